Background: an optimization exercise with open tools, aiming at small area. Do not read the settings as production practice.
RTL that was checked went through simulation tests only; none was proved equivalent to the original.
The runs stand in the order in which they began. Some may have run side by side, so a run need not build on the results above it, and the first need not be the original design.
Not every run is shown, and edits may drop behaviour that the tests do not exercise.
Function not checked in runs 4, 5 and 8 to 11: the RTL went through the layout flow alone.
Power is estimated from default activity; no workload was simulated.

==> flow/design.v <==
module filter_chan (
    input  wire        clk,
    input  wire        rst,           
    input  wire [5:0]  cfg_dec,       
    input  wire [1:0]  cfg_ord,       
    input  wire [3:0]  cfg_taps,      
    input  wire        cfg_sat32,     
    input  wire        coef_we,       
    input  wire [3:0]  coef_addr,
    input  wire [15:0] coef_data,
    input  wire        start,         
    input  wire        stop,          
    input  wire        in_valid,      
    input  wire [31:0] in_data,
    output wire        out_valid,     
    output wire [31:0] out_data
);
    localparam [2:0] S_STOP  = 3'd0,
                     S_POW   = 3'd1,    
                     S_DIV   = 3'd2,    
                     S_RUN   = 3'd3,
                     S_SCALE = 3'd4,
                     S_FIR   = 3'd5,
                     S_OUT   = 3'd6;
    reg [2:0]  state;
    reg [6:0]  d;                       
    reg [1:0]  ord;
    reg [3:0]  ntaps;
    reg        sat32;
    reg signed [15:0] coef [0:15];
    reg [24:0] dpow;                    
    reg [1:0]  pow_cnt;
    reg [32:0] div_rem;
    reg [32:0] div_q;
    reg [5:0]  div_cnt;
    reg [31:0] kscale;                  
    reg signed [63:0] integ [0:3];
    reg signed [63:0] comb_d [0:3];     
    reg [5:0]  dcnt;
    reg signed [63:0] cic_s;
    reg signed [47:0] hist [0:15];
    reg signed [47:0] acc;
    reg [3:0]  tap;
    reg [31:0] y_out;
    integer i;
    wire signed [63:0] x64 = {{32{in_data[31]}}, in_data};
    wire signed [63:0] i1 = integ[0] + x64;
    wire signed [63:0] i2 = integ[1] + i1;
    wire signed [63:0] i3 = integ[2] + i2;
    wire signed [63:0] i4 = integ[3] + i3;
    wire signed [63:0] i_last = (ord == 2'd0) ? i1 : (ord == 2'd1) ? i2 :
                                (ord == 2'd2) ? i3 : i4;
    wire signed [63:0] c1 = i_last - comb_d[0];
    wire signed [63:0] c2 = c1 - comb_d[1];
    wire signed [63:0] c3 = c2 - comb_d[2];
    wire signed [63:0] c4 = c3 - comb_d[3];
    wire signed [63:0] c_last = (ord == 2'd0) ? c1 : (ord == 2'd1) ? c2 :
                                (ord == 2'd2) ? c3 : c4;
    wire signed [96:0] scaled = cic_s * $signed({1'b0, kscale}) + 97'sd2147483648;
    wire signed [47:0] v_cic  = scaled[79:32];
    wire [33:0] rem2   = {div_rem, (div_cnt == 6'd0)};
    wire        div_ge = rem2 >= {9'd0, dpow};
    wire [33:0] rem_nx = div_ge ? rem2 - {9'd0, dpow} : rem2;
    wire signed [47:0] acc_nx  = acc + coef[tap] * hist[tap];
    wire signed [47:0] rnd     = acc_nx + 48'sd8192;
    wire signed [33:0] y_full  = rnd[47:14];
    wire [31:0] y_sat16 = y_full < 0 ? 32'd0 :
                          y_full > 34'sd65535 ? 32'd65535 : y_full[31:0];
    wire [31:0] y_sat32 = y_full < -34'sd2147483648 ? 32'h8000_0000 :
                          y_full > 34'sd2147483647 ? 32'h7FFF_FFFF : y_full[31:0];
    always @(posedge clk) begin
        if (coef_we && (state == S_STOP))
            coef[coef_addr] <= coef_data;
    end
    always @(posedge clk) begin
        if (rst) begin
            state <= S_STOP;
        end else if (stop) begin
            state <= S_STOP;
        end else begin
            case (state)
                S_STOP: if (start) begin
                    d       <= {1'b0, cfg_dec} + 7'd1;
                    ord     <= cfg_ord;
                    ntaps   <= cfg_taps;
                    sat32   <= cfg_sat32;
                    dpow    <= {19'd0, cfg_dec} + 25'd1;
                    pow_cnt <= 2'd0;
                    dcnt    <= 6'd0;
                    for (i = 0; i < 4; i = i + 1) begin
                        integ[i]  <= 64'sd0;
                        comb_d[i] <= 64'sd0;
                    end
                    for (i = 0; i < 16; i = i + 1)
                        hist[i] <= 48'sd0;
                    state   <= S_POW;
                end
                S_POW: begin
                    if (pow_cnt == ord) begin
                        div_rem <= 33'd0;
                        div_q   <= 33'd0;
                        div_cnt <= 6'd0;
                        state   <= S_DIV;
                    end else begin
                        dpow    <= dpow * d;
                        pow_cnt <= pow_cnt + 2'd1;
                    end
                end
                S_DIV: begin
                    div_rem <= rem_nx[32:0];
                    div_q   <= {div_q[31:0], div_ge};
                    div_cnt <= div_cnt + 6'd1;
                    if (div_cnt == 6'd32)
                        state <= S_RUN;
                end
                S_RUN: begin
                    kscale <= div_q[31:0] + {31'd0, ({div_rem, 1'b0} >= {9'd0, dpow})};
                    if (in_valid) begin
                        if (d == 7'd1) begin
                            for (i = 15; i > 0; i = i - 1)
                                hist[i] <= hist[i-1];
                            hist[0] <= {{16{in_data[31]}}, in_data};
                            acc     <= 48'sd0;
                            tap     <= 4'd0;
                            state   <= S_FIR;
                        end else begin
                            integ[0] <= i1;
                            integ[1] <= i2;
                            integ[2] <= i3;
                            integ[3] <= i4;
                            if (dcnt == d[5:0] - 6'd1) begin
                                dcnt      <= 6'd0;
                                comb_d[0] <= i_last;
                                comb_d[1] <= c1;
                                comb_d[2] <= c2;
                                comb_d[3] <= c3;
                                cic_s     <= c_last;
                                state     <= S_SCALE;
                            end else begin
                                dcnt <= dcnt + 6'd1;
                            end
                        end
                    end
                end
                S_SCALE: begin
                    for (i = 15; i > 0; i = i - 1)
                        hist[i] <= hist[i-1];
                    hist[0] <= v_cic;
                    acc     <= 48'sd0;
                    tap     <= 4'd0;
                    state   <= S_FIR;
                end
                S_FIR: begin
                    acc <= acc_nx;
                    tap <= tap + 4'd1;
                    if (tap == ntaps) begin
                        y_out <= sat32 ? y_sat32 : y_sat16;
                        state <= S_OUT;
                    end
                end
                S_OUT: state <= S_RUN;
                default: state <= S_STOP;
            endcase
        end
    end
    assign out_valid = (state == S_OUT);
    assign out_data  = y_out;
endmodule
==> flow/run.sh <==
#!/bin/bash
# synth_recipe.tcl (not shown) runs the flow's synth.tcl, then flattens the netlist and writes it again
# the make line also repeats each setting of config.mk as NAME=value (left out here)
make -C /OpenROAD-flow-scripts/flow DESIGN_CONFIG=/design/flow/config.mk WORK_HOME=/design/flow/orfs CLKGATE_MAP_FILE= SYNTH_SCRIPT=/design/flow/synth_recipe.tcl finish
==> flow/config.mk <==
export PLATFORM = sky130hd
export DESIGN_NAME = filter_chan
export DESIGN_NICKNAME = filter_chan
export VERILOG_FILES = /design/flow/design.v
export SDC_FILE = /design/flow/constraint.sdc
export NUM_CORES = 4
export LEC_CHECK = 0
export CAP_MARGIN = 20
export CORE_MARGIN = 2
export CORE_UTILIZATION = 40
export SLEW_MARGIN = 20
==> flow/constraint.sdc <==
create_clock -name core_clock -period 25.0 [get_ports {clk}]
set_input_delay 5.0000 -clock core_clock [delete_from_list [all_inputs] [get_ports {clk}]]
set_output_delay 5.0000 -clock core_clock [all_outputs]
set_load 0.01 [all_outputs]
==> summary.md, run 1 <==
| Metric | Value |
|---|---|
| Net switching power figure | between 10 and 15 mW |
| Power Internal | ~13 mW |
| Finished Cell Area | 0.203 mm^2 |
| Power share of the combinational group | between 70% and 80% |
| Number of buffers inserted to repair setup after CTS | 0 |
| Worst VDD drop | just over 0.2 mV |
| # H-tree levels | 4 |
| Final hold vios | 0 |
| Master cell of the clock root buffer | sky130_fd_sc_hd__clkbuf_16 |
| Tightest Hold Check Type | register to register |
| Worst slew margin | 21.6% |
| DRC violations left | 0 |
| WL per Instance | 22.9 um |
| Register bit total from synthesis | 1841 |
| Number of buffers on the longest clock path | 4 |
| Resized Gates After CTS | 0 |
| Register area share after synthesis | 29.4% |
| Fin Setup TNS | 0 ns |
| Area enclosed by the die boundary | 0.474 mm^2 |
| Area of the placeable core | 0.467 mm^2 |
| Syn nets | 22000 |
| Global placement routability congestion | 0.922 |
| Setup repair after global routing missed its margin | false |
| Via count of the routed design | 135000 |
| Footprint of the multi-input gates | between 0.1 and 0.15 mm^2 |
| Leakage power | 88.2 nW |
| Outcome | complete, no violations |
| Post-synthesis average cell area | 10.2 um^2 |
| Kind of end point of the critical path | register |
| Gate Count Post-Synth | 18400 |
| Layout cell share with drive strength beyond 1 | under 10% |
| Commonest cells after routing, fill and taps aside | 2829 x sky130_fd_sc_hd__inv_1, 2473 x sky130_fd_sc_hd__fa_1, 2332 x sky130_fd_sc_hd__nand2_1, 1834 x sky130_fd_sc_hd__edfxtp_1, 1581 x sky130_fd_sc_hd__and2_1 |
| Least-Margin Pin Slew | between 1 and 1.5 ns |
| Number of port buffers | 103 |
| Most used cell, CP | sky130_fd_sc_hd__a21o_1 |
| Async set-or-reset flop fraction in the synthesized netlist | 0% |
| Placed wire-length estimate | between 400000 and 500000 um |
| Sum of routed wire length over all layers | 563000 um |
| Cell area power density | roughly 120 mW/mm^2 |
| Share of the clock period used by the worst path | 93.2% |
| Final net count | 21700 |
| Num ports | 104 |
| Most frequent standard cell in the layout excluding fill and tap cells | sky130_fd_sc_hd__inv_1 |
| Top flip-flop cell by instance count after synthesis | sky130_fd_sc_hd__edfxtp_1 |
| Number of global-route vias before repair | 138000 |
| Clk Latency, worst-skew pair | between 0.9 and 1 ns |
| Min cycle time layout | between 20 and 25 ns |
| Core utilization of the finished layout | 43.4% |
| Final setup fails | 0 |
| Clock power share | between 10% and 20% |
| Row count | 251 |
| Clock tree skew after final layout | 0.118 ns |
| Worst-path maximum fanout | 7 |
| Antenna violations before repair | 63 |
| Detailed Routing Iterations Pass 1 | 6 |
| Fill count | 44400 |
| Cell area after synthesis | 0.188 mm^2 |
| Clock sink count | ~1800 |
| Number of nets with antenna violations after routing | 0 |
| Reg area | roughly 0.055 mm^2 |
| GR Overflow Total | 0 |
| Area growth syn-to-layout | 8.00% |
| Width of the chip | 689 um |
| Type of origin of the critical path | primary input |
| Clock transition time at the flip-flop clock pins of the worst setup and hold paths | ~0.07 ns |
| Max-capacitance violation count | 0 |
| CP arrival | roughly 24 ns |
| CTS tree | done |
| Global-route wire length before repair | between 800000 and 900000 um |
| Unique cell type count in the Yosys netlist | just under 100 |
| Die height | 689 um |
| Pre-CTS worst setup slack | 0.865 ns |
| Total cell area at the placement stage | 0.196 mm^2 |
| CP max-delay cell | sky130_fd_sc_hd__clkdlybuf4s50_1 |
| Maximum achievable frequency | ~0.043 GHz |
| Global-route total usage across every layer | a little under a quarter |
| DRT iter0 DRCs | between 10000 and 15000 |
| Initial standard-cell utilization of the core | about two fifths |
| Drt via density | 5.49 |
| Switching power share of the total | roughly half |
| Synthesis warning total | 4 |
| Sequential Power Share | 15.4% |
| Slowest cell delay on critical path | 0.75 ns |
| Count of flip-flops with a built-in enable after synthesis | 1834 |
| Hold-fix buffer count after cts | 0 |
| Data required time at the worst endpoint | around 26 ns |
| Critical path class | primary input to register |
| Worst-case setup margin in the final layout | 1.70 ns |
| Count of final max-slew check failures | 0 |
| Pin count of the biggest net entering global routing | ~290 |
| Number of buffers inserted during clock tree synthesis | 208 |
[routing by layer]
| layer | global-route usage, % | share of wire (%) |
|---|---|---|
| met1 | 32.4 | 42 |
| met2 | 37.9 | 46 |
| met3 | 4.44 | 8.2 |
| met4 | 8.21 | 4.0 |
| met5 | 0 | 0.057 |
[power groups by stage]
stage / combinational, mW / clock [mW] / sequential [mW]
2_1_floorplan: 12.8 / 0 / 3.80
4_1_cts: 17.1 / 3.18 / 3.73
3_3_place_gp: 16.9 / 0 / 3.79
5_1_grt: 19.0 / 3.29 / 3.73
6_report: 17.4 / 3.12 / 3.73
3_5_place_dp: 16.9 / 0 / 3.79
[path summary, 6_finish.rpt]
path | startpoint | slack, ns | endpoint | cells after the start
hold reg to reg | hist[2][12]$_SDFFCE_PN0P_ | 0.48 | hist[3][12]$_SDFFCE_PN0P_ | 1
hold / removal | hist[2][12]$_SDFFCE_PN0P_ | 0.48 | hist[3][12]$_SDFFCE_PN0P_ | 1
setup / recovery | in_data[0] | 1.70 | cic_s[63]$_DFFE_PP_ | 89
setup reg to reg | integ[0][0]$_SDFFCE_PP0P_ | 6.37 | cic_s[63]$_DFFE_PP_ | 88
[kinds of logic after synthesis]
family | after synthesis | share of synthesized area, %
xor gates and xnor gates | 780 | 3.65
and+or+nand+nor | 5793 | 14.9
DFF | 1841 | 29.4
adders and majority gates | 3461 | 33.0
buffers and inverters | 3725 | 7.47
muxes | 204 | 2.12
AOI/OAI and AO/OA | 2635 | 9.41
[synthesized netlist by cell type, drive strengths merged (16+ instances only)]
library cell     n  share of area [%]
a21oi          724                1.9
nand4          124               0.41
nand2         2334                4.7
a222oi          44               0.23
nand3          151               0.41
edfxtp        1834                 29
ha             988                6.6
inv           2830                5.7
a31o            21              0.098
o21bai         108               0.43
o211ai          52               0.21
a221o           16              0.085
a41oi           21              0.098
and3           166               0.55
clkbuf         791                1.6
nor2           932                1.9
a211oi          97               0.39
a22oi          110               0.44
nor4            24              0.099
a221oi         105               0.49
nor3           111               0.30
xor2           279                1.3
or3             31               0.11
o31a            20              0.093
fa            2473                 26
nor2b          122               0.41
a21o           435                1.7
buf            103               0.22
xnor2          500                2.3
mux4           152                1.8
o21a           124               0.50
and4            21              0.098
a22o            98               0.46
a211o           22               0.10
and2          1594                5.3
o21ai          421                1.1
mux2i           26               0.14
or2             26              0.087
a31oi           49               0.16
o31ai           32               0.14
nand2b          97               0.32
mux2            26               0.16
[layout make-up]
type | count | area share [%]
clock inverters | 124 | 0.628
multi-input cells | 12900 | 58.6
well taps | 6198 | 3.83
diodes | 42 | 0.0519
flip-flops and latches | 1841 | 27.3
inverters | 2831 | 5.25
repair buffers | 411 | 1.72
clock buffers | 254 | 2.71
[metrics by stage]
stage | total power [mW] | cells | hold WS (ns)
2_1_floorplan | 16.6 | 18400 | 0.518
5_1_grt | 26.0 | 24500 | 0.513
3_3_place_gp | 20.7 | 24200 | 0.524
4_1_cts | 24.0 | 24500 | 0.473
3_5_place_dp | 20.7 | 24200 | 0.534
6_report | 24.2 | 24600 | 0.476
[critical path, delay by kind of cell]
kind                     cells  cell delay (ns)
adder cells (fa/ha/maj)      9             3.33
buffers and inverters        5             1.09
AND/OR/NAND/NOR             18             2.53
XOR/XNOR                     9             1.95
AO/OA/AOI/OAI               48            10.07
[state kept, by name, summed over array words and instances (netlist names), named ones only]
register,count
ntaps,4
state,3
hist,768
cic_s,64
ord,2
div_cnt,6
div_q,32
comb_d,256
acc,48
d,7
kscale,32
pow_cnt,2
coef,256
tap,4
sat32,1
div_rem,33
integ,256
dpow,25
dcnt,6
y_out,32
==> run 2: changes to the inputs <==
==> flow/design.v (replaced) <==
module filter_chan (
    input  wire        clk,
    input  wire        rst,           
    input  wire [5:0]  cfg_dec,       
    input  wire [1:0]  cfg_ord,       
    input  wire [3:0]  cfg_taps,      
    input  wire        cfg_sat32,     
    input  wire        coef_we,       
    input  wire [3:0]  coef_addr,
    input  wire [15:0] coef_data,
    input  wire        start,         
    input  wire        stop,          
    input  wire        in_valid,      
    input  wire [31:0] in_data,
    output wire        out_valid,     
    output wire [31:0] out_data
);
    localparam [1:0] ST_STOP = 2'd0, ST_SETUP = 2'd1, ST_RUN = 2'd2;
    reg [1:0]  st;
    reg [5:0]  dm1;                     
    reg [1:0]  ord;                     
    reg [3:0]  ntaps;                   
    reg        sat32;
    reg [15:0] coef [0:15];
    reg [3:0]  ph;                      
    reg [16*33-1:0] hr;                 
    reg [8*56-1:0]  cr;                 
    reg [55:0] c;                       
    reg [32:0] vreg;                    
    reg [31:0] kq;                      
    reg        rho;                     
    reg [47:0] acc;
    reg [47:0] preg;                    
    reg [3:0]  s_new;                   
    reg [5:0]  scnt;                    
    reg [5:0]  dcnt;                    
    reg        cic_pend, cic_go, cic_due;
    reg        sk_on;
    reg [2:0]  skcnt;
    reg        c0_on, c0cnt;
    reg        fir_on, fir_pre;
    reg [4:0]  fcnt;
    reg        pre_req, ins_pend;
    reg        ovalid;
    wire run   = (st == ST_RUN);
    wire setup = (st == ST_SETUP);
    wire [2:0] ph3 = ph[2:0];
    wire [32:0] head    = hr[16*33-1 -: 33];
    wire [3:0]  idx     = s_new - ph;                        
    wire        ins_now = ins_pend & (idx == 4'd0);
    wire        hclr    = setup & (scnt >= 6'd39) & (scnt <= 6'd54);
    wire [32:0] h_tail  = (ins_now | hclr) ? vreg : head;
    wire [55:0] chead   = cr[8*56-1 -: 56];
    wire        cic_act = run & (cic_go | (cic_pend & (ph3 == 3'd0)));
    wire        is_comb = ph3[2];
    wire        c_en    = cic_act & (is_comb ? (cic_due & (ph3[1:0] <= ord)) : (ph3[1:0] <= ord));
    wire [55:0] c_opb   = c_en ? chead : 56'd0;
    wire        c_sub   = cic_act & is_comb;
    wire [55:0] c_sum   = c + (c_sub ? ~c_opb : c_opb) + {55'd0, c_sub};
    wire        c_clr   = setup & (scnt >= 6'd39) & (scnt <= 6'd46);
    wire [55:0] c_tail  = c_clr ? 56'd0 : (c_en ? (is_comb ? c : c_sum) : chead);
    wire        ld_x    = run & in_valid & (dm1 != 6'd0);
    wire [3:0]  cidx  = c0_on ? 4'd0 : (idx + {3'd0, fir_pre});
    wire [15:0] cval  = coef[cidx];
    wire        cok   = c0_on | ((cidx <= ntaps) & ~(fir_pre & (idx == 4'd15)));
    wire        c_hi  = c0_on ? ~c0cnt : ~fcnt[4];
    wire [8:0]  cbyte = ~cok ? 9'd0 : c_hi ? {cval[15], cval[15:8]} : {1'b0, cval[7:0]};
    wire [7:0]  sbyte = c[skcnt*8 +: 8];
    reg  [8:0]  ma;
    reg         use_v;
    reg  [1:0]  psh;
    reg  [1:0]  ai;                     
    reg  [47:0] kc;
    reg         rsh;
    always @* begin
        ma = 9'd0; use_v = 1'b1; psh = 2'd0; ai = 2'd0; kc = 48'd0; rsh = 1'b0;
        if (setup) begin
            if (scnt <= 6'd3) begin
                ma = {2'b0, {1'b0, dm1} + 7'd1};
                ai = 2'd1;
            end else if (scnt <= 6'd37) begin
                ai = (scnt == 6'd4) ? 2'd1 : 2'd2;
                kc = 48'd1;
                ma = ((scnt == 6'd4) | ~acc[47]) ? 9'h1FF : 9'd1;
            end else if (scnt == 6'd55) begin
                ai = 2'd1;
                kc = 48'd8192;
            end else begin
                ai = 2'd1;
            end
        end else if (sk_on) begin
            ma  = {(skcnt == 3'd6) & sbyte[7], sbyte};
            ai  = (skcnt == 3'd0) ? 2'd1 : 2'd0;
            kc  = 48'h0000_8000_0000;
            rsh = ~skcnt[2];
            psh = skcnt[2] ? skcnt[1:0] : 2'd0;
        end else if (c0_on) begin
            ma  = cbyte;
            psh = {1'b0, ~c0cnt};
            ai  = c0cnt ? 2'd0 : 2'd3;
        end else if (fir_on) begin
            ma    = cbyte;
            use_v = ins_now;
            psh   = {1'b0, ~fcnt[4]};
            ai    = (fcnt == 5'd0) ? 2'd1 : 2'd0;
            kc    = 48'd8192;
        end
    end
    wire signed [32:0] mb     = use_v ? vreg : head;
    wire signed [41:0] prod   = $signed(ma) * mb;
    wire        [47:0] prod48 = {{6{prod[41]}}, prod};
    wire        [47:0] prods  = (psh == 2'd1) ? {prod48[39:0], 8'd0} :
                                (psh == 2'd2) ? {prod48[31:0], 16'd0} : prod48;
    wire        [47:0] acc_in = (ai == 2'd0) ? acc :
                                (ai == 2'd1) ? kc :
                                (ai == 2'd2) ? {acc[46:0], 1'b0} : preg;
    wire        [47:0] sum    = acc_in + prods;
    wire        [47:0] acc_nx = rsh ? {8'd0, sum[47:8]} : sum;
    wire signed [33:0] y = acc[47:14];
    wire [31:0] y_sat16 = y[33] ? 32'd0 : (|y[32:16]) ? 32'd65535 : {16'd0, y[15:0]};
    wire [31:0] y_sat32 = (y[33:31] == 3'b000 || y[33:31] == 3'b111) ? y[31:0] :
                          y[33] ? 32'h8000_0000 : 32'h7FFF_FFFF;
    assign out_valid = ovalid;
    assign out_data  = sat32 ? y_sat32 : y_sat16;
    always @(posedge clk) begin
        if (coef_we && (st == ST_STOP))
            coef[coef_addr] <= coef_data;
    end
    always @(posedge clk) begin
        hr <= {hr[15*33-1:0], h_tail};
        cr <= {cr[7*56-1:0], c_tail};
        c  <= ld_x ? {{24{in_data[31]}}, in_data} : c_sum;
        ph <= rst ? 4'd0 : ph + 4'd1;
    end
    always @(posedge clk) begin
        ovalid <= 1'b0;
        if (rst || stop) begin
            st <= ST_STOP;
        end else begin
            case (st)
                ST_STOP: if (start) begin
                    dm1      <= cfg_dec;
                    ord      <= cfg_ord;
                    ntaps    <= cfg_taps;
                    sat32    <= cfg_sat32;
                    vreg     <= 33'd1;
                    s_new    <= 4'd0;
                    dcnt     <= 6'd0;
                    scnt     <= 6'd0;
                    cic_pend <= 1'b0;
                    cic_go   <= 1'b0;
                    sk_on    <= 1'b0;
                    c0_on    <= 1'b0;
                    fir_on   <= 1'b0;
                    pre_req  <= 1'b0;
                    ins_pend <= 1'b0;
                    st       <= ST_SETUP;
                end
                ST_SETUP: begin
                    scnt <= scnt + 6'd1;
                    if (scnt <= 6'd3) begin
                        if (scnt[1:0] <= ord)
                            vreg <= sum[32:0];                  
                    end else if (scnt <= 6'd37) begin
                        acc <= sum;                             
                        if (scnt <= 6'd36)
                            kq <= {kq[30:0], ~sum[47]};
                        else
                            rho <= ~sum[47];
                    end else if (scnt == 6'd38) begin
                        vreg <= 33'd0;
                    end else if (scnt == 6'd55) begin
                        preg <= sum;                            
                        st   <= ST_RUN;
                    end
                end
                ST_RUN: begin
                    if (in_valid) begin
                        if (dm1 == 6'd0) begin
                            vreg     <= {in_data[31], in_data};
                            s_new    <= s_new + 4'd1;
                            ins_pend <= 1'b1;
                            fir_on   <= 1'b1;
                            fir_pre  <= 1'b0;
                            fcnt     <= 5'd0;
                        end else begin
                            vreg     <= {1'b0, kq} + {32'd0, rho};
                            cic_pend <= 1'b1;
                            cic_due  <= (dcnt == dm1);
                            if (dcnt == dm1) begin
                                dcnt  <= 6'd0;
                                s_new <= s_new + 4'd1;
                            end else
                                dcnt  <= dcnt + 6'd1;
                        end
                    end
                    if (cic_pend && ph3 == 3'd0) begin
                        cic_pend <= 1'b0;
                        cic_go   <= 1'b1;
                    end
                    if (cic_go && ph3 == 3'd7) begin
                        cic_go <= 1'b0;
                        if (cic_due) begin
                            sk_on <= 1'b1;
                            skcnt <= 3'd0;
                        end
                    end
                    if (ins_now)
                        ins_pend <= 1'b0;
                    if (sk_on) begin
                        acc   <= acc_nx;
                        skcnt <= skcnt + 3'd1;
                        if (skcnt == 3'd6) begin
                            sk_on    <= 1'b0;
                            vreg     <= sum[32:0];
                            ins_pend <= 1'b1;
                            c0_on    <= 1'b1;
                            c0cnt    <= 1'b0;
                        end
                    end
                    if (c0_on) begin
                        acc   <= sum;
                        c0cnt <= 1'b1;
                        if (c0cnt) begin
                            c0_on   <= 1'b0;
                            ovalid  <= 1'b1;
                            pre_req <= 1'b1;
                        end
                    end
                    if (fir_on) begin
                        acc  <= sum;
                        fcnt <= fcnt + 5'd1;
                        if (fcnt == 5'd31) begin
                            fir_on <= 1'b0;
                            if (fir_pre)
                                preg   <= sum;
                            else
                                ovalid <= 1'b1;
                        end
                    end
                    if (pre_req && !ins_pend && !fir_on && !sk_on && !c0_on) begin
                        pre_req <= 1'b0;
                        fir_on  <= 1'b1;
                        fir_pre <= 1'b1;
                        fcnt    <= 5'd0;
                    end
                end
                default: st <= ST_STOP;
            endcase
        end
    end
endmodule
==> run 2 against run 1 <==
Net effect:
- core utilization up 2.1 points
- sequential cell count fell by 337
- die area fell by 66%
- synthesized cell count fell by 69%
- setup slack improved by 9.3 ns
- first-iteration DRC count fell by 69%
- cell count down 68%
- clock skew down 0.064 ns
- highest routed layer is now met4
==> summary.md, run 2 <==
| Metric | Value |
|---|---|
| Slowest cell delay on critical path | between 0.7 and 0.8 ns |
| Clk Latency, worst-skew pair | 0.78 ns |
| Share of the clock period used by the worst path | 56.0% |
| Number of buffers inserted to repair setup after CTS | 0 |
| Top flip-flop cell by instance count after synthesis | sky130_fd_sc_hd__dfxtp_1 |
| Worst-path maximum fanout | 66 |
| Number of buffers on the longest clock path | 3 |
| Ranking of synthesized cells by instance count | 1039 x sky130_fd_sc_hd__dfxtp_1, 695 x sky130_fd_sc_hd__nand2_1, 465 x sky130_fd_sc_hd__edfxtp_1 |
| Number of port buffers | about 100 |
| Maximum achievable frequency | 0.0714 GHz |
| Count of flip-flops with a built-in enable after synthesis | 465 |
| Initial standard-cell utilization of the core | 40.3% |
| Tightest Hold Check Type | register to register |
| Least-Margin Pin Slew | approximately 1.3 ns |
| Fin Setup TNS | 0 ns |
| Area of the placeable core | 0.156 mm^2 |
| Area enclosed by the die boundary | 0.161 mm^2 |
| Max-capacitance violation count | 0 |
| Number of instances in the placed design | 7603 |
| Commonest cells after routing, fill and taps aside | 1038 x sky130_fd_sc_hd__dfxtp_1, 694 x sky130_fd_sc_hd__nand2_1, 465 x sky130_fd_sc_hd__edfxtp_1, 456 x sky130_fd_sc_hd__nor2_1, 333 x sky130_fd_sc_hd__a21oi_1 |
| Register area share after synthesis | 55.1% |
| WL met2 | between 70000 and 80000 um |
| Final cell count without fillers | 7873 |
| # H-tree levels | 4 |
| Total cell area at the placement stage | 0.0661 mm^2 |
| Final hold vios | 0 |
| Data required time at the worst endpoint | 25.49 ns |
| Area share of the largest cell type after synthesis | ~33% |
| CP max-delay cell | sky130_fd_sc_hd__and2_4 |
| Clock transition time at the flip-flop clock pins of the worst setup and hold paths | about 0.060 ns |
| CTS tree | done |
| Worst slew margin | 15.8% |
| Gate Count Post-Synth | 5636 |
| Final setup fails | 0 |
| Register bit total from synthesis | 1504 |
| Most frequent standard cell in the layout excluding fill and tap cells | sky130_fd_sc_hd__dfxtp_1 |
| Global placement routability congestion | 0.919 |
| Routed met1 length | 71900 um |
| Count of final max-slew check failures | 0 |
| Async set-or-reset flop fraction in the synthesized netlist | 0% |
| Kind of end point of the critical path | register |
| Num ports | 104 |
| Number of flip-flops under the largest register name | 528 |
| Unique cell type count in the Yosys netlist | 107 |
| Number of global-route vias before repair | 41200 |
| Die height | around 400 um |
| Outcome | complete, no violations |
| Number of buffers inserted during clock tree synthesis | 146 |
| Min cycle time layout | 14.00 ns |
| DRC violations left | 0 |
| Hold-fix buffer count after cts | 0 |
| Sum of routed wire length over all layers | 164000 um |
| Via count of the routed design | 41700 |
| Number of nets with antenna violations after routing | 0 |
| Master cell of the clock root buffer | sky130_fd_sc_hd__clkbuf_16 |
| Global-route wire length before repair | 251000 um |
| Biggest regs | hr x528, cr x448, coef x256 |
| Row count | around 150 |
| Most common cell in the netlist | sky130_fd_sc_hd__dfxtp_1 |
| Fill count | 14500 |
| Syn nets | 6173 |
| Top reg by flops | hr |
| Width of the chip | between 400 and 500 um |
| Finished Cell Area | 0.0711 mm^2 |
| Setup slack of the most critical reg-to-reg path | around 11 ns |
| Type of origin of the critical path | register |
| Detail Route met3 WL | about 10000 um |
| Antenna violations before repair | 4 |
| WL per Instance | 20.8 um |
| GR Overflow Total | 0 |
| R2R depth | 45 |
| Top metal layer carrying routed signals | met4 |
| Global-route total usage across every layer | 20.2% |
| Post-synthesis average cell area | approximately 11 um^2 |
| Cell area after synthesis | approximately 0.063 mm^2 |
| Clock sink count | 1504 |
| Drt via density | 5.30 |
| CP arrival | 14.49 ns |
| DRT iter0 DRCs | 3605 |
| Final net count | 6230 |
| Synth area leaders | sky130_fd_sc_hd__dfxtp_1 33%, sky130_fd_sc_hd__edfxtp_1 22%, sky130_fd_sc_hd__fa_1 7.6% |
| Critical path class | register to register |
| Clock tree skew after final layout | 0.0534 ns |
| Setup repair after global routing missed its margin | false |
| Hold Path Depth | 0 |
| Pin count of the biggest net entering global routing | 75 |
| Synthesis warning total | 1 |
| Area growth syn-to-layout | 12.7% |
| Layout cell share with drive strength beyond 1 | 7.74% |
| Placed wire-length estimate | about 120000 um |
| Cell taking the most area after synthesis | sky130_fd_sc_hd__dfxtp_1 |
| Resized Gates After CTS | 0 |
| Detailed Routing Iterations Pass 1 | 8 |
==> run 2: cells by family after synthesis <==
group                    share of synthesized area [%]
AND/OR/NAND/NOR                                   11.1
XOR/XNOR                                          3.43
AO/OA/AOI/OAI                                     11.9
flip-flops                                        55.1
adder cells (fa/ha/maj)                           12.1
buffers and inverters                             3.58
multiplexers                                      2.79
==> run 2: layout make-up <==
type | instances | area, um^2 | area share, %
sequential | 1504 | 34800 | 48.9
multi-input combinational | 3600 | 26200 | 36.9
clock buffer | 197 | 4110 | 5.79
tap | 2058 | 2570 | 3.62
timing repair buffer | 170 | 1530 | 2.15
inverter | 271 | 1020 | 1.44
clock inverter | 70 | 846 | 1.19
antenna | 3 | 7.51 | 0.0106
==> run 2: metal layers <==
metal / up-vias / GRT usage [%]
met1: 20500 / 27.4
met4: 0 / 7.15
met5: - / 0
met3: 277 / 3.23
met2: 1319 / 32.6
li1: 19600 / -
==> run 2: worst max-delay path: cells and delay by family (launching register included) <==
kind | cells | cell delay, ns
xor gates and xnor gates | 3 | 1.00
DFF | 1 | 0.43
and+or+nand+nor | 10 | 2.58
buffers and inverters | 7 | 1.34
adders and majority gates | 10 | 4.54
AOI/OAI and AO/OA | 15 | 3.67
==> run 2: metrics by stage <==
stage | worst slack, ns | hold slack [ns] | util, %
6_report | 11.00 | 0.303 | 45.5
5_1_grt | 10.15 | 0.316 | 45.4
4_1_cts | 11.06 | 0.299 | 45.4
3_5_place_dp | 11.18 | 0.312 | 42.3
3_3_place_gp | 10.44 | 0.310 | 42.3
2_1_floorplan | 13.39 | 0.310 | -
==> run 2: final timing paths <==
| path | from | end |
|---|---|---|
| max reg2reg | s_new[0]$_SDFFCE_PN0P_ | acc[39]$_DFFE_PP_ |
| max | s_new[0]$_SDFFCE_PN0P_ | acc[39]$_DFFE_PP_ |
| min | hr[265]$_DFF_P_ | hr[298]$_DFF_P_ |
| min reg2reg | hr[265]$_DFF_P_ | hr[298]$_DFF_P_ |
Power of run 2 is not shown: default switching activity piles up to over one toggle a cycle in this logic, so the estimate is an artifact.
==> run 3: changes to the inputs <==
--- a/flow/design.v
+++ b/flow/design.v
@@ -1,3 +1,74 @@
+module filter_chan_add #(parameter W = 8) (
+    input  wire [W-1:0] x,
+    input  wire [W-1:0] y,
+    input  wire         ci,
+    output wire [W-1:0] s
+);
+    wire [W:0] cy;
+    assign cy[0] = ci;
+    genvar i;
+    generate
+        for (i = 0; i < W; i = i + 1) begin : g
+            assign s[i]    = x[i] ^ y[i] ^ cy[i];
+            assign cy[i+1] = (x[i] & y[i]) | (x[i] & cy[i]) | (y[i] & cy[i]);
+        end
+    endgenerate
+endmodule
+module filter_chan_csa #(parameter W = 8) (
+    input  wire [W-1:0] x,
+    input  wire [W-1:0] y,
+    input  wire [W-1:0] z,
+    output wire [W-1:0] s,
+    output wire [W-1:0] c
+);
+    wire [W-1:0] cc = (x & y) | (x & z) | (y & z);
+    assign s = x ^ y ^ z;
+    assign c = {cc[W-2:0], 1'b0};
+endmodule
+module filter_chan_mac (
+    input  wire [8:0]  a,
+    input  wire [32:0] b,
+    input  wire [47:0] acc_in,
+    input  wire [47:0] kin,
+    output wire [47:0] sum
+);
+    localparam [47:0] SE = 48'hFAAC_0000_0000;    
+    wire [10:0] ax = {a[8], a, 1'b0};             
+    wire [35:0] bx = {b[32], b[32], b, 1'b0};     
+    wire [4:0]  neg;
+    wire [5*35-1:0] r;                           
+    genvar k, j;
+    generate
+        for (k = 0; k < 5; k = k + 1) begin : bk
+            wire t0 = ax[2*k];
+            wire t1 = ax[2*k+1];
+            wire t2 = ax[2*k+2];
+            wire one = t1 ^ t0;
+            wire two = (t2 & ~t1 & ~t0) | (~t2 & t1 & t0);
+            assign neg[k] = t2;
+            for (j = 0; j < 35; j = j + 1) begin : bj
+                wire m = (one & bx[j+1]) | (two & bx[j]);
+                if (j == 34)
+                    assign r[35*k+j] = ~(m ^ t2);
+                else
+                    assign r[35*k+j] = m ^ t2;
+            end
+        end
+    endgenerate
+    wire [47:0] v1 = kin | SE | {39'd0, neg[4], 8'd0};
+    wire [47:0] v2 = {13'd0, r[0 +: 35]};
+    wire [47:0] v3 = {11'd0, r[35 +: 35], 1'b0, neg[0]};
+    wire [47:0] v4 = {9'd0,  r[70 +: 35], 1'b0, neg[1], 2'd0};
+    wire [47:0] v5 = {7'd0,  r[105 +: 35], 1'b0, neg[2], 4'd0};
+    wire [47:0] v6 = {5'd0,  r[140 +: 35], 1'b0, neg[3], 6'd0};
+    wire [47:0] s1, c1, s2, c2, s3, c3, s4, c4, s5, c5;
+    filter_chan_csa #(48) u1 (.x(acc_in), .y(v1), .z(v2), .s(s1), .c(c1));
+    filter_chan_csa #(48) u2 (.x(v3),     .y(v4), .z(v5), .s(s2), .c(c2));
+    filter_chan_csa #(48) u3 (.x(s1),     .y(c1), .z(s2), .s(s3), .c(c3));
+    filter_chan_csa #(48) u4 (.x(c2),     .y(v6), .z(s3), .s(s4), .c(c4));
+    filter_chan_csa #(48) u5 (.x(c3),     .y(s4), .z(c4), .s(s5), .c(c5));
+    filter_chan_add #(48) u6 (.x(s5), .y(c5), .ci(1'b0), .s(sum));
+endmodule
 module filter_chan (
     input  wire        clk,
     input  wire        rst,           
@@ -16,6 +87,13 @@
     output wire [31:0] out_data
 );
     localparam [1:0] ST_STOP = 2'd0, ST_SETUP = 2'd1, ST_RUN = 2'd2;
+    localparam [2:0] AI_ZERO = 3'd0,    
+                     AI_ACC  = 3'd1,    
+                     AI_SHL1 = 3'd2,    
+                     AI_SHL8 = 3'd3,    
+                     AI_SHLP = 3'd4,    
+                     AI_SHR8 = 3'd5,    
+                     AI_PSH  = 3'd6;    
     reg [1:0]  st;
     reg [5:0]  dm1;                     
     reg [1:0]  ord;                     
@@ -48,16 +126,17 @@
     wire [32:0] head    = hr[16*33-1 -: 33];
     wire [3:0]  idx     = s_new - ph;                        
     wire        ins_now = ins_pend & (idx == 4'd0);
-    wire        hclr    = setup & (scnt >= 6'd39) & (scnt <= 6'd54);
+    wire        hclr    = setup & (scnt >= 6'd40) & (scnt <= 6'd55);
     wire [32:0] h_tail  = (ins_now | hclr) ? vreg : head;
     wire [55:0] chead   = cr[8*56-1 -: 56];
     wire        cic_act = run & (cic_go | (cic_pend & (ph3 == 3'd0)));
     wire        is_comb = ph3[2];
     wire        c_en    = cic_act & (is_comb ? (cic_due & (ph3[1:0] <= ord)) : (ph3[1:0] <= ord));
-    wire [55:0] c_opb   = c_en ? chead : 56'd0;
     wire        c_sub   = cic_act & is_comb;
-    wire [55:0] c_sum   = c + (c_sub ? ~c_opb : c_opb) + {55'd0, c_sub};
-    wire        c_clr   = setup & (scnt >= 6'd39) & (scnt <= 6'd46);
+    wire [55:0] c_opb   = (c_en ? chead : 56'd0) ^ {56{c_sub}};
+    wire [55:0] c_sum;
+    filter_chan_add #(56) u_cadd (.x(c), .y(c_opb), .ci(c_sub), .s(c_sum));
+    wire        c_clr   = setup & (scnt >= 6'd40) & (scnt <= 6'd47);
     wire [55:0] c_tail  = c_clr ? 56'd0 : (c_en ? (is_comb ? c : c_sum) : chead);
     wire        ld_x    = run & in_valid & (dm1 != 6'd0);
     wire [3:0]  cidx  = c0_on ? 4'd0 : (idx + {3'd0, fir_pre});
@@ -68,54 +147,58 @@
     wire [7:0]  sbyte = c[skcnt*8 +: 8];
     reg  [8:0]  ma;
     reg         use_v;
-    reg  [1:0]  psh;
-    reg  [1:0]  ai;                     
+    reg  [2:0]  ai;
     reg  [47:0] kc;
-    reg         rsh;
     always @* begin
-        ma = 9'd0; use_v = 1'b1; psh = 2'd0; ai = 2'd0; kc = 48'd0; rsh = 1'b0;
+        ma = 9'd0; use_v = 1'b1; ai = AI_ACC; kc = 48'd0;
         if (setup) begin
-            if (scnt <= 6'd3) begin
-                ma = {2'b0, {1'b0, dm1} + 7'd1};
-                ai = 2'd1;
-            end else if (scnt <= 6'd37) begin
-                ai = (scnt == 6'd4) ? 2'd1 : 2'd2;
-                kc = 48'd1;
-                ma = ((scnt == 6'd4) | ~acc[47]) ? 9'h1FF : 9'd1;
-            end else if (scnt == 6'd55) begin
-                ai = 2'd1;
-                kc = 48'd8192;
-            end else begin
-                ai = 2'd1;
+            ai = AI_ZERO;
+            if (scnt == 6'd0) begin
+                kc = 48'd1;                                     
+            end else if (scnt <= 6'd4) begin
+                ma = {2'b0, {1'b0, dm1} + 7'd1};                
+            end else if (scnt <= 6'd38) begin
+                if (scnt == 6'd5) begin                         
+                    kc = 48'd1;
+                    ma = 9'h1FF;
+                end else begin                                  
+                    ai = AI_SHL1;
+                    ma = acc[47] ? 9'd1 : 9'h1FF;
+                end
+            end else if (scnt == 6'd56) begin
+                kc = 48'd8192;                                  
             end
         end else if (sk_on) begin
-            ma  = {(skcnt == 3'd6) & sbyte[7], sbyte};
-            ai  = (skcnt == 3'd0) ? 2'd1 : 2'd0;
-            kc  = 48'h0000_8000_0000;
-            rsh = ~skcnt[2];
-            psh = skcnt[2] ? skcnt[1:0] : 2'd0;
+            ma = {(skcnt == 3'd6) & sbyte[7], sbyte};
+            ai = (skcnt == 3'd0) ? AI_ZERO : (skcnt <= 3'd4) ? AI_SHR8 : AI_ACC;
+            kc = (skcnt == 3'd0) ? 48'h0000_8000_0000 : 48'd0;
         end else if (c0_on) begin
-            ma  = cbyte;
-            psh = {1'b0, ~c0cnt};
-            ai  = c0cnt ? 2'd0 : 2'd3;
+            ma = cbyte;
+            ai = c0cnt ? AI_SHLP : AI_PSH;
         end else if (fir_on) begin
             ma    = cbyte;
             use_v = ins_now;
-            psh   = {1'b0, ~fcnt[4]};
-            ai    = (fcnt == 5'd0) ? 2'd1 : 2'd0;
-            kc    = 48'd8192;
+            ai    = (fcnt == 5'd0) ? AI_ZERO : (fcnt == 5'd16) ? AI_SHL8 : AI_ACC;
+            kc    = (fcnt == 5'd0) ? 48'd32 : 48'd0;
         end
     end
-    wire signed [32:0] mb     = use_v ? vreg : head;
-    wire signed [41:0] prod   = $signed(ma) * mb;
-    wire        [47:0] prod48 = {{6{prod[41]}}, prod};
-    wire        [47:0] prods  = (psh == 2'd1) ? {prod48[39:0], 8'd0} :
-                                (psh == 2'd2) ? {prod48[31:0], 16'd0} : prod48;
-    wire        [47:0] acc_in = (ai == 2'd0) ? acc :
-                                (ai == 2'd1) ? kc :
-                                (ai == 2'd2) ? {acc[46:0], 1'b0} : preg;
-    wire        [47:0] sum    = acc_in + prods;
-    wire        [47:0] acc_nx = rsh ? {8'd0, sum[47:8]} : sum;
+    wire [32:0] mb = use_v ? vreg : head;
+    reg  [47:0] acc_in;
+    always @* begin
+        case (ai)
+            AI_ACC:  acc_in = acc;
+            AI_SHL1: acc_in = {acc[46:0], 1'b0};
+            AI_SHL8: acc_in = {acc[39:0], 8'd0};
+            AI_SHLP: acc_in = {acc[39:0], preg[7:0]};
+            AI_SHR8: acc_in = {8'd0, acc[47:8]};
+            AI_PSH:  acc_in = {8'd0, preg[47:8]};
+            default: acc_in = 48'd0;
+        endcase
+    end
+    wire [47:0] sum;
+    filter_chan_mac u_mac (.a(ma), .b(mb), .acc_in(acc_in), .kin(kc), .sum(sum));
+    wire [32:0] kinc;
+    filter_chan_add #(33) u_kinc (.x({1'b0, kq}), .y(33'd0), .ci(rho), .s(kinc));
     wire signed [33:0] y = acc[47:14];
     wire [31:0] y_sat16 = y[33] ? 32'd0 : (|y[32:16]) ? 32'd65535 : {16'd0, y[15:0]};
     wire [31:0] y_sat32 = (y[33:31] == 3'b000 || y[33:31] == 3'b111) ? y[31:0] :
@@ -127,10 +210,11 @@
             coef[coef_addr] <= coef_data;
     end
     always @(posedge clk) begin
-        hr <= {hr[15*33-1:0], h_tail};
-        cr <= {cr[7*56-1:0], c_tail};
-        c  <= ld_x ? {{24{in_data[31]}}, in_data} : c_sum;
-        ph <= rst ? 4'd0 : ph + 4'd1;
+        hr  <= {hr[15*33-1:0], h_tail};
+        cr  <= {cr[7*56-1:0], c_tail};
+        c   <= ld_x ? {{24{in_data[31]}}, in_data} : c_sum;
+        acc <= sum;
+        ph  <= rst ? 4'd0 : ph + 4'd1;
     end
     always @(posedge clk) begin
         ovalid <= 1'b0;
@@ -143,7 +227,6 @@
                     ord      <= cfg_ord;
                     ntaps    <= cfg_taps;
                     sat32    <= cfg_sat32;
-                    vreg     <= 33'd1;
                     s_new    <= 4'd0;
                     dcnt     <= 6'd0;
                     scnt     <= 6'd0;
@@ -158,18 +241,14 @@
                 end
                 ST_SETUP: begin
                     scnt <= scnt + 6'd1;
-                    if (scnt <= 6'd3) begin
-                        if (scnt[1:0] <= ord)
-                            vreg <= sum[32:0];                  
-                    end else if (scnt <= 6'd37) begin
-                        acc <= sum;                             
-                        if (scnt <= 6'd36)
-                            kq <= {kq[30:0], ~sum[47]};
-                        else
-                            rho <= ~sum[47];
-                    end else if (scnt == 6'd38) begin
-                        vreg <= 33'd0;
-                    end else if (scnt == 6'd55) begin
+                    if (scnt == 6'd0 || (scnt <= 6'd4 && scnt[1:0] - 2'd1 <= ord) ||
+                        scnt == 6'd39)
+                        vreg <= sum[32:0];                      
+                    if (scnt >= 6'd5 && scnt <= 6'd37)
+                        kq <= {kq[30:0], ~sum[47]};
+                    if (scnt == 6'd38)
+                        rho <= ~sum[47];
+                    if (scnt == 6'd56) begin
                         preg <= sum;                            
                         st   <= ST_RUN;
                     end
@@ -184,7 +263,7 @@
                             fir_pre  <= 1'b0;
                             fcnt     <= 5'd0;
                         end else begin
-                            vreg     <= {1'b0, kq} + {32'd0, rho};
+                            vreg     <= kinc;
                             cic_pend <= 1'b1;
                             cic_due  <= (dcnt == dm1);
                             if (dcnt == dm1) begin
@@ -208,18 +287,18 @@
                     if (ins_now)
                         ins_pend <= 1'b0;
                     if (sk_on) begin
-                        acc   <= acc_nx;
                         skcnt <= skcnt + 3'd1;
+                        if (skcnt == 3'd4 || skcnt == 3'd5)
+                            vreg <= {vreg[24:0], 8'd0};         
                         if (skcnt == 3'd6) begin
                             sk_on    <= 1'b0;
-                            vreg     <= sum[32:0];
+                            vreg     <= sum[32:0];              
                             ins_pend <= 1'b1;
                             c0_on    <= 1'b1;
                             c0cnt    <= 1'b0;
                         end
                     end
                     if (c0_on) begin
-                        acc   <= sum;
                         c0cnt <= 1'b1;
                         if (c0cnt) begin
                             c0_on   <= 1'b0;
@@ -228,7 +307,6 @@
                         end
                     end
                     if (fir_on) begin
-                        acc  <= sum;
                         fcnt <= fcnt + 5'd1;
                         if (fcnt == 5'd31) begin
                             fir_on <= 1'b0;
==> run 3 against run 2 <==
Net effect:
- core utilization increased by 1.3 points
- critical path type unchanged
- clock skew shrank 0.012 ns
- cell count fell by 10%
- worst hold slack better by 0.0096 ns
- critical path depth up 22
- critical endpoint is now c[55]$_DFF_P_
==> summary.md, run 3 <==
| Metric | Value |
|---|---|
| Critical path class | register to register |
| WL per Instance | 21.0 um |
| Row count | 139 |
| Register bit total from synthesis | 1504 |
| Area growth syn-to-layout | 16.0% |
| Tightest Hold Check Type | register to register |
| Area share of the largest cell type after synthesis | 37.6% |
| Initial standard-cell utilization of the core | 40.3% |
| Drt via density | 5.31 |
| Register area share after synthesis | between 50% and 60% |
| Most common cell in the netlist | sky130_fd_sc_hd__dfxtp_1 |
| Placed wire-length estimate | between 90000 and 100000 um |
| # H-tree levels | 4 |
| Outcome | complete, no violations |
| Kind of end point of the critical path | register |
| Most frequent standard cell in the layout excluding fill and tap cells | sky130_fd_sc_hd__dfxtp_1 |
| GR Overflow Total | 0 |
| Area enclosed by the die boundary | 0.148 mm^2 |
| Data required time at the worst endpoint | 25.70 ns |
| CP max-delay cell | sky130_fd_sc_hd__fa_1 |
| DRC violations left | 0 |
| DRT iter0 DRCs | roughly 3500 |
| Number of nets with antenna violations after routing | 0 |
| Family with the most delay on the worst path | adder cells |
| Worst-path maximum fanout | 4 |
| Unique cell type count in the Yosys netlist | between 80 and 90 |
| Pin count of the biggest net entering global routing | 88 |
| Setup repair after global routing missed its margin | false |
| Layout cell share with drive strength beyond 1 | 12.0% |
| Commonest cells after routing, fill and taps aside | 1086 x sky130_fd_sc_hd__dfxtp_1, 656 x sky130_fd_sc_hd__nand2_1, 417 x sky130_fd_sc_hd__edfxtp_1, 311 x sky130_fd_sc_hd__a21oi_1, 291 x sky130_fd_sc_hd__inv_1 |
| Hold-fix buffer count after cts | 0 |
| Die height | 385 um |
| Global-route wire length before repair | 225000 um |
| Top reg by flops | hr |
| Number of buffers inserted during clock tree synthesis | 149 |
| Via count of the routed design | 37600 |
| Master cell of the clock root buffer | sky130_fd_sc_hd__clkbuf_16 |
| Ranking of synthesized cells by instance count | 1087 x sky130_fd_sc_hd__dfxtp_1, 657 x sky130_fd_sc_hd__nand2_1, 417 x sky130_fd_sc_hd__edfxtp_1 |
| Final setup fails | 0 |
| Global placement routability congestion | between 0.9 and 1 |
| Biggest regs | hr x528, cr x448, coef x256 |
| Async set-or-reset flop fraction in the synthesized netlist | 0% |
| Detailed Routing Iterations Pass 1 | 8 |
| Number of buffers on the longest clock path | 3 |
| Finished Cell Area | about 0.067 mm^2 |
| Type of origin of the critical path | register |
| Total cell area at the placement stage | roughly 0.061 mm^2 |
| Number of port buffers | a little over 100 |
| Min cycle time layout | roughly 24 ns |
| Final net count | about 5500 |
| Cell area after synthesis | 0.0579 mm^2 |
| Syn nets | 5360 |
| Synthesis warning total | 1 |
| Num ports | 104 |
| CTS tree | done |
| CP arrival | 24.73 ns |
| Fin Setup TNS | 0 ns |
| Slowest cell delay on critical path | 0.44 ns |
| Antenna violations before repair | 1 |
| Count of final max-slew check failures | 0 |
| Global-route total usage across every layer | 19.9% |
| Post-synthesis average cell area | 11.8 um^2 |
| Clock sink count | 1504 |
| Final hold vios | 0 |
| Number of flip-flops under the largest register name | 528 |
| Gate Count Post-Synth | 4924 |
| Clk Latency, worst-skew pair | 0.82 ns |
| Number of global-route vias before repair | 36800 |
| Maximum achievable frequency | 0.0416 GHz |
| Width of the chip | 385 um |
| Top flip-flop cell by instance count after synthesis | sky130_fd_sc_hd__dfxtp_1 |
| Buffers plus inverters on the worst setup path | 3 |
| Share of the clock period used by the worst path | 96.1% |
| Count of flip-flops with a built-in enable after synthesis | 417 |
| Fill count | 13000 |
| Reg area | 0.0343 mm^2 |
| Cell taking the most area after synthesis | sky130_fd_sc_hd__dfxtp_1 |
| Clock transition time at the flip-flop clock pins of the worst setup and hold paths | 0.06 ns |
| Footprint of the multi-input gates | around 0.022 mm^2 |
| Worst slew margin | approximately 27% |
| Clock tree skew after final layout | 0.0416 ns |
| Area of the placeable core | 0.144 mm^2 |
| Sum of routed wire length over all layers | about 150000 um |
| Most used cell, CP | sky130_fd_sc_hd__fa_2 |
| Least-Margin Pin Slew | 1.06 ns |
| Synth area leaders | sky130_fd_sc_hd__dfxtp_1 38%, sky130_fd_sc_hd__edfxtp_1 22%, sky130_fd_sc_hd__fa_1 8.4% |
| Max-capacitance violation count | 0 |
[run 3: final cells by class]
type,instances,area share [%]
clock buffer,209,6.55
timing repair buffer,277,3.61
tap,1903,3.54
sequential,1504,51.0
antenna,2,0.00745
clock inverter,68,1.42
inverter,300,1.68
multi-input combinational,2811,32.2
[run 3: logic make-up after synthesis]
kind of cell / Yosys count / share of synthesized area (%)
AO/OA/AOI/OAI: 984 / 11.3
XOR/XNOR: 104 / 1.67
adder cells (fa/ha/maj): 396 / 11.6
buffers and inverters: 609 / 4.25
flip-flops: 1504 / 59.2
multiplexers: 188 / 3.85
AND/OR/NAND/NOR: 1139 / 8.17
[run 3: final timing paths]
kind                     from              end  slack [ns]  cells after the start
max reg2reg  ord[1]$_DFFE_PP_    c[55]$_DFF_P_        0.96                     67
min reg2reg    hr[90]$_DFF_P_  hr[123]$_DFF_P_        0.31                      0
min            hr[90]$_DFF_P_  hr[123]$_DFF_P_        0.31                      0
max          ord[1]$_DFFE_PP_    c[55]$_DFF_P_        0.96                     67
[run 3: per-layer routing]
| metal | global-route usage (%) | part of all wire [%] |
|---|---|---|
| met5 | 0 | 0.0088 |
| met2 | 31.2 | 46 |
| met1 | 26.8 | 43 |
| met4 | 8.81 | 4.6 |
| met3 | 3.91 | 6.8 |
[run 3: stage by stage]
step           setup WS [ns]  hold slack [ns]  cells  utilization, %
2_1_floorplan         0.0163            0.310   4924               -
3_5_place_dp          -0.865            0.312   6780            42.8
4_1_cts               0.0103            0.316   7057            46.5
6_report               0.964            0.313   7074            46.8
5_1_grt               0.0335            0.321   7072            46.8
3_3_place_gp          -0.727            0.310   6780            42.8
[run 3: what timing repair did]
action / in CTS / in global routing
endpoints found under the setup margin: 6 / 9
resized for setup: 18 / 41
cloned: 0 / 2
setup buffers: 0 / 12
pin swaps: 0 / 10
Power of run 3 is not shown: the default activity estimate is doubtful for this run.
==> run 4: changes to the inputs <==
--- a/flow/design.v
+++ b/flow/design.v
@@ -91,7 +91,6 @@
                      AI_ACC  = 3'd1,    
                      AI_SHL1 = 3'd2,    
                      AI_SHL8 = 3'd3,    
-                     AI_SHLP = 3'd4,    
                      AI_SHR8 = 3'd5,    
                      AI_PSH  = 3'd6;    
     reg [1:0]  st;
@@ -113,6 +112,7 @@
     reg [5:0]  scnt;                    
     reg [5:0]  dcnt;                    
     reg        cic_pend, cic_go, cic_due;
+    reg        cic_fresh_i, cic_fresh_m;    
     reg        sk_on;
     reg [2:0]  skcnt;
     reg        c0_on, c0cnt;
@@ -132,12 +132,12 @@
     wire        cic_act = run & (cic_go | (cic_pend & (ph3 == 3'd0)));
     wire        is_comb = ph3[2];
     wire        c_en    = cic_act & (is_comb ? (cic_due & (ph3[1:0] <= ord)) : (ph3[1:0] <= ord));
+    wire        c_rd    = c_en & ~(is_comb ? cic_fresh_m : cic_fresh_i);
     wire        c_sub   = cic_act & is_comb;
-    wire [55:0] c_opb   = (c_en ? chead : 56'd0) ^ {56{c_sub}};
+    wire [55:0] c_opb   = (c_rd ? chead : 56'd0) ^ {56{c_sub}};
     wire [55:0] c_sum;
     filter_chan_add #(56) u_cadd (.x(c), .y(c_opb), .ci(c_sub), .s(c_sum));
-    wire        c_clr   = setup & (scnt >= 6'd40) & (scnt <= 6'd47);
-    wire [55:0] c_tail  = c_clr ? 56'd0 : (c_en ? (is_comb ? c : c_sum) : chead);
+    wire [55:0] c_tail  = c_en ? (is_comb ? c : c_sum) : chead;
     wire        ld_x    = run & in_valid & (dm1 != 6'd0);
     wire [3:0]  cidx  = c0_on ? 4'd0 : (idx + {3'd0, fir_pre});
     wire [15:0] cval  = coef[cidx];
@@ -174,7 +174,7 @@
             kc = (skcnt == 3'd0) ? 48'h0000_8000_0000 : 48'd0;
         end else if (c0_on) begin
             ma = cbyte;
-            ai = c0cnt ? AI_SHLP : AI_PSH;
+            ai = c0cnt ? AI_SHL8 : AI_PSH;
         end else if (fir_on) begin
             ma    = cbyte;
             use_v = ins_now;
@@ -188,8 +188,7 @@
         case (ai)
             AI_ACC:  acc_in = acc;
             AI_SHL1: acc_in = {acc[46:0], 1'b0};
-            AI_SHL8: acc_in = {acc[39:0], 8'd0};
-            AI_SHLP: acc_in = {acc[39:0], preg[7:0]};
+            AI_SHL8: acc_in = {acc[39:0], preg[7:0] & {8{c0_on}}};
             AI_SHR8: acc_in = {8'd0, acc[47:8]};
             AI_PSH:  acc_in = {8'd0, preg[47:8]};
             default: acc_in = 48'd0;
@@ -232,6 +231,8 @@
                     scnt     <= 6'd0;
                     cic_pend <= 1'b0;
                     cic_go   <= 1'b0;
+                    cic_fresh_i <= 1'b1;
+                    cic_fresh_m <= 1'b1;
                     sk_on    <= 1'b0;
                     c0_on    <= 1'b0;
                     fir_on   <= 1'b0;
@@ -279,6 +280,9 @@
                     end
                     if (cic_go && ph3 == 3'd7) begin
                         cic_go <= 1'b0;
+                        cic_fresh_i <= 1'b0;
+                        if (cic_due)
+                            cic_fresh_m <= 1'b0;
                         if (cic_due) begin
                             sk_on <= 1'b1;
                             skcnt <= 3'd0;
--- a/flow/config.mk
+++ b/flow/config.mk
@@ -5,7 +5,11 @@
 export SDC_FILE = /design/flow/constraint.sdc
 export NUM_CORES = 4
 export LEC_CHECK = 0
-export CAP_MARGIN = 20
+export ABC_AREA = 1
+export CAP_MARGIN = 0
 export CORE_MARGIN = 2
 export CORE_UTILIZATION = 40
-export SLEW_MARGIN = 20
+export CTS_BUF_LIST = sky130_fd_sc_hd__clkbuf_8
+export CTS_CLUSTER_DIAMETER = 40
+export CTS_CLUSTER_SIZE = 12
+export SLEW_MARGIN = 0
==> run 4 against run 3 <==
Net effect:
- setup slack improved by 0.037 ns
- global-route usage barely moved
- maximum frequency rose by 0.15%
- cell count rose by 5.1%
- highest routed layer unchanged
==> summary.md, run 4 <==
| Metric | Value |
|---|---|
| Outcome | complete, no violations |
| Count of final max-slew check failures | 0 |
| Pin count of the biggest net entering global routing | 113 |
| Ranking of synthesized cells by instance count | 1087 x sky130_fd_sc_hd__dfxtp_1, 1034 x sky130_fd_sc_hd__nand2_1, 539 x sky130_fd_sc_hd__inv_1 |
| Master cell of the clock root buffer | sky130_fd_sc_hd__clkbuf_8 |
| Sum of routed wire length over all layers | 145000 um |
| Drt via density | 5.05 |
| Global placement routability congestion | approximately 0.92 |
| Max-capacitance violation count | 0 |
| Cell taking the most area after synthesis | sky130_fd_sc_hd__dfxtp_1 |
| Kind of end point of the critical path | register |
| Initial standard-cell utilization of the core | 40.2% |
| Number of nets with antenna violations after routing | 0 |
| Fill count | 13200 |
| Type of origin of the critical path | register |
| Post-synthesis average cell area | around 11 um^2 |
| Most frequent standard cell in the layout excluding fill and tap cells | sky130_fd_sc_hd__dfxtp_1 |
| Number of instances in the placed design | 7125 |
| Maximum achievable frequency | around 0.042 GHz |
| Most common cell in the netlist | sky130_fd_sc_hd__dfxtp_1 |
| Syn nets | 5675 |
| Synth area leaders | sky130_fd_sc_hd__dfxtp_1 38%, sky130_fd_sc_hd__edfxtp_1 22%, sky130_fd_sc_hd__fa_1 8.5% |
| Die height | 381 um |
| Register area share after synthesis | 60.5% |
| Biggest regs | hr x528, cr x448, coef x256 |
| Clock sink count | 1506 |
| CTS tree | done |
| Number of buffers inserted during clock tree synthesis | 182 |
| CP max-delay cell | sky130_fd_sc_hd__fa_1 |
| R2R depth | 74 |
| Core utilization of the finished layout | 45.3% |
| Area enclosed by the die boundary | 0.145 mm^2 |
| Hold-fix buffer count after cts | 0 |
| Data required time at the worst endpoint | 25.76 ns |
| Async set-or-reset flop fraction in the synthesized netlist | 0% |
| Cell area after synthesis | between 0.05 and 0.06 mm^2 |
| Start of the worst register-to-register path | ord[1]$_DFFE_PP_ |
| Share of the clock period used by the worst path | 96.0% |
| Count of flip-flops with a built-in enable after synthesis | 419 |
| Clock transition time at the flip-flop clock pins of the worst setup and hold paths | approximately 0.070 ns |
| Antenna violations before repair | 8 |
| Global-route total usage across every layer | 19.9% |
| Unique cell type count in the Yosys netlist | 56 |
| Top reg by flops | hr |
| Worst-path maximum fanout | 4 |
| Via count of the routed design | 37600 |
| Width of the chip | between 300 and 400 um |
| Fin Setup TNS | 0 ns |
| Slowest cell delay on critical path | 0.43 ns |
| Final cell count without fillers | around 7400 |
| Final setup fails | 0 |
| Placed wire-length estimate | 101000 um |
| Critical path class | register to register |
| Detailed Routing Iterations Pass 1 | 6 |
| Capturing point of the worst reg2reg path | cr[55]$_DFF_P_ |
| Number of port buffers | 103 |
| Layout cell share with drive strength beyond 1 | approximately a tenth |
| Area of the placeable core | 0.141 mm^2 |
| Hold Path Depth | 0 |
| Clock tree skew after final layout | 0.0963 ns |
| Number of flip-flops under the largest register name | 528 |
| Tightest Hold Check Type | register to register |
| Row count | 138 |
| GR Overflow Total | 0 |
| Number of global-route vias before repair | 36600 |
| Gate Count Post-Synth | 5239 |
| Number of buffers on the longest clock path | 3 |
| # H-tree levels | 4 |
| Final net count | just under 6000 |
| Worst slew margin | 20.4% |
| DRT iter0 DRCs | 3708 |
| Top flip-flop cell by instance count after synthesis | sky130_fd_sc_hd__dfxtp_1 |
| Min cycle time layout | 24.00 ns |
| Most used cell, CP | sky130_fd_sc_hd__fa_2 |
| Synthesis warning total | 1 |
| Hold endpoint | hr[496]$_DFF_P_ |
| Final hold vios | 0 |
| Area share of the largest cell type after synthesis | a little under two fifths |
| Global-route wire length before repair | between 200000 and 250000 um |
| Commonest cells after routing, fill and taps aside | 1087 x sky130_fd_sc_hd__dfxtp_1, 1031 x sky130_fd_sc_hd__nand2_1, 556 x sky130_fd_sc_hd__inv_1, 419 x sky130_fd_sc_hd__edfxtp_1, 384 x sky130_fd_sc_hd__nand3_1 |
| DRC violations left | 0 |
| Setup slack of the most critical reg-to-reg path | 1.00 ns |
| Num ports | 104 |
| Clk Latency, worst-skew pair | 0.95 ns |
| Least-Margin Pin Slew | 1.18 ns |
| Register bit total from synthesis | 1506 |
| WL per Instance | 19.5 um |
| CP arrival | 24.76 ns |
| Area growth syn-to-layout | 12.6% |
| Startpoint of the tightest hold check path | hr[463]$_DFF_P_ |
[run 4: cell types whose count changed after synthesis, moves of 97 or more]
cell	delta
sky130_fd_sc_hd__o211ai_1	+100
sky130_fd_sc_hd__a21oi_1	-221
sky130_fd_sc_hd__mux2i_1	-98
sky130_fd_sc_hd__clkbuf_1	-97
sky130_fd_sc_hd__nand2_1	+377
sky130_fd_sc_hd__nand3_1	+337
sky130_fd_sc_hd__inv_1	+247
sky130_fd_sc_hd__o21ai_0	+140
[run 4: layer usage]
layer  part of all wire [%]  GRT usage (%)  vias to the layer above  wire (um)
met5                  0.017              0                        -         25
met4                    3.5           7.40                        4       5010
met3                    8.2           4.05                      329      12000
met2                     43           29.9                     1525      62600
met1                     45           28.4                    18100      65400
li1                       -              -                    17600          -
[run 4: metrics by stage]
stage | cell area, um^2 | worst slack [ns] | hold WS (ns)
6_report | 63900 | 1.00 | 0.298
5_1_grt | 63900 | -0.00890 | 0.290
4_1_cts | 63700 | 0.0407 | 0.295
3_5_place_dp | 60000 | -0.751 | 0.312
3_3_place_gp | 60000 | -0.686 | 0.310
2_1_floorplan | 56800 | 0.00961 | 0.310
[run 4: cell families (layout without fill, tap and decap cells)]
logic type,Yosys count,in the layout,synth area share (%)
buffers and inverters,807,1112,6.02
XOR/XNOR,103,103,1.59
AND/OR/NAND/NOR,1705,1705,12.5
flip-flops,1506,1506,60.5
adder cells (fa/ha/maj),365,365,11.2
other,0,1,0
AO/OA/AOI/OAI,753,753,8.09
[run 4: worst max path at each step]
| stage | start | to | slack, ns | depth (start not counted) |
|---|---|---|---|---|
| 6_report | ord[1]$_DFFE_PP_ | cr[55]$_DFF_P_ | 1.00 | 74 |
| 2_1_floorplan | ord[1]$_DFFE_PP_ | cr[55]$_DFF_P_ | 0.01 | 72 |
| 3_5_place_dp | ord[1]$_DFFE_PP_ | cr[55]$_DFF_P_ | -0.75 | 71 |
| 3_3_place_gp | ord[1]$_DFFE_PP_ | cr[55]$_DFF_P_ | -0.69 | 74 |
| 5_1_grt | s_new[0]$_SDFFCE_PP0P_ | kq[0]$_DFFE_PP_ | -0.009 | 87 |
| 4_1_cts | ord[1]$_DFFE_PP_ | cr[55]$_DFF_P_ | 0.04 | 74 |
[run 4: final cells by class]
cell class	count	area [um^2]	area share [%]
flip-flops and latches	1506	34300	53.7
repair buffers	240	2200	3.43
diodes	1	2.50	0.00391
well taps	1890	2360	3.70
multi-input cells	2926	19200	30.0
clock buffers	187	2570	4.03
inverters	573	2170	3.39
clock inverters	112	1070	1.68
[run 4: critical path: cells and delay by family, from the launching register on]
kind	cells	cell delay (ns)
fa+ha+maj	55	21.55
compound gates	5	0.52
flops	1	0.35
xor+xnor	3	0.51
buf+inv	5	0.48
simple gates	6	0.43
[run 4: repair_timing]
item,4_1_cts,5_1_grt
setup buffers,0,8
pin swaps,1,4
cloned,0,1
gates resized for setup,17,35
setup endpoints to repair,7,10
Power of run 4 is not shown: default switching activity piles up to over one toggle a cycle in this logic, so the estimate is an artifact.
==> run 5: changes to the inputs <==
--- a/flow/config.mk
+++ b/flow/config.mk
@@ -9,7 +9,7 @@
 export CAP_MARGIN = 0
 export CORE_MARGIN = 2
 export CORE_UTILIZATION = 40
-export CTS_BUF_LIST = sky130_fd_sc_hd__clkbuf_8
-export CTS_CLUSTER_DIAMETER = 40
-export CTS_CLUSTER_SIZE = 12
+export CTS_BUF_LIST = sky130_fd_sc_hd__clkbuf_16
+export CTS_CLUSTER_DIAMETER = 60
+export CTS_CLUSTER_SIZE = 30
 export SLEW_MARGIN = 0
==> run 5 against run 4 <==
Net effect:
- maximum frequency barely moved
- clock skew decreased by 0.014 ns
- sequential cell count unchanged
- non-clock buffer count grew 1
- routed wire length down 0.56%
- setup slack better by 0.022 ns
- via count down 1.0%
- critical path type unchanged
- critical endpoint unchanged
==> summary.md, run 5 <==
| Metric | Value |
|---|---|
| Share of the synthesized area in compound gates (AO/OA/AOI/OAI) | around 8% |
| Clock tree skew after final layout | 0.0818 ns |
| Post-synthesis mux area share | 0% |
| Fin Setup TNS | 0 ns |
| Synth area leaders | sky130_fd_sc_hd__dfxtp_1 38%, sky130_fd_sc_hd__edfxtp_1 22%, sky130_fd_sc_hd__fa_1 8.5% |
| Footprint of the multi-input gates | approximately 0.019 mm^2 |
| Combinational family with the most area after synthesis | simple AND/OR/NAND/NOR gates |
| Global-route wire length before repair | 219000 um |
| Tightest Hold Check Type | register to register |
| Async set-or-reset flop fraction in the synthesized netlist | 0% |
| Width of the chip | around 380 um |
| Syn nets | 5675 |
| Unique cell type count in the Yosys netlist | 56 |
| Most used cell, CP | sky130_fd_sc_hd__fa_2 |
| Commonest cells after routing, fill and taps aside | 1087 x sky130_fd_sc_hd__dfxtp_1, 1031 x sky130_fd_sc_hd__nand2_1, 540 x sky130_fd_sc_hd__inv_1, 419 x sky130_fd_sc_hd__edfxtp_1, 384 x sky130_fd_sc_hd__nand3_1 |
| Most frequent standard cell in the layout excluding fill and tap cells | sky130_fd_sc_hd__dfxtp_1 |
| Worst slew margin | 16.8% |
| Critical path class | register to register |
| Final net count | 5786 |
| Outcome | complete, no violations |
| Gate Count Post-Synth | 5239 |
| Via count of the routed design | 37200 |
| Maximum achievable frequency | roughly 0.042 GHz |
| Area of the placeable core | between 0.1 and 0.15 mm^2 |
| Share of the clock period used by the worst path | 95.9% |
| Least-Margin Pin Slew | roughly 1.2 ns |
| Area growth syn-to-layout | 13.3% |
| Post-synthesis adder-cell area fraction | ~11% |
| Final setup fails | 0 |
| Type of origin of the critical path | register |
| Synthesized-area fraction occupied by xor and xnor cells | 1.59% |
| Num ports | 104 |
| Top reg by flops | hr |
| Fill count | 13100 |
| Most common cell in the netlist | sky130_fd_sc_hd__dfxtp_1 |
| Final hold vios | 0 |
| Hold-fix buffer count after cts | 0 |
| Top flip-flop cell by instance count after synthesis | sky130_fd_sc_hd__dfxtp_1 |
| Row count | 138 |
| Number of flip-flops under the largest register name | about 530 |
| Number of buffers inserted during clock tree synthesis | 101 |
| Detailed Routing Iterations Pass 1 | 6 |
| Number of port buffers | 103 |
| WL per Instance | 19.7 um |
| Cell area after synthesis | about 0.057 mm^2 |
| CP max-delay cell | sky130_fd_sc_hd__fa_1 |
| Cell taking the most area after synthesis | sky130_fd_sc_hd__dfxtp_1 |
| Clock sink count | 1506 |
| Min cycle time layout | ~24 ns |
| Antenna diodes | 0 |
| Global-route total usage across every layer | 19.7% |
| Clock transition time at the flip-flop clock pins of the worst setup and hold paths | roughly 0.1 ns |
| Master cell of the clock root buffer | sky130_fd_sc_hd__clkbuf_16 |
| CP arrival | 24.60 ns |
| Count of final max-slew check failures | 0 |
| Number of global-route vias before repair | 35800 |
| Kind of end point of the critical path | register |
| Synthesis warning total | 1 |
| Register area share after synthesis | 60.5% |
| Placed wire-length estimate | 101000 um |
| DRT iter0 DRCs | 3774 |
| Sum of routed wire length over all layers | 144000 um |
| Die height | 381 um |
| Area share of the largest cell type after synthesis | between 30% and 40% |
| DRC violations left | 0 |
| Register bit total from synthesis | about 1500 |
| Number of buffers on the longest clock path | 3 |
| Pin count of the biggest net entering global routing | approximately 110 |
| Data required time at the worst endpoint | approximately 26 ns |
| Layout cell share with drive strength beyond 1 | between 8 and 9% |
| # H-tree levels | 3 |
| Area enclosed by the die boundary | around 0.14 mm^2 |
| Number of nets with antenna violations after routing | 0 |
| Reg area | around 0.034 mm^2 |
| Drt via density | 5.08 |
| CTS tree | done |
| Global placement routability congestion | between 0.9 and 1 |
| Post-synthesis average cell area | 10.8 um^2 |
| Biggest regs | hr x528, cr x448, coef x256 |
| Fraction of the mapped netlist area in simple logic gates | 12.5% |
| Ranking of synthesized cells by instance count | 1087 x sky130_fd_sc_hd__dfxtp_1, 1034 x sky130_fd_sc_hd__nand2_1, 539 x sky130_fd_sc_hd__inv_1 |
| GR Overflow Total | 0 |
| Worst-path maximum fanout | 4 |
| Clk Latency, worst-skew pair | 0.77 ns |
| Count of flip-flops with a built-in enable after synthesis | 419 |
| Antenna violations before repair | 6 |
| Max-capacitance violation count | 0 |
| Slowest cell delay on critical path | 0.43 ns |
| Initial standard-cell utilization of the core | about 40% |
| Setup repair after global routing missed its margin | false |
[run 5: changes by cell type in the layout (fill, tap and decap cells not counted), moves of 10 or more]
cell and change:
sky130_fd_sc_hd__clkbuf_8 -187, sky130_fd_sc_hd__clkbuf_16 +103, sky130_fd_sc_hd__clkinv_16 +17, sky130_fd_sc_hd__inv_1 -16, sky130_fd_sc_hd__clkinv_2 -11, sky130_fd_sc_hd__clkinv_8 +10
[run 5: area by class of cell]
cell class / count / area share [%]
clock buffers: 103 / 4.01
clock inverters: 88 / 2.21
inverters: 573 / 3.38
multi-input cells: 2926 / 29.9
flip-flops and latches: 1506 / 53.4
well taps: 1890 / 3.68
repair buffers: 241 / 3.42
repair inverters: 1 / 0.0136
[run 5: metal layers]
metal / up-vias / routed length (um) / GRT usage (%)
met5: - / 28 / 0
met4: 4 / 4870 / 6.52
met3: 278 / 11000 / 3.60
met2: 1452 / 62500 / 29.9
met1: 18000 / 65800 / 28.5
li1: 17400 / - / -
[run 5: critical path: cells and delay by family, from the launching register on]
family | cells | cell delay, ns
xor gates and xnor gates | 3 | 0.51
and+or+nand+nor | 6 | 0.43
AOI/OAI and AO/OA | 5 | 0.52
buffers and inverters | 5 | 0.46
DFF | 1 | 0.37
adders and majority gates | 55 | 21.51
[run 5: final timing paths]
path	startpoint	to	slack, ns	cells past startpoint
setup / recovery	ord[1]$_DFFE_PP_	cr[55]$_DFF_P_	1.02	74
hold / removal	cr[216]$_DFF_P_	cr[272]$_DFF_P_	0.29	0
hold reg to reg	cr[216]$_DFF_P_	cr[272]$_DFF_P_	0.29	0
setup reg to reg	ord[1]$_DFFE_PP_	cr[55]$_DFF_P_	1.02	74
[run 5: what timing repair did]
item	4_1_cts	5_1_grt
hold endpoints to repair	0	0
cloned	0	2
setup buffers	0	9
pin swaps	1	5
setup endpoints to repair	8	11
gates resized for setup	17	36
[run 5: cells by family after synthesis]
family	after synthesis
and+or+nand+nor	1705
DFF	1506
buffers and inverters	807
AOI/OAI and AO/OA	753
adders and majority gates	365
xor gates and xnor gates	103
[run 5: per-stage QoR]
stage	area [um^2]	util [%]	hold slack, ns	std cells	setup WS (ns)
final	64300	45.5	0.293	7328	1.02
after global routing	64300	45.5	0.296	7328	0.0187
after CTS	64000	45.3	0.289	7316	0.0204
after detailed placement	60000	42.5	0.312	7125	-0.751
after global placement	60000	42.5	0.310	7125	-0.686
after floorplan	56800	-	0.310	5239	0.00961
Power of run 5 is left out for the same reason.
==> run 6: changes to the inputs <==
--- a/flow/design.v
+++ b/flow/design.v
@@ -101,8 +101,11 @@
     reg [15:0] coef [0:15];
     reg [3:0]  ph;                      
     reg [16*33-1:0] hr;                 
-    reg [8*56-1:0]  cr;                 
-    reg [55:0] c;                       
+    reg [8*28-1:0]  crl;                
+    reg [8*28-1:0]  crh;                
+    reg [27:0] c_lo;                    
+    reg [27:0] c_hi;                    
+    reg        ch_en, ch_rd, ch_sub, ch_comb, ch_cy;    
     reg [32:0] vreg;                    
     reg [31:0] kq;                      
     reg        rho;                     
@@ -128,22 +131,28 @@
     wire        ins_now = ins_pend & (idx == 4'd0);
     wire        hclr    = setup & (scnt >= 6'd40) & (scnt <= 6'd55);
     wire [32:0] h_tail  = (ins_now | hclr) ? vreg : head;
-    wire [55:0] chead   = cr[8*56-1 -: 56];
+    wire [27:0] chead_l = crl[8*28-1 -: 28];
+    wire [27:0] chead_h = crh[8*28-1 -: 28];
+    wire [55:0] c       = {c_hi, c_lo};
     wire        cic_act = run & (cic_go | (cic_pend & (ph3 == 3'd0)));
     wire        is_comb = ph3[2];
     wire        c_en    = cic_act & (is_comb ? (cic_due & (ph3[1:0] <= ord)) : (ph3[1:0] <= ord));
     wire        c_rd    = c_en & ~(is_comb ? cic_fresh_m : cic_fresh_i);
     wire        c_sub   = cic_act & is_comb;
-    wire [55:0] c_opb   = (c_rd ? chead : 56'd0) ^ {56{c_sub}};
-    wire [55:0] c_sum;
-    filter_chan_add #(56) u_cadd (.x(c), .y(c_opb), .ci(c_sub), .s(c_sum));
-    wire [55:0] c_tail  = c_en ? (is_comb ? c : c_sum) : chead;
+    wire [27:0] cl_opb  = (c_rd ? chead_l : 28'd0) ^ {28{c_sub}};
+    wire [28:0] cl_sum;
+    filter_chan_add #(29) u_caddl (.x({1'b0, c_lo}), .y({1'b0, cl_opb}), .ci(c_sub), .s(cl_sum));
+    wire [27:0] cl_tail = c_en ? (is_comb ? c_lo : cl_sum[27:0]) : chead_l;
+    wire [27:0] ch_opb  = (ch_rd ? chead_h : 28'd0) ^ {28{ch_sub}};
+    wire [27:0] ch_sum;
+    filter_chan_add #(28) u_caddh (.x(c_hi), .y(ch_opb), .ci(ch_cy), .s(ch_sum));
+    wire [27:0] ch_tail = ch_en ? (ch_comb ? c_hi : ch_sum) : chead_h;
     wire        ld_x    = run & in_valid & (dm1 != 6'd0);
     wire [3:0]  cidx  = c0_on ? 4'd0 : (idx + {3'd0, fir_pre});
     wire [15:0] cval  = coef[cidx];
     wire        cok   = c0_on | ((cidx <= ntaps) & ~(fir_pre & (idx == 4'd15)));
-    wire        c_hi  = c0_on ? ~c0cnt : ~fcnt[4];
-    wire [8:0]  cbyte = ~cok ? 9'd0 : c_hi ? {cval[15], cval[15:8]} : {1'b0, cval[7:0]};
+    wire        cb_hi = c0_on ? ~c0cnt : ~fcnt[4];
+    wire [8:0]  cbyte = ~cok ? 9'd0 : cb_hi ? {cval[15], cval[15:8]} : {1'b0, cval[7:0]};
     wire [7:0]  sbyte = c[skcnt*8 +: 8];
     reg  [8:0]  ma;
     reg         use_v;
@@ -210,8 +219,15 @@
     end
     always @(posedge clk) begin
         hr  <= {hr[15*33-1:0], h_tail};
-        cr  <= {cr[7*56-1:0], c_tail};
-        c   <= ld_x ? {{24{in_data[31]}}, in_data} : c_sum;
+        crl <= {crl[7*28-1:0], cl_tail};
+        crh <= {crh[7*28-1:0], ch_tail};
+        c_lo <= ld_x ? in_data[27:0] : cl_sum[27:0];
+        c_hi <= ld_x ? {{24{in_data[31]}}, in_data[31:28]} : ch_sum;
+        ch_en   <= c_en;
+        ch_rd   <= c_rd;
+        ch_sub  <= c_sub;
+        ch_comb <= is_comb;
+        ch_cy   <= cl_sum[28];
         acc <= sum;
         ph  <= rst ? 4'd0 : ph + 4'd1;
     end
--- a/flow/config.mk
+++ b/flow/config.mk
@@ -9,7 +9,7 @@
 export CAP_MARGIN = 0
 export CORE_MARGIN = 2
 export CORE_UTILIZATION = 40
-export CTS_BUF_LIST = sky130_fd_sc_hd__clkbuf_16
-export CTS_CLUSTER_DIAMETER = 60
-export CTS_CLUSTER_SIZE = 30
+export CTS_BUF_LIST = sky130_fd_sc_hd__clkbuf_8
+export CTS_CLUSTER_DIAMETER = 40
+export CTS_CLUSTER_SIZE = 12
 export SLEW_MARGIN = 0
==> run 6 against run 5 <==
Net effect:
- via count rose by 2.4%
- global-route usage rose by 0.27 points
- setup slack improved by 0.17 ns
- cell count rose by 3.1%
- maximum frequency rose by 0.72%
- non-clock buffer count fell by 34
- sequential cell count rose by 5
- area after synthesis rose by 0.20%
- die area rose by 0.19%
- clock skew fell by 0.031 ns
- cell area fell by 0.34%
==> summary.md, run 6 <==
| Metric | Value |
|---|---|
| Register area share after synthesis | 60.6% |
| Master cell of the clock root buffer | sky130_fd_sc_hd__clkbuf_8 |
| Clk Latency, worst-skew pair | 0.92 ns |
| GR Overflow Total | 0 |
| Pin count of the biggest net entering global routing | 129 |
| Start of the worst register-to-register path | s_new[0]$_SDFFCE_PN0P_ |
| Sum of routed wire length over all layers | 146000 um |
| Width of the chip | 381 um |
| Synthesis warning total | 1 |
| Via count of the routed design | approximately 38000 |
| Top reg by flops | hr |
| # H-tree levels | 4 |
| Critical path capture point | preg[47]$_DFFE_PP_ |
| Area growth syn-to-layout | 12.7% |
| Type of origin of the critical path | register |
| Die height | ~380 um |
| Layout cell share with drive strength beyond 1 | 8.06% |
| Row count | between 100 and 150 |
| Tightest Hold Check Type | register to register |
| Least-Margin Pin Slew | 1.21 ns |
| Clock tree skew after final layout | 0.0507 ns |
| Worst-path maximum fanout | 31 |
| R2R depth | 84 |
| Number of port buffers | 103 |
| Post-synthesis average cell area | 10.6 um^2 |
| Share of the clock period used by the worst path | 95.2% |
| CP max-delay cell | sky130_fd_sc_hd__fa_2 |
| Final hold vios | 0 |
| Outcome | complete, no violations |
| Setup slack of the most critical reg-to-reg path | 1.20 ns |
| Most used cell, CP | sky130_fd_sc_hd__fa_1 |
| Clock sink count | 1511 |
| Capturing point of the worst reg2reg path | preg[47]$_DFFE_PP_ |
| Num ports | 104 |
| Unique cell type count in the Yosys netlist | 56 |
| Number of buffers on the longest clock path | 3 |
| Min Hold Slack | 0.311 ns |
| CP arrival | 24.45 ns |
| Pre-CTS worst setup slack | 0.259 ns |
| Global placement routability congestion | 0.924 |
| Number of buffers inserted during clock tree synthesis | 184 |
| Clock transition time at the flip-flop clock pins of the worst setup and hold paths | 0.08 ns |
| Antenna violations before repair | 9 |
| Number of flip-flops under the largest register name | ~530 |
| Cell area after synthesis | 0.0569 mm^2 |
| Worst Setup SP | s_new[0]$_SDFFCE_PN0P_ |
| Final net count | 5977 |
| Number of nets with antenna violations after routing | 0 |
| Number of global-route vias before repair | 36500 |
| DRT iter0 DRCs | 3844 |
| DRC violations left | 0 |
| Async set-or-reset flop fraction in the synthesized netlist | 0% |
| Drt via density | 5.04 |
| Count of final max-slew check failures | 0 |
| CTS tree | done |
| Most common cell in the netlist | sky130_fd_sc_hd__nand2_1 |
| WL per Instance | 19.3 um |
| Data required time at the worst endpoint | 25.64 ns |
| Global-route total usage across every layer | 20.0% |
| Number of instances in the placed design | 7240 |
| Final setup fails | 0 |
| Global-route wire length before repair | 222000 um |
| Worst-case setup margin in the final layout | 1.20 ns |
| Detailed Routing Iterations Pass 1 | 6 |
| Min cycle time layout | approximately 24 ns |
| Placed wire-length estimate | 100000 um |
| Fin Setup TNS | 0 ns |
| Gate Count Post-Synth | 5383 |
| Max-capacitance violation count | 0 |
| Commonest cells after routing, fill and taps aside | 1226 x sky130_fd_sc_hd__nand2_1, 1090 x sky130_fd_sc_hd__dfxtp_1, 561 x sky130_fd_sc_hd__inv_1, 420 x sky130_fd_sc_hd__nand3_1, 419 x sky130_fd_sc_hd__edfxtp_1 |
| Biggest regs | hr x528, coef x256 |
| Area of the placeable core | 0.141 mm^2 |
| Critical path class | register to register |
| Syn nets | just under 6000 |
| Worst slew margin | 18.9% |
| Area share of the largest cell type after synthesis | about 38% |
| Slowest cell delay on critical path | around 0.57 ns |
| Hold-fix buffer count after cts | 0 |
| Initial standard-cell utilization of the core | 40.3% |
| Cell taking the most area after synthesis | sky130_fd_sc_hd__dfxtp_1 |
| Maximum achievable frequency | ~0.042 GHz |
| Area enclosed by the die boundary | 0.145 mm^2 |
| Synth area leaders | sky130_fd_sc_hd__dfxtp_1 38%, sky130_fd_sc_hd__edfxtp_1 22%, sky130_fd_sc_hd__fa_1 8.5% |
| Most frequent standard cell in the layout excluding fill and tap cells | sky130_fd_sc_hd__nand2_1 |
| Top flip-flop cell by instance count after synthesis | sky130_fd_sc_hd__dfxtp_1 |
| Ranking of synthesized cells by instance count | 1227 x sky130_fd_sc_hd__nand2_1, 1092 x sky130_fd_sc_hd__dfxtp_1, 546 x sky130_fd_sc_hd__inv_1 |
| Count of flip-flops with a built-in enable after synthesis | 419 |
| Fill count | 13300 |
| Final cell count without fillers | 7554 |
| Kind of end point of the critical path | register |
| Register bit total from synthesis | between 1500 and 2000 |
run 6: changes by cell type after synthesis, moves of 14 or more:
cell / before / now
sky130_fd_sc_hd__a21oi_1: 91 / 123
sky130_fd_sc_hd__buf_2: 53 / 67
sky130_fd_sc_hd__buf_6: 28 / 8
sky130_fd_sc_hd__nand2_1: 1034 / 1227
sky130_fd_sc_hd__nand3_1: 385 / 426
sky130_fd_sc_hd__o211ai_1: 109 / 38
sky130_fd_sc_hd__o21a_1: 3 / 29
sky130_fd_sc_hd__o21ai_0: 319 / 253
sky130_fd_sc_hd__o21ai_1: 43 / 62
sky130_fd_sc_hd__o221ai_1: 20 / 37
sky130_fd_sc_hd__xor2_1: 96 / 65
run 6: layout make-up:
cell class | count | area (um^2) | area share (%)
antenna | 5 | 12.5 | 0.0195
clock buffer | 195 | 2680 | 4.19
clock inverter | 109 | 1170 | 1.83
inverter | 565 | 2140 | 3.35
multi-input combinational | 3072 | 19300 | 30.2
sequential | 1511 | 34400 | 53.8
tap | 1890 | 2360 | 3.69
timing repair buffer | 207 | 1900 | 2.96
run 6: worst max-delay path, delay by kind of cell, from the launching register on:
family,cells,cell delay [ns]
compound gates,4,0.68
xor+xnor,3,0.47
fa+ha+maj,46,18.64
buf+inv,17,1.61
flops,1,0.43
simple gates,14,1.64
run 6: what timing repair did:
item,4_1_cts,5_1_grt
setup buffers,0,4
endpoints found under the setup margin,0,8
gates resized for setup,0,29
run 6: cells by family (layout without fill, tap and decap cells):
group | after synthesis | in the layout | share of synthesized area, %
AND/OR/NAND/NOR | 1935 | 1936 | 14.0
flip-flops | 1511 | 1511 | 60.6
AO/OA/AOI/OAI | 699 | 699 | 7.39
buffers and inverters | 801 | 1076 | 5.68
XOR/XNOR | 71 | 71 | 1.09
other | 0 | 5 | 0
adder cells (fa/ha/maj) | 365 | 365 | 11.2
multiplexers | 1 | 1 | 0.0176
run 6: metrics by stage:
step	cell area, um^2	utilization, %
final	64100	45.4
after global routing	64100	45.4
after CTS	63900	45.2
after detailed placement	60000	42.5
after global placement	60000	42.5
after floorplan	56900	-
run 6: worst min-delay path by stage:
stage                           from          endpoint  slack, ns  depth (start not counted)
floorplan            crh[72]$_DFF_P_  crh[100]$_DFF_P_       0.31                          0
global placement      hr[76]$_DFF_P_   hr[109]$_DFF_P_       0.31                          0
detailed placement     hr[6]$_DFF_P_    hr[39]$_DFF_P_       0.31                          0
CTS                  hr[287]$_DFF_P_   hr[320]$_DFF_P_       0.30                          0
global route         hr[287]$_DFF_P_   hr[320]$_DFF_P_       0.31                          0
finish              crh[193]$_DFF_P_  crh[221]$_DFF_P_       0.31                          0
run 6: metal layers:
metal / share of wire (%) / routed length [um] / global-route usage [%]
met1: 46 / 66800 / 29.2
met2: 42 / 61100 / 28.8
met3: 8.0 / 11600 / 3.69
met4: 4.1 / 6020 / 8.69
met5: 0.023 / 33 / 0
Power of run 6 is left out for the same reason.
==> run 7: changes to the inputs <==
--- a/flow/config.mk
+++ b/flow/config.mk
@@ -8,8 +8,9 @@
 export ABC_AREA = 1
 export CAP_MARGIN = 0
 export CORE_MARGIN = 2
-export CORE_UTILIZATION = 40
+export CORE_UTILIZATION = 65
 export CTS_BUF_LIST = sky130_fd_sc_hd__clkbuf_8
 export CTS_CLUSTER_DIAMETER = 40
 export CTS_CLUSTER_SIZE = 12
+export PLACE_DENSITY = 0.75
 export SLEW_MARGIN = 0
==> run 7 against run 6 <==
Net effect:
- routed wire length shrank 2.7%
- sequential cell count is the same
- non-clock buffer count grew 6
- global-route usage grew 12 points
- critical endpoint unchanged
- still clean
- first-iteration DRC count grew 15%
- via count grew 1.5%
- maximum frequency shrank 0.78%
- worst hold slack lost 0.0067 ns
- synthesized cell count is the same
- cell count shrank 10%
==> summary.md, run 7 <==
| Metric | Value |
|---|---|
| Global-route wire length before repair | 218000 um |
| Sum of routed wire length over all layers | between 100000 and 150000 um |
| Least-Margin Pin Slew | 1.31 ns |
| Synthesis warning total | 1 |
| Area share of the largest cell type after synthesis | 38.4% |
| Cell area after synthesis | around 0.057 mm^2 |
| Placed wire-length estimate | 98600 um |
| Syn nets | 5819 |
| Fraction of the mapped netlist area in simple logic gates | 14.0% |
| Width of the chip | between 200 and 300 um |
| Type of origin of the critical path | register |
| Tightest Hold Check Type | register to register |
| Clock transition time at the flip-flop clock pins of the worst setup and hold paths | 0.07 ns |
| R2R depth | 78 |
| Area of the placeable core | 0.0868 mm^2 |
| Critical path capture point | preg[47]$_DFFE_PP_ |
| Capturing point of the worst reg2reg path | preg[47]$_DFFE_PP_ |
| Via count of the routed design | 38700 |
| Worst Setup SP | s_new[0]$_SDFFCE_PN0P_ |
| Layout cell share with drive strength beyond 1 | 7.11% |
| Detailed Routing Iterations Pass 1 | 12 |
| Commonest cells after routing, fill and taps aside | 1226 x sky130_fd_sc_hd__nand2_1, 1090 x sky130_fd_sc_hd__dfxtp_1, 564 x sky130_fd_sc_hd__inv_1, 424 x sky130_fd_sc_hd__nand3_1, 419 x sky130_fd_sc_hd__edfxtp_1 |
| Share of the synthesized area in compound gates (AO/OA/AOI/OAI) | 7.39% |
| Clk Latency, worst-skew pair | a little under 0.9 ns |
| Setup slack of the most critical reg-to-reg path | 1.01 ns |
| Number of buffers on the longest clock path | 3 |
| Post-synthesis adder-cell area fraction | 11.2% |
| Number of nets with antenna violations after routing | 0 |
| Global placement routability congestion | between 0.9 and 1 |
| # H-tree levels | 4 |
| Die height | 300 um |
| Start of the worst register-to-register path | s_new[0]$_SDFFCE_PN0P_ |
| Combinational family with the most area after synthesis | simple AND/OR/NAND/NOR gates |
| DRT iter0 DRCs | between 4000 and 5000 |
| Slowest cell delay on critical path | 0.61 ns |
| Biggest regs | hr x528, coef x256 |
| Master cell of the clock root buffer | sky130_fd_sc_hd__clkbuf_8 |
| Post-synthesis average cell area | 10.6 um^2 |
| Hold-fix buffer count after cts | 0 |
| Share of the clock period used by the worst path | 96.0% |
| GR Overflow Total | 0 |
| Number of global-route vias before repair | 37200 |
| Area enclosed by the die boundary | 0.0899 mm^2 |
| Gate Count Post-Synth | around 5400 |
| DRC violations left | 0 |
| Max-capacitance violation count | 0 |
| Synthesized-area fraction occupied by xor and xnor cells | 1.09% |
| Initial standard-cell utilization of the core | 65.5% |
| Final hold vios | 0 |
| Fill count | 6227 |
| Register bit total from synthesis | about 1500 |
| CTS tree | done |
| Most frequent standard cell in the layout excluding fill and tap cells | sky130_fd_sc_hd__nand2_1 |
| Num ports | 104 |
| Most common cell in the netlist | sky130_fd_sc_hd__nand2_1 |
| Min cycle time layout | 23.99 ns |
| Ranking of synthesized cells by instance count | 1227 x sky130_fd_sc_hd__nand2_1, 1092 x sky130_fd_sc_hd__dfxtp_1, 546 x sky130_fd_sc_hd__inv_1 |
| Worst-case setup margin in the final layout | 1.01 ns |
| WL per Instance | 20.9 um |
| Number of port buffers | 103 |
| Finished Cell Area | 0.0625 mm^2 |
| CP arrival | between 20 and 25 ns |
| Cell taking the most area after synthesis | sky130_fd_sc_hd__dfxtp_1 |
| Pre-CTS worst setup slack | 0.169 ns |
| Number of buffers inserted during clock tree synthesis | between 150 and 200 |
| Final setup fails | 0 |
| Global-route total usage across every layer | 32.1% |
| Row count | 108 |
| Number of flip-flops under the largest register name | 528 |
| Clock sink count | 1511 |
| Kind of end point of the critical path | register |
| Worst slew margin | 12.3% |
| Area growth syn-to-layout | 9.92% |
| Post-synthesis mux area share | 0.0176% |
| Clock tree skew after final layout | 0.0517 ns |
| Register area share after synthesis | 60.6% |
| Count of flip-flops with a built-in enable after synthesis | 419 |
| Antenna violations before repair | 9 |
| Startpoint of the tightest hold check path | hr[42]$_DFF_P_ |
| Outcome | complete, no violations |
| Top flip-flop cell by instance count after synthesis | sky130_fd_sc_hd__dfxtp_1 |
| Worst-path maximum fanout | 21 |
| Synth area leaders | sky130_fd_sc_hd__dfxtp_1 38%, sky130_fd_sc_hd__edfxtp_1 22%, sky130_fd_sc_hd__fa_1 8.5% |
| Final net count | 5964 |
| Drt via density | about 5.7 |
| Maximum achievable frequency | ~0.042 GHz |
| Count of final max-slew check failures | 0 |
| Critical path class | register to register |
| CP max-delay cell | sky130_fd_sc_hd__fa_1 |
| Pin count of the biggest net entering global routing | 82 |
| Data required time at the worst endpoint | approximately 26 ns |
| Unique cell type count in the Yosys netlist | 56 |
| Most used cell, CP | sky130_fd_sc_hd__fa_1 |
| Total cell area at the placement stage | 0.0591 mm^2 |
| Top reg by flops | hr |
| Async set-or-reset flop fraction in the synthesized netlist | 0% |
[run 7: cell types whose count changed in the layout (fill, tap and decap cells not counted), sizes merged]
cell	previous run	this run
clkbuf	195	170
clkinv	40	24
clkinvlp	14	6
bufinv	17	10
buf	104	110
inv	603	604
[run 7: timing repair]
item	in CTS	in global routing
setup buffers	0	6
endpoints found under the setup margin	0	6
gates resized for setup	0	19
[run 7: how the worst min path moves through the flow]
stage | end | cells past startpoint
floorplan | crh[100]$_DFF_P_ | 0
CTS | crh[140]$_DFF_P_ | 0
detailed placement | crh[121]$_DFF_P_ | 0
global route | crh[92]$_DFF_P_ | 0
global placement | crl[119]$_DFF_P_ | 0
finish | hr[75]$_DFF_P_ | 0
[run 7: layout make-up]
class | count | area [um^2] | share of cell area, %
clock buffers | 170 | 2340 | 3.74
flip-flops and latches | 1511 | 34400 | 55.1
clock inverters | 79 | 855 | 1.37
multi-input cells | 3072 | 19300 | 30.9
diodes | 5 | 12.5 | 0.0200
inverters | 565 | 2140 | 3.42
repair buffers | 213 | 1930 | 3.08
well taps | 1155 | 1450 | 2.31
[run 7: metrics by stage]
step / hold WS [ns] / utilization [%] / std cells / setup TNS, ns
global placement: 0.310 / 68.1 / 6509 / 0
global route: 0.309 / 72.0 / 6768 / -0.0125
finish: 0.304 / 72.0 / 6770 / 0
CTS: 0.302 / 71.8 / 6758 / 0
floorplan: 0.310 / - / 5383 / 0
detailed placement: 0.312 / 68.1 / 6509 / 0
[run 7: critical path, delay by kind of cell, from the launching register on]
family / cells / cell delay (ns)
adders and majority gates: 48 / 18.98
buffers and inverters: 16 / 1.90
and+or+nand+nor: 7 / 1.16
AOI/OAI and AO/OA: 4 / 0.68
xor gates and xnor gates: 3 / 0.49
DFF: 1 / 0.44
[run 7: cells by family after synthesis]
group / Yosys count
flops: 1511
xor+xnor: 71
fa+ha+maj: 365
compound gates: 699
buf+inv: 801
mux: 1
simple gates: 1935
[run 7: layer usage]
metal / GRT usage, % / up-vias / part of all wire [%]
li1: - / 17800 / -
met1: 44.7 / 18400 / 41
met2: 48.5 / 2068 / 44
met3: 7.31 / 348 / 11
met4: 14.3 / 6 / 4.4
met5: 0 / - / 0.028
Power of run 7 is left out for the same reason.
==> run 8: changes to the inputs <==
--- a/flow/design.v
+++ b/flow/design.v
@@ -105,7 +105,7 @@
     reg [8*28-1:0]  crh;                
     reg [27:0] c_lo;                    
     reg [27:0] c_hi;                    
-    reg        ch_en, ch_rd, ch_sub, ch_comb, ch_cy;    
+    reg        ch_en, ch_rd, ch_one, ch_comb, ch_cy;    
     reg [32:0] vreg;                    
     reg [31:0] kq;                      
     reg        rho;                     
@@ -138,15 +138,16 @@
     wire        is_comb = ph3[2];
     wire        c_en    = cic_act & (is_comb ? (cic_due & (ph3[1:0] <= ord)) : (ph3[1:0] <= ord));
     wire        c_rd    = c_en & ~(is_comb ? cic_fresh_m : cic_fresh_i);
-    wire        c_sub   = cic_act & is_comb;
-    wire [27:0] cl_opb  = (c_rd ? chead_l : 28'd0) ^ {28{c_sub}};
+    wire        c_one   = c_en & ~c_rd & is_comb;    
+    wire        c_sub   = c_en & is_comb;
+    wire [27:0] cl_opb  = (chead_l & {28{c_rd}}) | {28{c_one}};
     wire [28:0] cl_sum;
     filter_chan_add #(29) u_caddl (.x({1'b0, c_lo}), .y({1'b0, cl_opb}), .ci(c_sub), .s(cl_sum));
-    wire [27:0] cl_tail = c_en ? (is_comb ? c_lo : cl_sum[27:0]) : chead_l;
-    wire [27:0] ch_opb  = (ch_rd ? chead_h : 28'd0) ^ {28{ch_sub}};
+    wire [27:0] cl_tail = c_en ? (is_comb ? ~c_lo : cl_sum[27:0]) : chead_l;
+    wire [27:0] ch_opb  = (chead_h & {28{ch_rd}}) | {28{ch_one}};
     wire [27:0] ch_sum;
     filter_chan_add #(28) u_caddh (.x(c_hi), .y(ch_opb), .ci(ch_cy), .s(ch_sum));
-    wire [27:0] ch_tail = ch_en ? (ch_comb ? c_hi : ch_sum) : chead_h;
+    wire [27:0] ch_tail = ch_en ? (ch_comb ? ~c_hi : ch_sum) : chead_h;
     wire        ld_x    = run & in_valid & (dm1 != 6'd0);
     wire [3:0]  cidx  = c0_on ? 4'd0 : (idx + {3'd0, fir_pre});
     wire [15:0] cval  = coef[cidx];
@@ -225,7 +226,7 @@
         c_hi <= ld_x ? {{24{in_data[31]}}, in_data[31:28]} : ch_sum;
         ch_en   <= c_en;
         ch_rd   <= c_rd;
-        ch_sub  <= c_sub;
+        ch_one  <= c_one;
         ch_comb <= is_comb;
         ch_cy   <= cl_sum[28];
         acc <= sum;
==> flow/flow/run.sh (new file) <==
#!/bin/bash
# The standard layout (standard.sh, ORFS from synthesis to finish),
# with two changes in what the flow is asked for:
#  - clock tree: clkbuf_8 buffers, sink clusters of 12, no dummy loads;
#  - port buffers: the smallest buffer cell (every port is still buffered).
# Each tool's full output is in the ORFS logs; make's output is in standard.log.
set -euo pipefail
export CTS_ARGS="-sink_clustering_enable -repair_clock_nets -sink_clustering_size 12 -sink_clustering_max_diameter 40 -buf_list sky130_fd_sc_hd__clkbuf_8 -dont_use_dummy_load"
export BUFFER_PORTS_ARGS="-buffer_cell sky130_fd_sc_hd__buf_1"
bash standard.sh > standard.log 2>&1
==> flow/standard.sh (new file) <==
#!/bin/bash
# synth_recipe.tcl (not shown) runs the flow's synth.tcl, then flattens the netlist and writes it again
# the make line also repeats each setting of config.mk as NAME=value (left out here)
make -C /OpenROAD-flow-scripts/flow DESIGN_CONFIG=/design/flow/config.mk WORK_HOME=/design/flow/orfs CLKGATE_MAP_FILE= SYNTH_SCRIPT=/design/flow/synth_recipe.tcl "${@:-finish}"
--- a/flow/config.mk
+++ b/flow/config.mk
@@ -8,9 +8,8 @@
 export ABC_AREA = 1
 export CAP_MARGIN = 0
 export CORE_MARGIN = 2
-export CORE_UTILIZATION = 65
+export CORE_UTILIZATION = 40
 export CTS_BUF_LIST = sky130_fd_sc_hd__clkbuf_8
 export CTS_CLUSTER_DIAMETER = 40
 export CTS_CLUSTER_SIZE = 12
-export PLACE_DENSITY = 0.75
 export SLEW_MARGIN = 0
removed: flow/run.sh
==> run 8 against run 7 <==
Net effect:
- still clean on timing, DRC and antenna
- die area is 61% higher
- register-to-register slack better by 0.06 ns
- synthesized cell count is 1.4% lower
- highest routed layer unchanged
- critical endpoint unchanged
==> summary.md, run 8 <==
| Metric | Value |
|---|---|
| Outcome | complete, no violations |
| CP arrival | 24.52 ns |
| Final hold vios | 0 |
| Total cell area at the placement stage | 0.0590 mm^2 |
| Clock transition time at the flip-flop clock pins of the worst setup and hold paths | approximately 0.080 ns |
| Worst-path maximum fanout | 20 |
| Ranking of synthesized cells by instance count | 1184 x sky130_fd_sc_hd__nand2_1, 1092 x sky130_fd_sc_hd__dfxtp_1, 523 x sky130_fd_sc_hd__inv_1 |
| DRT iter0 DRCs | between 3000 and 4000 |
| Master cell of the clock root buffer | sky130_fd_sc_hd__clkbuf_8 |
| Synth area leaders | sky130_fd_sc_hd__dfxtp_1 39%, sky130_fd_sc_hd__edfxtp_1 22%, sky130_fd_sc_hd__fa_1 8.6% |
| WL per Instance | between 15 and 20 um |
| Area enclosed by the die boundary | between 0.1 and 0.15 mm^2 |
| Number of port buffers | between 100 and 150 |
| Antenna violations before repair | 13 |
| Gate Count Post-Synth | 5305 |
| Area growth syn-to-layout | 8.99% |
| Most used cell, CP | sky130_fd_sc_hd__fa_1 |
| Top flip-flop cell by instance count after synthesis | sky130_fd_sc_hd__dfxtp_1 |
| # H-tree levels | 4 |
| Share of the clock period used by the worst path | 95.7% |
| Final setup fails | 0 |
| Most common cell in the netlist | sky130_fd_sc_hd__nand2_1 |
| Least-Margin Pin Slew | 1.13 ns |
| Worst slew margin | 24.3% |
| Initial standard-cell utilization of the core | 40.2% |
| Tightest Hold Check Type | register to register |
| Global-route total usage across every layer | 20.1% |
| Type of origin of the critical path | register |
| Number of nets with antenna violations after routing | 0 |
| Max-capacitance violation count | 0 |
| Drt via density | around 5.1 |
| Cell taking the most area after synthesis | sky130_fd_sc_hd__dfxtp_1 |
| CP max-delay cell | sky130_fd_sc_hd__fa_2 |
| Layout cell share with drive strength beyond 1 | 7.39% |
| Biggest regs | hr x528, coef x256 |
| Register area share after synthesis | between 60% and 70% |
| Cell area after synthesis | 0.0567 mm^2 |
| Count of final max-slew check failures | 0 |
| Final cell count without fillers | 7361 |
| Global-route wire length before repair | about 220000 um |
| Post-synthesis average cell area | 10.7 um^2 |
| Count of flip-flops with a built-in enable after synthesis | 419 |
| Finished Cell Area | 0.0618 mm^2 |
| Critical path class | register to register |
| Number of instances in the placed design | ~7000 |
| Min cycle time layout | 23.93 ns |
| Register bit total from synthesis | 1511 |
| Final net count | 5908 |
| Maximum achievable frequency | 0.0418 GHz |
| Pre-CTS worst setup slack | 0.638 ns |
| Area of the placeable core | 0.141 mm^2 |
| Number of buffers on the longest clock path | 3 |
| Clk Latency, worst-skew pair | 0.91 ns |
| Area share of the largest cell type after synthesis | 38.6% |
| Kind of end point of the critical path | register |
| Top reg by flops | hr |
| Worst-case setup margin in the final layout | between 1 and 1.5 ns |
| Via count of the routed design | 37600 |
| Clock tree skew after final layout | 0.111 ns |
| Synthesis warning total | 1 |
| Width of the chip | 380 um |
| Number of flip-flops under the largest register name | around 530 |
| Clock sink count | approximately 1500 |
| Placed wire-length estimate | 98900 um |
| DRC violations left | 0 |
| Detailed Routing Iterations Pass 1 | 6 |
| Syn nets | 5742 |
| Most frequent standard cell in the layout excluding fill and tap cells | sky130_fd_sc_hd__nand2_1 |
| Die height | 380 um |
| Async set-or-reset flop fraction in the synthesized netlist | 0% |
| Global placement routability congestion | 0.944 |
| Core utilization of the finished layout | approximately 44% |
| Num ports | 104 |
| Number of global-route vias before repair | 36100 |
| CTS tree | done |
| Pin count of the biggest net entering global routing | 115 |
| Data required time at the worst endpoint | 25.59 ns |
| Commonest cells after routing, fill and taps aside | 1183 x sky130_fd_sc_hd__nand2_1, 1092 x sky130_fd_sc_hd__dfxtp_1, 522 x sky130_fd_sc_hd__inv_1, 419 x sky130_fd_sc_hd__edfxtp_1, 407 x sky130_fd_sc_hd__nand3_1 |
| GR Overflow Total | 0 |
| Slowest cell delay on critical path | 0.58 ns |
| Sum of routed wire length over all layers | 145000 um |
| Row count | 138 |
| Unique cell type count in the Yosys netlist | 59 |
| Number of buffers inserted during clock tree synthesis | 190 |
[run 8: timing repair]
action,CTS,global route
gates resized for setup,0,17
setup buffers,0,8
endpoints found under the setup margin,0,4
hold buffers,0,0
[run 8: cells by family (layout without fill, tap and decap cells)]
kind of cell | after synthesis | count (layout) | synth area share [%]
AOI/OAI and AO/OA | 776 | 776 | 8.24
xor gates and xnor gates | 15 | 15 | 0.232
adders and majority gates | 366 | 366 | 11.3
buffers and inverters | 783 | 947 | 5.81
DFF | 1511 | 1511 | 60.8
muxes | 1 | 1 | 0.0177
other | 0 | 2 | 0
and+or+nand+nor | 1853 | 1853 | 13.6
[run 8: final timing paths]
| check | end | cells after the start | startpoint | slack [ns] |
|---|---|---|---|---|
| worst max register to register | preg[47]$_DFFE_PP_ | 78 | s_new[0]$_SDFFCE_PN0P_ | 1.07 |
| worst max-delay path | preg[47]$_DFFE_PP_ | 78 | s_new[0]$_SDFFCE_PN0P_ | 1.07 |
| worst min-delay path | hr[257]$_DFF_P_ | 0 | hr[224]$_DFF_P_ | 0.27 |
| worst min register to register | hr[257]$_DFF_P_ | 0 | hr[224]$_DFF_P_ | 0.27 |
[run 8: per-stage QoR]
| step | hold slack, ns | TNS [ns] |
|---|---|---|
| floorplan | 0.310 | 0 |
| global placement | 0.310 | 0 |
| detailed placement | 0.312 | 0 |
| CTS | 0.270 | 0 |
| global route | 0.274 | -0.0112 |
| finish | 0.265 | 0 |
[run 8: layout make-up]
| class | instances | area [um^2] |
|---|---|---|
| inverters | 547 | 2080 |
| repair buffers | 209 | 1230 |
| flip-flops and latches | 1511 | 34400 |
| diodes | 2 | 5.00 |
| clock buffers | 190 | 2620 |
| well taps | 1890 | 2360 |
| multi-input cells | 3011 | 19000 |
| fillers | 13300 | 79300 |
| repair inverters | 1 | 8.76 |
[run 8: metal layers]
metal  vias to the layer above  track usage, %  wire [um]
met4                        12            7.64       4940
met1                     18200            28.1      64500
met3                       299            4.20      11800
met5                         -               0         77
li1                      17600               -          -
met2                      1501            30.5      64100
[run 8: worst max-delay path: cells and delay by family, from the launching register on]
kind	cells	cell delay, ns
flip-flops	1	0.42
adder cells (fa/ha/maj)	49	19.64
XOR/XNOR	4	0.65
buffers and inverters	14	1.20
AND/OR/NAND/NOR	8	1.20
AO/OA/AOI/OAI	3	0.50
Power of run 8 is left out for the same reason.
==> run 9: changes to the inputs <==
==> flow/flow/run.sh (replaced) <==
#!/bin/bash
# The standard layout (standard.sh, ORFS from synthesis to finish),
# with two changes in what the flow is asked for:
#  - clock tree: clkbuf_8 buffers, sink clusters of 12, no dummy loads;
#  - port buffers: the smallest buffer cell (every port is still buffered).
# Each tool's full output is in the ORFS logs; make's output is in standard.log.
set -euo pipefail
export CTS_ARGS="-sink_clustering_enable -repair_clock_nets -sink_clustering_size 8 -sink_clustering_max_diameter 30 -buf_list {sky130_fd_sc_hd__clkbuf_4 sky130_fd_sc_hd__clkbuf_8} -dont_use_dummy_load"
export BUFFER_PORTS_ARGS="-buffer_cell sky130_fd_sc_hd__buf_1"
bash standard.sh > standard.log 2>&1
==> run 9 against run 8 <==
Net effect:
- critical path depth unchanged
- register-to-register slack better by 0.11 ns
- global-route usage up 0.23 points
- cell count up 1.5%
- synthesized cell count unchanged
- maximum frequency up 0.46%
- critical endpoint unchanged
==> summary.md, run 9 <==
| Metric | Value |
|---|---|
| Type of origin of the critical path | register |
| Register bit total from synthesis | 1511 |
| GR Overflow Total | 0 |
| Maximum achievable frequency | 0.0420 GHz |
| Clock transition time at the flip-flop clock pins of the worst setup and hold paths | 0.06 ns |
| Commonest cells after routing, fill and taps aside | 1183 x sky130_fd_sc_hd__nand2_1, 1092 x sky130_fd_sc_hd__dfxtp_1, 522 x sky130_fd_sc_hd__inv_1, 419 x sky130_fd_sc_hd__edfxtp_1, 408 x sky130_fd_sc_hd__nand3_1 |
| Synthesized-area fraction occupied by xor and xnor cells | 0.232% |
| Cell taking the most area after synthesis | sky130_fd_sc_hd__dfxtp_1 |
| Area of the placeable core | 0.141 mm^2 |
| Number of buffers on the longest clock path | 4 |
| Global placement routability congestion | about 0.94 |
| Register area share after synthesis | 60.8% |
| Row count | about 140 |
| Number of nets with antenna violations after routing | 0 |
| Worst-path maximum fanout | 20 |
| Setup repair after global routing missed its margin | false |
| Async set-or-reset flop fraction in the synthesized netlist | 0% |
| DRC violations left | 0 |
| Post-synthesis average cell area | 10.7 um^2 |
| Max-capacitance violation count | 0 |
| Least-Margin Pin Slew | 1.16 ns |
| Global Route met1 Usage | 27.9% |
| Share of the clock period used by the worst path | about 95% |
| Width of the chip | 380 um |
| Synth area leaders | sky130_fd_sc_hd__dfxtp_1 39%, sky130_fd_sc_hd__edfxtp_1 22%, sky130_fd_sc_hd__fa_1 8.6% |
| Final hold vios | 0 |
| Most frequent standard cell in the layout excluding fill and tap cells | sky130_fd_sc_hd__nand2_1 |
| Number of flip-flops under the largest register name | ~530 |
| Ranking of synthesized cells by instance count | 1184 x sky130_fd_sc_hd__nand2_1, 1092 x sky130_fd_sc_hd__dfxtp_1, 523 x sky130_fd_sc_hd__inv_1 |
| Drt via density | around 5 |
| Setup slack of the most critical reg-to-reg path | 1.18 ns |
| Core utilization of the finished layout | ~45% |
| Initial standard-cell utilization of the core | 40.2% |
| Antenna violations before repair | 15 |
| Number of buffers inserted during clock tree synthesis | 302 |
| Number of port buffers | 103 |
| Final net count | 6018 |
| M2 GR Usage | 30.5% |
| Top reg by flops | hr |
| Outcome | complete, no violations |
| Share of the synthesized area in compound gates (AO/OA/AOI/OAI) | 8.24% |
| Gate Count Post-Synth | 5305 |
| Syn nets | between 5000 and 6000 |
| GR met3 Demand/Resource | about 4.4% |
| Worst slew margin | 22.3% |
| Worst-case setup margin in the final layout | 1.18 ns |
| Kind of end point of the critical path | register |
| Start of the worst register-to-register path | s_new[0]$_SDFFCE_PN0P_ |
| Placed wire-length estimate | 98900 um |
| # H-tree levels | 5 |
| Pin count of the biggest net entering global routing | approximately 120 |
| Slowest cell delay on critical path | 0.58 ns |
| Cell area after synthesis | 0.0567 mm^2 |
| Count of flip-flops with a built-in enable after synthesis | 419 |
| Pre-CTS worst setup slack | 0.638 ns |
| Number of instances in the placed design | between 7000 and 8000 |
| Global-route wire length before repair | between 200000 and 250000 um |
| Tightest Hold Check Type | register to register |
| Clock sink count | around 1500 |
| Hold-fix buffer count after cts | 0 |
| Combinational family with the most area after synthesis | simple AND/OR/NAND/NOR gates |
| Num ports | 104 |
| Most used cell, CP | sky130_fd_sc_hd__fa_1 |
| DRT iter0 DRCs | about 3800 |
| Detailed Routing Iterations Pass 1 | 6 |
| Data required time at the worst endpoint | 25.69 ns |
| Min cycle time layout | 23.82 ns |
| Top flip-flop cell by instance count after synthesis | sky130_fd_sc_hd__dfxtp_1 |
| Post-synthesis adder-cell area fraction | 11.3% |
| Post-synthesis mux area share | 0.0177% |
| Via count of the routed design | 38200 |
| Clock tree skew after final layout | 0.112 ns |
| Critical path class | register to register |
| Fill count | 13200 |
| CP max-delay cell | sky130_fd_sc_hd__fa_2 |
| WL per Instance | a little under 20 um |
| Area growth syn-to-layout | 11.7% |
| Area share of the largest cell type after synthesis | 38.6% |
| Synthesis warning total | 1 |
| Layout cell share with drive strength beyond 1 | 9.20% |
| Startpoint of the tightest hold check path | hr[281]$_DFF_P_ |
| Final cell count without fillers | about 7500 |
| Clk Latency, worst-skew pair | around 0.99 ns |
| Global-route total usage across every layer | about a fifth |
| Most common cell in the netlist | sky130_fd_sc_hd__nand2_1 |
| Number of global-route vias before repair | 37300 |
| Final setup fails | 0 |
| CTS tree | done |
| GRT busiest layer | met2 |
| Fraction of the mapped netlist area in simple logic gates | between 10 and 15% |
| Biggest regs | hr x528, coef x256 |
| Master cell of the clock root buffer | sky130_fd_sc_hd__clkbuf_8 |
| CP arrival | 24.50 ns |
| Die height | 380 um |
| Fin Setup TNS | 0 ns |
| Sum of routed wire length over all layers | 147000 um |
| Area enclosed by the die boundary | approximately 0.14 mm^2 |
| Worst Setup SP | s_new[0]$_SDFFCE_PN0P_ |
| Count of final max-slew check failures | 0 |
| Unique cell type count in the Yosys netlist | between 50 and 60 |
[run 9: cell counts after synthesis]
No cell type changed its count.
[run 9: worst max-delay path: cells and delay by family (launching register included)]
family | cells | cell delay [ns]
simple gates | 8 | 1.19
xor+xnor | 4 | 0.65
buf+inv | 14 | 1.16
flops | 1 | 0.43
fa+ha+maj | 49 | 19.62
compound gates | 3 | 0.50
[run 9: logic make-up after synthesis]
| family | Yosys count |
|---|---|
| muxes | 1 |
| AOI/OAI and AO/OA | 776 |
| DFF | 1511 |
| and+or+nand+nor | 1853 |
| xor gates and xnor gates | 15 |
| adders and majority gates | 366 |
| buffers and inverters | 783 |
[run 9: per-stage QoR]
step	hold WS (ns)	instance area (um^2)
5_1_grt	0.277	63300
4_1_cts	0.267	63200
3_5_place_dp	0.312	59000
6_report	0.264	63300
3_3_place_gp	0.310	59000
2_1_floorplan	0.310	56700
[run 9: layout make-up]
cell class	instances	area, um^2	area share, %
antenna	3	7.51	0.0119
clock buffer	302	4160	6.57
inverter	547	2080	3.29
multi-input combinational	3011	19000	30.1
sequential	1511	34400	54.4
tap	1890	2360	3.74
timing repair buffer	207	1210	1.91
timing repair inverter	1	8.76	0.0138
[run 9: worst paths after layout]
| check | end | cells past startpoint |
|---|---|---|
| hold reg to reg | hr[314]$_DFF_P_ | 0 |
| setup reg to reg | preg[47]$_DFFE_PP_ | 78 |
| hold / removal | hr[314]$_DFF_P_ | 0 |
| setup / recovery | preg[47]$_DFFE_PP_ | 78 |
[run 9: per-layer routing]
| metal | share of wire [%] | routed length [um] | vias to the layer above |
|---|---|---|---|
| met5 | 0.048 | 70 | - |
| met4 | 3.9 | 5730 | 12 |
| met2 | 44 | 64600 | 1596 |
| met3 | 8.1 | 11900 | 332 |
| li1 | - | - | 17800 |
| met1 | 44 | 64500 | 18400 |
[run 9: repair_timing]
action	CTS	global route
resized for setup	0	14
setup buffers	0	6
endpoints found under the setup margin	0	4
Power of run 9 is left out for the same reason.
==> run 10: changes to the inputs <==
==> flow/flow/run.sh (replaced) <==
#!/bin/bash
# The standard layout (standard.sh, ORFS from synthesis to finish),
# with two changes in what the flow is asked for:
#  - clock tree: clkbuf_8 buffers, sink clusters of 12, no dummy loads;
#  - port buffers: the smallest buffer cell (every port is still buffered).
# Each tool's full output is in the ORFS logs; make's output is in standard.log.
set -euo pipefail
export CTS_ARGS="-sink_clustering_enable -repair_clock_nets -sink_clustering_size 18 -sink_clustering_max_diameter 50 -buf_list sky130_fd_sc_hd__clkbuf_8 -dont_use_dummy_load"
export BUFFER_PORTS_ARGS="-buffer_cell sky130_fd_sc_hd__buf_1"
bash standard.sh > standard.log 2>&1
==> run 10 against run 9 <==
Net effect:
- synthesized cell count is the same
- core utilization fell by 1.6 points
- clock skew up 0.020 ns
- setup slack worse by 0.15 ns
- sequential cell count unchanged
- critical path depth unchanged
- still clean on timing, DRC and antenna
- count of clock-buffer cells in the layout shrank 170
- highest routed layer unchanged
- worst hold slack lost 0.025 ns
==> summary.md, run 10 <==
| Metric | Value |
|---|---|
| Outcome | complete, no violations |
| Min cycle time layout | 23.97 ns |
| Master cell of the clock root buffer | sky130_fd_sc_hd__clkbuf_8 |
| Clock tree skew after final layout | roughly 0.13 ns |
| Number of buffers on the longest clock path | 3 |
| Clk Latency, worst-skew pair | between 0.9 and 1 ns |
| Ranking of synthesized cells by instance count | 1184 x sky130_fd_sc_hd__nand2_1, 1092 x sky130_fd_sc_hd__dfxtp_1, 523 x sky130_fd_sc_hd__inv_1 |
| Most used cell, CP | sky130_fd_sc_hd__fa_1 |
| Footprint of the multi-input gates | around 0.019 mm^2 |
| Area enclosed by the die boundary | 0.145 mm^2 |
| Most frequent standard cell in the layout excluding fill and tap cells | sky130_fd_sc_hd__nand2_1 |
| Global placement routability congestion | 0.944 |
| Count of final max-slew check failures | 0 |
| # H-tree levels | 4 |
| DRT iter0 DRCs | 3859 |
| Global-route wire length before repair | roughly 220000 um |
| Data required time at the worst endpoint | around 26 ns |
| Via count of the routed design | ~37000 |
| Top metal layer carrying routed signals | met5 |
| Final setup fails | 0 |
| Fill count | around 13000 |
| Pin count of the biggest net entering global routing | around 120 |
| Register area share after synthesis | roughly 61% |
| Max-capacitance violation count | 0 |
| Row count | ~140 |
| Family with the most delay on the worst path | adder cells |
| Placed wire-length estimate | 98900 um |
| Area of the placeable core | ~0.14 mm^2 |
| Clock transition time at the flip-flop clock pins of the worst setup and hold paths | 0.09 ns |
| Gate Count Post-Synth | 5305 |
| Number of global-route vias before repair | approximately 36000 |
| Number of flip-flops under the largest register name | 528 |
| Antenna violations before repair | 13 |
| CP max-delay cell | sky130_fd_sc_hd__fa_2 |
| Buffers plus inverters on the worst setup path | 14 |
| Width of the chip | ~380 um |
| Share of the clock period used by the worst path | 95.9% |
| Worst-path maximum fanout | 20 |
| WL met2 | 63500 um |
| Final hold vios | 0 |
| Synth area leaders | sky130_fd_sc_hd__dfxtp_1 39%, sky130_fd_sc_hd__edfxtp_1 22%, sky130_fd_sc_hd__fa_1 8.6% |
| Top flip-flop cell by instance count after synthesis | sky130_fd_sc_hd__dfxtp_1 |
| Final net count | around 5900 |
| Routed met1 length | roughly 65000 um |
| Number of buffers inserted during clock tree synthesis | between 100 and 150 |
| Biggest regs | hr x528, coef x256 |
| Maximum achievable frequency | 0.0417 GHz |
| Detail Route met3 WL | 11500 um |
| Top reg by flops | hr |
| CP arrival | approximately 25 ns |
| Worst slew margin | 24.5% |
| Global-route total usage across every layer | 19.9% |
| Synthesis warning total | 1 |
| Area share of the largest cell type after synthesis | 38.6% |
| Reg area | 0.0344 mm^2 |
| Type of origin of the critical path | register |
| Number of nets with antenna violations after routing | 0 |
| Slowest cell delay on critical path | 0.58 ns |
| Cell taking the most area after synthesis | sky130_fd_sc_hd__dfxtp_1 |
| Register bit total from synthesis | 1511 |
| Detailed Routing Iterations Pass 1 | 6 |
| Start of the worst register-to-register path | s_new[0]$_SDFFCE_PN0P_ |
| Syn nets | 5742 |
| Startpoint of the tightest hold check path | hr[412]$_DFF_P_ |
| Cell area after synthesis | roughly 0.057 mm^2 |
| Least-Margin Pin Slew | 1.13 ns |
| Fin Setup TNS | 0 ns |
| Setup repair after global routing missed its margin | false |
| Sum of routed wire length over all layers | 144000 um |
| Initial standard-cell utilization of the core | 40.2% |
| Commonest cells after routing, fill and taps aside | 1183 x sky130_fd_sc_hd__nand2_1, 1092 x sky130_fd_sc_hd__dfxtp_1, 522 x sky130_fd_sc_hd__inv_1, 419 x sky130_fd_sc_hd__edfxtp_1, 407 x sky130_fd_sc_hd__nand3_1 |
| Layout cell share with drive strength beyond 1 | 6.39% |
| Unique cell type count in the Yosys netlist | 59 |
| Most common cell in the netlist | sky130_fd_sc_hd__nand2_1 |
| Clock sink count | 1511 |
| Num ports | between 100 and 150 |
| Drt via density | 5.08 |
| Kind of end point of the critical path | register |
| Area growth syn-to-layout | 7.59% |
| GR Overflow Total | 0 |
| Worst Setup SP | s_new[0]$_SDFFCE_PN0P_ |
| CTS tree | done |
| Number of port buffers | roughly 100 |
| Post-synthesis average cell area | 10.7 um^2 |
| WL per Instance | 19.8 um |
| DRC violations left | 0 |
| Critical path class | register to register |
| Tightest Hold Check Type | register to register |
| Count of flip-flops with a built-in enable after synthesis | 419 |
| Die height | between 300 and 400 um |
| Async set-or-reset flop fraction in the synthesized netlist | 0% |
-- run 10: cell counts after synthesis --
No cell type changed its count.
-- run 10: path summary, 6_finish.rpt --
kind | depth (start not counted) | endpoint | slack [ns]
worst max-delay path | 78 | preg[47]$_DFFE_PP_ | 1.03
worst min-delay path | 0 | hr[445]$_DFF_P_ | 0.24
worst max register to register | 78 | preg[47]$_DFFE_PP_ | 1.03
worst min register to register | 0 | hr[445]$_DFF_P_ | 0.24
-- run 10: layer usage --
metal  vias up  global-route usage (%)
met4        12                    6.75
met1     17900                    28.0
li1      17500                       -
met3       256                    4.17
met2      1477                    30.4
met5         -                       0
-- run 10: metrics by stage --
step	cells	setup slack (ns)	cell area, um^2	hold slack [ns]	util [%]
finish	7304	1.03	61000	0.239	43.2
global route	7304	0.00491	61000	0.251	43.2
CTS	7292	0.547	60800	0.241	43.1
detailed placement	7160	0.638	59000	0.312	41.8
global placement	7160	0.829	59000	0.310	41.8
floorplan	5305	1.86	56700	0.310	-
-- run 10: worst register-to-register path: cells and delay by family (launching register included) --
family	cells	cell delay [ns]
AOI/OAI and AO/OA	3	0.51
adders and majority gates	49	19.67
buffers and inverters	14	1.21
DFF	1	0.42
and+or+nand+nor	8	1.23
xor gates and xnor gates	4	0.65
-- run 10: area by class of cell --
| type | instances | share of cell area, % |
|---|---|---|
| sequential | 1511 | 56.5 |
| multi-input combinational | 3011 | 31.2 |
| tap | 1890 | 3.88 |
| inverter | 547 | 3.41 |
| clock buffer | 132 | 2.98 |
| timing repair buffer | 209 | 2.02 |
| timing repair inverter | 1 | 0.0144 |
| antenna | 3 | 0.0123 |
-- run 10: cells by family (layout without fill, tap and decap cells) --
logic type | after synthesis | count (layout) | share of synthesized area [%]
buffers and inverters | 783 | 889 | 5.81
other | 0 | 3 | 0
AOI/OAI and AO/OA | 776 | 776 | 8.24
and+or+nand+nor | 1853 | 1853 | 13.6
muxes | 1 | 1 | 0.0177
xor gates and xnor gates | 15 | 15 | 0.232
DFF | 1511 | 1511 | 60.8
adders and majority gates | 366 | 366 | 11.3
-- run 10: repair_timing --
item                                   CTS  global route
setup buffers                            0             8
endpoints found under the hold margin    0             0
setup endpoints to repair                0             4
resized for setup                        0            17
hold buffers                             0             0
Power of run 10 is left out for the same reason.
==> run 11: changes to the inputs <==
==> flow/flow/run.sh (replaced) <==
#!/bin/bash
# The standard layout (standard.sh, ORFS from synthesis to finish),
# with two changes in what the flow is asked for:
#  - clock tree: clkbuf_8 buffers, sink clusters of 12, no dummy loads;
#  - port buffers: the smallest buffer cell (every port is still buffered).
# Each tool's full output is in the ORFS logs; make's output is in standard.log.
set -euo pipefail
export CTS_ARGS="-sink_clustering_enable -repair_clock_nets -sink_clustering_size 12 -sink_clustering_max_diameter 40 -buf_list sky130_fd_sc_hd__clkbuf_8 -dont_use_dummy_load"
export BUFFER_PORTS_ARGS="-buffer_cell sky130_fd_sc_hd__buf_1"
bash standard.sh > standard.log 2>&1
--- a/flow/config.mk
+++ b/flow/config.mk
@@ -8,7 +8,7 @@
 export ABC_AREA = 1
 export CAP_MARGIN = 0
 export CORE_MARGIN = 2
-export CORE_UTILIZATION = 40
+export CORE_UTILIZATION = 60
 export CTS_BUF_LIST = sky130_fd_sc_hd__clkbuf_8
 export CTS_CLUSTER_DIAMETER = 40
 export CTS_CLUSTER_SIZE = 12
==> run 11 against run 10 <==
Net effect:
- cell count is 8.4% lower
- cell area is 0.60% lower
- still clean on timing, DRC and antenna
- die area is 33% lower
- via count is 0.18% higher
- routed wire length is 4.4% lower
- core utilization is 22 points higher
- critical endpoint unchanged
- count of clock-buffer cells in the layout is 36 higher
- critical path depth is 3 higher
- global-route usage is 8.7 points higher
==> summary.md, run 11 <==
| Metric | Value |
|---|---|
| Tightest Hold Check Type | register to register |
| Critical path class | register to register |
| Critical path capture point | preg[47]$_DFFE_PP_ |
| Setup slack of the most critical reg-to-reg path | 0.99 ns |
| Global placement routability congestion | 0.920 |
| Post-synthesis average cell area | 10.7 um^2 |
| Clk Latency, worst-skew pair | 0.86 ns |
| Final setup fails | 0 |
| Global-route total usage across every layer | between 20 and 30% |
| Ranking of synthesized cells by instance count | 1184 x sky130_fd_sc_hd__nand2_1, 1092 x sky130_fd_sc_hd__dfxtp_1, 523 x sky130_fd_sc_hd__inv_1 |
| Most common cell in the netlist | sky130_fd_sc_hd__nand2_1 |
| Slowest cell delay on critical path | between 0.6 and 0.7 ns |
| Die height | 311 um |
| Kind of end point of the critical path | register |
| Commonest cells after routing, fill and taps aside | 1183 x sky130_fd_sc_hd__nand2_1, 1092 x sky130_fd_sc_hd__dfxtp_1, 522 x sky130_fd_sc_hd__inv_1, 419 x sky130_fd_sc_hd__edfxtp_1, 406 x sky130_fd_sc_hd__nand3_1 |
| Sum of routed wire length over all layers | 138000 um |
| Least-Margin Pin Slew | 1.27 ns |
| Detailed Routing Iterations Pass 1 | 6 |
| Worst-case setup margin in the final layout | 0.993 ns |
| Row count | approximately 110 |
| Number of port buffers | 103 |
| Width of the chip | 311 um |
| Number of buffers on the longest clock path | 3 |
| Layout cell share with drive strength beyond 1 | under 10% |
| Number of global-route vias before repair | 35200 |
| Cell area after synthesis | 0.0567 mm^2 |
| Data required time at the worst endpoint | 25.56 ns |
| Register area share after synthesis | 60.8% |
| CTS tree | done |
| Global-route wire length before repair | approximately 210000 um |
| Master cell of the clock root buffer | sky130_fd_sc_hd__clkbuf_8 |
| Async set-or-reset flop fraction in the synthesized netlist | 0% |
| Most used cell, CP | sky130_fd_sc_hd__fa_1 |
| Synthesis warning total | 1 |
| Start of the worst register-to-register path | s_new[0]$_SDFFCE_PN0P_ |
| Top flip-flop cell by instance count after synthesis | sky130_fd_sc_hd__dfxtp_1 |
| Top reg by flops | hr |
| Worst slew margin | 14.8% |
| Final hold vios | 0 |
| Count of flip-flops with a built-in enable after synthesis | 419 |
| Fill count | roughly 7600 |
| R2R depth | 81 |
| Via count of the routed design | between 30000 and 40000 |
| Most frequent standard cell in the layout excluding fill and tap cells | sky130_fd_sc_hd__nand2_1 |
| Pin count of the biggest net entering global routing | 84 |
| Outcome | complete, no violations |
| Worst Setup SP | s_new[0]$_SDFFCE_PN0P_ |
| Placed wire-length estimate | 95100 um |
| CP max-delay cell | sky130_fd_sc_hd__fa_1 |
| Area share of the largest cell type after synthesis | 38.6% |
| Initial standard-cell utilization of the core | 60.6% |
| Biggest regs | hr x528, coef x256 |
| CP arrival | 24.57 ns |
| Worst-path maximum fanout | 27 |
| Hold-fix buffer count after cts | 0 |
| Area enclosed by the die boundary | 0.0970 mm^2 |
| WL per Instance | approximately 21 um |
| Maximum achievable frequency | 0.0417 GHz |
| Pre-CTS worst setup slack | between 0.5 and 0.6 ns |
| Clock tree skew after final layout | 0.0918 ns |
| Share of the clock period used by the worst path | 96.0% |
| Count of final max-slew check failures | 0 |
| Number of flip-flops under the largest register name | 528 |
| DRT iter0 DRCs | 3912 |
| Gate Count Post-Synth | 5305 |
| Cell taking the most area after synthesis | sky130_fd_sc_hd__dfxtp_1 |
| GR Overflow Total | 0 |
| Antenna violations before repair | 9 |
| Number of buffers inserted during clock tree synthesis | about 170 |
| Clock transition time at the flip-flop clock pins of the worst setup and hold paths | 0.07 ns |
| Drt via density | 5.56 |
| Num ports | 104 |
| # H-tree levels | 4 |
| Min cycle time layout | roughly 24 ns |
| Area of the placeable core | 0.0935 mm^2 |
| Area growth syn-to-layout | 6.95% |
| Type of origin of the critical path | register |
| Register bit total from synthesis | about 1500 |
| Synth area leaders | sky130_fd_sc_hd__dfxtp_1 39%, sky130_fd_sc_hd__edfxtp_1 22%, sky130_fd_sc_hd__fa_1 8.6% |
| Max-capacitance violation count | 0 |
| Unique cell type count in the Yosys netlist | 59 |
| DRC violations left | 0 |
| Final net count | 5873 |
| Clock sink count | 1511 |
| Syn nets | about 5700 |
| Capturing point of the worst reg2reg path | preg[47]$_DFFE_PP_ |
| Number of nets with antenna violations after routing | 0 |
run 11: how the worst min path moves through the flow:
stage / slack [ns] / cells after the start / startpoint / end
finish: 0.25 / 0 / hr[316]$_DFF_P_ / hr[349]$_DFF_P_
global route: 0.25 / 0 / hr[316]$_DFF_P_ / hr[349]$_DFF_P_
CTS: 0.24 / 0 / hr[316]$_DFF_P_ / hr[349]$_DFF_P_
detailed placement: 0.31 / 0 / crl[180]$_DFF_P_ / crl[208]$_DFF_P_
global placement: 0.31 / 0 / hr[253]$_DFF_P_ / hr[286]$_DFF_P_
floorplan: 0.31 / 0 / crh[72]$_DFF_P_ / crh[100]$_DFF_P_
run 11: metal layers:
metal	part of all wire (%)	vias to the layer above	track usage, %
li1	-	17500	-
met1	45	17800	43.2
met2	42	1573	41.2
met3	9.7	260	6.06
met4	2.7	2	9.16
met5	0.0094	-	0
run 11: what timing repair did:
item / 4_1_cts / 5_1_grt
gates resized for setup: 0 / 21
endpoints found under the setup margin: 0 / 4
setup buffers: 0 / 2
run 11: per-stage QoR:
step | instances | util (%) | area [um^2] | hold slack [ns] | setup TNS (ns)
2_1_floorplan | 5305 | - | 56700 | 0.310 | 0
3_3_place_gp | 6518 | 62.3 | 58200 | 0.310 | 0
3_5_place_dp | 6518 | 62.3 | 58200 | 0.312 | 0
4_1_cts | 6686 | 64.7 | 60500 | 0.245 | 0
5_1_grt | 6690 | 64.9 | 60600 | 0.250 | -0.0379
6_report | 6694 | 64.9 | 60600 | 0.253 | 0
run 11: cell type report:
type                       count  area, um^2  share of cell area (%)
sequential                  1511       34400                    56.8
multi-input combinational   3011       19100                    31.4
inverter                     547        2070                    3.42
tap                         1254        1570                    2.59
antenna                        6        15.0                  0.0248
timing repair buffer         197        1160                    1.91
clock buffer                 168        2310                    3.81
run 11: kinds of logic (layout without fill, tap and decap cells):
| family | count (synthesis) | after routing | synth area share, % |
|---|---|---|---|
| buf+inv | 783 | 912 | 5.81 |
| xor+xnor | 15 | 15 | 0.232 |
| simple gates | 1853 | 1853 | 13.6 |
| compound gates | 776 | 776 | 8.24 |
| fa+ha+maj | 366 | 366 | 11.3 |
| mux | 1 | 1 | 0.0177 |
| flops | 1511 | 1511 | 60.8 |
| other cells | 0 | 6 | 0 |
run 11: critical path, delay by kind of cell (launching register included):
family	cells	cell delay, ns
adders and majority gates	49	19.70
buffers and inverters	15	1.35
and+or+nand+nor	11	1.21
AOI/OAI and AO/OA	3	0.53
xor gates and xnor gates	3	0.49
DFF	1	0.43
Power of run 11 is left out for the same reason.
==> run 12: changes to the inputs <==
--- a/flow/design.v
+++ b/flow/design.v
@@ -93,6 +93,11 @@
                      AI_SHL8 = 3'd3,    
                      AI_SHR8 = 3'd5,    
                      AI_PSH  = 3'd6;    
+    localparam [5:0] SU_POW  = 6'd1,    
+                     SU_DIV  = 6'd7,    
+                     SU_ZERO = 6'd40,   
+                     SU_CLR  = 6'd41,   
+                     SU_END  = 6'd57;
     reg [1:0]  st;
     reg [5:0]  dm1;                     
     reg [1:0]  ord;                     
@@ -106,9 +111,7 @@
     reg [27:0] c_lo;                    
     reg [27:0] c_hi;                    
     reg        ch_en, ch_rd, ch_one, ch_comb, ch_cy;    
-    reg [32:0] vreg;                    
-    reg [31:0] kq;                      
-    reg        rho;                     
+    reg [39:0] kr;                      
     reg [47:0] acc;
     reg [47:0] preg;                    
     reg [3:0]  s_new;                   
@@ -126,14 +129,15 @@
     wire run   = (st == ST_RUN);
     wire setup = (st == ST_SETUP);
     wire [2:0] ph3 = ph[2:0];
+    wire [55:0] c  = {c_hi, c_lo};
+    wire [32:0] cv = c[32:0];           
     wire [32:0] head    = hr[16*33-1 -: 33];
     wire [3:0]  idx     = s_new - ph;                        
     wire        ins_now = ins_pend & (idx == 4'd0);
-    wire        hclr    = setup & (scnt >= 6'd40) & (scnt <= 6'd55);
-    wire [32:0] h_tail  = (ins_now | hclr) ? vreg : head;
+    wire        hclr    = setup & (scnt >= SU_CLR) & (scnt < SU_END);
+    wire [32:0] h_tail  = (ins_now | hclr) ? cv : head;
     wire [27:0] chead_l = crl[8*28-1 -: 28];
     wire [27:0] chead_h = crh[8*28-1 -: 28];
-    wire [55:0] c       = {c_hi, c_lo};
     wire        cic_act = run & (cic_go | (cic_pend & (ph3 == 3'd0)));
     wire        is_comb = ph3[2];
     wire        c_en    = cic_act & (is_comb ? (cic_due & (ph3[1:0] <= ord)) : (ph3[1:0] <= ord));
@@ -148,56 +152,64 @@
     wire [27:0] ch_sum;
     filter_chan_add #(28) u_caddh (.x(c_hi), .y(ch_opb), .ci(ch_cy), .s(ch_sum));
     wire [27:0] ch_tail = ch_en ? (ch_comb ? ~c_hi : ch_sum) : chead_h;
-    wire        ld_x    = run & in_valid & (dm1 != 6'd0);
+    wire        ld_x    = run & in_valid;
     wire [3:0]  cidx  = c0_on ? 4'd0 : (idx + {3'd0, fir_pre});
     wire [15:0] cval  = coef[cidx];
     wire        cok   = c0_on | ((cidx <= ntaps) & ~(fir_pre & (idx == 4'd15)));
     wire        cb_hi = c0_on ? ~c0cnt : ~fcnt[4];
     wire [8:0]  cbyte = ~cok ? 9'd0 : cb_hi ? {cval[15], cval[15:8]} : {1'b0, cval[7:0]};
     wire [7:0]  sbyte = c[skcnt*8 +: 8];
+    wire [5:0]  djx   = SU_DIV + 6'd33 - scnt;               
+    wire        dbit  = c[djx];                              
     reg  [8:0]  ma;
-    reg         use_v;
+    reg  [1:0]  bsel;                   
     reg  [2:0]  ai;
     reg  [47:0] kc;
+    reg         ld_s;                   
     always @* begin
-        ma = 9'd0; use_v = 1'b1; ai = AI_ACC; kc = 48'd0;
+        ma = 9'd0; bsel = 2'd1; ai = AI_ACC; kc = 48'd0; ld_s = 1'b0;
         if (setup) begin
             ai = AI_ZERO;
             if (scnt == 6'd0) begin
-                kc = 48'd1;                                     
-            end else if (scnt <= 6'd4) begin
-                ma = {2'b0, {1'b0, dm1} + 7'd1};                
-            end else if (scnt <= 6'd38) begin
-                if (scnt == 6'd5) begin                         
-                    kc = 48'd1;
-                    ma = 9'h1FF;
-                end else begin                                  
-                    ai = AI_SHL1;
-                    ma = acc[47] ? 9'd1 : 9'h1FF;
-                end
-            end else if (scnt == 6'd56) begin
+                kc   = 48'd1;                                   
+                ld_s = 1'b1;
+            end else if (scnt < SU_POW + 6'd4) begin
+                ma   = {2'b0, {1'b0, dm1} + 7'd1};              
+                ld_s = (scnt[1:0] - 2'd1 <= ord);
+            end else if (scnt == SU_DIV) begin                  
+                kc = 48'd1;
+                ma = 9'h1FF;
+            end else if (scnt > SU_DIV && scnt < SU_DIV + 6'd33) begin
+                ai = AI_SHL1;                                   
+                ma = acc[47] ? 9'd1 : 9'h1FF;
+            end else if (scnt == SU_ZERO) begin
+                ld_s = 1'b1;                                    
+            end else if (scnt == SU_END) begin
                 kc = 48'd8192;                                  
             end
         end else if (sk_on) begin
-            ma = {(skcnt == 3'd6) & sbyte[7], sbyte};
-            ai = (skcnt == 3'd0) ? AI_ZERO : (skcnt <= 3'd4) ? AI_SHR8 : AI_ACC;
-            kc = (skcnt == 3'd0) ? 48'h0000_8000_0000 : 48'd0;
+            ma   = {(skcnt == 3'd6) & sbyte[7], sbyte};
+            bsel = 2'd2;
+            ai   = (skcnt == 3'd0) ? AI_ZERO : (skcnt <= 3'd4) ? AI_SHR8 : AI_ACC;
+            kc   = (skcnt == 3'd0) ? 48'h0000_8000_0000 : 48'd0;
+            ld_s = (skcnt == 3'd6);                             
         end else if (c0_on) begin
             ma = cbyte;
             ai = c0cnt ? AI_SHL8 : AI_PSH;
         end else if (fir_on) begin
-            ma    = cbyte;
-            use_v = ins_now;
-            ai    = (fcnt == 5'd0) ? AI_ZERO : (fcnt == 5'd16) ? AI_SHL8 : AI_ACC;
-            kc    = (fcnt == 5'd0) ? 48'd32 : 48'd0;
+            ma   = cbyte;
+            bsel = {1'b0, ins_now};
+            ai   = (fcnt == 5'd0) ? AI_ZERO : (fcnt == 5'd16) ? AI_SHL8 : AI_ACC;
+            kc   = (fcnt == 5'd0) ? 48'd32 : 48'd0;
         end
     end
-    wire [32:0] mb = use_v ? vreg : head;
+    wire [32:0] kb = {kr[32:8], kr[7:0] & {8{~(sk_on & (skcnt == 3'd6))}}};
+    wire [32:0] mb = (bsel == 2'd0) ? head : (bsel == 2'd1) ? cv : kb;
     reg  [47:0] acc_in;
     always @* begin
         case (ai)
             AI_ACC:  acc_in = acc;
-            AI_SHL1: acc_in = {acc[46:0], 1'b0};
+            AI_SHL1: acc_in = {acc[46:0], dbit};
             AI_SHL8: acc_in = {acc[39:0], preg[7:0] & {8{c0_on}}};
             AI_SHR8: acc_in = {8'd0, acc[47:8]};
             AI_PSH:  acc_in = {8'd0, preg[47:8]};
@@ -206,8 +218,6 @@
     end
     wire [47:0] sum;
     filter_chan_mac u_mac (.a(ma), .b(mb), .acc_in(acc_in), .kin(kc), .sum(sum));
-    wire [32:0] kinc;
-    filter_chan_add #(33) u_kinc (.x({1'b0, kq}), .y(33'd0), .ci(rho), .s(kinc));
     wire signed [33:0] y = acc[47:14];
     wire [31:0] y_sat16 = y[33] ? 32'd0 : (|y[32:16]) ? 32'd65535 : {16'd0, y[15:0]};
     wire [31:0] y_sat32 = (y[33:31] == 3'b000 || y[33:31] == 3'b111) ? y[31:0] :
@@ -218,19 +228,26 @@
         if (coef_we && (st == ST_STOP))
             coef[coef_addr] <= coef_data;
     end
+    wire kr_sh  = setup & (scnt < SU_DIV + 6'd33);              
+    wire kr_rot = (sk_on & (skcnt >= 3'd4)) | c0_on;           
     always @(posedge clk) begin
-        hr  <= {hr[15*33-1:0], h_tail};
-        crl <= {crl[7*28-1:0], cl_tail};
-        crh <= {crh[7*28-1:0], ch_tail};
-        c_lo <= ld_x ? in_data[27:0] : cl_sum[27:0];
-        c_hi <= ld_x ? {{24{in_data[31]}}, in_data[31:28]} : ch_sum;
+        hr   <= {hr[15*33-1:0], h_tail};
+        crl  <= {crl[7*28-1:0], cl_tail};
+        crh  <= {crh[7*28-1:0], ch_tail};
+        c_lo <= ld_x ? in_data[27:0] : ld_s ? sum[27:0] : cl_sum[27:0];
+        c_hi <= ld_x ? {{24{in_data[31]}}, in_data[31:28]} :
+                ld_s ? {ch_sum[27:5], sum[32:28]} : ch_sum;
         ch_en   <= c_en;
         ch_rd   <= c_rd;
         ch_one  <= c_one;
         ch_comb <= is_comb;
         ch_cy   <= cl_sum[28];
-        acc <= sum;
-        ph  <= rst ? 4'd0 : ph + 4'd1;
+        acc  <= sum;
+        ph   <= rst ? 4'd0 : ph + 4'd1;
+        if (kr_sh)
+            kr <= {kr[38:0], (scnt >= SU_DIV) & ~sum[47]};
+        else if (kr_rot)
+            kr <= {kr[31:0], kr[39:32]};
     end
     always @(posedge clk) begin
         ovalid <= 1'b0;
@@ -259,14 +276,7 @@
                 end
                 ST_SETUP: begin
                     scnt <= scnt + 6'd1;
-                    if (scnt == 6'd0 || (scnt <= 6'd4 && scnt[1:0] - 2'd1 <= ord) ||
-                        scnt == 6'd39)
-                        vreg <= sum[32:0];                      
-                    if (scnt >= 6'd5 && scnt <= 6'd37)
-                        kq <= {kq[30:0], ~sum[47]};
-                    if (scnt == 6'd38)
-                        rho <= ~sum[47];
-                    if (scnt == 6'd56) begin
+                    if (scnt == SU_END) begin
                         preg <= sum;                            
                         st   <= ST_RUN;
                     end
@@ -274,14 +284,12 @@
                 ST_RUN: begin
                     if (in_valid) begin
                         if (dm1 == 6'd0) begin
-                            vreg     <= {in_data[31], in_data};
                             s_new    <= s_new + 4'd1;
                             ins_pend <= 1'b1;
                             fir_on   <= 1'b1;
                             fir_pre  <= 1'b0;
                             fcnt     <= 5'd0;
                         end else begin
-                            vreg     <= kinc;
                             cic_pend <= 1'b1;
                             cic_due  <= (dcnt == dm1);
                             if (dcnt == dm1) begin
@@ -309,11 +317,8 @@
                         ins_pend <= 1'b0;
                     if (sk_on) begin
                         skcnt <= skcnt + 3'd1;
-                        if (skcnt == 3'd4 || skcnt == 3'd5)
-                            vreg <= {vreg[24:0], 8'd0};         
                         if (skcnt == 3'd6) begin
                             sk_on    <= 1'b0;
-                            vreg     <= sum[32:0];              
                             ins_pend <= 1'b1;
                             c0_on    <= 1'b1;
                             c0cnt    <= 1'b0;
==> flow/flow/run.sh (replaced) <==
#!/bin/bash
# The standard layout (standard.sh, ORFS from synthesis to finish),
# with two changes in what the flow is asked for:
#  - clock tree: clkbuf_8 buffers, sink clusters of 18, no dummy loads;
#  - port buffers: the smallest buffer cell (every port is still buffered).
# Each tool's full output is in the ORFS logs; make's output is in standard.log.
set -euo pipefail
export CTS_ARGS="-sink_clustering_enable -repair_clock_nets -sink_clustering_size 18 -sink_clustering_max_diameter 50 -buf_list sky130_fd_sc_hd__clkbuf_8 -dont_use_dummy_load"
export BUFFER_PORTS_ARGS="-buffer_cell sky130_fd_sc_hd__buf_1"
bash standard.sh > standard.log 2>&1
--- a/flow/config.mk
+++ b/flow/config.mk
@@ -10,6 +10,6 @@
 export CORE_MARGIN = 2
 export CORE_UTILIZATION = 60
 export CTS_BUF_LIST = sky130_fd_sc_hd__clkbuf_8
-export CTS_CLUSTER_DIAMETER = 40
-export CTS_CLUSTER_SIZE = 12
+export CTS_CLUSTER_DIAMETER = 50
+export CTS_CLUSTER_SIZE = 18
 export SLEW_MARGIN = 0
==> run 12 against run 11 <==
Net effect:
- die area down 1.9%
- cell count decreased by 0.60%
- via count decreased by 0.65%
- non-clock buffer count grew 11
- critical path depth up 9
==> summary.md, run 12 <==
| Metric | Value |
|---|---|
| Data required time at the worst endpoint | 25.51 ns |
| Synthesized-area fraction occupied by xor and xnor cells | less than 1% |
| Ranking of synthesized cells by instance count | 1138 x sky130_fd_sc_hd__nand2_1, 1092 x sky130_fd_sc_hd__dfxtp_1, 517 x sky130_fd_sc_hd__inv_1 |
| Setup slack of the most critical reg-to-reg path | 1.20 ns |
| DRC violations left | 0 |
| Number of buffers inserted to repair setup after CTS | 0 |
| WL per Instance | 21.5 um |
| DRT iter0 DRCs | 3858 |
| Synthesis warning total | 1 |
| Via count of the routed design | 36900 |
| Register area share after synthesis | 60.5% |
| Top flip-flop cell by instance count after synthesis | sky130_fd_sc_hd__dfxtp_1 |
| Most used cell, CP | sky130_fd_sc_hd__fa_1 |
| Number of buffers on the longest clock path | 3 |
| Clock transition time at the flip-flop clock pins of the worst setup and hold paths | 0.11 ns |
| Width of the chip | 308 um |
| Global placement routability congestion | 0.952 |
| Max-capacitance violation count | 0 |
| Worst-path maximum fanout | 14 |
| Count of final max-slew check failures | 0 |
| Fill count | 7442 |
| Final setup fails | 0 |
| Hold-fix buffer count after cts | 0 |
| Post-synthesis adder-cell area fraction | 10.7% |
| Clk Latency, worst-skew pair | just over 0.8 ns |
| Post-synthesis mux area share | 0.0180% |
| Master cell of the clock root buffer | sky130_fd_sc_hd__clkbuf_8 |
| Num ports | 104 |
| Drt via density | 5.55 |
| Number of nets with antenna violations after routing | 0 |
| Initial standard-cell utilization of the core | 60.6% |
| GR Overflow Total | 0 |
| Unique cell type count in the Yosys netlist | between 50 and 60 |
| CTS tree | done |
| Global-route total usage across every layer | 30.3% |
| Cell area after synthesis | 0.0556 mm^2 |
| Sum of routed wire length over all layers | 143000 um |
| Area share of the largest cell type after synthesis | 39.3% |
| Capturing point of the worst reg2reg path | kr[0]$_DFFE_PP_ |
| Biggest regs | hr x528, coef x256 |
| Kind of end point of the critical path | register |
| Share of the clock period used by the worst path | a little over nine tenths |
| Async set-or-reset flop fraction in the synthesized netlist | 0% |
| Fraction of the mapped netlist area in simple logic gates | 13.7% |
| Cell taking the most area after synthesis | sky130_fd_sc_hd__dfxtp_1 |
| Antenna violations before repair | 8 |
| CP max-delay cell | sky130_fd_sc_hd__fa_1 |
| Register bit total from synthesis | approximately 1500 |
| Type of origin of the critical path | register |
| Area of the placeable core | 0.0918 mm^2 |
| Global-route wire length before repair | around 210000 um |
| Count of flip-flops with a built-in enable after synthesis | 393 |
| Most common cell in the netlist | sky130_fd_sc_hd__nand2_1 |
| Slowest cell delay on critical path | 0.56 ns |
| Maximum achievable frequency | 0.0420 GHz |
| Syn nets | 5725 |
| Share of the synthesized area in compound gates (AO/OA/AOI/OAI) | 8.43% |
| Clock sink count | 1485 |
| Startpoint of the tightest hold check path | crl[34]$_DFF_P_ |
| Combinational family with the most area after synthesis | simple AND/OR/NAND/NOR gates |
| Commonest cells after routing, fill and taps aside | 1134 x sky130_fd_sc_hd__nand2_1, 1092 x sky130_fd_sc_hd__dfxtp_1, 517 x sky130_fd_sc_hd__inv_1, 442 x sky130_fd_sc_hd__o21ai_0, 415 x sky130_fd_sc_hd__nand3_1 |
| Outcome | complete, no violations |
| Number of flip-flops under the largest register name | around 530 |
| Clock tree skew after final layout | 0.146 ns |
| Area enclosed by the die boundary | 0.0951 mm^2 |
| Hold Path Depth | 0 |
| # H-tree levels | 3 |
| Number of port buffers | 103 |
| Critical path class | register to register |
| Post-synthesis average cell area | 10.4 um^2 |
| CP arrival | between 20 and 25 ns |
| Least-Margin Pin Slew | 1.14 ns |
| Number of buffers inserted during clock tree synthesis | between 100 and 150 |
| Detailed Routing Iterations Pass 1 | 6 |
| Synth area leaders | sky130_fd_sc_hd__dfxtp_1 39%, sky130_fd_sc_hd__edfxtp_1 21%, sky130_fd_sc_hd__fa_1 8.7% |
| Pin count of the biggest net entering global routing | 124 |
| Fin Setup TNS | 0 ns |
| Final net count | 5809 |
| Worst slew margin | between 20% and 30% |
| Family with the most delay on the worst path | adder cells |
| R2R depth | 90 |
| Area growth syn-to-layout | 5.88% |
| Start of the worst register-to-register path | s_new[0]$_SDFFCE_PP0P_ |
| Gate Count Post-Synth | 5324 |
| Most frequent standard cell in the layout excluding fill and tap cells | sky130_fd_sc_hd__nand2_1 |
| Min cycle time layout | 23.80 ns |
| Placed wire-length estimate | a little over 100000 um |
| Die height | 308 um |
| Buffers plus inverters on the worst setup path | 19 |
| Setup repair after global routing missed its margin | false |
| Resized Gates After CTS | 0 |
| Core utilization of the finished layout | between 60% and 70% |
| Tightest Hold Check Type | register to register |
| Final hold vios | 0 |
| Hold endpoint | crl[62]$_DFF_P_ |
| Top reg by flops | hr |
| Number of global-route vias before repair | 34800 |
| Layout cell share with drive strength beyond 1 | ~5.6% |
| Row count | 111 |
==> run 12: how the worst max path moves through the flow <==
stage                                start               to  cells past startpoint
floorplan                 ph[2]$_SDFF_PP0_  kr[0]$_DFFE_PP_                     94
global route        s_new[0]$_SDFFCE_PP0P_  kr[0]$_DFFE_PP_                     90
finish              s_new[0]$_SDFFCE_PP0P_  kr[0]$_DFFE_PP_                     90
detailed placement  s_new[0]$_SDFFCE_PP0P_  kr[0]$_DFFE_PP_                     92
CTS                 s_new[0]$_SDFFCE_PP0P_  kr[0]$_DFFE_PP_                     92
global placement    s_new[0]$_SDFFCE_PP0P_  kr[0]$_DFFE_PP_                     92
==> run 12: cell type report <==
| class | instances | area, um^2 | area share (%) |
|---|---|---|---|
| Clock buffer | 116 | 1600 | 2.71 |
| Multi-Input combinational cell | 3043 | 18700 | 31.8 |
| Sequential cell | 1485 | 33700 | 57.2 |
| Antenna cell | 5 | 12.5 | 0.0212 |
| Timing Repair Buffer | 208 | 1230 | 2.09 |
| Tap cell | 1243 | 1560 | 2.64 |
| Inverter | 554 | 2090 | 3.54 |
==> run 12: layer usage <==
| layer | up-vias | global-route usage [%] | wire length (um) |
|---|---|---|---|
| met5 | - | 0.465 | 109 |
| met4 | 10 | 16.8 | 8930 |
| met3 | 350 | 5.17 | 11000 |
| met2 | 1497 | 45.7 | 62300 |
| met1 | 17700 | 41.9 | 60500 |
| li1 | 17400 | - | - |
==> run 12: cells by family after synthesis <==
logic type	after synthesis
simple gates	1834
flops	1485
compound gates	831
buf+inv	796
fa+ha+maj	330
xor+xnor	47
mux	1
==> run 12: through the flow <==
step | hold slack (ns) | area [um^2] | worst slack, ns | cells
after floorplan | 0.310 | 55600 | 1.89 | 5324
after global placement | 0.309 | 57300 | 1.25 | 6533
after detailed placement | 0.312 | 57300 | 1.13 | 6533
after CTS | 0.279 | 58900 | 0.970 | 6649
after global routing | 0.280 | 58900 | 0.0281 | 6651
final | 0.282 | 58900 | 1.20 | 6654
Power of run 12 is left out for the same reason.
==> run 13: changes to the inputs <==
--- a/flow/config.mk
+++ b/flow/config.mk
@@ -12,4 +12,5 @@
 export CTS_BUF_LIST = sky130_fd_sc_hd__clkbuf_8
 export CTS_CLUSTER_DIAMETER = 50
 export CTS_CLUSTER_SIZE = 18
+export GPL_TIMING_DRIVEN = 0
 export SLEW_MARGIN = 0
==> run 13 against run 12 <==
Net effect:
- synthesized cell count unchanged
- maximum frequency down 1.0%
- largest cell class unchanged
- worst hold slack worse by 0.052 ns
- count of clock-buffer cells in the layout unchanged
- critical path depth up 3
==> summary.md, run 13 <==
| Metric | Value |
|---|---|
| Most common cell in the netlist | sky130_fd_sc_hd__nand2_1 |
| Post-synthesis average cell area | 10.4 um^2 |
| Count of flip-flops with a built-in enable after synthesis | 393 |
| Count of final max-slew check failures | 0 |
| Slowest cell delay on critical path | 0.55 ns |
| Cell area after synthesis | 0.0556 mm^2 |
| Synth area leaders | sky130_fd_sc_hd__dfxtp_1 39%, sky130_fd_sc_hd__edfxtp_1 21%, sky130_fd_sc_hd__fa_1 8.7% |
| Sum of routed wire length over all layers | 157000 um |
| Commonest cells after routing, fill and taps aside | 1133 x sky130_fd_sc_hd__nand2_1, 1090 x sky130_fd_sc_hd__dfxtp_1, 515 x sky130_fd_sc_hd__inv_1, 442 x sky130_fd_sc_hd__o21ai_0, 411 x sky130_fd_sc_hd__nand3_1 |
| Ranking of synthesized cells by instance count | 1138 x sky130_fd_sc_hd__nand2_1, 1092 x sky130_fd_sc_hd__dfxtp_1, 517 x sky130_fd_sc_hd__inv_1 |
| Top flip-flop cell by instance count after synthesis | sky130_fd_sc_hd__dfxtp_1 |
| Async set-or-reset flop fraction in the synthesized netlist | 0% |
| Die height | 308 um |
| DRC violations left | 0 |
| CP max-delay cell | sky130_fd_sc_hd__fa_1 |
| Min cycle time layout | 24.05 ns |
| Type of origin of the critical path | register |
| Worst slew margin | 6.45% |
| Area growth syn-to-layout | 7.85% |
| Synthesis warning total | 1 |
| Max-capacitance violation count | 0 |
| Global placement routability congestion | 1.01 |
| Width of the chip | 308 um |
| Finished Cell Area | about 0.060 mm^2 |
| Number of buffers inserted during clock tree synthesis | between 100 and 150 |
| Top reg by flops | hr |
| Detailed Routing Iterations Pass 1 | 7 |
| Number of flip-flops under the largest register name | 528 |
| Clk Latency, worst-skew pair | 0.86 ns |
| Gate Count Post-Synth | 5324 |
| Antenna violations before repair | 8 |
| Area of the placeable core | 0.0918 mm^2 |
| Least-Margin Pin Slew | 1.40 ns |
| Drt via density | 5.63 |
| Master cell of the clock root buffer | sky130_fd_sc_hd__clkbuf_8 |
| Unique cell type count in the Yosys netlist | 58 |
| Final hold vios | 0 |
| Placed wire-length estimate | approximately 120000 um |
| Row count | 111 |
| Initial standard-cell utilization of the core | between 60% and 70% |
| Layout cell share with drive strength beyond 1 | 7.00% |
| Tightest Hold Check Type | register to register |
| Clock sink count | 1485 |
| Maximum achievable frequency | around 0.042 GHz |
| Number of global-route vias before repair | 36900 |
| WL per Instance | 23.0 um |
| Most frequent standard cell in the layout excluding fill and tap cells | sky130_fd_sc_hd__nand2_1 |
| Outcome | complete, no violations |
| Number of buffers on the longest clock path | 3 |
| Worst-path maximum fanout | 10 |
| Register area share after synthesis | about 61% |
| CTS tree | done |
| Most used cell, CP | sky130_fd_sc_hd__fa_1 |
| Startpoint of the tightest hold check path | hr[386]$_DFF_P_ |
| Number of nets with antenna violations after routing | 0 |
| Final setup fails | 0 |
| Start of the worst register-to-register path | ph[2]$_SDFF_PP0_ |
| Final net count | 5988 |
| Fill count | approximately 7300 |
| Critical path class | register to register |
| Setup repair after global routing missed its margin | false |
| Clock tree skew after final layout | 0.144 ns |
| Data required time at the worst endpoint | between 20 and 30 ns |
| Hold-fix buffer count after cts | 0 |
| Pin count of the biggest net entering global routing | 32 |
| Via count of the routed design | 38500 |
| Share of the clock period used by the worst path | 96.2% |
| Syn nets | between 5000 and 6000 |
| Total cell area at the placement stage | 0.0580 mm^2 |
| CP arrival | 24.52 ns |
| # H-tree levels | 3 |
| Cell taking the most area after synthesis | sky130_fd_sc_hd__dfxtp_1 |
| GR Overflow Total | 0 |
| Area enclosed by the die boundary | 0.0951 mm^2 |
| Global-route total usage across every layer | about a third |
| Kind of end point of the critical path | register |
| DRT iter0 DRCs | 4063 |
| Clock transition time at the flip-flop clock pins of the worst setup and hold paths | 0.10 ns |
| Register bit total from synthesis | approximately 1500 |
| Number of port buffers | 103 |
| Area share of the largest cell type after synthesis | between 30% and 40% |
| Global-route wire length before repair | 231000 um |
| Biggest regs | hr x528, coef x256 |
| Worst Setup SP | ph[2]$_SDFF_PP0_ |
| Num ports | 104 |
run 13: cell counts after synthesis:
No cell type changed its count.
run 13: per-layer routing:
metal  share of wire (%)  GRT usage, %
met5               0.038             0
met1                  40          43.5
met2                  45          51.9
met3                 8.8          7.26
met4                 6.5          18.5
run 13: path summary, 6_finish.rpt:
check | to | slack, ns | cells after the start
worst max-delay path | preg[47]$_DFFE_PP_ | 0.95 | 93
worst min-delay path | hr[419]$_DFF_P_ | 0.23 | 0
worst max register to register | preg[47]$_DFFE_PP_ | 0.95 | 93
worst min register to register | hr[419]$_DFF_P_ | 0.23 | 0
run 13: layout make-up:
type	count	area (um^2)	share of cell area [%]
tap	1243	1560	2.59
multi-input combinational	3043	18900	31.5
buffer	240	1250	2.09
clock buffer	116	1600	2.66
sequential	1485	33700	56.1
inverter	554	2090	3.48
antenna	3	7.51	0.0125
timing repair buffer	147	936	1.56
run 13: critical path, delay by kind of cell, from the launching register on:
family,cells,cell delay (ns)
adder cells (fa/ha/maj),47,18.16
AO/OA/AOI/OAI,3,0.34
AND/OR/NAND/NOR,14,1.89
buffers and inverters,27,2.56
flip-flops,1,0.36
XOR/XNOR,2,0.33
run 13: what timing repair did:
item	CTS	global route
setup endpoints to repair	13	8
gates resized for setup	22	39
cloned	0	0
hold endpoints to repair	0	0
setup buffers	7	9
pin swaps	3	6
run 13: logic make-up (layout without fill, tap and decap cells):
logic type	Yosys count	after routing	synth area share, %
AO/OA/AOI/OAI	831	831	8.43
XOR/XNOR	47	47	0.740
adder cells (fa/ha/maj)	330	330	10.7
buffers and inverters	796	1057	5.88
flip-flops	1485	1485	60.5
multiplexers	1	1	0.0180
other	0	3	0
AND/OR/NAND/NOR	1834	1834	13.7
run 13: metrics by stage:
| stage | hold slack, ns | instances | util (%) | setup WS [ns] | TNS [ns] |
|---|---|---|---|---|---|
| 3_3_place_gp | 0.310 | 6670 | 62.7 | -1.72 | -9.67 |
| 3_5_place_dp | 0.312 | 6698 | 63.2 | -1.89 | -11.24 |
| 4_1_cts | 0.232 | 6819 | 65.1 | 0.00685 | 0 |
| 2_1_floorplan | 0.310 | 5324 | - | 1.89 | 0 |
| 5_1_grt | 0.255 | 6829 | 65.3 | 0.00367 | 0 |
| 6_report | 0.230 | 6831 | 65.3 | 0.954 | 0 |
Power of run 13 is left out for the same reason.
==> run 14: changes to the inputs <==
--- a/flow/design.v
+++ b/flow/design.v
@@ -115,21 +115,23 @@
     reg [47:0] acc;
     reg [47:0] preg;                    
     reg [3:0]  s_new;                   
-    reg [5:0]  scnt;                    
+    reg [5:0]  cnt;                     
     reg [5:0]  dcnt;                    
     reg        cic_pend, cic_go, cic_due;
     reg        cic_fresh_i, cic_fresh_m;    
     reg        sk_on;
-    reg [2:0]  skcnt;
-    reg        c0_on, c0cnt;
+    reg        c0_on;
     reg        fir_on, fir_pre;
-    reg [4:0]  fcnt;
     reg        pre_req, ins_pend;
     reg        ovalid;
     wire run   = (st == ST_RUN);
     wire setup = (st == ST_SETUP);
     wire [2:0] ph3 = ph[2:0];
     wire [55:0] c  = {c_hi, c_lo};
+    wire [5:0]  scnt  = cnt;
+    wire [2:0]  skcnt = cnt[2:0];
+    wire [4:0]  fcnt  = cnt[4:0];
+    wire        c0cnt = cnt[3];                            
     wire [32:0] cv = c[32:0];           
     wire [32:0] head    = hr[16*33-1 -: 33];
     wire [3:0]  idx     = s_new - ph;                        
@@ -262,7 +264,7 @@
                     sat32    <= cfg_sat32;
                     s_new    <= 4'd0;
                     dcnt     <= 6'd0;
-                    scnt     <= 6'd0;
+                    cnt      <= 6'd0;
                     cic_pend <= 1'b0;
                     cic_go   <= 1'b0;
                     cic_fresh_i <= 1'b1;
@@ -275,7 +277,7 @@
                     st       <= ST_SETUP;
                 end
                 ST_SETUP: begin
-                    scnt <= scnt + 6'd1;
+                    cnt <= cnt + 6'd1;
                     if (scnt == SU_END) begin
                         preg <= sum;                            
                         st   <= ST_RUN;
@@ -288,7 +290,7 @@
                             ins_pend <= 1'b1;
                             fir_on   <= 1'b1;
                             fir_pre  <= 1'b0;
-                            fcnt     <= 5'd0;
+                            cnt      <= 6'd0;
                         end else begin
                             cic_pend <= 1'b1;
                             cic_due  <= (dcnt == dm1);
@@ -310,22 +312,21 @@
                             cic_fresh_m <= 1'b0;
                         if (cic_due) begin
                             sk_on <= 1'b1;
-                            skcnt <= 3'd0;
+                            cnt   <= 6'd0;
                         end
                     end
                     if (ins_now)
                         ins_pend <= 1'b0;
+                    if (sk_on | c0_on | fir_on)
+                        cnt <= cnt + 6'd1;
                     if (sk_on) begin
-                        skcnt <= skcnt + 3'd1;
                         if (skcnt == 3'd6) begin
                             sk_on    <= 1'b0;
                             ins_pend <= 1'b1;
                             c0_on    <= 1'b1;
-                            c0cnt    <= 1'b0;
                         end
                     end
                     if (c0_on) begin
-                        c0cnt <= 1'b1;
                         if (c0cnt) begin
                             c0_on   <= 1'b0;
                             ovalid  <= 1'b1;
@@ -333,7 +334,6 @@
                         end
                     end
                     if (fir_on) begin
-                        fcnt <= fcnt + 5'd1;
                         if (fcnt == 5'd31) begin
                             fir_on <= 1'b0;
                             if (fir_pre)
@@ -346,7 +346,7 @@
                         pre_req <= 1'b0;
                         fir_on  <= 1'b1;
                         fir_pre <= 1'b1;
-                        fcnt    <= 5'd0;
+                        cnt     <= 6'd0;
                     end
                 end
                 default: st <= ST_STOP;
--- a/flow/config.mk
+++ b/flow/config.mk
@@ -12,5 +12,4 @@
 export CTS_BUF_LIST = sky130_fd_sc_hd__clkbuf_8
 export CTS_CLUSTER_DIAMETER = 50
 export CTS_CLUSTER_SIZE = 18
-export GPL_TIMING_DRIVEN = 0
 export SLEW_MARGIN = 0
==> run 14 against run 13 <==
Net effect:
- global-route usage is 3.5 points lower
- worst hold slack improved by 0.018 ns
- non-clock buffer count is 180 lower
- critical path depth is 9 lower
- die area fell by 0.87%
- highest routed layer unchanged
- critical path type unchanged
- still clean on timing, DRC and antenna
- count of clock-buffer cells in the layout shrank 1
- first-iteration DRC count shrank 12%
- via count decreased by 4.8%
- register-to-register slack improved by 0.33 ns
- clock skew is 0.047 ns lower
- maximum frequency increased by 1.4%
- synthesized cell count down 1.5%
==> summary.md, run 14 <==
| Metric | Value |
|---|---|
| Area growth syn-to-layout | 5.87% |
| Async set-or-reset flop fraction in the synthesized netlist | 0% |
| Area enclosed by the die boundary | between 0.09 and 0.1 mm^2 |
| CP arrival | 24.19 ns |
| Clock tree skew after final layout | 0.0969 ns |
| Finished Cell Area | 0.0584 mm^2 |
| Most used cell, CP | sky130_fd_sc_hd__fa_1 |
| DRC violations left | 0 |
| GR met3 Demand/Resource | 5.80% |
| Syn nets | 5647 |
| Total cell area at the placement stage | 0.0567 mm^2 |
| Register bit total from synthesis | 1476 |
| Global placement routability congestion | around 0.94 |
| M2 GR Usage | 45.7% |
| # H-tree levels | 3 |
| Footprint of the multi-input gates | approximately 0.019 mm^2 |
| Biggest regs | hr x528, coef x256 |
| Reg area | ~0.033 mm^2 |
| Min cycle time layout | 23.72 ns |
| Antenna violations before repair | 11 |
| Number of global-route vias before repair | 34700 |
| Number of buffers inserted during clock tree synthesis | 115 |
| Worst-path maximum fanout | 31 |
| Ranking of synthesized cells by instance count | 1179 x sky130_fd_sc_hd__nand2_1, 1092 x sky130_fd_sc_hd__dfxtp_1, 494 x sky130_fd_sc_hd__inv_1 |
| Fin Setup TNS | 0 ns |
| Layout cell share with drive strength beyond 1 | 5.37% |
| Width of the chip | 307 um |
| Global-route wire length before repair | 211000 um |
| Final net count | 5730 |
| Synthesis warning total | 1 |
| Detailed Routing Iterations Pass 1 | 7 |
| Clock transition time at the flip-flop clock pins of the worst setup and hold paths | 0.11 ns |
| Least-Margin Pin Slew | 1.26 ns |
| Most frequent standard cell in the layout excluding fill and tap cells | sky130_fd_sc_hd__nand2_1 |
| Min Hold Slack | roughly 0.25 ns |
| Type of origin of the critical path | register |
| Top flip-flop cell by instance count after synthesis | sky130_fd_sc_hd__dfxtp_1 |
| Register area share after synthesis | 60.6% |
| Die height | 307 um |
| Initial standard-cell utilization of the core | 60.3% |
| Number of buffers on the longest clock path | 3 |
| Worst slew margin | 15.7% |
| Cell taking the most area after synthesis | sky130_fd_sc_hd__dfxtp_1 |
| Pre-CTS worst setup slack | 0.943 ns |
| Row count | 111 |
| Global-route total usage across every layer | 29.8% |
| Data required time at the worst endpoint | between 20 and 30 ns |
| Slowest cell delay on critical path | between 0.5 and 0.6 ns |
| Fill count | 7473 |
| Cell area after synthesis | between 0.05 and 0.06 mm^2 |
| Kind of end point of the critical path | register |
| Drt via density | 5.62 |
| Share of the clock period used by the worst path | 94.9% |
| Outcome | complete, no violations |
| Clk Latency, worst-skew pair | 0.85 ns |
| Gate Count Post-Synth | ~5200 |
| GR Overflow Total | 0 |
| Commonest cells after routing, fill and taps aside | 1173 x sky130_fd_sc_hd__nand2_1, 1091 x sky130_fd_sc_hd__dfxtp_1, 493 x sky130_fd_sc_hd__inv_1, 447 x sky130_fd_sc_hd__nand3_1, 384 x sky130_fd_sc_hd__edfxtp_1 |
| CP max-delay cell | sky130_fd_sc_hd__fa_1 |
| Hold-fix buffer count after cts | 0 |
| DRT iter0 DRCs | around 3600 |
| Post-synthesis average cell area | between 10 and 15 um^2 |
| Count of flip-flops with a built-in enable after synthesis | 384 |
| CTS tree | done |
| Area share of the largest cell type after synthesis | 39.7% |
| Number of port buffers | 103 |
| Most common cell in the netlist | sky130_fd_sc_hd__nand2_1 |
| Tightest Hold Check Type | register to register |
| Clock sink count | 1476 |
| Unique cell type count in the Yosys netlist | 60 |
| Num ports | roughly 100 |
| Number of nets with antenna violations after routing | 0 |
| Maximum achievable frequency | 0.0422 GHz |
| Area of the placeable core | 0.0914 mm^2 |
| Final hold vios | 0 |
| Number of flip-flops under the largest register name | 528 |
| Max-capacitance violation count | 0 |
| Setup repair after global routing missed its margin | false |
| Placed wire-length estimate | 97700 um |
| WL per Instance | 21.5 um |
| Top reg by flops | hr |
| GRT busiest layer | met2 |
| Sum of routed wire length over all layers | ~140000 um |
| Count of final max-slew check failures | 0 |
| Via count of the routed design | 36600 |
| Final setup fails | 0 |
| Critical path class | register to register |
| Synth area leaders | sky130_fd_sc_hd__dfxtp_1 40%, sky130_fd_sc_hd__edfxtp_1 21%, sky130_fd_sc_hd__fa_1 8.8% |
| Master cell of the clock root buffer | sky130_fd_sc_hd__clkbuf_8 |
| Global Route met1 Usage | 41.4% |
| Pin count of the biggest net entering global routing | 118 |
| Worst-case setup margin in the final layout | 1.28 ns |
## run 14: final cells by class
class	count	area share, %
inverters	510	3.29
well taps	1186	2.54
flip-flops and latches	1476	57.2
multi-input cells	3018	32.1
clock buffers	115	2.71
diodes	4	0.0172
repair buffers	207	2.12
## run 14: metrics by stage
step,utilization (%),std cells
5_1_grt,63.9,6514
3_5_place_dp,62.0,6392
6_report,63.9,6516
2_1_floorplan,-,5245
4_1_cts,63.7,6507
3_3_place_gp,62.0,6392
## run 14: critical path, delay by kind of cell, from the launching register on
kind | cells | cell delay [ns]
buffers and inverters | 22 | 2.21
DFF | 1 | 0.44
xor gates and xnor gates | 2 | 0.40
adders and majority gates | 48 | 18.76
and+or+nand+nor | 10 | 1.24
AOI/OAI and AO/OA | 2 | 0.29
## run 14: kinds of logic (layout without fill, tap and decap cells)
group	after synthesis	after routing	share of synthesized area [%]
AND/OR/NAND/NOR	1857	1858	14.0
other	0	4	0
flip-flops	1476	1476	60.6
adder cells (fa/ha/maj)	331	331	10.8
XOR/XNOR	46	46	0.731
AO/OA/AOI/OAI	779	779	8.17
buffers and inverters	752	832	5.64
multiplexers	4	4	0.0794
## run 14: repair_timing
action / in CTS / in global routing
endpoints found under the setup margin: 0 / 4
gates resized for setup: 0 / 12
setup buffers: 0 / 2
hold endpoints to repair: 0 / 0
## run 14: worst paths after layout
| path | startpoint | to | slack, ns | cells past startpoint |
|---|---|---|---|---|
| worst min register to register | hr[470]$_DFF_P_ | hr[503]$_DFF_P_ | 0.25 | 0 |
| worst max register to register | s_new[0]$_SDFFCE_PP0P_ | kr[0]$_DFFE_PP_ | 1.28 | 84 |
| worst max-delay path | s_new[0]$_SDFFCE_PP0P_ | kr[0]$_DFFE_PP_ | 1.28 | 84 |
| worst min-delay path | hr[470]$_DFF_P_ | hr[503]$_DFF_P_ | 0.25 | 0 |
## run 14: metal layers
metal  up-vias  part of all wire (%)  wire length, um
li1      17300                     -                -
met1     17500                    42            59000
met2      1473                    44            62000
met3       367                   8.3            11600
met4        16                   5.3             7420
met5         -                 0.070               98
Power of run 14 is left out for the same reason.
==> run 15: changes to the inputs <==
==> flow/flow/run.sh (replaced) <==
#!/bin/bash
# The standard layout (standard.sh, ORFS from synthesis to finish),
# with two changes in what the flow is asked for:
#  - clock tree: clkbuf_8 buffers, sink clusters of 24, no dummy loads;
#  - port buffers: the smallest buffer cell (every port is still buffered).
# Each tool's full output is in the ORFS logs; make's output is in standard.log.
set -euo pipefail
export CTS_ARGS="-sink_clustering_enable -repair_clock_nets -sink_clustering_size 24 -sink_clustering_max_diameter 50 -buf_list sky130_fd_sc_hd__clkbuf_8 -dont_use_dummy_load"
export BUFFER_PORTS_ARGS="-buffer_cell sky130_fd_sc_hd__buf_1"
bash standard.sh > standard.log 2>&1
--- a/flow/config.mk
+++ b/flow/config.mk
@@ -11,5 +11,5 @@
 export CORE_UTILIZATION = 60
 export CTS_BUF_LIST = sky130_fd_sc_hd__clkbuf_8
 export CTS_CLUSTER_DIAMETER = 50
-export CTS_CLUSTER_SIZE = 18
+export CTS_CLUSTER_SIZE = 24
 export SLEW_MARGIN = 0
==> run 15 against run 14 <==
Net effect:
- sequential cell count unchanged
- worst hold slack better by 0.015 ns
- first-iteration DRC count up 0.81%
- clock skew up 0.028 ns
- area after synthesis unchanged
==> summary.md, run 15 <==
| Metric | Value |
|---|---|
| Area share of the largest cell type after synthesis | between 30% and 40% |
| Syn nets | 5647 |
| Buffers plus inverters on the worst setup path | 20 |
| Gate Count Post-Synth | roughly 5200 |
| CTS tree | done |
| Final cell count without fillers | 6516 |
| Detailed Routing Iterations Pass 1 | 6 |
| Slowest cell delay on critical path | 0.90 ns |
| Post-synthesis mux area share | 0.0794% |
| Share of the synthesized area in compound gates (AO/OA/AOI/OAI) | 8.17% |
| Drt via density | 5.63 |
| Area enclosed by the die boundary | 0.0943 mm^2 |
| DRC violations left | 0 |
| Data required time at the worst endpoint | 25.45 ns |
| Number of buffers inserted during clock tree synthesis | 108 |
| Maximum achievable frequency | 0.0421 GHz |
| Global-route wire length before repair | 211000 um |
| Fill count | 7494 |
| Setup repair after global routing missed its margin | false |
| Final setup fails | 0 |
| Synthesis warning total | 1 |
| Share of the clock period used by the worst path | 95.0% |
| Row count | 111 |
| Initial standard-cell utilization of the core | 60.3% |
| Clock transition time at the flip-flop clock pins of the worst setup and hold paths | 0.12 ns |
| Count of flip-flops with a built-in enable after synthesis | 384 |
| Sum of routed wire length over all layers | 140000 um |
| Unique cell type count in the Yosys netlist | 60 |
| Number of nets with antenna violations after routing | 0 |
| Biggest regs | hr x528, coef x256 |
| CP max-delay cell | sky130_fd_sc_hd__edfxtp_1 |
| WL per Instance | 21.5 um |
| Most common cell in the netlist | sky130_fd_sc_hd__nand2_1 |
| Number of buffers on the longest clock path | 3 |
| Commonest cells after routing, fill and taps aside | 1173 x sky130_fd_sc_hd__nand2_1, 1091 x sky130_fd_sc_hd__dfxtp_1, 493 x sky130_fd_sc_hd__inv_1, 447 x sky130_fd_sc_hd__nand3_1, 384 x sky130_fd_sc_hd__edfxtp_1 |
| Die height | 307 um |
| Combinational family with the most area after synthesis | simple AND/OR/NAND/NOR gates |
| Register area share after synthesis | 60.6% |
| Post-synthesis adder-cell area fraction | between 10 and 15% |
| Max-capacitance violation count | 0 |
| Master cell of the clock root buffer | sky130_fd_sc_hd__clkbuf_8 |
| Width of the chip | 307 um |
| Count of final max-slew check failures | 0 |
| Cell taking the most area after synthesis | sky130_fd_sc_hd__dfxtp_1 |
| Top reg by flops | hr |
| Least-Margin Pin Slew | 1.28 ns |
| Hold-fix buffer count after cts | 0 |
| Register bit total from synthesis | around 1500 |
| Min cycle time layout | 23.74 ns |
| Fin Setup TNS | 0 ns |
| Async set-or-reset flop fraction in the synthesized netlist | 0% |
| Fraction of the mapped netlist area in simple logic gates | 14.0% |
| Kind of end point of the critical path | register |
| Placed wire-length estimate | 97700 um |
| Outcome | complete, no violations |
| Type of origin of the critical path | register |
| Cell area after synthesis | 0.0551 mm^2 |
| CP arrival | 24.19 ns |
| Top flip-flop cell by instance count after synthesis | sky130_fd_sc_hd__dfxtp_1 |
| DRT iter0 DRCs | 3592 |
| Clock tree skew after final layout | around 0.13 ns |
| Ranking of synthesized cells by instance count | 1179 x sky130_fd_sc_hd__nand2_1, 1092 x sky130_fd_sc_hd__dfxtp_1, 494 x sky130_fd_sc_hd__inv_1 |
| Clock sink count | 1476 |
| Worst-path maximum fanout | 21 |
| Global-route total usage across every layer | between 20% and 30% |
| Number of instances in the placed design | 6392 |
| Final hold vios | 0 |
| # H-tree levels | 3 |
| GR Overflow Total | 0 |
| Worst slew margin | 14.5% |
| Number of global-route vias before repair | 34700 |
| Via count of the routed design | 36700 |
| Family with the most delay on the worst path | adder cells |
| Number of flip-flops under the largest register name | 528 |
| Global placement routability congestion | 0.939 |
| Pin count of the biggest net entering global routing | 118 |
| Num ports | 104 |
| Critical path class | register to register |
| Area of the placeable core | 0.0914 mm^2 |
| Final net count | 5724 |
| Layout cell share with drive strength beyond 1 | 5.26% |
| Synthesized-area fraction occupied by xor and xnor cells | 0.731% |
| Number of port buffers | 103 |
| Most frequent standard cell in the layout excluding fill and tap cells | sky130_fd_sc_hd__nand2_1 |
| Post-synthesis average cell area | about 11 um^2 |
| Antenna violations before repair | 11 |
| Most used cell, CP | sky130_fd_sc_hd__fa_1 |
| Synth area leaders | sky130_fd_sc_hd__dfxtp_1 40%, sky130_fd_sc_hd__edfxtp_1 21%, sky130_fd_sc_hd__fa_1 8.8% |
| Clk Latency, worst-skew pair | approximately 0.85 ns |
| Area growth syn-to-layout | 5.74% |
| Tightest Hold Check Type | register to register |
run 15: final timing paths:
check	depth (start not counted)	endpoint	slack [ns]	start
worst max-delay path	78	kr[0]$_DFFE_PP_	1.26	cnt[1]$_DFFE_PP_
worst min-delay path	0	crh[211]$_DFF_P_	0.26	crh[183]$_DFF_P_
worst max register to register	78	kr[0]$_DFFE_PP_	1.26	cnt[1]$_DFFE_PP_
worst min register to register	0	crh[211]$_DFF_P_	0.26	crh[183]$_DFF_P_
run 15: cell families (layout without fill, tap and decap cells):
logic type                 after synthesis  in the layout
and+or+nand+nor                       1857           1858
DFF                                   1476           1476
AOI/OAI and AO/OA                      779            779
buffers and inverters                  752            826
adders and majority gates              331            331
xor gates and xnor gates                46             46
muxes                                    4              4
other                                    0             10
run 15: through the flow:
step / instance area (um^2) / setup slack [ns] / util (%) / hold slack, ns
final: 58300 / 1.26 / 63.8 / 0.263
after CTS: 58100 / 0.794 / 63.6 / 0.260
after global placement: 56700 / 1.12 / 62.0 / 0.310
after floorplan: 55100 / 1.86 / - / 0.310
after detailed placement: 56700 / 0.943 / 62.0 / 0.312
after global routing: 58300 / 0.00307 / 63.8 / 0.258
run 15: final cells by class:
type	count	area, um^2	share of cell area (%)
diodes	10	25.0	0.0429
clock buffers	108	1490	2.55
well taps	1186	1480	2.55
inverters	510	1920	3.29
multi-input cells	3018	18700	32.1
flip-flops and latches	1476	33400	57.3
repair buffers	208	1250	2.14
run 15: layer usage:
metal / part of all wire, % / track usage, % / wire (um) / up-vias
met5: 0.049 / 0 / 69 / -
met4: 5.5 / 14.1 / 7660 / 12
met1: 42 / 41.5 / 58700 / 17600
met3: 8.1 / 5.30 / 11300 / 366
met2: 44 / 45.6 / 62000 / 1467
li1: - / - / - / 17300
run 15: timing repair:
action	4_1_cts	5_1_grt
gates resized for setup	0	12
endpoints found under the hold margin	0	0
endpoints found under the setup margin	0	5
setup buffers	0	3
Power of run 15 is left out for the same reason.
==> run 16: changes to the inputs <==
==> flow/flow/run.sh (replaced) <==
#!/bin/bash
# The standard layout (standard.sh, ORFS from synthesis to finish),
# with two changes in what the flow is asked for:
#  - clock tree: clkbuf_8 buffers, sink clusters of 21, no dummy loads;
#  - port buffers: the smallest buffer cell (every port is still buffered).
# Each tool's full output is in the ORFS logs; make's output is in standard.log.
set -euo pipefail
export CTS_ARGS="-sink_clustering_enable -repair_clock_nets -sink_clustering_size 21 -sink_clustering_max_diameter 50 -buf_list sky130_fd_sc_hd__clkbuf_8 -dont_use_dummy_load"
export BUFFER_PORTS_ARGS="-buffer_cell sky130_fd_sc_hd__buf_1"
bash standard.sh > standard.log 2>&1
--- a/flow/config.mk
+++ b/flow/config.mk
@@ -11,5 +11,5 @@
 export CORE_UTILIZATION = 60
 export CTS_BUF_LIST = sky130_fd_sc_hd__clkbuf_8
 export CTS_CLUSTER_DIAMETER = 50
-export CTS_CLUSTER_SIZE = 24
+export CTS_CLUSTER_SIZE = 21
 export SLEW_MARGIN = 0
==> run 16 against run 15 <==
Net effect:
- sequential share of layout area barely moved
- core utilization barely moved
- first-iteration DRC count rose by 3.8%
- count of clock-buffer cells in the layout rose by 1
- die area did not move
- routed wire length rose by 0.15%
- sequential cell count did not move
- synthesized cell count did not move
- global-route usage barely moved
- via count fell by 0.39%
==> summary.md, run 16 <==
| Metric | Value |
|---|---|
| Initial standard-cell utilization of the core | 60.3% |
| Startpoint of the tightest hold check path | hr[470]$_DFF_P_ |
| Hold Path Depth | 0 |
| Clock sink count | roughly 1500 |
| # H-tree levels | 3 |
| DRT iter0 DRCs | 3728 |
| CP arrival | approximately 24 ns |
| Clk Latency, worst-skew pair | 0.83 ns |
| Area enclosed by the die boundary | 0.0943 mm^2 |
| Area of the placeable core | 0.0914 mm^2 |
| M2 GR Usage | 45.9% |
| Number of nets with antenna violations after routing | 0 |
| Global Route met1 Usage | 41.6% |
| Detailed Routing Iterations Pass 1 | 6 |
| Register area share after synthesis | roughly 60% |
| Final cell count without fillers | between 6000 and 7000 |
| Cell taking the most area after synthesis | sky130_fd_sc_hd__dfxtp_1 |
| CP max-delay cell | sky130_fd_sc_hd__fa_1 |
| Biggest regs | hr x528, coef x256 |
| Cell area after synthesis | 0.0551 mm^2 |
| Fill count | around 7500 |
| Data required time at the worst endpoint | 25.45 ns |
| Async set-or-reset flop fraction in the synthesized netlist | 0% |
| Clock transition time at the flip-flop clock pins of the worst setup and hold paths | 0.12 ns |
| Final net count | 5724 |
| Commonest cells after routing, fill and taps aside | 1173 x sky130_fd_sc_hd__nand2_1, 1091 x sky130_fd_sc_hd__dfxtp_1, 493 x sky130_fd_sc_hd__inv_1, 447 x sky130_fd_sc_hd__nand3_1, 384 x sky130_fd_sc_hd__edfxtp_1 |
| Post-synthesis average cell area | around 11 um^2 |
| Number of instances in the placed design | 6392 |
| GR Overflow Total | 0 |
| Outcome | complete, no violations |
| Most common cell in the netlist | sky130_fd_sc_hd__nand2_1 |
| Drt via density | about 5.6 |
| Number of flip-flops under the largest register name | 528 |
| Max-capacitance violation count | 0 |
| Register bit total from synthesis | ~1500 |
| Master cell of the clock root buffer | sky130_fd_sc_hd__clkbuf_8 |
| Width of the chip | about 310 um |
| Row count | around 110 |
| Area share of the largest cell type after synthesis | about two fifths |
| Count of final max-slew check failures | 0 |
| Worst slew margin | between 10% and 20% |
| Critical path class | register to register |
| Synth area leaders | sky130_fd_sc_hd__dfxtp_1 40%, sky130_fd_sc_hd__edfxtp_1 21%, sky130_fd_sc_hd__fa_1 8.8% |
| Die height | 307 um |
| Global-route total usage across every layer | 29.8% |
| GRT busiest layer | met2 |
| Most used cell, CP | sky130_fd_sc_hd__fa_1 |
| Slowest cell delay on critical path | around 0.54 ns |
| Via count of the routed design | 36500 |
| Final setup fails | 0 |
| Num ports | between 100 and 150 |
| DRC violations left | 0 |
| Least-Margin Pin Slew | 1.27 ns |
| Clock tree skew after final layout | 0.102 ns |
| CTS tree | done |
| Number of port buffers | 103 |
| Layout cell share with drive strength beyond 1 | 5.26% |
| Pin count of the biggest net entering global routing | 118 |
| Start of the worst register-to-register path | s_new[0]$_SDFFCE_PP0P_ |
| GR met3 Demand/Resource | 5.62% |
| Number of buffers inserted during clock tree synthesis | 109 |
| Placed wire-length estimate | 97700 um |
| Syn nets | about 5600 |
| Antenna violations before repair | 11 |
| Min cycle time layout | between 20 and 25 ns |
| Tightest Hold Check Type | register to register |
| Min Hold Slack | between 0.2 and 0.25 ns |
| Hold endpoint | hr[503]$_DFF_P_ |
| Hold-fix buffer count after cts | 0 |
| Sum of routed wire length over all layers | 140000 um |
| Kind of end point of the critical path | register |
| Capturing point of the worst reg2reg path | kr[0]$_DFFE_PP_ |
| Worst-path maximum fanout | 31 |
| Global-route wire length before repair | about 210000 um |
| Most frequent standard cell in the layout excluding fill and tap cells | sky130_fd_sc_hd__nand2_1 |
| Synthesis warning total | 1 |
| Final hold vios | 0 |
| R2R depth | between 80 and 90 |
| Top reg by flops | hr |
| Global placement routability congestion | 0.939 |
| Setup repair after global routing missed its margin | false |
| Setup slack of the most critical reg-to-reg path | 1.26 ns |
| Area growth syn-to-layout | 5.71% |
| Type of origin of the critical path | register |
| Ranking of synthesized cells by instance count | 1179 x sky130_fd_sc_hd__nand2_1, 1092 x sky130_fd_sc_hd__dfxtp_1, 494 x sky130_fd_sc_hd__inv_1 |
| WL per Instance | 21.5 um |
| Share of the clock period used by the worst path | 95.0% |
| Unique cell type count in the Yosys netlist | 60 |
| Count of flip-flops with a built-in enable after synthesis | 384 |
| Top flip-flop cell by instance count after synthesis | sky130_fd_sc_hd__dfxtp_1 |
| Maximum achievable frequency | 0.0421 GHz |
| Number of global-route vias before repair | between 30000 and 40000 |
| Gate Count Post-Synth | 5245 |
| Number of buffers on the longest clock path | 3 |
| Fin Setup TNS | 0 ns |
[run 16: cell count changes in the layout (fill, tap and decap cells not counted)]
cell	previous run	this run
sky130_fd_sc_hd__diode_2	10	2
sky130_fd_sc_hd__clkbuf_8	109	110
sky130_fd_sc_hd__buf_4	98	97
[run 16: metrics by stage]
stage | instance area (um^2) | utilization, % | worst slack, ns
6_report | 58300 | 63.8 | 1.26
3_5_place_dp | 56700 | 62.0 | 0.943
3_3_place_gp | 56700 | 62.0 | 1.12
5_1_grt | 58300 | 63.8 | 0.0141
4_1_cts | 58200 | 63.6 | 0.817
2_1_floorplan | 55100 | - | 1.86
[run 16: what timing repair did]
item | CTS | global route
setup buffers | 0 | 2
resized for setup | 0 | 12
endpoints found under the setup margin | 0 | 5
[run 16: cell families after synthesis]
logic type	Yosys count	share of synthesized area [%]
AOI/OAI and AO/OA	779	8.17
buffers and inverters	752	5.64
and+or+nand+nor	1857	14.0
adders and majority gates	331	10.8
DFF	1476	60.6
muxes	4	0.0794
xor gates and xnor gates	46	0.731
[run 16: metal layers]
metal,up-vias,share of wire (%)
met1,17400,42
met4,16,5.1
met5,-,0.072
met2,1520,44
li1,17200,-
met3,346,8.3
[run 16: critical path: cells and delay by family, from the launching register on]
kind            cells  cell delay (ns)
xor+xnor            2             0.40
fa+ha+maj          48            18.76
simple gates       10             1.24
buf+inv            22             2.22
flops               1             0.45
compound gates      2             0.29
[run 16: worst max path at each step]
stage | end | slack (ns) | from
floorplan | kr[0]$_DFFE_PP_ | 1.86 | ph[2]$_SDFF_PP0_
global placement | kr[0]$_DFFE_PP_ | 1.12 | s_new[0]$_SDFFCE_PP0P_
detailed placement | kr[0]$_DFFE_PP_ | 0.94 | s_new[0]$_SDFFCE_PP0P_
CTS | kr[0]$_DFFE_PP_ | 0.82 | s_new[0]$_SDFFCE_PP0P_
global route | kr[0]$_DFFE_PP_ | 0.01 | s_new[0]$_SDFFCE_PP0P_
finish | kr[0]$_DFFE_PP_ | 1.26 | s_new[0]$_SDFFCE_PP0P_
[run 16: final cells by class]
type	count	area (um^2)	area share, %
Antenna cell	2	5.00	0.00859
Clock buffer	109	1500	2.57
Inverter	510	1920	3.29
Multi-Input combinational cell	3018	18700	32.1
Sequential cell	1476	33400	57.3
Tap cell	1186	1480	2.55
Timing Repair Buffer	207	1240	2.13
Power of run 16 is left out for the same reason.
==> run 17: changes to the inputs <==
--- a/flow/design.v
+++ b/flow/design.v
@@ -113,7 +113,7 @@
     reg        ch_en, ch_rd, ch_one, ch_comb, ch_cy;    
     reg [39:0] kr;                      
     reg [47:0] acc;
-    reg [47:0] preg;                    
+    reg [14:0] plo;                     
     reg [3:0]  s_new;                   
     reg [5:0]  cnt;                     
     reg [5:0]  dcnt;                    
@@ -123,6 +123,7 @@
     reg        c0_on;
     reg        fir_on, fir_pre;
     reg        pre_req, ins_pend;
+    reg        pw_pend;                 
     reg        ovalid;
     wire run   = (st == ST_RUN);
     wire setup = (st == ST_SETUP);
@@ -132,12 +133,14 @@
     wire [2:0]  skcnt = cnt[2:0];
     wire [4:0]  fcnt  = cnt[4:0];
     wire        c0cnt = cnt[3];                            
+    wire        c0_go = c0_on & (c0cnt | ins_now);         
     wire [32:0] cv = c[32:0];           
     wire [32:0] head    = hr[16*33-1 -: 33];
     wire [3:0]  idx     = s_new - ph;                        
     wire        ins_now = ins_pend & (idx == 4'd0);
     wire        hclr    = setup & (scnt >= SU_CLR) & (scnt < SU_END);
-    wire [32:0] h_tail  = (ins_now | hclr) ? cv : head;
+    wire        pw_now  = pw_pend & (idx == 4'd15);
+    wire [32:0] h_tail  = (ins_now | hclr) ? cv : pw_now ? acc[47:15] : head;
     wire [27:0] chead_l = crl[8*28-1 -: 28];
     wire [27:0] chead_h = crh[8*28-1 -: 28];
     wire        cic_act = run & (cic_go | (cic_pend & (ph3 == 3'd0)));
@@ -195,9 +198,11 @@
             ai   = (skcnt == 3'd0) ? AI_ZERO : (skcnt <= 3'd4) ? AI_SHR8 : AI_ACC;
             kc   = (skcnt == 3'd0) ? 48'h0000_8000_0000 : 48'd0;
             ld_s = (skcnt == 3'd6);                             
-        end else if (c0_on) begin
+        end else if (c0_go) begin
             ma = cbyte;
             ai = c0cnt ? AI_SHL8 : AI_PSH;
+        end else if (c0_on) begin
+            ma = 9'd0;                                          
         end else if (fir_on) begin
             ma   = cbyte;
             bsel = {1'b0, ins_now};
@@ -212,9 +217,9 @@
         case (ai)
             AI_ACC:  acc_in = acc;
             AI_SHL1: acc_in = {acc[46:0], dbit};
-            AI_SHL8: acc_in = {acc[39:0], preg[7:0] & {8{c0_on}}};
+            AI_SHL8: acc_in = {acc[39:0], plo[7:0] & {8{c0_on}}};
             AI_SHR8: acc_in = {8'd0, acc[47:8]};
-            AI_PSH:  acc_in = {8'd0, preg[47:8]};
+            AI_PSH:  acc_in = {8'd0, head, plo[14:8]};
             default: acc_in = 48'd0;
         endcase
     end
@@ -231,7 +236,7 @@
             coef[coef_addr] <= coef_data;
     end
     wire kr_sh  = setup & (scnt < SU_DIV + 6'd33);              
-    wire kr_rot = (sk_on & (skcnt >= 3'd4)) | c0_on;           
+    wire kr_rot = (sk_on & (skcnt >= 3'd4)) | c0_go;           
     always @(posedge clk) begin
         hr   <= {hr[15*33-1:0], h_tail};
         crl  <= {crl[7*28-1:0], cl_tail};
@@ -274,12 +279,13 @@
                     fir_on   <= 1'b0;
                     pre_req  <= 1'b0;
                     ins_pend <= 1'b0;
+                    pw_pend  <= 1'b0;
                     st       <= ST_SETUP;
                 end
                 ST_SETUP: begin
                     cnt <= cnt + 6'd1;
                     if (scnt == SU_END) begin
-                        preg <= sum;                            
+                        plo  <= sum[14:0];                      
                         st   <= ST_RUN;
                     end
                 end
@@ -317,7 +323,9 @@
                     end
                     if (ins_now)
                         ins_pend <= 1'b0;
-                    if (sk_on | c0_on | fir_on)
+                    if (pw_now)
+                        pw_pend <= 1'b0;
+                    if (sk_on | c0_go | fir_on)
                         cnt <= cnt + 6'd1;
                     if (sk_on) begin
                         if (skcnt == 3'd6) begin
@@ -326,7 +334,7 @@
                             c0_on    <= 1'b1;
                         end
                     end
-                    if (c0_on) begin
+                    if (c0_go) begin
                         if (c0cnt) begin
                             c0_on   <= 1'b0;
                             ovalid  <= 1'b1;
@@ -336,9 +344,10 @@
                     if (fir_on) begin
                         if (fcnt == 5'd31) begin
                             fir_on <= 1'b0;
-                            if (fir_pre)
-                                preg   <= sum;
-                            else
+                            if (fir_pre) begin
+                                plo     <= sum[14:0];
+                                pw_pend <= 1'b1;
+                            end else
                                 ovalid <= 1'b1;
                         end
                     end
==> flow/flow/run.sh (replaced) <==
#!/bin/bash
# The standard layout (standard.sh, ORFS from synthesis to finish),
# with two changes in what the flow is asked for:
#  - clock tree: clkbuf_8 buffers, sink clusters of 18, no dummy loads;
#  - port buffers: the smallest buffer cell (every port is still buffered).
# Each tool's full output is in the ORFS logs; make's output is in standard.log.
set -euo pipefail
export CTS_ARGS="-sink_clustering_enable -repair_clock_nets -sink_clustering_size 18 -sink_clustering_max_diameter 50 -buf_list sky130_fd_sc_hd__clkbuf_8 -dont_use_dummy_load"
export BUFFER_PORTS_ARGS="-buffer_cell sky130_fd_sc_hd__buf_1"
bash standard.sh > standard.log 2>&1
--- a/flow/config.mk
+++ b/flow/config.mk
@@ -11,5 +11,5 @@
 export CORE_UTILIZATION = 60
 export CTS_BUF_LIST = sky130_fd_sc_hd__clkbuf_8
 export CTS_CLUSTER_DIAMETER = 50
-export CTS_CLUSTER_SIZE = 21
+export CTS_CLUSTER_SIZE = 18
 export SLEW_MARGIN = 0
==> run 17 against run 16 <==
Net effect:
- still clean on timing, DRC and antenna
- critical path depth is 9 higher
- count of clock-buffer cells in the layout up 10
- via count grew 3.4%
- maximum frequency down 0.26%
- cell count grew 1.7%
- clock skew up 0.064 ns
- sequential share of layout area is 1.4 points lower
- sequential cell count is 32 lower
- non-clock buffer count up 16
- setup slack worse by 0.063 ns
- synthesized cell count up 1.7%
- critical endpoint unchanged
- largest cell class unchanged
==> summary.md, run 17 <==
| Metric | Value |
|---|---|
| Outcome | complete, no violations |
| Sum of routed wire length over all layers | 151000 um |
| Most used cell, CP | sky130_fd_sc_hd__fa_1 |
| Share of the clock period used by the worst path | 95.2% |
| Final cell count without fillers | 6616 |
| Max-capacitance violation count | 0 |
| Number of flip-flops under the largest register name | 528 |
| Area enclosed by the die boundary | 0.0934 mm^2 |
| Data required time at the worst endpoint | 25.52 ns |
| Final hold vios | 0 |
| Number of buffers on the longest clock path | 3 |
| Syn nets | 5737 |
| Width of the chip | just over 300 um |
| Count of flip-flops with a built-in enable after synthesis | 352 |
| Commonest cells after routing, fill and taps aside | 1291 x sky130_fd_sc_hd__nand2_1, 1091 x sky130_fd_sc_hd__dfxtp_1, 478 x sky130_fd_sc_hd__inv_1, 424 x sky130_fd_sc_hd__o21ai_0, 421 x sky130_fd_sc_hd__nand3_1 |
| Worst slew margin | 6.58% |
| Post-synthesis average cell area | 10.2 um^2 |
| Number of instances in the placed design | 6482 |
| Pin count of the biggest net entering global routing | 78 |
| Count of final max-slew check failures | 0 |
| WL per Instance | ~23 um |
| Reg area | 0.0324 mm^2 |
| Global-route total usage across every layer | 32.3% |
| CP arrival | 24.32 ns |
| Clock transition time at the flip-flop clock pins of the worst setup and hold paths | 0.10 ns |
| Maximum achievable frequency | 0.0420 GHz |
| Tightest Hold Check Type | register to register |
| Register area share after synthesis | 59.4% |
| Layout cell share with drive strength beyond 1 | 5.71% |
| Number of cells on the critical path | a little over 90 |
| Number of nets with antenna violations after routing | 0 |
| Num ports | 104 |
| Final setup fails | 0 |
| Placed wire-length estimate | 107000 um |
| Min cycle time layout | 23.81 ns |
| Initial standard-cell utilization of the core | between 60% and 70% |
| Area growth syn-to-layout | 6.39% |
| Global-route wire length before repair | 225000 um |
| Biggest regs | hr x528, coef x256 |
| Top flip-flop cell by instance count after synthesis | sky130_fd_sc_hd__dfxtp_1 |
| Detailed Routing Iterations Pass 1 | 8 |
| Drt via density | 5.71 |
| Hold endpoint | crh[140]$_DFF_P_ |
| Number of global-route vias before repair | 35700 |
| Area share of the largest cell type after synthesis | 40.1% |
| Hold Path Depth | 0 |
| Footprint of the multi-input gates | 0.0192 mm^2 |
| Unique cell type count in the Yosys netlist | 57 |
| Family with the most delay on the worst path | adder cells |
| Global placement routability congestion | slightly below 1 |
| Hold-fix buffer count after cts | 0 |
| DRC violations left | 0 |
| Row count | 110 |
| Type of origin of the critical path | register |
| Startpoint of the tightest hold check path | crh[112]$_DFF_P_ |
| Slowest cell delay on critical path | slightly below 0.6 ns |
| Antenna violations before repair | 17 |
| Buffers plus inverters on the worst setup path | 23 |
| GR Overflow Total | 0 |
| Cell taking the most area after synthesis | sky130_fd_sc_hd__dfxtp_1 |
| Most common cell in the netlist | sky130_fd_sc_hd__nand2_1 |
| Final net count | 5835 |
| Setup slack of the most critical reg-to-reg path | between 1 and 1.5 ns |
| Number of buffers inserted during clock tree synthesis | roughly 120 |
| CTS tree | done |
| Least-Margin Pin Slew | around 1.4 ns |
| Capturing point of the worst reg2reg path | kr[0]$_DFFE_PP_ |
| Ranking of synthesized cells by instance count | 1295 x sky130_fd_sc_hd__nand2_1, 1092 x sky130_fd_sc_hd__dfxtp_1, 480 x sky130_fd_sc_hd__inv_1 |
| Most frequent standard cell in the layout excluding fill and tap cells | sky130_fd_sc_hd__nand2_1 |
| Area of the placeable core | 0.0900 mm^2 |
| R2R depth | 93 |
| # H-tree levels | 3 |
| Start of the worst register-to-register path | s_new[0]$_SDFFCE_PN0P_ |
| Top reg by flops | hr |
| Worst-path maximum fanout | 58 |
| Gate Count Post-Synth | 5336 |
| DRT iter0 DRCs | 4703 |
| CP max-delay cell | sky130_fd_sc_hd__buf_4 |
| Fill count | 7314 |
| Synth area leaders | sky130_fd_sc_hd__dfxtp_1 40%, sky130_fd_sc_hd__edfxtp_1 19%, sky130_fd_sc_hd__fa_1 8.9% |
| Min Hold Slack | 0.269 ns |
| Setup repair after global routing missed its margin | false |
| Clock tree skew after final layout | 0.166 ns |
| Die height | 306 um |
| Async set-or-reset flop fraction in the synthesized netlist | 0% |
| Kind of end point of the critical path | register |
| Synthesis warning total | 1 |
| Master cell of the clock root buffer | sky130_fd_sc_hd__clkbuf_8 |
| Cell area after synthesis | 0.0546 mm^2 |
| Critical path class | register to register |
| Fin Setup TNS | 0 ns |
| Clk Latency, worst-skew pair | 0.84 ns |
| Number of port buffers | a little over 100 |
| Register bit total from synthesis | 1444 |
| Via count of the routed design | 37800 |
| Clock sink count | about 1400 |
run 17: cell count changes after synthesis, sizes merged, moves of 11 or more:
cell / previous run / this run
inv: 507 / 492
o22ai: 39 / 58
a31oi: 23 / 9
nor2: 169 / 188
o21ai: 396 / 430
a221oi: 9 / 20
edfxtp: 384 / 352
nand2: 1191 / 1306
nand3: 450 / 432
run 17: worst max-delay path by stage:
stage | slack, ns | end | from
4_1_cts | 0.40 | kr[0]$_DFFE_PP_ | s_new[0]$_SDFFCE_PN0P_
6_report | 1.19 | kr[0]$_DFFE_PP_ | s_new[0]$_SDFFCE_PN0P_
3_5_place_dp | 0.52 | kr[0]$_DFFE_PP_ | s_new[0]$_SDFFCE_PN0P_
2_1_floorplan | 2.09 | kr[0]$_DFFE_PP_ | ph[2]$_SDFF_PP0_
3_3_place_gp | 0.73 | kr[0]$_DFFE_PP_ | s_new[0]$_SDFFCE_PN0P_
5_1_grt | 0.02 | kr[0]$_DFFE_PP_ | s_new[0]$_SDFFCE_PN0P_
run 17: cell families after synthesis:
kind of cell	Yosys count	share of synthesized area, %
AOI/OAI and AO/OA	814	8.57
xor gates and xnor gates	45	0.722
adders and majority gates	330	10.9
buffers and inverters	748	5.65
DFF	1444	59.4
and+or+nand+nor	1955	14.7
run 17: what timing repair did:
action,CTS,global route
setup endpoints to repair,0,3
setup buffers,0,4
gates resized for setup,0,28
run 17: area by class of cell:
cell class              instances  share of cell area, %
well taps                    1176                   2.53
multi-input cells            3145                   33.1
inverters                     500                   3.25
diodes                          8                 0.0345
flip-flops and latches       1444                   55.9
repair inverters                1                0.00862
repair buffers                223                   2.42
clock buffers                 119                   2.82
run 17: per-layer routing:
layer	part of all wire (%)	wire length (um)	global-route usage, %
met1	41	61000	44.8
met2	43	65200	48.4
met3	10	15500	6.77
met4	5.9	8820	16.4
met5	0.041	61	0
run 17: per-stage QoR:
stage / worst slack (ns) / util [%] / area (um^2)
final: 1.19 / 64.5 / 58100
after detailed placement: 0.522 / 62.4 / 56200
after global routing: 0.0190 / 64.5 / 58000
after floorplan: 2.09 / - / 54600
after CTS: 0.398 / 64.3 / 57800
after global placement: 0.733 / 62.4 / 56200
Power of run 17 is left out for the same reason.
==> run 18: changes to the inputs <==
--- a/flow/design.v
+++ b/flow/design.v
@@ -130,7 +130,8 @@
     wire [2:0] ph3 = ph[2:0];
     wire [55:0] c  = {c_hi, c_lo};
     wire [5:0]  scnt  = cnt;
-    wire [2:0]  skcnt = cnt[2:0];
+    wire        sk0   = cic_go & (ph3 == 3'd7) & cic_due;   
+    wire [2:0]  skcnt = sk0 ? 3'd0 : cnt[2:0];
     wire [4:0]  fcnt  = cnt[4:0];
     wire        c0cnt = cnt[3];                            
     wire        c0_go = c0_on & (c0cnt | ins_now);         
@@ -163,7 +164,7 @@
     wire        cok   = c0_on | ((cidx <= ntaps) & ~(fir_pre & (idx == 4'd15)));
     wire        cb_hi = c0_on ? ~c0cnt : ~fcnt[4];
     wire [8:0]  cbyte = ~cok ? 9'd0 : cb_hi ? {cval[15], cval[15:8]} : {1'b0, cval[7:0]};
-    wire [7:0]  sbyte = c[skcnt*8 +: 8];
+    wire [7:0]  sbyte = sk0 ? cl_sum[7:0] : c[skcnt*8 +: 8];    
     wire [5:0]  djx   = SU_DIV + 6'd33 - scnt;               
     wire        dbit  = c[djx];                              
     reg  [8:0]  ma;
@@ -192,7 +193,7 @@
             end else if (scnt == SU_END) begin
                 kc = 48'd8192;                                  
             end
-        end else if (sk_on) begin
+        end else if (sk_on | sk0) begin
             ma   = {(skcnt == 3'd6) & sbyte[7], sbyte};
             bsel = 2'd2;
             ai   = (skcnt == 3'd0) ? AI_ZERO : (skcnt <= 3'd4) ? AI_SHR8 : AI_ACC;
@@ -318,7 +319,7 @@
                             cic_fresh_m <= 1'b0;
                         if (cic_due) begin
                             sk_on <= 1'b1;
-                            cnt   <= 6'd0;
+                            cnt   <= 6'd1;
                         end
                     end
                     if (ins_now)
==> run 18 against run 17 <==
Net effect:
- still clean on timing, DRC and antenna
- core utilization is 0.55 points lower
- non-clock buffer count grew 4
- sequential cell count did not move
- critical path type unchanged
==> summary.md, run 18 <==
| Metric | Value |
|---|---|
| Outcome | complete, no violations |
| Via count of the routed design | 38700 |
| Post-synthesis adder-cell area fraction | between 10% and 20% |
| Critical path class | register to register |
| Unique cell type count in the Yosys netlist | 54 |
| Fin Setup TNS | 0 ns |
| Hold-fix buffer count after cts | 0 |
| Number of buffers on the longest clock path | 3 |
| Number of port buffers | 103 |
| Fraction of the mapped netlist area in simple logic gates | between 10 and 15% |
| Clock sink count | approximately 1400 |
| Min cycle time layout | 23.95 ns |
| GR Overflow Total | 0 |
| Number of flip-flops under the largest register name | about 530 |
| WL per Instance | 22.7 um |
| Number of buffers inserted during clock tree synthesis | about 110 |
| Final setup fails | 0 |
| Number of nets with antenna violations after routing | 0 |
| Footprint of the multi-input gates | 0.0192 mm^2 |
| Clock transition time at the flip-flop clock pins of the worst setup and hold paths | 0.09 ns |
| Data required time at the worst endpoint | 25.50 ns |
| Synthesis warning total | 1 |
| Global placement routability congestion | between 1 and 1.5 |
| Post-synthesis average cell area | between 10 and 15 um^2 |
| Area enclosed by the die boundary | 0.0942 mm^2 |
| Top reg by flops | hr |
| Min Hold Slack | 0.212 ns |
| Most frequent standard cell in the layout excluding fill and tap cells | sky130_fd_sc_hd__nand2_1 |
| Width of the chip | 307 um |
| Global-route total usage across every layer | 32.5% |
| Sum of routed wire length over all layers | 153000 um |
| Start of the worst register-to-register path | ph[1]$_SDFF_PP0_ |
| Top flip-flop cell by instance count after synthesis | sky130_fd_sc_hd__dfxtp_1 |
| Slowest cell delay on critical path | 0.57 ns |
| Area growth syn-to-layout | 6.03% |
| Number of global-route vias before repair | 36600 |
| Register bit total from synthesis | 1444 |
| Startpoint of the tightest hold check path | crl[19]$_DFF_P_ |
| Combinational family with the most area after synthesis | simple AND/OR/NAND/NOR gates |
| Final hold vios | 0 |
| Final net count | 5947 |
| Num ports | 104 |
| Clk Latency, worst-skew pair | 0.83 ns |
| Detailed Routing Iterations Pass 1 | 6 |
| Clock tree skew after final layout | between 0.1 and 0.15 ns |
| Least-Margin Pin Slew | 1.24 ns |
| Type of origin of the critical path | register |
| CP arrival | 24.45 ns |
| Synthesized-area fraction occupied by xor and xnor cells | less than 1% |
| Share of the clock period used by the worst path | 95.8% |
| Buffers plus inverters on the worst setup path | 22 |
| Area of the placeable core | between 0.09 and 0.1 mm^2 |
| Gate Count Post-Synth | 5457 |
| Pin count of the biggest net entering global routing | 100 |
| Die height | 307 um |
| Synth area leaders | sky130_fd_sc_hd__dfxtp_1 40%, sky130_fd_sc_hd__edfxtp_1 19%, sky130_fd_sc_hd__fa_1 8.8% |
| Family with the most delay on the worst path | adder cells |
| Drt via density | 5.74 |
| Max-capacitance violation count | 0 |
| Async set-or-reset flop fraction in the synthesized netlist | 0% |
| Placed wire-length estimate | 110000 um |
| Row count | 111 |
| Antenna violations before repair | 12 |
| Global-route wire length before repair | 227000 um |
| CTS tree | done |
| Maximum achievable frequency | ~0.042 GHz |
| Biggest regs | hr x528, coef x256 |
| Worst slew margin | 17.1% |
| Fill count | 7449 |
| Master cell of the clock root buffer | sky130_fd_sc_hd__clkbuf_8 |
| Count of flip-flops with a built-in enable after synthesis | 352 |
| Count of final max-slew check failures | 0 |
| Area share of the largest cell type after synthesis | 39.7% |
| Register area share after synthesis | 58.9% |
| Reg area | 0.0324 mm^2 |
| Syn nets | 5857 |
| Commonest cells after routing, fill and taps aside | 1168 x sky130_fd_sc_hd__nand2_1, 1091 x sky130_fd_sc_hd__dfxtp_1, 600 x sky130_fd_sc_hd__inv_1, 511 x sky130_fd_sc_hd__o21ai_0, 428 x sky130_fd_sc_hd__nand3_1 |
| DRT iter0 DRCs | around 4400 |
| Most used cell, CP | sky130_fd_sc_hd__fa_1 |
| Cell taking the most area after synthesis | sky130_fd_sc_hd__dfxtp_1 |
| Initial standard-cell utilization of the core | between 60% and 70% |
| DRC violations left | 0 |
| Setup repair after global routing missed its margin | false |
| # H-tree levels | 3 |
| Tightest Hold Check Type | register to register |
| Ranking of synthesized cells by instance count | 1170 x sky130_fd_sc_hd__nand2_1, 1092 x sky130_fd_sc_hd__dfxtp_1, 601 x sky130_fd_sc_hd__inv_1 |
| Worst Setup SP | ph[1]$_SDFF_PP0_ |
| Share of the synthesized area in compound gates (AO/OA/AOI/OAI) | 9.68% |
| Post-synthesis mux area share | 0% |
| Cell area after synthesis | around 0.055 mm^2 |
| Layout cell share with drive strength beyond 1 | 5.59% |
| Kind of end point of the critical path | register |
| Most common cell in the netlist | sky130_fd_sc_hd__nand2_1 |
| Worst-path maximum fanout | 3 |
| CP max-delay cell | sky130_fd_sc_hd__fa_1 |
## run 18: per-stage QoR
step / instances / worst slack, ns / instance area, um^2 / utilization, %
after floorplan: 5457 / 0.333 / 55000 / -
after global placement: 6618 / -0.163 / 56700 / 62.2
after detailed placement: 6618 / -0.330 / 56700 / 62.2
after CTS: 6730 / 0.0422 / 58300 / 63.9
after global routing: 6732 / 0.0322 / 58300 / 63.9
final: 6736 / 1.05 / 58400 / 64.0
## run 18: area by class of cell
| type | instances | area share (%) |
|---|---|---|
| Sequential cell | 1444 | 55.6 |
| Multi-Input combinational cell | 3142 | 32.9 |
| Inverter | 620 | 3.99 |
| Clock buffer | 112 | 2.64 |
| Tap cell | 1186 | 2.54 |
| Timing Repair Buffer | 227 | 2.30 |
| Antenna cell | 5 | 0.0214 |
## run 18: path summary, 6_finish.rpt
kind | endpoint | slack (ns) | depth (start not counted)
min reg2reg | crl[47]$_DFF_P_ | 0.21 | 0
max reg2reg | kr[0]$_DFFE_PP_ | 1.05 | 91
max | kr[0]$_DFFE_PP_ | 1.05 | 91
min | crl[47]$_DFF_P_ | 0.21 | 0
## run 18: logic make-up after synthesis
kind of cell | Yosys count
AND/OR/NAND/NOR | 1867
flip-flops | 1444
AO/OA/AOI/OAI | 926
buffers and inverters | 871
adder cells (fa/ha/maj) | 329
XOR/XNOR | 20
## run 18: repair_timing
| item | in CTS | in global routing |
|---|---|---|
| pin swaps | 0 | 3 |
| resized for setup | 7 | 16 |
| setup buffers | 0 | 1 |
| setup endpoints to repair | 2 | 4 |
| hold endpoints to repair | 0 | 0 |
## run 18: per-layer routing
layer | track usage [%] | wire length [um]
met4 | 15.6 | 8500
met1 | 45.2 | 63100
met5 | 0 | 85
met2 | 48.7 | 66300
met3 | 7.08 | 15100
Power of run 18 is left out for the same reason.
==> run 19: changes to the inputs <==
--- a/flow/design.v
+++ b/flow/design.v
@@ -130,8 +130,7 @@
     wire [2:0] ph3 = ph[2:0];
     wire [55:0] c  = {c_hi, c_lo};
     wire [5:0]  scnt  = cnt;
-    wire        sk0   = cic_go & (ph3 == 3'd7) & cic_due;   
-    wire [2:0]  skcnt = sk0 ? 3'd0 : cnt[2:0];
+    wire [2:0]  skcnt = cnt[2:0];
     wire [4:0]  fcnt  = cnt[4:0];
     wire        c0cnt = cnt[3];                            
     wire        c0_go = c0_on & (c0cnt | ins_now);         
@@ -164,7 +163,7 @@
     wire        cok   = c0_on | ((cidx <= ntaps) & ~(fir_pre & (idx == 4'd15)));
     wire        cb_hi = c0_on ? ~c0cnt : ~fcnt[4];
     wire [8:0]  cbyte = ~cok ? 9'd0 : cb_hi ? {cval[15], cval[15:8]} : {1'b0, cval[7:0]};
-    wire [7:0]  sbyte = sk0 ? cl_sum[7:0] : c[skcnt*8 +: 8];    
+    wire [7:0]  sbyte = c[skcnt*8 +: 8];
     wire [5:0]  djx   = SU_DIV + 6'd33 - scnt;               
     wire        dbit  = c[djx];                              
     reg  [8:0]  ma;
@@ -193,7 +192,7 @@
             end else if (scnt == SU_END) begin
                 kc = 48'd8192;                                  
             end
-        end else if (sk_on | sk0) begin
+        end else if (sk_on) begin
             ma   = {(skcnt == 3'd6) & sbyte[7], sbyte};
             bsel = 2'd2;
             ai   = (skcnt == 3'd0) ? AI_ZERO : (skcnt <= 3'd4) ? AI_SHR8 : AI_ACC;
@@ -319,7 +318,7 @@
                             cic_fresh_m <= 1'b0;
                         if (cic_due) begin
                             sk_on <= 1'b1;
-                            cnt   <= 6'd1;
+                            cnt   <= 6'd0;
                         end
                     end
                     if (ins_now)
--- a/flow/config.mk
+++ b/flow/config.mk
@@ -8,7 +8,7 @@
 export ABC_AREA = 1
 export CAP_MARGIN = 0
 export CORE_MARGIN = 2
-export CORE_UTILIZATION = 60
+export CORE_UTILIZATION = 70
 export CTS_BUF_LIST = sky130_fd_sc_hd__clkbuf_8
 export CTS_CLUSTER_DIAMETER = 50
 export CTS_CLUSTER_SIZE = 18
==> run 19 against run 18 <==
Net effect:
- area after synthesis shrank 0.84%
- via count is 0.73% higher
- count of clock-buffer cells in the layout decreased by 2
- setup slack better by 0.073 ns
- largest cell class unchanged
- core utilization is 11 points higher
- global-route usage is 4.5 points higher
- critical path depth is 4 lower
- still clean
- register-to-register slack improved by 0.07 ns
- routed wire length is 3.1% lower
- worst hold slack gained 0.030 ns
- non-clock buffer count shrank 3
==> summary.md, run 19 <==
| Metric | Value |
|---|---|
| Reg area | 0.0324 mm^2 |
| Cell taking the most area after synthesis | sky130_fd_sc_hd__dfxtp_1 |
| Pre-CTS worst setup slack | 0.918 ns |
| Antenna violations before repair | 16 |
| Data required time at the worst endpoint | 25.40 ns |
| Footprint of the multi-input gates | around 0.019 mm^2 |
| Commonest cells after routing, fill and taps aside | 1294 x sky130_fd_sc_hd__nand2_1, 1092 x sky130_fd_sc_hd__dfxtp_1, 479 x sky130_fd_sc_hd__inv_1, 424 x sky130_fd_sc_hd__nand3_1, 424 x sky130_fd_sc_hd__o21ai_0 |
| Die height | roughly 280 um |
| Synth area leaders | sky130_fd_sc_hd__dfxtp_1 40%, sky130_fd_sc_hd__edfxtp_1 19%, sky130_fd_sc_hd__fa_1 8.9% |
| Number of buffers on the longest clock path | 3 |
| Area share of the largest cell type after synthesis | 40.1% |
| Number of nets with antenna violations after routing | 0 |
| Maximum achievable frequency | 0.0419 GHz |
| Critical path class | register to register |
| Worst-path maximum fanout | 13 |
| CP max-delay cell | sky130_fd_sc_hd__nand2_1 |
| Count of final max-slew check failures | 0 |
| Area of the placeable core | around 0.077 mm^2 |
| Share of the clock period used by the worst path | between 90% and 100% |
| Number of flip-flops under the largest register name | around 530 |
| Number of port buffers | 103 |
| Kind of end point of the critical path | register |
| Register bit total from synthesis | between 1000 and 1500 |
| Placed wire-length estimate | 104000 um |
| Type of origin of the critical path | register |
| Master cell of the clock root buffer | sky130_fd_sc_hd__clkbuf_8 |
| Syn nets | 5737 |
| Most used cell, CP | sky130_fd_sc_hd__fa_1 |
| Final net count | 5826 |
| Core utilization of the finished layout | between 70% and 80% |
| Layout cell share with drive strength beyond 1 | 5.38% |
| DRC violations left | 0 |
| Buffers plus inverters on the worst setup path | 22 |
| Fin Setup TNS | 0 ns |
| Global-route total usage across every layer | 37.0% |
| Biggest regs | hr x528, coef x256 |
| Setup repair after global routing missed its margin | false |
| Family with the most delay on the worst path | adder cells |
| Post-synthesis average cell area | a little over 10 um^2 |
| Total cell area at the placement stage | 0.0560 mm^2 |
| Clk Latency, worst-skew pair | 0.80 ns |
| # H-tree levels | 3 |
| Final hold vios | 0 |
| Row count | 102 |
| WL per Instance | about 23 um |
| Worst-case setup margin in the final layout | 1.12 ns |
| Clock tree skew after final layout | roughly 0.15 ns |
| Top flip-flop cell by instance count after synthesis | sky130_fd_sc_hd__dfxtp_1 |
| Async set-or-reset flop fraction in the synthesized netlist | 0% |
| Drt via density | 6.02 |
| Least-Margin Pin Slew | 1.37 ns |
| Finished Cell Area | slightly below 0.06 mm^2 |
| Most frequent standard cell in the layout excluding fill and tap cells | sky130_fd_sc_hd__nand2_1 |
| Fill count | ~5400 |
| Outcome | complete, no violations |
| Tightest Hold Check Type | register to register |
| Number of buffers inserted during clock tree synthesis | 110 |
| CP arrival | around 24 ns |
| Synthesis warning total | 1 |
| Width of the chip | 283 um |
| Most common cell in the netlist | sky130_fd_sc_hd__nand2_1 |
| Min cycle time layout | 23.88 ns |
| Number of global-route vias before repair | 37400 |
| Num ports | 104 |
| Unique cell type count in the Yosys netlist | 57 |
| Area enclosed by the die boundary | 0.0802 mm^2 |
| GR Overflow Total | 0 |
| Count of flip-flops with a built-in enable after synthesis | between 300 and 400 |
| Area growth syn-to-layout | 5.71% |
| Slowest cell delay on critical path | 0.51 ns |
| Final setup fails | 0 |
| Register area share after synthesis | around three fifths |
| Pin count of the biggest net entering global routing | 89 |
| Clock sink count | 1444 |
| Global-route wire length before repair | 224000 um |
| Worst slew margin | 8.52% |
| Global placement routability congestion | 1.02 |
| Clock transition time at the flip-flop clock pins of the worst setup and hold paths | approximately 0.08 ns |
| Initial standard-cell utilization of the core | between 70% and 80% |
| CTS tree | done |
| DRT iter0 DRCs | just under 6000 |
| Cell area after synthesis | ~0.055 mm^2 |
| Detailed Routing Iterations Pass 1 | 9 |
| Sum of routed wire length over all layers | 148000 um |
| Via count of the routed design | 39000 |
| Max-capacitance violation count | 0 |
| Ranking of synthesized cells by instance count | 1295 x sky130_fd_sc_hd__nand2_1, 1092 x sky130_fd_sc_hd__dfxtp_1, 480 x sky130_fd_sc_hd__inv_1 |
| Gate Count Post-Synth | about 5300 |
| Top reg by flops | hr |
[run 19: changes by cell type in the layout (fill, tap and decap cells not counted), moves of 13 or more]
cell | previous run | this run
sky130_fd_sc_hd__a221oi_1 | 5 | 20
sky130_fd_sc_hd__o21ai_1 | 18 | 2
sky130_fd_sc_hd__a22oi_1 | 8 | 27
sky130_fd_sc_hd__xor2_1 | 11 | 29
sky130_fd_sc_hd__fa_1 | 222 | 242
sky130_fd_sc_hd__nor2_1 | 212 | 180
sky130_fd_sc_hd__fa_2 | 21 | 1
sky130_fd_sc_hd__o211ai_1 | 95 | 28
sky130_fd_sc_hd__o21ai_0 | 511 | 424
sky130_fd_sc_hd__nand2_1 | 1168 | 1294
sky130_fd_sc_hd__o2111ai_1 | 3 | 16
sky130_fd_sc_hd__buf_4 | 122 | 109
sky130_fd_sc_hd__inv_1 | 600 | 479
sky130_fd_sc_hd__a21oi_1 | 125 | 161
[run 19: cell type report]
| type | count | share of cell area [%] |
|---|---|---|
| multi-input combinational | 3145 | 33.2 |
| sequential | 1444 | 56.2 |
| timing repair buffer | 224 | 2.39 |
| clock buffer | 110 | 2.62 |
| tap | 1040 | 2.26 |
| inverter | 500 | 3.27 |
| antenna | 6 | 0.0260 |
[run 19: logic make-up after synthesis]
kind of cell | share of synthesized area (%)
buffers and inverters | 5.65
adders and majority gates | 10.9
DFF | 59.4
and+or+nand+nor | 14.7
xor gates and xnor gates | 0.722
AOI/OAI and AO/OA | 8.57
[run 19: stage by stage]
stage	cells	hold WS [ns]
floorplan	5336	0.310
global placement	6341	0.309
detailed placement	6341	0.312
CTS	6451	0.240
global route	6466	0.244
finish	6469	0.241
[run 19: final timing paths]
| check | startpoint | to | slack (ns) | cells past startpoint |
|---|---|---|---|---|
| setup / recovery | s_new[0]$_SDFFCE_PN0P_ | kr[0]$_DFFE_PP_ | 1.12 | 87 |
| hold / removal | hr[63]$_DFF_P_ | hr[96]$_DFF_P_ | 0.24 | 0 |
| setup reg to reg | s_new[0]$_SDFFCE_PN0P_ | kr[0]$_DFFE_PP_ | 1.12 | 87 |
| hold reg to reg | hr[63]$_DFF_P_ | hr[96]$_DFF_P_ | 0.24 | 0 |
[run 19: metal layers]
layer / up-vias / global-route usage [%] / part of all wire (%)
met1: 18300 / 48.8 / 37
met5: - / 0 / 0.027
met2: 2524 / 55.7 / 44
li1: 17500 / - / -
met3: 612 / 8.66 / 12
met4: 6 / 23.8 / 7.7
[run 19: repair_timing]
action,4_1_cts,5_1_grt
setup buffers,0,11
endpoints found under the setup margin,0,3
gates resized for setup,0,18
hold buffers,0,0
Power of run 19 is left out for the same reason.
==> run 20: changes to the inputs <==
--- a/flow/design.v
+++ b/flow/design.v
@@ -130,7 +130,8 @@
     wire [2:0] ph3 = ph[2:0];
     wire [55:0] c  = {c_hi, c_lo};
     wire [5:0]  scnt  = cnt;
-    wire [2:0]  skcnt = cnt[2:0];
+    wire        sk0   = cic_go & (ph3 == 3'd7) & cic_due;   
+    wire [2:0]  skcnt = sk0 ? 3'd0 : cnt[2:0];
     wire [4:0]  fcnt  = cnt[4:0];
     wire        c0cnt = cnt[3];                            
     wire        c0_go = c0_on & (c0cnt | ins_now);         
@@ -163,7 +164,7 @@
     wire        cok   = c0_on | ((cidx <= ntaps) & ~(fir_pre & (idx == 4'd15)));
     wire        cb_hi = c0_on ? ~c0cnt : ~fcnt[4];
     wire [8:0]  cbyte = ~cok ? 9'd0 : cb_hi ? {cval[15], cval[15:8]} : {1'b0, cval[7:0]};
-    wire [7:0]  sbyte = c[skcnt*8 +: 8];
+    wire [7:0]  sbyte = sk0 ? cl_sum[7:0] : c[skcnt*8 +: 8];    
     wire [5:0]  djx   = SU_DIV + 6'd33 - scnt;               
     wire        dbit  = c[djx];                              
     reg  [8:0]  ma;
@@ -192,7 +193,7 @@
             end else if (scnt == SU_END) begin
                 kc = 48'd8192;                                  
             end
-        end else if (sk_on) begin
+        end else if (sk_on | sk0) begin
             ma   = {(skcnt == 3'd6) & sbyte[7], sbyte};
             bsel = 2'd2;
             ai   = (skcnt == 3'd0) ? AI_ZERO : (skcnt <= 3'd4) ? AI_SHR8 : AI_ACC;
@@ -318,7 +319,7 @@
                             cic_fresh_m <= 1'b0;
                         if (cic_due) begin
                             sk_on <= 1'b1;
-                            cnt   <= 6'd0;
+                            cnt   <= 6'd1;
                         end
                     end
                     if (ins_now)
==> run 20 against run 19 <==
Net effect:
- still clean
- worst hold slack better by 0.028 ns
- die area rose by 0.84%
- synthesized cell count increased by 2.3%
- clock skew fell by 0.012 ns
- area after synthesis increased by 0.85%
- cell area grew 0.76%
- sequential share of layout area down 0.42 points
- cell count increased by 1.9%
- highest routed layer unchanged
==> summary.md, run 20 <==
| Metric | Value |
|---|---|
| Outcome | complete, no violations |
| Row count | slightly above 100 |
| Biggest regs | hr x528, coef x256 |
| Most used cell, CP | sky130_fd_sc_hd__fa_1 |
| Register area share after synthesis | 58.9% |
| Capturing point of the worst reg2reg path | kr[0]$_DFFE_PP_ |
| Ranking of synthesized cells by instance count | 1170 x sky130_fd_sc_hd__nand2_1, 1092 x sky130_fd_sc_hd__dfxtp_1, 601 x sky130_fd_sc_hd__inv_1 |
| Final hold vios | 0 |
| Die height | 284 um |
| Least-Margin Pin Slew | roughly 1.2 ns |
| Pin count of the biggest net entering global routing | 101 |
| Hold-fix buffer count after cts | 0 |
| Synthesis warning total | 1 |
| Top flip-flop cell by instance count after synthesis | sky130_fd_sc_hd__dfxtp_1 |
| Number of cells on the critical path | 92 |
| GR met3 Demand/Resource | 9.86% |
| Final net count | slightly below 6000 |
| Async set-or-reset flop fraction in the synthesized netlist | 0% |
| Worst Setup SP | ph[0]$_SDFF_PP0_ |
| Count of final max-slew check failures | 0 |
| Kind of end point of the critical path | register |
| Setup repair after global routing missed its margin | false |
| Global Route met1 Usage | 50.7% |
| Top reg by flops | hr |
| Worst slew margin | 18.4% |
| GRT busiest layer | met2 |
| Detailed Routing Iterations Pass 1 | 8 |
| # H-tree levels | 3 |
| Number of nets with antenna violations after routing | 0 |
| Core utilization of the finished layout | 74.9% |
| Type of origin of the critical path | register |
| Syn nets | ~5900 |
| Initial standard-cell utilization of the core | 70.9% |
| Cell taking the most area after synthesis | sky130_fd_sc_hd__dfxtp_1 |
| Max-capacitance violation count | 0 |
| Clock transition time at the flip-flop clock pins of the worst setup and hold paths | 0.10 ns |
| GR Overflow Total | 0 |
| Critical path capture point | kr[0]$_DFFE_PP_ |
| Family with the most delay on the worst path | adder cells |
| Count of flip-flops with a built-in enable after synthesis | approximately 350 |
| Setup slack of the most critical reg-to-reg path | 0.82 ns |
| Min cycle time layout | 24.18 ns |
| DRT iter0 DRCs | 5848 |
| CP max-delay cell | sky130_fd_sc_hd__fa_1 |
| Global-route total usage across every layer | 39.6% |
| Placed wire-length estimate | 115000 um |
| Most frequent standard cell in the layout excluding fill and tap cells | sky130_fd_sc_hd__nand2_1 |
| Synth area leaders | sky130_fd_sc_hd__dfxtp_1 40%, sky130_fd_sc_hd__edfxtp_1 19%, sky130_fd_sc_hd__fa_1 8.8% |
| Start of the worst register-to-register path | ph[0]$_SDFF_PP0_ |
| Final setup fails | 0 |
| Number of buffers inserted during clock tree synthesis | 105 |
| CTS tree | done |
| Layout cell share with drive strength beyond 1 | 5.56% |
| Gate Count Post-Synth | roughly 5500 |
| Maximum achievable frequency | 0.0414 GHz |
| Data required time at the worst endpoint | 25.50 ns |
| Via count of the routed design | 40200 |
| Slowest cell delay on critical path | 0.56 ns |
| Width of the chip | about 280 um |
| Number of global-route vias before repair | slightly below 40000 |
| Area share of the largest cell type after synthesis | 39.7% |
| DRC violations left | 0 |
| Most common cell in the netlist | sky130_fd_sc_hd__nand2_1 |
| WL per Instance | 24.2 um |
| Worst-path maximum fanout | 3 |
| Critical path class | register to register |
| Clock tree skew after final layout | about 0.13 ns |
| Global-route wire length before repair | 238000 um |
| Number of buffers on the longest clock path | 3 |
| Area of the placeable core | a little under 0.08 mm^2 |
| Fin Setup TNS | 0 ns |
| Post-synthesis average cell area | between 10 and 15 um^2 |
| Number of flip-flops under the largest register name | about 530 |
| Area growth syn-to-layout | 5.61% |
| Number of port buffers | 103 |
| Antenna violations before repair | 9 |
| Buffers plus inverters on the worst setup path | 23 |
| Clk Latency, worst-skew pair | 0.78 ns |
| M2 GR Usage | 60.4% |
| Share of the clock period used by the worst path | 96.7% |
| Sum of routed wire length over all layers | 159000 um |
| Tightest Hold Check Type | register to register |
| Clock sink count | 1444 |
| R2R depth | 92 |
| Unique cell type count in the Yosys netlist | between 50 and 60 |
| Commonest cells after routing, fill and taps aside | 1168 x sky130_fd_sc_hd__nand2_1, 1091 x sky130_fd_sc_hd__dfxtp_1, 600 x sky130_fd_sc_hd__inv_1, 510 x sky130_fd_sc_hd__o21ai_0, 427 x sky130_fd_sc_hd__nand3_1 |
| Drt via density | a little over 6 |
| Cell area after synthesis | between 0.05 and 0.06 mm^2 |
| Master cell of the clock root buffer | sky130_fd_sc_hd__clkbuf_8 |
| Fill count | between 5000 and 6000 |
| CP arrival | 24.68 ns |
| Area enclosed by the die boundary | 0.0809 mm^2 |
| Global placement routability congestion | 1.05 |
| Register bit total from synthesis | 1444 |
| Num ports | ~100 |
## run 20: cell count changes after synthesis, moves of 13 or more
cell                        change
sky130_fd_sc_hd__clkbuf_1      +15
sky130_fd_sc_hd__a221oi_1      -15
sky130_fd_sc_hd__nor2_1        +29
sky130_fd_sc_hd__inv_1        +121
sky130_fd_sc_hd__o21ai_0       +87
sky130_fd_sc_hd__a22oi_1       -19
sky130_fd_sc_hd__o21ai_1       +14
sky130_fd_sc_hd__o211ai_1      +67
sky130_fd_sc_hd__nand2_1      -125
sky130_fd_sc_hd__a21oi_1       -36
sky130_fd_sc_hd__o2111ai_1     -13
sky130_fd_sc_hd__xor2_1        -19
## run 20: logic make-up (layout without fill, tap and decap cells)
group | after synthesis | count (layout) | synth area share (%)
compound gates | 926 | 926 | 9.68
xor+xnor | 20 | 20 | 0.318
fa+ha+maj | 329 | 329 | 10.8
buf+inv | 871 | 952 | 6.33
flops | 1444 | 1444 | 58.9
other cells | 0 | 11 | 0
simple gates | 1867 | 1867 | 13.9
## run 20: layout make-up
type                            instances  area, um^2  share of cell area [%]
Timing Repair Buffer                  227        1360                    2.33
Inverter                              620        2330                    4.00
Antenna cell                           11        27.5                  0.0474
Clock buffer                          105        1450                    2.49
Multi-Input combinational cell       3142       19200                    33.1
Tap cell                             1040        1300                    2.24
Sequential cell                      1444       32400                    55.8
## run 20: how the worst min path moves through the flow
stage	cells after the start	to	from	slack (ns)
after detailed placement	0	crh[83]$_DFF_P_	crh[55]$_DFF_P_	0.31
after global routing	0	hr[80]$_DFF_P_	hr[47]$_DFF_P_	0.27
final	0	hr[80]$_DFF_P_	hr[47]$_DFF_P_	0.27
after CTS	0	hr[399]$_DFF_P_	hr[366]$_DFF_P_	0.26
after global placement	0	hr[256]$_DFF_P_	hr[223]$_DFF_P_	0.31
after floorplan	0	crh[100]$_DFF_P_	crh[72]$_DFF_P_	0.31
## run 20: per-stage QoR
step           cells  hold WS (ns)  cell area [um^2]  setup slack (ns)
2_1_floorplan   5457         0.310             55000             0.333
3_3_place_gp    6472         0.309             56600            -0.208
3_5_place_dp    6472         0.312             56600            -0.640
4_1_cts         6578         0.265             58000            0.0232
5_1_grt         6580         0.270             58100            0.0127
6_report        6589         0.269             58100             0.824
## run 20: layer usage
| metal | vias up | share of wire, % | routed length (um) |
|---|---|---|---|
| met4 | 8 | 7.7 | 12300 |
| met3 | 671 | 12 | 18700 |
| li1 | 17900 | - | - |
| met1 | 19000 | 36 | 58100 |
| met5 | - | 0.034 | 55 |
| met2 | 2705 | 44 | 70300 |
## run 20: what timing repair did
action,4_1_cts,5_1_grt
resized for setup,12,18
endpoints found under the hold margin,0,0
endpoints found under the setup margin,3,3
setup buffers,1,0
pin swaps,2,4
Power of run 20 is left out for the same reason.

==> what the ideal ports hide <==
The flow's constraints put no driver on any port. The routed layouts listed below were extracted and timed again, unchanged, in two steps. Step 1, drivers: a clkbuf_16 drives clk and a buf_2 each remaining input, both assumed. Step 2 also shifts input and output timing later by t, the mid clock arrival at the registers, as if the neighbouring blocks saw the same clock. Slacks: ideal / step 1 / step 2; pairs: ideal / step 1.
run	t (ns)	setup slack, ns	worst register clock-pin slew, ns	pins driven straight from the clock port
run 1	0.999	1.695 / 1.791 / 0.792	0.07 / 0.07	1
run 2	0.835	11.003 / 11.003 / 11.003	0.07 / 0.07	1
run 3	0.869	0.964 / 0.964 / 0.964	0.07 / 0.07	1
run 4	0.972	1.001 / 1.001 / 1.001	0.09 / 0.09	1
run 5	0.810	1.024 / 1.024 / 1.024	0.10 / 0.10	1
run 6	0.974	1.196 / 1.196 / 1.196	0.08 / 0.08	1
run 7	0.932	1.008 / 1.008 / 1.008	0.08 / 0.08	1
run 8	0.932	1.072 / 1.072 / 1.072	0.08 / 0.08	1
run 9	1.002	1.182 / 1.182 / 1.182	0.07 / 0.07	1
run 10	0.927	1.029 / 1.029 / 1.029	0.11 / 0.11	1
run 11	0.887	0.993 / 0.993 / 0.993	0.08 / 0.08	1
run 12	0.826	1.200 / 1.200 / 1.200	0.11 / 0.11	1
run 13	0.855	0.954 / 0.954 / 0.954	0.11 / 0.11	1
run 14	0.867	1.279 / 1.279 / 1.279	0.11 / 0.11	1
run 15	0.855	1.261 / 1.261 / 1.261	0.13 / 0.13	1
run 16	0.844	1.256 / 1.256 / 1.256	0.12 / 0.12	1
run 17	0.834	1.193 / 1.193 / 1.193	0.11 / 0.11	1
run 18	0.843	1.051 / 1.051 / 1.051	0.11 / 0.11	1
run 19	0.787	1.123 / 1.123 / 1.123	0.11 / 0.11	1
run 20	0.774	0.824 / 0.824 / 0.824	0.11 / 0.11	1
After both steps setup and hold are still met in every run listed. For run 1, which loses most, drivers alone change the setup slack by +0.096 ns; drivers and shift together by -0.903 ns.
